What follows belongs to an exercise in optimizing a design on an open flow for small area, a short achievable clock period and few clock cycles per item; a production flow would make more cautious choices.
At most, simulation tests tie the RTL to the original design; equivalence was not proved.
Runs are listed by start time; runs that overlapped did not see each other's results, and the first one shown may already differ from the original design.
Some runs may be left out. An edit can pass the tests and still lose a function that they never use.
For runs 4 to 6, 8 and 10, only the layout was checked, not whether the RTL still works.
Power figures rest on the tool's default switching activity, not on a simulated workload.

$ cat design/flow/config.mk
export PLATFORM = sky130hd
export DESIGN_NAME = conf_raymap
export DESIGN_NICKNAME = conf_raymap
export VERILOG_FILES = /design/flow/design.v
export SDC_FILE = /design/flow/constraint.sdc
export NUM_CORES = 4
export LEC_CHECK = 0
export CAP_MARGIN = 20
export CORE_MARGIN = 2
export CORE_UTILIZATION = 40
export SLEW_MARGIN = 20
$ cat design/flow/constraint.sdc
create_clock -name core_clock -period 20.0 [get_ports {clk}]
set_input_delay 4.0000 -clock core_clock [delete_from_list [all_inputs] [get_ports {clk}]]
set_output_delay 4.0000 -clock core_clock [all_outputs]
set_load 0.01 [all_outputs]
$ cat design/flow/run.sh
#!/bin/bash
# synth_recipe.tcl (not shown) runs the flow's synth.tcl, then flattens the netlist and writes it again
# the make line also repeats each setting of config.mk as NAME=value (left out here)
make -C /OpenROAD-flow-scripts/flow DESIGN_CONFIG=/design/flow/config.mk WORK_HOME=/design/flow/orfs CLKGATE_MAP_FILE= SYNTH_SCRIPT=/design/flow/synth_recipe.tcl finish
$ cat design/flow/design.v
module conf_fdiv (
    input  wire               clk,
    input  wire               rst,
    input  wire               start,
    input  wire signed [35:0] dividend,
    input  wire        [14:0] divisor,
    output reg                done,
    output reg  signed [35:0] quot,
    output reg         [14:0] rem
);
    reg        [35:0] mag;      
    reg        [15:0] r;        
    reg        [14:0] dsor;
    reg               neg;
    reg        [5:0]  cnt;
    reg               run;
    reg               fix;
    wire [15:0] r_shift = {r[14:0], mag[35]};
    wire        take    = (r_shift >= {1'b0, dsor});
    wire [15:0] r_next  = take ? (r_shift - {1'b0, dsor}) : r_shift;
    always @(posedge clk) begin
        if (rst) begin
            run  <= 1'b0;
            fix  <= 1'b0;
            done <= 1'b0;
            cnt  <= 6'd0;
        end else begin
            done <= 1'b0;
            if (start) begin
                neg  <= dividend[35];
                mag  <= dividend[35] ? (~dividend + 36'd1) : dividend;
                r    <= 16'd0;
                dsor <= divisor;
                cnt  <= 6'd36;
                run  <= 1'b1;
            end else if (run) begin
                mag <= {mag[34:0], take};
                r   <= r_next;
                cnt <= cnt - 6'd1;
                if (cnt == 6'd1) begin
                    run <= 1'b0;
                    fix <= 1'b1;
                end
            end else if (fix) begin
                fix  <= 1'b0;
                done <= 1'b1;
                if (neg) begin
                    if (r != 16'd0) begin
                        quot <= ~mag;                     
                        rem  <= dsor - r[14:0];
                    end else begin
                        quot <= ~mag + 36'd1;             
                        rem  <= 15'd0;
                    end
                end else begin
                    quot <= mag;
                    rem  <= r[14:0];
                end
            end
        end
    end
endmodule
module conf_raymap (
    input  wire        clk,
    input  wire        rst,
    input  wire [12:0] cfg_hogels_x,      
    input  wire [12:0] cfg_hogels_y,      
    input  wire [4:0]  cfg_views_u,       
    input  wire [4:0]  cfg_views_v,       
    input  wire [1:0]  cfg_lens_type,     
    input  wire [1:0]  cfg_layout,        
    input  wire [1:0]  cfg_view_flip,
    input  wire [7:0]  cfg_slant_p,       
    input  wire [4:0]  cfg_slant_q,       
    input  wire [14:0] cfg_pitch_x,       
    input  wire [14:0] cfg_pitch_y,       
    input  wire        req_valid,
    output wire        req_ready,
    input  wire [15:0] req_px,
    input  wire [15:0] req_py,
    input  wire [1:0]  req_k,
    output wire        map_req,
    output wire [23:0] map_addr,
    input  wire        map_ack,
    input  wire [63:0] map_data,
    output wire        res_valid,
    input  wire        res_ready,
    output wire [1:0]  res_kind,          
    output wire [29:0] res_ray,
    output wire [1:0]  res_colour         
);
    localparam [3:0] S_IDLE   = 4'd0,
                     S_SLANT  = 4'd1,
                     S_SLANTW = 4'd2,
                     S_HY     = 4'd3,
                     S_HYW    = 4'd4,
                     S_HX     = 4'd5,
                     S_HXW    = 4'd6,
                     S_CHECK  = 4'd7,
                     S_MAP    = 4'd8,
                     S_A      = 4'd9,
                     S_AW     = 4'd10,
                     S_B      = 4'd11,
                     S_BW     = 4'd12,
                     S_ROT    = 4'd13,
                     S_VIEW   = 4'd14,
                     S_OUT    = 4'd15;
    localparam [1:0] K_MAPPED = 2'd0, K_UNMAPPED = 2'd1, K_BLACK = 2'd2;
    reg [3:0] state;
    reg signed [31:0] x;         
    reg        [23:0] y;         
    reg        [23:0] hy;
    reg signed [31:0] hx;
    reg        [14:0] rx, ry;    
    reg        [23:0] idx;       
    reg signed [17:0] dx, dy;
    reg signed [11:0] rot, scale;
    reg signed [35:0] a, b;
    reg signed [35:0] a2, b2;
    reg        [1:0]  kind;
    reg        [29:0] ray;
    reg        [1:0]  colour;
    reg                div_start;
    reg  signed [35:0] div_n;
    reg         [14:0] div_d;
    wire               div_done;
    wire signed [35:0] div_q;
    wire        [14:0] div_r;
    conf_fdiv u_div (
        .clk(clk), .rst(rst), .start(div_start),
        .dividend(div_n), .divisor(div_d),
        .done(div_done), .quot(div_q), .rem(div_r)
    );
    wire [25:0] px768 = {req_px, 9'd0} + {1'b0, req_px, 8'd0};
    wire [23:0] py256 = {req_py, 8'd0};
    reg  [25:0] x_in;
    reg  [23:0] y_in;
    always @(*) begin
        if (cfg_lens_type == 2'd1 || cfg_layout[1]) begin
            x_in = px768 + 26'd384;
        end else begin
            x_in = px768 + {15'd0, req_k, 8'd0} + 26'd128;
        end
        if (cfg_lens_type != 2'd1 && cfg_layout[1]) begin
            y_in = py256 + 24'd43 + 24'd85 * {22'd0, req_k};
        end else begin
            y_in = py256 + 24'd128;
        end
    end
    wire signed [32:0] slant_prod = $signed(cfg_slant_p) * $signed({1'b0, y});
    wire signed [31:0] half_px    = {18'd0, cfg_pitch_x[14:1]};
    wire signed [31:0] half_py    = {18'd0, cfg_pitch_y[14:1]};
    wire               hx_out     = hx[31] || (hx >= $signed({19'd0, cfg_hogels_x}));
    wire               hy_out     = (hy >= {11'd0, cfg_hogels_y});
    wire        [23:0] idx_calc   = hy[11:0] * cfg_hogels_x[12:0] + hx[23:0];
    wire signed [15:0] e_dx    = map_data[15:0];
    wire signed [15:0] e_dy    = map_data[31:16];
    wire signed [11:0] e_rot   = map_data[43:32];
    wire signed [11:0] e_scale = map_data[55:44];
    wire               e_black = map_data[56];
    wire signed [47:0] sa = scale * a;
    wire signed [47:0] rb = rot * b;
    wire signed [47:0] sb = scale * b;
    wire signed [47:0] ra = rot * a;
    wire signed [47:0] ta = sa - rb;
    wire signed [47:0] tb = sb + ra;
    wire signed [5:0]  vu_s = $signed({1'b0, cfg_views_u});
    wire signed [5:0]  vv_s = $signed({1'b0, cfg_views_v});
    wire signed [41:0] up_prod = (a2 + 36'sd32768) * vu_s;
    wire signed [41:0] vp_prod = (b2 + 36'sd32768) * vv_s;
    wire signed [25:0] up_raw  = up_prod[41:16];
    wire signed [25:0] vp_raw  = vp_prod[41:16];
    reg         [3:0]  up, vp, vu, vv;
    always @(*) begin
        if (up_raw < 0)                               up = 4'd0;
        else if (up_raw > $signed({21'd0, cfg_views_u}) - 26'sd1) up = cfg_views_u[3:0] - 4'd1;
        else                                          up = up_raw[3:0];
        if (vp_raw < 0)                               vp = 4'd0;
        else if (vp_raw > $signed({21'd0, cfg_views_v}) - 26'sd1) vp = cfg_views_v[3:0] - 4'd1;
        else                                          vp = vp_raw[3:0];
        vu = cfg_view_flip[0] ? (cfg_views_u[3:0] - 4'd1 - up) : up;
        vv = cfg_view_flip[1] ? (cfg_views_v[3:0] - 4'd1 - vp) : vp;
    end
    wire [31:0] ray_calc = ({8'd0, idx} * {27'd0, cfg_views_v} + {28'd0, vv}) * {27'd0, cfg_views_u}
                         + {28'd0, vu};
    always @(*) begin
        div_start = 1'b0;
        div_n     = 36'sd0;
        div_d     = cfg_pitch_x;
        case (state)
            S_SLANT: begin
                div_start = 1'b1;
                div_n     = {{3{slant_prod[32]}}, slant_prod};
                div_d     = {10'd0, cfg_slant_q};
            end
            S_HY: begin
                div_start = 1'b1;
                div_n     = {12'd0, y};
                div_d     = cfg_pitch_y;
            end
            S_HX: begin
                div_start = 1'b1;
                div_n     = {{4{x[31]}}, x};
                div_d     = cfg_pitch_x;
            end
            S_A: begin
                div_start = 1'b1;
                div_n     = {{2{dx[17]}}, dx, 16'd0};
                div_d     = cfg_pitch_x;
            end
            S_B: begin
                div_start = 1'b1;
                div_n     = {{2{dy[17]}}, dy, 16'd0};
                div_d     = cfg_pitch_y;
            end
            default: ;
        endcase
    end
    always @(posedge clk) begin
        if (rst) begin
            state <= S_IDLE;
        end else begin
            case (state)
                S_IDLE: if (req_valid) begin
                    x      <= {6'd0, x_in};
                    y      <= y_in;
                    colour <= cfg_layout[0] ? (2'd2 - req_k) : req_k;
                    state  <= (cfg_lens_type == 2'd0) ? S_SLANT : S_HY;
                end
                S_SLANT:  state <= S_SLANTW;
                S_SLANTW: if (div_done) begin
                    x     <= x - div_q[31:0];
                    state <= S_HY;
                end
                S_HY:     state <= S_HYW;
                S_HYW: if (div_done) begin
                    hy    <= div_q[23:0];
                    ry    <= div_r;
                    if (cfg_lens_type == 2'd2 && div_q[0])
                        x <= x - half_px;
                    state <= S_HX;
                end
                S_HX:     state <= S_HXW;
                S_HXW: if (div_done) begin
                    hx    <= div_q[31:0];
                    rx    <= div_r;
                    state <= S_CHECK;
                end
                S_CHECK: begin
                    idx <= idx_calc;
                    if (hx_out || hy_out) begin
                        kind  <= K_UNMAPPED;
                        ray   <= 30'd0;
                        state <= S_OUT;
                    end else begin
                        state <= S_MAP;
                    end
                end
                S_MAP: if (map_ack) begin
                    if (e_black) begin
                        kind  <= K_BLACK;
                        ray   <= 30'd0;
                        state <= S_OUT;
                    end else begin
                        dx    <= $signed({3'd0, rx}) - $signed(half_px[17:0]) - e_dx;
                        dy    <= $signed({3'd0, ry}) - $signed(half_py[17:0]) - e_dy;
                        rot   <= e_rot;
                        scale <= e_scale;
                        state <= S_A;
                    end
                end
                S_A:      state <= S_AW;
                S_AW: if (div_done) begin
                    a     <= div_q;
                    state <= S_B;
                end
                S_B:      state <= S_BW;
                S_BW: if (div_done) begin
                    b     <= div_q;
                    state <= S_ROT;
                end
                S_ROT: begin
                    a2    <= a + {{4{ta[47]}}, ta[47:16]};
                    b2    <= b + {{4{tb[47]}}, tb[47:16]};
                    state <= S_VIEW;
                end
                S_VIEW: begin
                    kind  <= K_MAPPED;
                    ray   <= ray_calc[29:0];
                    state <= S_OUT;
                end
                S_OUT: if (res_ready) state <= S_IDLE;
                default: state <= S_IDLE;
            endcase
        end
    end
    assign req_ready  = (state == S_IDLE);
    assign map_req    = (state == S_MAP);
    assign map_addr   = idx;
    assign res_valid  = (state == S_OUT);
    assign res_kind   = kind;
    assign res_ray    = ray;
    assign res_colour = colour;
endmodule
==> results.toml, run 1 <==
[detailed_routing]
drcViolationCount = 0
drt_first_pass_iters = 6
drt-total-wl_um = 328000
dr.first_iter.drc_count = 5905
wl_per_cell_um = 19.3
num_vias = 87800
via_per_inst = 5.17
postRouteAntennaNets = 0

[final_layout]
final_common_cell = "inv_1"
syn2layout_area_growth_pct = 8.96
fin_area_um2 = 131000
mostFrequentLayoutCells = "inv_1, fa_1, nand2_1"
finalCoreUtilization = 0.438
drive_gt1_frac = 0.0436
fin_cells = 17000
nets = 16500

[setup_path]
worstSetupEndpointType = "flip-flop"
path_common_cell = "fa_1"
cp.arrival_ps = 19540
rrSetupSlack_ps = 3070
r2r-start = "b2[15]"
worstRegToRegCells = 81
cpMaxStageDelayCell = "fa_1"
worstSetupPathType = "primary input to flip-flop"
required_ps = 20420
cp_slowest_stage_delay_ps = 560
reg2reg_to = "ray[29]"
cp-start-kind = "primary input"
critPathMaxFanout = 11

[power_and_ir_drop]
ir_worst_vdd_v = 0.000157
powerDensity_nw_per_um2 = 78.0
p_leak_nw = 62.3

[synth]
yosys_register_bits = 530
async_flop_share = 0
yosys_most_used_dff = "edfxtp_1"
synthDistinctLibCells = 87
synth.cell_area_um2 = 120000
synth_top_area_frac = 0.387
synth_cells = 12900
synth_nets = 16400
synth_edf_count = 517
synth_top_cell_by_area = "fa_1"
synth_area_per_cell_um2 = 9.37
synth_area_leaders = "fa_1, edfxtp_1, ha_1"
yosys_warnings = 2
synth_seq_area_share = 0.131

[clocking]
clock_sinks = 530
cts_hold_buf = 0
clkTransAtPathRegs_ps = 60
cts_made_buffers = 73
htreeDepth = 3
insertion_delay_ps = 740
root_buffer = "clkbuf_16"
cts_tree = "done"
clk_path_buf_depth = 3

[floorplanning]
die_w_um = 553
start_util = 0.402
core-area_um2 = 300000
die_h_um = 553
boundaryPins = 249
rows = 201
design.die.area_um2 = 306000

[timing]
period_share = 0.956
final_hold_viol_count = 0
fin_setup_tns_ps = 0
clock_skew_ps = 58.1
slew_violations = 0
slew_headroom = 0.228
max_freq_mhz = 52.3
setup_viol = 0
tightest_slew_ps = 1150
layout_min_cycle_time_ps = 19110

[worst_hold_path]
min_from = "u_div.rem[1]"
hold_path_end = "rx[1]"
hold_class = "flip-flop to flip-flop"
holdPathStages = 0

[global_routing]
grt_pass1_vias = 90900
antenna_found_initial = 19
track_usage = 0.219
grt_max_degree = 73
grt_pass1_wl_um = 526000
grt_overflow = 0

[outcome]
status = "no timing/DRC/antenna violations"

[placement]
port_buffers = 241
dp_hpwl_um = 260000
gp_congestion = 0.899
place_inst = 16900
post_dp_cell_area_um2 = 129000

[job]
cap_violations = 0
-- flip-flops by register name (all words and copies together), names as in the netlist, 24 cells and up --
signal      count
a2             36
a              36
b2             36
b              36
u_div.mag      36
u_div.quot     36
hx             32
x              32
ray            30
hy             24
idx            24
-- final cells by class --
cell class / instances / area [um^2]
Fill cell: 29300 / 168000
Multi-Input combinational cell: 9287 / 93500
Sequential cell: 530 / 15800
Inverter: 2516 / 9450
Timing Repair Buffer: 574 / 4970
Tap cell: 3958 / 4950
Clock buffer: 76 / 1840
Clock inverter: 60 / 759
Antenna cell: 3 / 7.51
Timing Repair inverter: 1 / 5.00
-- cell usage after synthesis, types with 23 or more instances --
cell,number
ha_1,1027
o21bai_1,63
fa_1,2328
xnor2_1,379
nor3_1,113
xor2_1,153
nor4_1,39
and2_1,1180
a21boi_0,39
a211oi_1,45
nor2_1,520
a21o_1,211
nand2_1,1548
a31oi_1,32
a21oi_1,347
clkbuf_1,498
nand4_1,55
nand3_1,111
a22oi_1,23
and3_1,64
o21ai_0,258
nor2b_1,79
mux2i_1,35
o21a_1,66
edfxtp_1,517
inv_1,2513
nand2b_1,150
or3_1,31
o31ai_1,32
-- cells by family after synthesis --
logic type / count (synthesis) / share of synthesized area
and+or+nand+nor: 3990 / 0.163
adders and majority gates: 3355 / 0.493
buffers and inverters: 3039 / 0.0947
AOI/OAI and AO/OA: 1365 / 0.0749
xor gates and xnor gates: 534 / 0.0390
DFF: 530 / 0.131
muxes: 43 / 0.00366
-- per-layer routing --
layer | track usage | vias to the layer above | routed length [um]
li1 | - | 40200 | -
met3 | 0.0260 | 377 | 17500
met2 | 0.365 | 2152 | 156000
met1 | 0.303 | 45100 | 145000
met5 | 0 | - | 123
met4 | 0.0505 | 18 | 8370
-- worst max path at each step --
stage	depth (start not counted)	endpoint	from	slack (ps)
global route	78	ray[29]	cfg_views_v[2]	-70
CTS	74	ray[29]	cfg_views_v[0]	90
finish	78	ray[29]	cfg_views_v[0]	890
floorplan	72	ray[29]	cfg_views_v[2]	860
global placement	72	ray[29]	cfg_views_v[0]	-710
detailed placement	75	ray[29]	cfg_views_v[0]	-650
-- worst max-delay path, delay by kind of cell --
| family | cells | cell delay (ps) |
|---|---|---|
| adders and majority gates | 14 | 5580 |
| AOI/OAI and AO/OA | 26 | 4340 |
| and+or+nand+nor | 20 | 2580 |
| buffers and inverters | 13 | 1630 |
| xor gates and xnor gates | 4 | 1040 |
| muxes | 1 | 300 |
-- timing repair --
action / in CTS / in global routing
pin swaps: 0 / 15
setup buffers: 0 / 1
setup endpoints to repair: 1 / 8
gates cloned: 0 / 1
gates resized for setup: 1 / 36
-- report_power, final --
group          switching [mW]  internal, mW  total (mW)
sequential              0.154          1.45        1.60
combinational            4.03          3.18        7.20
clock                   0.619         0.818        1.44
total                    4.80          5.44        10.2
-- metrics by stage --
stage               worst slack [ps]  total power, mW  hold slack, ps
CTS                             86.2             10.2             430
finish                           888             10.2             435
floorplan                        859             6.62             421
detailed placement              -652             8.71             429
global route                   -66.0             11.3             434
global placement                -706             8.68             426
Testbench counts, summed over its fixed seeds: cycles 1,806,296, items 11,520.
==> inputs of run 2 (changes only) <==
==> design/flow/design.v (replaced) <==
module conf_fdiv (
    input  wire               clk,
    input  wire               rst,
    input  wire               start,
    input  wire        [14:0] r0,
    input  wire        [31:0] q0,
    input  wire        [3:0]  cycles,
    input  wire               neg,
    input  wire        [14:0] divisor,
    output reg                busy,
    output wire signed [32:0] quot,
    output wire        [14:0] rem
);
    reg [14:0] r;
    reg [31:0] q;
    reg [14:0] d;
    reg        ng;
    reg [3:0]  cnt;
    function [15:0] step;    
        input [14:0] rr;
        input        b;
        input [14:0] dd;
        reg   [15:0] t;
        reg   [16:0] s;
        begin
            t = {rr, b};
            s = {1'b0, t} - {2'b0, dd};
            if (s[16]) step = {1'b0, t[14:0]};
            else       step = {1'b1, s[14:0]};
        end
    endfunction
    wire [15:0] s3 = step(r,        q[31], d);
    wire [15:0] s2 = step(s3[14:0], q[30], d);
    wire [15:0] s1 = step(s2[14:0], q[29], d);
    wire [15:0] s0 = step(s1[14:0], q[28], d);
    always @(posedge clk) begin
        if (rst) begin
            busy <= 1'b0;
        end else if (start) begin
            r    <= r0;
            q    <= q0;
            d    <= divisor;
            ng   <= neg;
            cnt  <= cycles;
            busy <= 1'b1;
        end else if (busy) begin
            r   <= s0[14:0];
            q   <= {q[27:0], s3[15], s2[15], s1[15], s0[15]};
            cnt <= cnt - 4'd1;
            if (cnt == 4'd1) busy <= 1'b0;
        end
    end
    wire rnz = (r != 15'd0);
    assign quot = !ng ? $signed({1'b0, q}) :
                  rnz ? $signed(~{1'b0, q}) : -$signed({1'b0, q});
    assign rem  = (ng && rnz) ? (d - r) : r;
endmodule
module conf_raymap (
    input  wire        clk,
    input  wire        rst,
    input  wire [12:0] cfg_hogels_x,
    input  wire [12:0] cfg_hogels_y,
    input  wire [4:0]  cfg_views_u,
    input  wire [4:0]  cfg_views_v,
    input  wire [1:0]  cfg_lens_type,
    input  wire [1:0]  cfg_layout,
    input  wire [1:0]  cfg_view_flip,
    input  wire [7:0]  cfg_slant_p,
    input  wire [4:0]  cfg_slant_q,
    input  wire [14:0] cfg_pitch_x,
    input  wire [14:0] cfg_pitch_y,
    input  wire        req_valid,
    output wire        req_ready,
    input  wire [15:0] req_px,
    input  wire [15:0] req_py,
    input  wire [1:0]  req_k,
    output wire        map_req,
    output wire [23:0] map_addr,
    input  wire        map_ack,
    input  wire [63:0] map_data,
    output wire        res_valid,
    input  wire        res_ready,
    output wire [1:0]  res_kind,
    output wire [29:0] res_ray,
    output wire [1:0]  res_colour
);
    localparam [1:0] K_MAPPED = 2'd0, K_UNMAPPED = 2'd1, K_BLACK = 2'd2;
    reg [12:0] c_hx, c_hy;
    reg [4:0]  c_nu, c_nv;
    reg [1:0]  c_lens, c_lay, c_flip;
    reg [5:0]  c_pabs;
    reg        c_pneg;
    reg [4:0]  c_q;
    reg [14:0] c_px, c_py;
    reg [8:0]  c_nuv;
    wire [7:0] pneg_in = 8'd0 - cfg_slant_p;
    always @(posedge clk) begin
        if (rst) begin
            c_hx   <= cfg_hogels_x;
            c_hy   <= cfg_hogels_y;
            c_nu   <= cfg_views_u;
            c_nv   <= cfg_views_v;
            c_lens <= cfg_lens_type;
            c_lay  <= cfg_layout;
            c_flip <= cfg_view_flip;
            c_pneg <= cfg_slant_p[7];
            c_pabs <= cfg_slant_p[7] ? pneg_in[5:0] : cfg_slant_p[5:0];
            c_q    <= cfg_slant_q;
            c_px   <= cfg_pitch_x;
            c_py   <= cfg_pitch_y;
            c_nuv  <= cfg_views_u * cfg_views_v;
        end
    end
    wire        lens0 = (c_lens == 2'd0);
    wire        lens2 = (c_lens == 2'd2);
    wire        mode3 = (c_lens != 2'd1) && c_lay[1];
    wire [13:0] hpx   = c_px[14:1];
    wire [13:0] hpy   = c_py[14:1];
    reg  [25:0] q_x0 [0:1];
    reg  [23:0] q_y  [0:1];
    reg  [1:0]  q_li [0:1];
    reg  [1:0]  q_col[0:1];
    reg  [1:0]  q_cnt;
    wire [25:0] px768 = {req_px, 9'd0} + {1'b0, req_px, 8'd0};
    reg  [25:0] n_x0;
    reg  [23:0] n_y;
    always @(*) begin
        if (c_lens == 2'd1 || c_lay[1]) n_x0 = px768 + 26'd384;
        else                            n_x0 = px768 + {15'd0, req_k, 8'd0} + 26'd128;
        if (mode3) n_y = {req_py, 8'd0} + 24'd43 + 24'd85 * {22'd0, req_k};
        else       n_y = {req_py, 8'd0} + 24'd128;
    end
    wire [1:0] n_li  = mode3 ? req_k : 2'd0;
    wire [1:0] n_col = c_lay[0] ? (2'd2 - req_k) : req_k;
    assign req_ready = (q_cnt != 2'd2);
    wire   push = req_valid && req_ready;
    wire   pop;
    always @(posedge clk) begin
        if (rst) begin
            q_cnt <= 2'd0;
        end else begin
            if (pop) begin
                q_x0[0] <= q_x0[1]; q_y[0] <= q_y[1]; q_li[0] <= q_li[1]; q_col[0] <= q_col[1];
            end
            if (push) begin
                if (q_cnt == 2'd0 || (q_cnt == 2'd1 && pop)) begin
                    q_x0[0] <= n_x0; q_y[0] <= n_y; q_li[0] <= n_li; q_col[0] <= n_col;
                end else begin
                    q_x0[1] <= n_x0; q_y[1] <= n_y; q_li[1] <= n_li; q_col[1] <= n_col;
                end
            end
            q_cnt <= q_cnt + {1'b0, push} - {1'b0, pop};
        end
    end
    wire        hv    = (q_cnt != 2'd0);
    wire [25:0] h_x0  = q_x0[0];
    wire [23:0] h_y   = q_y[0];
    wire [1:0]  h_li  = q_li[0];
    wire [1:0]  h_col = q_col[0];
    reg         dx_start, dy_start;
    reg  [14:0] dx_r0, dy_r0, dx_d, dy_d;
    reg  [31:0] dx_q0, dy_q0;
    reg  [3:0]  dx_cyc, dy_cyc;
    reg         dx_neg, dy_neg;
    wire        dx_busy, dy_busy;
    wire signed [32:0] dx_quot, dy_quot;
    wire [14:0] dx_rem, dy_rem;
    conf_fdiv u_dx (.clk(clk), .rst(rst), .start(dx_start), .r0(dx_r0), .q0(dx_q0),
                    .cycles(dx_cyc), .neg(dx_neg), .divisor(dx_d),
                    .busy(dx_busy), .quot(dx_quot), .rem(dx_rem));
    conf_fdiv u_dy (.clk(clk), .rst(rst), .start(dy_start), .r0(dy_r0), .q0(dy_q0),
                    .cycles(dy_cyc), .neg(dy_neg), .divisor(dy_d),
                    .busy(dy_busy), .quot(dy_quot), .rem(dy_rem));
    reg         m_start;
    reg  [23:0] m_ain;
    reg  [12:0] m_bin;
    reg  [31:0] m_acc, m_a;
    reg  [12:0] m_b;
    reg         m_busy;
    always @(posedge clk) begin
        if (rst) begin
            m_busy <= 1'b0;
        end else if (m_start) begin
            m_acc  <= 32'd0;
            m_a    <= {8'd0, m_ain};
            m_b    <= m_bin;
            m_busy <= (m_bin != 13'd0);
        end else if (m_busy) begin
            m_acc <= m_acc + (m_b[0] ? m_a : 32'd0) + (m_b[1] ? {m_a[30:0], 1'b0} : 32'd0);
            m_a   <= {m_a[29:0], 2'b00};
            m_b   <= {2'b00, m_b[12:2]};
            if (m_b[12:2] == 11'd0) m_busy <= 1'b0;
        end
    end
    reg [25:0] k256q, k768q;
    reg [14:0] k256r, k768r;
    reg         l_v    [0:2];
    reg  [25:0] l_x0   [0:2];
    reg  [23:0] l_y    [0:2];
    reg  signed [32:0] l_x [0:2];
    reg         l_axv  [0:2];
    reg  [27:0] l_axq  [0:2];
    reg  [14:0] l_axr  [0:2];
    reg         l_yunm [0:2];
    reg  [11:0] l_hy   [0:2];
    reg  [15:0] l_ylow [0:2];
    reg  [14:0] l_yr   [0:2];
    reg  [23:0] l_rb   [0:2];
    reg         c_v    [0:2];
    reg  [23:0] c_tag  [0:2];
    reg         c_blk  [0:2];
    reg  signed [11:0] c_rot [0:2];
    reg  signed [11:0] c_scl [0:2];
    reg  signed [32:0] c_eaq [0:2];
    reg  [14:0] c_ear  [0:2];
    reg  signed [32:0] c_ebq [0:2];
    reg  [14:0] c_ebr  [0:2];
    reg  [29:0] c_rb   [0:2];
    localparam [3:0] S_PRE = 4'd0, S_PREW = 4'd1, S_RUN = 4'd2,
                     S_LR0 = 4'd3, S_LR1 = 4'd4, S_LR2 = 4'd5, S_LR3 = 4'd6,
                     S_AXR = 4'd7, S_AXW = 4'd8, S_F0 = 4'd9, S_F1 = 4'd10;
    reg [3:0] state;
    reg         t_yout, t_inr, t_yunm;
    reg  signed [32:0] t_x;
    reg  [11:0] t_hy;
    reg  [15:0] t_ylow;
    reg  [14:0] t_yr;
    reg  [23:0] f_idx, f_tag;
    reg  [1:0]  f_slot, rr;
    wire        L_v    = l_v[h_li];
    wire [25:0] L_x0   = l_x0[h_li];
    wire [23:0] L_y    = l_y[h_li];
    wire signed [32:0] L_x = l_x[h_li];
    wire        L_axv  = l_axv[h_li];
    wire [27:0] L_axq  = l_axq[h_li];
    wire [14:0] L_axr  = l_axr[h_li];
    wire        L_yunm = l_yunm[h_li];
    wire [11:0] L_hy   = l_hy[h_li];
    wire [15:0] L_ylow = l_ylow[h_li];
    wire [14:0] L_yr   = l_yr[h_li];
    wire [23:0] L_rb   = l_rb[h_li];
    wire [25:0] dd   = h_x0 - L_x0;
    wire        st0  = (dd == 26'd0);
    wire        st1  = (dd == 26'd256);
    wire        st2  = (dd == 26'd768);
    wire        lhit = L_v && (L_y == h_y) && (st0 || st1 || st2);
    wire [25:0] sq   = st0 ? 26'd0 : st1 ? k256q : k768q;
    wire [14:0] sr   = st0 ? 15'd0 : st1 ? k256r : k768r;
    wire [15:0] rsum = {1'b0, L_axr} + {1'b0, sr};
    wire        rcar = (rsum >= {1'b0, c_px});
    wire [14:0] axr_n = rcar ? (rsum[14:0] - c_px) : rsum[14:0];
    wire [27:0] axq_n = L_axq + {2'd0, sq} + {27'd0, rcar};
    wire signed [32:0] xn = L_x + $signed({7'd0, dd});
    wire        inr   = !xn[32] && (xn < $signed({6'd0, c_px, 12'd0}));
    wire [11:0] hxn   = axq_n[27:16];
    wire        unm   = L_yunm || !inr || (L_axv && ({1'b0, hxn} >= c_hx));
    wire [23:0] tag   = {L_hy, hxn};
    wire        ch0 = c_v[0] && (c_tag[0] == tag);
    wire        ch1 = c_v[1] && (c_tag[1] == tag);
    wire        ch2 = c_v[2] && (c_tag[2] == tag);
    wire        chit = ch0 || ch1 || ch2;
    wire [1:0]  cs   = ch0 ? 2'd0 : ch1 ? 2'd1 : 2'd2;
    wire        e_free;
    wire        run_ok = (state == S_RUN) && hv && lhit;
    wire        emit   = run_ok && (unm || (L_axv && chit)) && e_free;
    assign pop = emit;
    wire        yout_c = (h_y >= {c_py, 12'd0});
    wire signed [32:0] s_val = lens0 ? dx_quot : 33'sd0;
    wire [11:0] hy_c   = dy_quot[27:16];
    wire        yunm_c = t_yout || ({1'b0, hy_c} >= c_hy);
    wire signed [32:0] x_c = $signed({7'd0, h_x0}) - s_val
                             - ((lens2 && hy_c[0]) ? $signed({19'd0, hpx}) : 33'sd0);
    wire        inr_c  = !x_c[32] && (x_c < $signed({6'd0, c_px, 12'd0}));
    wire signed [15:0] e_dx    = map_data[15:0];
    wire signed [15:0] e_dy    = map_data[31:16];
    wire signed [16:0] cxa     = $signed({3'd0, hpx}) + e_dx;
    wire signed [16:0] cya     = $signed({3'd0, hpy}) + e_dy;
    wire [16:0] cxn = 17'd0 - cxa;
    wire [16:0] cyn = 17'd0 - cya;
    wire [15:0] cxm = cxa[16] ? cxn[15:0] : cxa[15:0];
    wire [15:0] cym = cya[16] ? cyn[15:0] : cya[15:0];
    always @(*) begin
        dx_start = 1'b0; dx_r0 = 15'd0; dx_q0 = 32'd0; dx_cyc = 4'd7; dx_neg = 1'b0; dx_d = c_px;
        dy_start = 1'b0; dy_r0 = 15'd0; dy_q0 = 32'd0; dy_cyc = 4'd7; dy_neg = 1'b0; dy_d = c_py;
        m_start  = 1'b0; m_ain = 24'd0; m_bin = 13'd0;
        case (state)
            S_PRE: begin
                dx_start = 1'b1; dx_q0 = 32'h1000_0000;
                dy_start = 1'b1; dy_q0 = 32'h3000_0000; dy_d = c_px;
            end
            S_LR0: begin
                dy_start = !yout_c;
                dy_r0 = {3'd0, h_y[23:12]}; dy_q0 = {h_y[11:0], 20'd0};
                m_start = lens0; m_ain = h_y; m_bin = {7'd0, c_pabs};
            end
            S_LR1: begin
                dx_start = lens0 && !m_busy;
                dx_q0 = m_acc; dx_cyc = 4'd8; dx_neg = c_pneg; dx_d = {10'd0, c_q};
            end
            S_LR2: if (!dx_busy && !dy_busy) begin
                dx_start = !yunm_c && inr_c;
                dx_r0 = x_c[26:12]; dx_q0 = {x_c[11:0], 20'd0};
                m_start = !yunm_c; m_ain = {11'd0, c_hx}; m_bin = {1'b0, hy_c};
            end
            S_AXR: begin
                dx_start = 1'b1;
                dx_r0 = t_x[26:12]; dx_q0 = {t_x[11:0], 20'd0};
            end
            S_F0: if (map_ack && !map_data[56]) begin
                dx_start = 1'b1; dx_q0 = {cxm, 16'd0}; dx_cyc = 4'd8;
                dx_neg = !cxa[16] && (cxa != 17'sd0);
                dy_start = 1'b1; dy_q0 = {cym, 16'd0}; dy_cyc = 4'd8;
                dy_neg = !cya[16] && (cya != 17'sd0);
                m_start = 1'b1; m_ain = f_idx; m_bin = {4'd0, c_nuv};
            end
            default: ;
        endcase
    end
    integer i;
    always @(posedge clk) begin
        if (rst) begin
            state <= S_PRE;
            rr    <= 2'd0;
            for (i = 0; i < 3; i = i + 1) begin
                l_v[i] <= 1'b0;
                c_v[i] <= 1'b0;
            end
        end else begin
            case (state)
                S_PRE:  state <= S_PREW;
                S_PREW: if (!dx_busy && !dy_busy) begin
                    k256q <= dx_quot[25:0]; k256r <= dx_rem;
                    k768q <= dy_quot[25:0]; k768r <= dy_rem;
                    state <= S_RUN;
                end
                S_RUN: if (hv) begin
                    if (!lhit) begin
                        state <= S_LR0;
                    end else if (emit) begin
                        l_x0[h_li]  <= h_x0;
                        l_x[h_li]   <= xn;
                        l_axq[h_li] <= axq_n;
                        l_axr[h_li] <= axr_n;
                        l_axv[h_li] <= L_axv && inr;
                    end else if (!unm && !L_axv) begin
                        t_x   <= xn;
                        state <= S_AXR;
                    end else if (!unm && !chit) begin
                        f_idx  <= L_rb + {12'd0, hxn};
                        f_tag  <= tag;
                        f_slot <= mode3 ? h_li : rr;
                        rr     <= (rr == 2'd2) ? 2'd0 : rr + 2'd1;
                        state  <= S_F0;
                    end
                end
                S_LR0: begin
                    t_yout <= yout_c;
                    state  <= S_LR1;
                end
                S_LR1: if (!lens0 || !m_busy) state <= S_LR2;
                S_LR2: if (!dx_busy && !dy_busy) begin
                    t_x    <= x_c;
                    t_inr  <= inr_c;
                    t_yunm <= yunm_c;
                    t_hy   <= hy_c;
                    t_ylow <= dy_quot[15:0];
                    t_yr   <= dy_rem;
                    state  <= S_LR3;
                end
                S_LR3: if (!dx_busy && !m_busy) begin
                    l_v[h_li]    <= 1'b1;
                    l_x0[h_li]   <= h_x0;
                    l_y[h_li]    <= h_y;
                    l_x[h_li]    <= t_x;
                    l_axv[h_li]  <= t_inr && !t_yunm;
                    l_axq[h_li]  <= dx_quot[27:0];
                    l_axr[h_li]  <= dx_rem;
                    l_yunm[h_li] <= t_yunm;
                    l_hy[h_li]   <= t_hy;
                    l_ylow[h_li] <= t_ylow;
                    l_yr[h_li]   <= t_yr;
                    l_rb[h_li]   <= m_acc[23:0];
                    state        <= S_RUN;
                end
                S_AXR: state <= S_AXW;
                S_AXW: if (!dx_busy) begin
                    l_x0[h_li]  <= h_x0;
                    l_x[h_li]   <= t_x;
                    l_axv[h_li] <= 1'b1;
                    l_axq[h_li] <= dx_quot[27:0];
                    l_axr[h_li] <= dx_rem;
                    state       <= S_RUN;
                end
                S_F0: if (map_ack) begin
                    c_tag[f_slot] <= f_tag;
                    c_blk[f_slot] <= map_data[56];
                    c_rot[f_slot] <= map_data[43:32];
                    c_scl[f_slot] <= map_data[55:44];
                    c_v[f_slot]   <= map_data[56];
                    state         <= map_data[56] ? S_RUN : S_F1;
                end
                S_F1: if (!dx_busy && !dy_busy && !m_busy) begin
                    c_eaq[f_slot] <= dx_quot;
                    c_ear[f_slot] <= dx_rem;
                    c_ebq[f_slot] <= dy_quot;
                    c_ebr[f_slot] <= dy_rem;
                    c_rb[f_slot]  <= m_acc[29:0];
                    c_v[f_slot]   <= 1'b1;
                    state         <= S_RUN;
                end
                default: state <= S_PRE;
            endcase
        end
    end
    assign map_req  = (state == S_F0);
    assign map_addr = f_idx;
    wire stall = res_valid && !res_ready;
    reg  v1, v2, v3, v4, vo;
    reg  ph;
    reg  [1:0]  e_kind, e_col;
    reg  [15:0] e_xlow, e_ylow;
    reg  [14:0] e_xr, e_yr, e_ear, e_ebr;
    reg  signed [32:0] e_eaq, e_ebq;
    reg  signed [11:0] e_rot, e_scl;
    reg  [29:0] e_rb;
    reg  [1:0]  a_kind, a_col;
    reg  signed [33:0] a_a, a_b;
    reg  signed [11:0] a_rot, a_scl;
    reg  [29:0] a_rb;
    wire wide_a = (a_kind == K_MAPPED) && ((a_a[33:17] != {17{a_a[17]}}) || (a_b[33:17] != {17{a_b[17]}}));
    wire hold   = v2 && wide_a && !ph;
    wire e_adv  = !stall && !hold;
    assign e_free = !v1 || e_adv;
    always @(posedge clk) begin
        if (rst) begin
            v1 <= 1'b0;
        end else if (emit) begin
            v1 <= 1'b1;
        end else if (e_adv) begin
            v1 <= 1'b0;
        end
        if (emit) begin
            e_kind <= unm ? K_UNMAPPED : (c_blk[cs] ? K_BLACK : K_MAPPED);
            e_col  <= h_col;
            e_xlow <= axq_n[15:0];
            e_xr   <= axr_n;
            e_ylow <= L_ylow;
            e_yr   <= L_yr;
            e_eaq  <= c_eaq[cs];
            e_ear  <= c_ear[cs];
            e_ebq  <= c_ebq[cs];
            e_ebr  <= c_ebr[cs];
            e_rot  <= c_rot[cs];
            e_scl  <= c_scl[cs];
            e_rb   <= c_rb[cs];
        end
    end
    wire [15:0] ca_s = {1'b0, e_xr} + {1'b0, e_ear};
    wire [15:0] cb_s = {1'b0, e_yr} + {1'b0, e_ebr};
    wire        ca   = (ca_s >= {1'b0, c_px});
    wire        cb   = (cb_s >= {1'b0, c_py});
    always @(posedge clk) begin
        if (rst) begin
            v2 <= 1'b0;
        end else if (e_adv) begin
            v2 <= v1;
        end
        if (e_adv) begin
            a_kind <= e_kind;
            a_col  <= e_col;
            a_a    <= $signed({18'd0, e_xlow}) + e_eaq + $signed({33'd0, ca});
            a_b    <= $signed({18'd0, e_ylow}) + e_ebq + $signed({33'd0, cb});
            a_rot  <= e_rot;
            a_scl  <= e_scl;
            a_rb   <= e_rb;
        end
    end
    wire signed [17:0] m_A = (wide_a && !ph) ? $signed({a_a[33], a_a[33:17]}) :
                             wide_a ? $signed({1'b0, a_a[16:0]}) : a_a[17:0];
    wire signed [17:0] m_B = (wide_a && !ph) ? $signed({a_b[33], a_b[33:17]}) :
                             wide_a ? $signed({1'b0, a_b[16:0]}) : a_b[17:0];
    wire signed [30:0] pa  = a_scl * m_A - a_rot * m_B;
    wire signed [30:0] pb  = a_scl * m_B + a_rot * m_A;
    reg  signed [30:0] hi_a, hi_b;
    reg  [1:0]  p_kind, p_col;
    reg  signed [33:0] p_a, p_b;
    reg  signed [30:0] p_hia, p_hib, p_loa, p_lob;
    reg  [29:0] p_rb;
    always @(posedge clk) begin
        if (rst) begin
            v3 <= 1'b0;
            ph <= 1'b0;
        end else if (!stall) begin
            if (hold) begin
                v3 <= 1'b0;
                ph <= 1'b1;
            end else begin
                v3 <= v2;
                ph <= 1'b0;
            end
        end
        if (!stall) begin
            if (hold) begin
                hi_a <= pa;
                hi_b <= pb;
            end else begin
                p_kind <= a_kind;
                p_col  <= a_col;
                p_a    <= a_a;
                p_b    <= a_b;
                p_hia  <= wide_a ? hi_a : 31'sd0;
                p_hib  <= wide_a ? hi_b : 31'sd0;
                p_loa  <= pa;
                p_lob  <= pb;
                p_rb   <= a_rb;
            end
        end
    end
    wire signed [47:0] ta  = ($signed({{17{p_hia[30]}}, p_hia}) <<< 17) + p_loa;
    wire signed [47:0] tb  = ($signed({{17{p_hib[30]}}, p_hib}) <<< 17) + p_lob;
    wire signed [35:0] wa  = p_a + (ta >>> 16) + 36'sd32768;
    wire signed [35:0] wb  = p_b + (tb >>> 16) + 36'sd32768;
    reg  [1:0]  s_kind, s_col;
    reg         s_ua, s_oa, s_ub, s_ob;
    reg  [15:0] s_va, s_vb;
    reg  [29:0] s_rb;
    always @(posedge clk) begin
        if (rst) begin
            v4 <= 1'b0;
        end else if (!stall) begin
            v4 <= v3;
        end
        if (!stall) begin
            s_kind <= p_kind;
            s_col  <= p_col;
            s_ua   <= wa[35];
            s_oa   <= !wa[35] && (wa[34:16] != 19'd0);
            s_va   <= wa[15:0];
            s_ub   <= wb[35];
            s_ob   <= !wb[35] && (wb[34:16] != 19'd0);
            s_vb   <= wb[15:0];
            s_rb   <= p_rb;
        end
    end
    wire [20:0] upm = s_va * c_nu;
    wire [20:0] vpm = s_vb * c_nv;
    wire [3:0]  nu1 = c_nu[3:0] - 4'd1;
    wire [3:0]  nv1 = c_nv[3:0] - 4'd1;
    wire [3:0]  up  = s_ua ? 4'd0 : s_oa ? nu1 : upm[19:16];
    wire [3:0]  vp  = s_ub ? 4'd0 : s_ob ? nv1 : vpm[19:16];
    wire [3:0]  vu  = c_flip[0] ? (nu1 - up) : up;
    wire [3:0]  vv  = c_flip[1] ? (nv1 - vp) : vp;
    wire [8:0]  vvnu = vv * c_nu;
    wire [29:0] ray = s_rb + {21'd0, vvnu} + {26'd0, vu};
    reg  [1:0]  o_kind, o_col;
    reg  [29:0] o_ray;
    always @(posedge clk) begin
        if (rst) begin
            vo <= 1'b0;
        end else if (!stall) begin
            vo <= v4;
        end
        if (!stall) begin
            o_kind <= s_kind;
            o_col  <= s_col;
            o_ray  <= (s_kind == K_MAPPED) ? ray : 30'd0;
        end
    end
    assign res_valid  = vo;
    assign res_kind   = o_kind;
    assign res_ray    = o_ray;
    assign res_colour = o_col;
endmodule
==> run 2 against run 1 <==
Final cell count rose by 19%; via count rose by 24%; sequential power rose to 4.4 times the previous value; sequential share of layout area rose by 28 points; area after synthesis rose by 36%; first-iteration DRC count rose by 72%; highest routed layer unchanged.
==> results.toml, run 2 <==
[final_layout]
drive_gt1_frac = 0.0632
syn2layout_area_growth_pct = 11.3
top_regs = "c_eaq x99, c_ebq x99, l_x x99"
fillers = 37800
final_common_cell = "edfxtp_1"
fin_cells = 20300
seq_area_um2 = 73300
multi_input_area_um2 = 83000
mostFrequentLayoutCells = "edfxtp_1, inv_1, nand2_1"
nets = 17000

[setup_path]
cp_slowest_stage_delay_ps = 900
cp-start-kind = "flip-flop"
worstSetupPathDepth = 64
cp.arrival_ps = 18760
crit_buf_inv = 5
reg2reg_to = "q_cnt[1]"
critPathMaxFanout = 82
worstSetupPathType = "flip-flop to flip-flop"
worstRegToRegCells = 64
path_common_cell = "a21oi_1"
cpMaxStageDelayCell = "dfxtp_4"
rrSetupSlack_ps = 2020
required_ps = 20780
critPathTopFamily = "compound AO/OA/AOI/OAI gates"
worstSetupEndpointType = "flip-flop"

[synth]
synth_area_per_cell_um2 = 11.3
synth_edf_count = 2425
yosys_most_used_dff = "edfxtp_1"
async_flop_share = 0
synth_seq_area_share = 0.449
yosys_register_bits = 2448
synth_top_area_frac = 0.446
yosys_warnings = 6
synthTopCellsByCount = "edfxtp_1, inv_1, nand2_1"
synth_top_cell_by_area = "edfxtp_1"
synth_most_common_cell = "edfxtp_1"
synthDistinctLibCells = 102
synth_cells = 14400
synth.cell_area_um2 = 163000
synth_nets = 16800
synth_area_leaders = "edfxtp_1, fa_1, ha_1"

[timing]
setup_viol = 0
max_freq_mhz = 55.6
clock_skew_ps = 76.6
tightest_slew_ps = 1160
layout_min_cycle_time_ps = 17980
final_hold_viol_count = 0
period_share = 0.899
fin_setup_tns_ps = 0
slew_headroom = 0.222
rsz0062_at_grt = "no"
slew_violations = 0

[placement]
place_inst = 19800
port_buffers = 240
dp_hpwl_um = 338000
gp_congestion = 0.906

[job]
cap_violations = 0

[power_and_ir_drop]
p_leak_nw = 74.4
powerDensity_nw_per_um2 = 153
ir_worst_vdd_v = 0.000684

[worst_hold_path]
hold_class = "flip-flop to flip-flop"
holdPathStages = 0
min_from = "p_rb[9]"
hold_path_end = "s_rb[9]"

[detailed_routing]
wl_per_cell_um = 22.6
drt_first_pass_iters = 7
num_vias = 109000
dr.first_iter.drc_count = 10200
postRouteAntennaNets = 0
drt-total-wl_um = 458000
via_per_inst = 5.37
drcViolationCount = 0

[floorplanning]
die_h_um = 643
rows = 234
boundaryPins = 249
start_util = 0.402
core-area_um2 = 406000
design.die.area_um2 = 413000
die_w_um = 643

[global_routing]
grt_max_degree = 128
grt_pass1_vias = 107000
grt_overflow = 0
track_usage = 0.219
antenna_found_initial = 46
grt_pass1_wl_um = 685000

[clocking]
htreeDepth = 5
post_cts_buffers = 0
clock_sinks = 2448
cts_tree = "done"
cts_made_buffers = 281
clkTransAtPathRegs_ps = 60
root_buffer = "clkbuf_16"
clk_path_buf_depth = 4
ctsResizeCount = 0
cts_hold_buf = 0
insertion_delay_ps = 930

[outcome]
status = "no timing/DRC/antenna violations"
[run 2: changes by cell type in the layout (fill, tap and decap cells not counted), sizes merged, moves of 128 or more]
cell	previous run	this run
a21oi	349	759
fa	2328	1098
mux2i	35	433
edfxtp	517	2425
xnor2	379	512
and2	1180	613
clkbuf	76	349
o21ai	264	633
inv	2522	1487
nor2	520	949
xor2	153	281
[run 2: worst reg2reg max path, delay by kind of cell, from the launching register on]
kind / cells / cell delay [ps]
flops: 1 / 900
fa+ha+maj: 9 / 3250
xor+xnor: 3 / 880
mux: 1 / 310
compound gates: 29 / 6240
buf+inv: 5 / 1480
simple gates: 17 / 4760
[run 2: layout make-up]
cell class | instances | area share
inverters | 1466 | 0.0303
diodes | 9 | 0.000124
clock inverters | 158 | 0.00899
well taps | 5428 | 0.0374
clock buffers | 348 | 0.0408
multi-input cells | 9994 | 0.456
flip-flops and latches | 2448 | 0.403
repair buffers | 468 | 0.0230
[run 2: how the worst max path moves through the flow]
stage                   start  endpoint  slack (ps)
finish              flip-flop  q_cnt[1]        2020
detailed placement  flip-flop  q_cnt[1]        2200
global placement    flip-flop  q_cnt[1]        2000
CTS                 flip-flop  q_cnt[1]        2130
global route        flip-flop  q_cnt[1]         930
floorplan           flip-flop  f_idx[0]        1040
[run 2: per-stage QoR]
step           setup WS, ps  utilization  hold WS, ps  power (mW)  cell area (um^2)
2_1_floorplan          1040            -          400        18.6            163000
3_3_place_gp           2000        0.425          402        22.4            173000
3_5_place_dp           2200        0.425          405        22.6            173000
4_1_cts                2130        0.447          393        27.8            182000
5_1_grt                 926        0.447          412        29.8            182000
6_report               2020        0.447          409        27.7            182000
[run 2: kinds of logic (layout without fill, tap and decap cells)]
logic type	Yosys count	count (layout)	share of synthesized area
AO/OA/AOI/OAI	2426	2426	0.0937
buffers and inverters	1970	2440	0.0457
AND/OR/NAND/NOR	4046	4046	0.117
adder cells (fa/ha/maj)	2172	2172	0.217
XOR/XNOR	796	796	0.0431
multiplexers	554	554	0.0349
other	0	9	0
flip-flops	2448	2448	0.449
[run 2: power by group]
part | internal [mW] | total (mW) | switching, mW
Combinational | 6.43 | 15.5 | 9.10
Sequential | 6.70 | 7.07 | 0.373
Clock | 2.93 | 5.12 | 2.19
Total | 16.1 | 27.7 | 11.7
[run 2: routing by layer]
layer,routed length (um),GRT usage,vias up
met5,120,0,-
met4,16800,0.0717,14
met3,31900,0.0307,632
met2,213000,0.356,3376
met1,197000,0.302,54400
li1,-,-,50700
Testbench counts for the RTL of run 2, summed over its fixed seeds: cycles 23,581, items 11,520.
==> inputs of run 3 (changes only) <==
--- a/design/flow/design.v
+++ b/design/flow/design.v
@@ -186,10 +186,11 @@
             m_b    <= m_bin;
             m_busy <= (m_bin != 13'd0);
         end else if (m_busy) begin
-            m_acc <= m_acc + (m_b[0] ? m_a : 32'd0) + (m_b[1] ? {m_a[30:0], 1'b0} : 32'd0);
-            m_a   <= {m_a[29:0], 2'b00};
-            m_b   <= {2'b00, m_b[12:2]};
-            if (m_b[12:2] == 11'd0) m_busy <= 1'b0;
+            m_acc <= m_acc + (m_b[0] ? m_a : 32'd0) + (m_b[1] ? {m_a[30:0], 1'b0} : 32'd0)
+                           + (m_b[2] ? {m_a[29:0], 2'b0} : 32'd0);
+            m_a   <= {m_a[28:0], 3'b000};
+            m_b   <= {3'b000, m_b[12:3]};
+            if (m_b[12:3] == 10'd0) m_busy <= 1'b0;
         end
     end
     reg [25:0] k256q, k768q;
@@ -220,13 +221,11 @@
                      S_LR0 = 4'd3, S_LR1 = 4'd4, S_LR2 = 4'd5, S_LR3 = 4'd6,
                      S_AXR = 4'd7, S_AXW = 4'd8, S_F0 = 4'd9, S_F1 = 4'd10;
     reg [3:0] state;
-    reg         t_yout, t_inr, t_yunm;
-    reg  signed [32:0] t_x;
-    reg  [11:0] t_hy;
-    reg  [15:0] t_ylow;
-    reg  [14:0] t_yr;
+    reg         t_yout;
     reg  [23:0] f_idx, f_tag;
     reg  [1:0]  f_slot, rr;
+    reg         f_blk;
+    reg  signed [11:0] f_rot, f_scl;
     wire        L_v    = l_v[h_li];
     wire [25:0] L_x0   = l_x0[h_li];
     wire [23:0] L_y    = l_y[h_li];
@@ -236,8 +235,6 @@
     wire [14:0] L_axr  = l_axr[h_li];
     wire        L_yunm = l_yunm[h_li];
     wire [11:0] L_hy   = l_hy[h_li];
-    wire [15:0] L_ylow = l_ylow[h_li];
-    wire [14:0] L_yr   = l_yr[h_li];
     wire [23:0] L_rb   = l_rb[h_li];
     wire [25:0] dd   = h_x0 - L_x0;
     wire        st0  = (dd == 26'd0);
@@ -261,6 +258,7 @@
     wire        chit = ch0 || ch1 || ch2;
     wire [1:0]  cs   = ch0 ? 2'd0 : ch1 ? 2'd1 : 2'd2;
     wire        e_free;
+    wire        wr_ok  = e_free;
     wire        run_ok = (state == S_RUN) && hv && lhit;
     wire        emit   = run_ok && (unm || (L_axv && chit)) && e_free;
     assign pop = emit;
@@ -279,6 +277,8 @@
     wire [16:0] cyn = 17'd0 - cya;
     wire [15:0] cxm = cxa[16] ? cxn[15:0] : cxa[15:0];
     wire [15:0] cym = cya[16] ? cyn[15:0] : cya[15:0];
+    wire        cxs = (cxm < {1'b0, c_px});    
+    wire        cys = (cym < {1'b0, c_py});
     always @(*) begin
         dx_start = 1'b0; dx_r0 = 15'd0; dx_q0 = 32'd0; dx_cyc = 4'd7; dx_neg = 1'b0; dx_d = c_px;
         dy_start = 1'b0; dy_r0 = 15'd0; dy_q0 = 32'd0; dy_cyc = 4'd7; dy_neg = 1'b0; dy_d = c_py;
@@ -294,23 +294,25 @@
                 m_start = lens0; m_ain = h_y; m_bin = {7'd0, c_pabs};
             end
             S_LR1: begin
-                dx_start = lens0 && !m_busy;
+                dx_start = !m_busy;
                 dx_q0 = m_acc; dx_cyc = 4'd8; dx_neg = c_pneg; dx_d = {10'd0, c_q};
             end
-            S_LR2: if (!dx_busy && !dy_busy) begin
+            S_LR2: if (!dx_busy && !dy_busy && wr_ok) begin
                 dx_start = !yunm_c && inr_c;
                 dx_r0 = x_c[26:12]; dx_q0 = {x_c[11:0], 20'd0};
                 m_start = !yunm_c; m_ain = {11'd0, c_hx}; m_bin = {1'b0, hy_c};
             end
             S_AXR: begin
                 dx_start = 1'b1;
-                dx_r0 = t_x[26:12]; dx_q0 = {t_x[11:0], 20'd0};
+                dx_r0 = L_x[26:12]; dx_q0 = {L_x[11:0], 20'd0};
             end
             S_F0: if (map_ack && !map_data[56]) begin
-                dx_start = 1'b1; dx_q0 = {cxm, 16'd0}; dx_cyc = 4'd8;
-                dx_neg = !cxa[16] && (cxa != 17'sd0);
-                dy_start = 1'b1; dy_q0 = {cym, 16'd0}; dy_cyc = 4'd8;
-                dy_neg = !cya[16] && (cya != 17'sd0);
+                dx_start = 1'b1; dx_neg = !cxa[16] && (cxa != 17'sd0);
+                if (cxs) begin dx_r0 = cxm[14:0]; dx_cyc = 4'd4; end
+                else     begin dx_q0 = {cxm, 16'd0}; dx_cyc = 4'd8; end
+                dy_start = 1'b1; dy_neg = !cya[16] && (cya != 17'sd0);
+                if (cys) begin dy_r0 = cym[14:0]; dy_cyc = 4'd4; end
+                else     begin dy_q0 = {cym, 16'd0}; dy_cyc = 4'd8; end
                 m_start = 1'b1; m_ain = f_idx; m_bin = {4'd0, c_nuv};
             end
             default: ;
@@ -343,7 +345,8 @@
                         l_axr[h_li] <= axr_n;
                         l_axv[h_li] <= L_axv && inr;
                     end else if (!unm && !L_axv) begin
-                        t_x   <= xn;
+                        l_x0[h_li]  <= h_x0;
+                        l_x[h_li]   <= xn;
                         state <= S_AXR;
                     end else if (!unm && !chit) begin
                         f_idx  <= L_rb + {12'd0, hxn};
@@ -355,51 +358,45 @@
                 end
                 S_LR0: begin
                     t_yout <= yout_c;
-                    state  <= S_LR1;
+                    state  <= lens0 ? S_LR1 : S_LR2;
                 end
-                S_LR1: if (!lens0 || !m_busy) state <= S_LR2;
-                S_LR2: if (!dx_busy && !dy_busy) begin
-                    t_x    <= x_c;
-                    t_inr  <= inr_c;
-                    t_yunm <= yunm_c;
-                    t_hy   <= hy_c;
-                    t_ylow <= dy_quot[15:0];
-                    t_yr   <= dy_rem;
-                    state  <= S_LR3;
-                end
-                S_LR3: if (!dx_busy && !m_busy) begin
-                    l_v[h_li]    <= 1'b1;
+                S_LR1: if (!m_busy) state <= S_LR2;
+                S_LR2: if (!dx_busy && !dy_busy && wr_ok) begin
                     l_x0[h_li]   <= h_x0;
                     l_y[h_li]    <= h_y;
-                    l_x[h_li]    <= t_x;
-                    l_axv[h_li]  <= t_inr && !t_yunm;
+                    l_x[h_li]    <= x_c;
+                    l_axv[h_li]  <= inr_c && !yunm_c;
+                    l_yunm[h_li] <= yunm_c;
+                    l_hy[h_li]   <= hy_c;
+                    l_ylow[h_li] <= dy_quot[15:0];
+                    l_yr[h_li]   <= dy_rem;
+                    state        <= S_LR3;
+                end
+                S_LR3: if (!dx_busy && !m_busy && wr_ok) begin
+                    l_v[h_li]    <= 1'b1;
                     l_axq[h_li]  <= dx_quot[27:0];
                     l_axr[h_li]  <= dx_rem;
-                    l_yunm[h_li] <= t_yunm;
-                    l_hy[h_li]   <= t_hy;
-                    l_ylow[h_li] <= t_ylow;
-                    l_yr[h_li]   <= t_yr;
                     l_rb[h_li]   <= m_acc[23:0];
                     state        <= S_RUN;
                 end
                 S_AXR: state <= S_AXW;
-                S_AXW: if (!dx_busy) begin
-                    l_x0[h_li]  <= h_x0;
-                    l_x[h_li]   <= t_x;
+                S_AXW: if (!dx_busy && wr_ok) begin
                     l_axv[h_li] <= 1'b1;
                     l_axq[h_li] <= dx_quot[27:0];
                     l_axr[h_li] <= dx_rem;
                     state       <= S_RUN;
                 end
                 S_F0: if (map_ack) begin
-                    c_tag[f_slot] <= f_tag;
-                    c_blk[f_slot] <= map_data[56];
-                    c_rot[f_slot] <= map_data[43:32];
-                    c_scl[f_slot] <= map_data[55:44];
-                    c_v[f_slot]   <= map_data[56];
-                    state         <= map_data[56] ? S_RUN : S_F1;
+                    f_blk <= map_data[56];
+                    f_rot <= map_data[43:32];
+                    f_scl <= map_data[55:44];
+                    state <= S_F1;
                 end
-                S_F1: if (!dx_busy && !dy_busy && !m_busy) begin
+                S_F1: if (!dx_busy && !dy_busy && !m_busy && wr_ok) begin
+                    c_tag[f_slot] <= f_tag;
+                    c_blk[f_slot] <= f_blk;
+                    c_rot[f_slot] <= f_rot;
+                    c_scl[f_slot] <= f_scl;
                     c_eaq[f_slot] <= dx_quot;
                     c_ear[f_slot] <= dx_rem;
                     c_ebq[f_slot] <= dy_quot;
@@ -417,12 +414,7 @@
     wire stall = res_valid && !res_ready;
     reg  v1, v2, v3, v4, vo;
     reg  ph;
-    reg  [1:0]  e_kind, e_col;
-    reg  [15:0] e_xlow, e_ylow;
-    reg  [14:0] e_xr, e_yr, e_ear, e_ebr;
-    reg  signed [32:0] e_eaq, e_ebq;
-    reg  signed [11:0] e_rot, e_scl;
-    reg  [29:0] e_rb;
+    reg  [1:0]  e_kind, e_col, e_li, e_cs;
     reg  [1:0]  a_kind, a_col;
     reg  signed [33:0] a_a, a_b;
     reg  signed [11:0] a_rot, a_scl;
@@ -442,21 +434,16 @@
         if (emit) begin
             e_kind <= unm ? K_UNMAPPED : (c_blk[cs] ? K_BLACK : K_MAPPED);
             e_col  <= h_col;
-            e_xlow <= axq_n[15:0];
-            e_xr   <= axr_n;
-            e_ylow <= L_ylow;
-            e_yr   <= L_yr;
-            e_eaq  <= c_eaq[cs];
-            e_ear  <= c_ear[cs];
-            e_ebq  <= c_ebq[cs];
-            e_ebr  <= c_ebr[cs];
-            e_rot  <= c_rot[cs];
-            e_scl  <= c_scl[cs];
-            e_rb   <= c_rb[cs];
+            e_li   <= h_li;
+            e_cs   <= cs;
         end
     end
-    wire [15:0] ca_s = {1'b0, e_xr} + {1'b0, e_ear};
-    wire [15:0] cb_s = {1'b0, e_yr} + {1'b0, e_ebr};
+    wire [15:0] E_xlow = l_axq[e_li][15:0];
+    wire [14:0] E_xr   = l_axr[e_li];
+    wire [15:0] E_ylow = l_ylow[e_li];
+    wire [14:0] E_yr   = l_yr[e_li];
+    wire [15:0] ca_s = {1'b0, E_xr} + {1'b0, c_ear[e_cs]};
+    wire [15:0] cb_s = {1'b0, E_yr} + {1'b0, c_ebr[e_cs]};
     wire        ca   = (ca_s >= {1'b0, c_px});
     wire        cb   = (cb_s >= {1'b0, c_py});
     always @(posedge clk) begin
@@ -468,11 +455,11 @@
         if (e_adv) begin
             a_kind <= e_kind;
             a_col  <= e_col;
-            a_a    <= $signed({18'd0, e_xlow}) + e_eaq + $signed({33'd0, ca});
-            a_b    <= $signed({18'd0, e_ylow}) + e_ebq + $signed({33'd0, cb});
-            a_rot  <= e_rot;
-            a_scl  <= e_scl;
-            a_rb   <= e_rb;
+            a_a    <= $signed({18'd0, E_xlow}) + c_eaq[e_cs] + $signed({33'd0, ca});
+            a_b    <= $signed({18'd0, E_ylow}) + c_ebq[e_cs] + $signed({33'd0, cb});
+            a_rot  <= c_rot[e_cs];
+            a_scl  <= c_scl[e_cs];
+            a_rb   <= c_rb[e_cs];
         end
     end
     wire signed [17:0] m_A = (wide_a && !ph) ? $signed({a_a[33], a_a[33:17]}) :
@@ -483,8 +470,9 @@
     wire signed [30:0] pb  = a_scl * m_B + a_rot * m_A;
     reg  signed [30:0] hi_a, hi_b;
     reg  [1:0]  p_kind, p_col;
+    reg         p_wide;
     reg  signed [33:0] p_a, p_b;
-    reg  signed [30:0] p_hia, p_hib, p_loa, p_lob;
+    reg  signed [30:0] p_loa, p_lob;
     reg  [29:0] p_rb;
     always @(posedge clk) begin
         if (rst) begin
@@ -506,18 +494,19 @@
             end else begin
                 p_kind <= a_kind;
                 p_col  <= a_col;
+                p_wide <= wide_a;
                 p_a    <= a_a;
                 p_b    <= a_b;
-                p_hia  <= wide_a ? hi_a : 31'sd0;
-                p_hib  <= wide_a ? hi_b : 31'sd0;
                 p_loa  <= pa;
                 p_lob  <= pb;
                 p_rb   <= a_rb;
             end
         end
     end
-    wire signed [47:0] ta  = ($signed({{17{p_hia[30]}}, p_hia}) <<< 17) + p_loa;
-    wire signed [47:0] tb  = ($signed({{17{p_hib[30]}}, p_hib}) <<< 17) + p_lob;
+    wire signed [30:0] hia = p_wide ? hi_a : 31'sd0;
+    wire signed [30:0] hib = p_wide ? hi_b : 31'sd0;
+    wire signed [47:0] ta  = ($signed({{17{hia[30]}}, hia}) <<< 17) + p_loa;
+    wire signed [47:0] tb  = ($signed({{17{hib[30]}}, hib}) <<< 17) + p_lob;
     wire signed [35:0] wa  = p_a + (ta >>> 16) + 36'sd32768;
     wire signed [35:0] wb  = p_b + (tb >>> 16) + 36'sd32768;
     reg  [1:0]  s_kind, s_col;
==> run 3 against run 2 <==
Clock power shrank 15%; critical path type unchanged; hold slack lost 5.6 ps; sequential cell count shrank 318; critical endpoint is now q_col[0][0]; still clean on timing, DRC and antenna; first-iteration DRC count shrank 7.3%.
==> results.toml, run 3 <==
[synth]
synth.cell_area_um2 = 156000
synth_comb_area_leader = "adder cells"
synth_xor_area_frac = 0.0438
synthTopCellsByCount = "edfxtp_1, nand2_1, inv_1"
synth_top_area_frac = 0.403
synth-adder-area-share = 0.232
synth_cells = 14500
synth_edf_count = 2100
yosys_register_bits = 2130
synth_seq_area_share = 0.407
synthDistinctLibCells = 103
synth_area_leaders = "edfxtp_1, fa_1, ha_1"
synth_most_common_cell = "edfxtp_1"
synth-compound-area-share = 0.107
yosys_most_used_dff = "edfxtp_1"
yosys_warnings = 6
async_flop_share = 0
synth_top_cell_by_area = "edfxtp_1"
synth.area.mux_share = 0.0340
synth-simple-area-share = 0.126
synth_area_per_cell_um2 = 10.8
synth_nets = 16900

[floorplanning]
die_h_um = 629
die_w_um = 629
start_util = 0.402
design.die.area_um2 = 396000
boundaryPins = 249
rows = 229
core-area_um2 = 389000

[clocking]
insertion_delay_ps = 980
ctsResizeCount = 0
clk_path_buf_depth = 4
htreeDepth = 4
clock_sinks = 2130
cts_tree = "done"
clkTransAtPathRegs_ps = 60
cts_made_buffers = 235
post_cts_buffers = 0
cts_hold_buf = 0
root_buffer = "clkbuf_16"

[detailed_routing]
topRoutingLayerUsed = "met5"
via_per_inst = 5.45
met3_length_um = 27200
num_vias = 109000
dr_wl_met2_um = 223000
drt_first_pass_iters = 8
postRouteAntennaNets = 0
dr.first_iter.drc_count = 9435
drcViolationCount = 0
drt-met1-wl_um = 200000
drt-total-wl_um = 476000
wl_per_cell_um = 23.7

[timing]
slew_headroom = 0.188
setup_viol = 0
slew_violations = 0
rsz0062_at_grt = "no"
clock_skew_ps = 136
layout_min_cycle_time_ps = 17530
final_hold_viol_count = 0
tightest_slew_ps = 1210
period_share = 0.876
whs_ps = 404
max_freq_mhz = 57.1

[setup_path]
rrSetupSlack_ps = 2470
worstSetupEndpointType = "flip-flop"
cp.arrival_ps = 18210
reg2reg_to = "q_col[0][0]"
required_ps = 20680
cp_slowest_stage_delay_ps = 850
critPathMaxFanout = 82
path_common_cell = "a21oi_1"
cp-start-kind = "flip-flop"
cpMaxStageDelayCell = "dfxtp_4"
worstRegToRegCells = 57
worstSetupPathType = "flip-flop to flip-flop"

[global_routing]
grt_overflow = 0
grt_pass1_wl_um = 704000
grt_max_degree = 88
track_usage = 0.237
antenna_found_initial = 25
grt_pass1_vias = 107000

[power_and_ir_drop]
p_leak_nw = 70.6
ir_worst_vdd_v = 0.000838
powerDensity_nw_per_um2 = 166
finalPower_mw = 28.7

[final_layout]
multi_input_area_um2 = 85300
fillers = 36700
seq_area_um2 = 63700
final_common_cell = "edfxtp_1"
drive_gt1_frac = 0.0572
mostFrequentLayoutCells = "edfxtp_1, nand2_1, inv_1"
top_regs = "c_eaq x99, c_ebq x99, l_x x99"
nets = 17100
syn2layout_area_growth_pct = 10.6

[placement]
gp_congestion = 0.958
port_buffers = 240
dp_hpwl_um = 360000

[worst_hold_path]
hold_class = "flip-flop to flip-flop"
min_from = "f_tag[13]"
hold_path_end = "c_tag[0][13]"
holdPathStages = 0

[outcome]
status = "no timing/DRC/antenna violations"

[job]
cap_violations = 0
-- run 3: cell count changes in the layout (fill, tap and decap cells not counted), moves of 43 or more --
cell and delta:
a21oi_1 -82, nand2_1 +128, o21ai_0 +180, clkbuf_16 -47
nor2_1 -179, edfxtp_1 -325, inv_1 +71, mux2_2 -61
and2_1 +43
-- run 3: how the worst max path moves through the flow --
| stage | endpoint | slack [ps] |
|---|---|---|
| 6_report | q_col[0][0] | 2470 |
| 5_1_grt | q_col[0][0] | 1520 |
| 4_1_cts | q_col[0][0] | 2770 |
| 3_5_place_dp | q_col[0][0] | 2870 |
| 3_3_place_gp | q_col[0][0] | 2830 |
| 2_1_floorplan | c_blk[1] | -1190 |
-- run 3: report_power, final --
| part | switching (mW) | internal [mW] |
|---|---|---|
| sequential | 0.438 | 5.95 |
| clock | 1.88 | 2.47 |
| combinational | 10.9 | 7.14 |
-- run 3: routing by layer --
layer | track usage | vias up
met5 | 0 | -
met3 | 0.0295 | 765
met1 | 0.312 | 54500
li1 | - | 50800
met2 | 0.391 | 3361
met4 | 0.108 | 10
-- run 3: area by class of cell --
cell class	instances	share of cell area
Antenna cell	17	0.000246
Timing Repair Buffer	472	0.0241
Multi-Input combinational cell	10300	0.493
Tap cell	5197	0.0376
Clock inverter	152	0.00878
Inverter	1538	0.0334
Sequential cell	2130	0.368
Clock buffer	281	0.0351
-- run 3: worst max-delay path: cells and delay by family (launching register included) --
family	cells	cell delay, ps
buffers and inverters	5	2060
DFF	1	850
and+or+nand+nor	12	3020
AOI/OAI and AO/OA	32	7930
adders and majority gates	6	2470
xor gates and xnor gates	2	570
-- run 3: per-stage QoR --
| stage | cells | instance area (um^2) | setup WS, ps | utilization | setup TNS [ps] |
|---|---|---|---|---|---|
| detailed placement | 19600 | 165000 | 2870 | 0.425 | 0 |
| global placement | 19600 | 165000 | 2830 | 0.425 | 0 |
| finish | 20100 | 173000 | 2470 | 0.445 | 0 |
| global route | 20100 | 173000 | 1520 | 0.445 | 0 |
| floorplan | 14500 | 156000 | -1190 | - | -463840 |
| CTS | 20100 | 173000 | 2770 | 0.445 | 0 |
-- run 3: logic make-up (layout without fill, tap and decap cells) --
kind of cell,Yosys count,count (layout)
AOI/OAI and AO/OA,2651,2651
and+or+nand+nor,4119,4119
muxes,519,519
adders and majority gates,2229,2229
xor gates and xnor gates,777,777
buffers and inverters,2069,2443
other,0,17
DFF,2130,2130
Testbench counts for the RTL of run 3, summed over its fixed seeds: cycles 21,139, items 11,520.
==> inputs of run 4 (changes only) <==
--- a/design/flow/design.v
+++ b/design/flow/design.v
@@ -112,26 +112,15 @@
         end
     end
     wire        lens0 = (c_lens == 2'd0);
+    wire        lens1 = (c_lens == 2'd1);
     wire        lens2 = (c_lens == 2'd2);
-    wire        mode3 = (c_lens != 2'd1) && c_lay[1];
+    wire        mode3 = !lens1 && c_lay[1];
     wire [13:0] hpx   = c_px[14:1];
     wire [13:0] hpy   = c_py[14:1];
-    reg  [25:0] q_x0 [0:1];
-    reg  [23:0] q_y  [0:1];
-    reg  [1:0]  q_li [0:1];
-    reg  [1:0]  q_col[0:1];
+    reg  [15:0] q_px [0:1];
+    reg  [15:0] q_py [0:1];
+    reg  [1:0]  q_k  [0:1];
     reg  [1:0]  q_cnt;
-    wire [25:0] px768 = {req_px, 9'd0} + {1'b0, req_px, 8'd0};
-    reg  [25:0] n_x0;
-    reg  [23:0] n_y;
-    always @(*) begin
-        if (c_lens == 2'd1 || c_lay[1]) n_x0 = px768 + 26'd384;
-        else                            n_x0 = px768 + {15'd0, req_k, 8'd0} + 26'd128;
-        if (mode3) n_y = {req_py, 8'd0} + 24'd43 + 24'd85 * {22'd0, req_k};
-        else       n_y = {req_py, 8'd0} + 24'd128;
-    end
-    wire [1:0] n_li  = mode3 ? req_k : 2'd0;
-    wire [1:0] n_col = c_lay[0] ? (2'd2 - req_k) : req_k;
     assign req_ready = (q_cnt != 2'd2);
     wire   push = req_valid && req_ready;
     wire   pop;
@@ -140,23 +129,30 @@
             q_cnt <= 2'd0;
         end else begin
             if (pop) begin
-                q_x0[0] <= q_x0[1]; q_y[0] <= q_y[1]; q_li[0] <= q_li[1]; q_col[0] <= q_col[1];
+                q_px[0] <= q_px[1]; q_py[0] <= q_py[1]; q_k[0] <= q_k[1];
             end
             if (push) begin
                 if (q_cnt == 2'd0 || (q_cnt == 2'd1 && pop)) begin
-                    q_x0[0] <= n_x0; q_y[0] <= n_y; q_li[0] <= n_li; q_col[0] <= n_col;
+                    q_px[0] <= req_px; q_py[0] <= req_py; q_k[0] <= req_k;
                 end else begin
-                    q_x0[1] <= n_x0; q_y[1] <= n_y; q_li[1] <= n_li; q_col[1] <= n_col;
+                    q_px[1] <= req_px; q_py[1] <= req_py; q_k[1] <= req_k;
                 end
             end
             q_cnt <= q_cnt + {1'b0, push} - {1'b0, pop};
         end
     end
     wire        hv    = (q_cnt != 2'd0);
-    wire [25:0] h_x0  = q_x0[0];
-    wire [23:0] h_y   = q_y[0];
-    wire [1:0]  h_li  = q_li[0];
-    wire [1:0]  h_col = q_col[0];
+    wire [15:0] h_px  = q_px[0];
+    wire [15:0] h_py  = q_py[0];
+    wire [1:0]  h_k   = q_k[0];
+    wire [1:0]  h_li  = mode3 ? h_k : 2'd0;
+    wire [1:0]  h_col = c_lay[0] ? (2'd2 - h_k) : h_k;
+    wire [25:0] h_px768 = {h_px, 9'd0} + {1'b0, h_px, 8'd0};
+    wire [25:0] h_x0 = (lens1 || c_lay[1]) ? (h_px768 + 26'd384)
+                                           : (h_px768 + {15'd0, h_k, 8'd0} + 26'd128);
+    wire [7:0]  h_k85 = {h_k, 6'd0} + {2'd0, h_k, 4'd0} + {4'd0, h_k, 2'd0} + {6'd0, h_k};
+    wire [23:0] h_y  = mode3 ? ({h_py, 8'd0} + 24'd43 + {16'd0, h_k85})
+                             : ({h_py, 8'd0} + 24'd128);
     reg         dx_start, dy_start;
     reg  [14:0] dx_r0, dy_r0, dx_d, dy_d;
     reg  [31:0] dx_q0, dy_q0;
@@ -196,8 +192,9 @@
     reg [25:0] k256q, k768q;
     reg [14:0] k256r, k768r;
     reg         l_v    [0:2];
-    reg  [25:0] l_x0   [0:2];
-    reg  [23:0] l_y    [0:2];
+    reg  [15:0] l_px   [0:2];
+    reg  [1:0]  l_k    [0:2];
+    reg  [15:0] l_py   [0:2];
     reg  signed [32:0] l_x [0:2];
     reg         l_axv  [0:2];
     reg  [27:0] l_axq  [0:2];
@@ -217,62 +214,105 @@
     reg  signed [32:0] c_ebq [0:2];
     reg  [14:0] c_ebr  [0:2];
     reg  [29:0] c_rb   [0:2];
+    reg         c_wide [0:2];    
     localparam [3:0] S_PRE = 4'd0, S_PREW = 4'd1, S_RUN = 4'd2,
                      S_LR0 = 4'd3, S_LR1 = 4'd4, S_LR2 = 4'd5, S_LR3 = 4'd6,
-                     S_AXR = 4'd7, S_AXW = 4'd8, S_F0 = 4'd9, S_F1 = 4'd10;
+                     S_AXR = 4'd7, S_AXW = 4'd8, S_F0 = 4'd9, S_F1 = 4'd10,
+                     S_F2 = 4'd11, S_LR2B = 4'd12;
     reg [3:0] state;
     reg         t_yout;
     reg  [23:0] f_idx, f_tag;
     reg  [1:0]  f_slot, rr;
     reg         f_blk;
     reg  signed [11:0] f_rot, f_scl;
+    reg  signed [15:0] f_dx, f_dy;
     wire        L_v    = l_v[h_li];
-    wire [25:0] L_x0   = l_x0[h_li];
-    wire [23:0] L_y    = l_y[h_li];
+    wire [15:0] L_px   = l_px[h_li];
+    wire [1:0]  L_k    = l_k[h_li];
+    wire [15:0] L_py   = l_py[h_li];
     wire signed [32:0] L_x = l_x[h_li];
     wire        L_axv  = l_axv[h_li];
     wire [27:0] L_axq  = l_axq[h_li];
     wire [14:0] L_axr  = l_axr[h_li];
     wire        L_yunm = l_yunm[h_li];
     wire [11:0] L_hy   = l_hy[h_li];
+    wire [15:0] L_ylow = l_ylow[h_li];
+    wire [14:0] L_yr   = l_yr[h_li];
     wire [23:0] L_rb   = l_rb[h_li];
-    wire [25:0] dd   = h_x0 - L_x0;
-    wire        st0  = (dd == 26'd0);
-    wire        st1  = (dd == 26'd256);
-    wire        st2  = (dd == 26'd768);
-    wire        lhit = L_v && (L_y == h_y) && (st0 || st1 || st2);
-    wire [25:0] sq   = st0 ? 26'd0 : st1 ? k256q : k768q;
-    wire [14:0] sr   = st0 ? 15'd0 : st1 ? k256r : k768r;
-    wire [15:0] rsum = {1'b0, L_axr} + {1'b0, sr};
-    wire        rcar = (rsum >= {1'b0, c_px});
-    wire [14:0] axr_n = rcar ? (rsum[14:0] - c_px) : rsum[14:0];
-    wire [27:0] axq_n = L_axq + {2'd0, sq} + {27'd0, rcar};
-    wire signed [32:0] xn = L_x + $signed({7'd0, dd});
-    wire        inr   = !xn[32] && (xn < $signed({6'd0, c_px, 12'd0}));
-    wire [11:0] hxn   = axq_n[27:16];
-    wire        unm   = L_yunm || !inr || (L_axv && ({1'b0, hxn} >= c_hx));
-    wire [23:0] tag   = {L_hy, hxn};
-    wire        ch0 = c_v[0] && (c_tag[0] == tag);
-    wire        ch1 = c_v[1] && (c_tag[1] == tag);
-    wire        ch2 = c_v[2] && (c_tag[2] == tag);
-    wire        chit = ch0 || ch1 || ch2;
-    wire [1:0]  cs   = ch0 ? 2'd0 : ch1 ? 2'd1 : 2'd2;
+    wire [15:0] L_px1  = L_px + 16'd1;
+    wire        s_same = (h_px == L_px) && (h_k == L_k);
+    wire        s_nk   = !mode3 && (h_px == L_px) && (h_k == L_k + 2'd1);
+    wire        s_np   = (h_px == L_px1) && (mode3 || (h_k == 2'd0 && L_k == 2'd2));
+    wire        lhit   = L_v && (h_py == L_py) && (s_same || s_nk || s_np);
+    wire        u256   = !lens1 && (s_nk || (s_np && !mode3));
+    wire        u768   = s_np && (mode3 || lens1);
+    wire [15:0] r256 = {1'b0, L_axr} + {1'b0, k256r};
+    wire [15:0] r768 = {1'b0, L_axr} + {1'b0, k768r};
+    wire        c256 = (r256 >= {1'b0, c_px});
+    wire        c768 = (r768 >= {1'b0, c_px});
+    wire [14:0] ar256 = c256 ? (r256[14:0] - c_px) : r256[14:0];
+    wire [14:0] ar768 = c768 ? (r768[14:0] - c_px) : r768[14:0];
+    wire [27:0] aq256 = L_axq + {2'd0, k256q} + {27'd0, c256};
+    wire [27:0] aq768 = L_axq + {2'd0, k768q} + {27'd0, c768};
+    wire [27:0] axq_n = u256 ? aq256 : u768 ? aq768 : L_axq;
+    wire [14:0] axr_n = u256 ? ar256 : u768 ? ar768 : L_axr;
+    wire signed [32:0] x256 = L_x + 33'sd256;
+    wire signed [32:0] x768 = L_x + 33'sd768;
+    wire signed [32:0] xn   = u256 ? x256 : u768 ? x768 : L_x;
+    wire        inr    = !xn[32] && (xn < $signed({6'd0, c_px, 12'd0}));
+    wire        need_ax = !L_yunm && inr && !L_axv;
+    reg         v_r2;
+    reg         r2_unm;
+    reg  [11:0] r2_hx, r2_hy;
+    reg  [15:0] r2_xlow, r2_ylow;
+    reg  [14:0] r2_xr, r2_yr;
+    reg  [23:0] r2_rb;
+    reg  [1:0]  r2_col, r2_li;
+    wire        r2_free;
+    wire        r1_go = (state == S_RUN) && hv && lhit && !need_ax && r2_free;
+    assign pop = r1_go;
+    wire        hxbig = ({1'b0, r2_hx} >= c_hx);
+    wire        unm2  = r2_unm || hxbig;
+    wire [23:0] tag   = {r2_hy, r2_hx};
+    wire        ch0   = c_v[0] && (c_tag[0] == tag);
+    wire        ch1   = c_v[1] && (c_tag[1] == tag);
+    wire        ch2   = c_v[2] && (c_tag[2] == tag);
+    wire        chit  = ch0 || ch1 || ch2;
+    wire [1:0]  cs    = ch0 ? 2'd0 : ch1 ? 2'd1 : 2'd2;
     wire        e_free;
-    wire        wr_ok  = e_free;
-    wire        run_ok = (state == S_RUN) && hv && lhit;
-    wire        emit   = run_ok && (unm || (L_axv && chit)) && e_free;
-    assign pop = emit;
+    wire        r2_emit = v_r2 && (unm2 || chit) && e_free;
+    wire        r2_miss = v_r2 && !unm2 && !chit;
+    assign r2_free = !v_r2 || r2_emit;
+    always @(posedge clk) begin
+        if (rst) begin
+            v_r2 <= 1'b0;
+        end else if (r1_go) begin
+            v_r2 <= 1'b1;
+        end else if (r2_emit) begin
+            v_r2 <= 1'b0;
+        end
+        if (r1_go) begin
+            r2_unm  <= L_yunm || !inr;
+            r2_hx   <= axq_n[27:16];
+            r2_hy   <= L_hy;
+            r2_xlow <= axq_n[15:0];
+            r2_xr   <= axr_n;
+            r2_ylow <= L_ylow;
+            r2_yr   <= L_yr;
+            r2_rb   <= L_rb;
+            r2_col  <= h_col;
+            r2_li   <= h_li;
+        end
+    end
     wire        yout_c = (h_y >= {c_py, 12'd0});
     wire signed [32:0] s_val = lens0 ? dx_quot : 33'sd0;
     wire [11:0] hy_c   = dy_quot[27:16];
     wire        yunm_c = t_yout || ({1'b0, hy_c} >= c_hy);
     wire signed [32:0] x_c = $signed({7'd0, h_x0}) - s_val
                              - ((lens2 && hy_c[0]) ? $signed({19'd0, hpx}) : 33'sd0);
-    wire        inr_c  = !x_c[32] && (x_c < $signed({6'd0, c_px, 12'd0}));
-    wire signed [15:0] e_dx    = map_data[15:0];
-    wire signed [15:0] e_dy    = map_data[31:16];
-    wire signed [16:0] cxa     = $signed({3'd0, hpx}) + e_dx;
-    wire signed [16:0] cya     = $signed({3'd0, hpy}) + e_dy;
+    wire        lx_inr = !L_x[32] && (L_x < $signed({6'd0, c_px, 12'd0}));
+    wire signed [16:0] cxa     = $signed({3'd0, hpx}) + f_dx;
+    wire signed [16:0] cya     = $signed({3'd0, hpy}) + f_dy;
     wire [16:0] cxn = 17'd0 - cxa;
     wire [16:0] cyn = 17'd0 - cya;
     wire [15:0] cxm = cxa[16] ? cxn[15:0] : cxa[15:0];
@@ -297,16 +337,16 @@
                 dx_start = !m_busy;
                 dx_q0 = m_acc; dx_cyc = 4'd8; dx_neg = c_pneg; dx_d = {10'd0, c_q};
             end
-            S_LR2: if (!dx_busy && !dy_busy && wr_ok) begin
-                dx_start = !yunm_c && inr_c;
-                dx_r0 = x_c[26:12]; dx_q0 = {x_c[11:0], 20'd0};
-                m_start = !yunm_c; m_ain = {11'd0, c_hx}; m_bin = {1'b0, hy_c};
+            S_LR2B: begin
+                dx_start = !L_yunm && lx_inr;
+                dx_r0 = L_x[26:12]; dx_q0 = {L_x[11:0], 20'd0};
+                m_start = !L_yunm; m_ain = {11'd0, c_hx}; m_bin = {1'b0, L_hy};
             end
             S_AXR: begin
                 dx_start = 1'b1;
                 dx_r0 = L_x[26:12]; dx_q0 = {L_x[11:0], 20'd0};
             end
-            S_F0: if (map_ack && !map_data[56]) begin
+            S_F1: if (!f_blk) begin
                 dx_start = 1'b1; dx_neg = !cxa[16] && (cxa != 17'sd0);
                 if (cxs) begin dx_r0 = cxm[14:0]; dx_cyc = 4'd4; end
                 else     begin dx_q0 = {cxm, 16'd0}; dx_cyc = 4'd8; end
@@ -318,6 +358,7 @@
             default: ;
         endcase
     end
+    wire        wr_ok = !v1;
     integer i;
     always @(posedge clk) begin
         if (rst) begin
@@ -328,6 +369,14 @@
                 c_v[i] <= 1'b0;
             end
         end else begin
+            if (r1_go) begin
+                l_px[h_li]  <= h_px;
+                l_k[h_li]   <= h_k;
+                l_x[h_li]   <= xn;
+                l_axq[h_li] <= axq_n;
+                l_axr[h_li] <= axr_n;
+                l_axv[h_li] <= L_axv && inr;
+            end
             case (state)
                 S_PRE:  state <= S_PREW;
                 S_PREW: if (!dx_busy && !dy_busy) begin
@@ -335,25 +384,20 @@
                     k768q <= dy_quot[25:0]; k768r <= dy_rem;
                     state <= S_RUN;
                 end
-                S_RUN: if (hv) begin
-                    if (!lhit) begin
-                        state <= S_LR0;
-                    end else if (emit) begin
-                        l_x0[h_li]  <= h_x0;
-                        l_x[h_li]   <= xn;
-                        l_axq[h_li] <= axq_n;
-                        l_axr[h_li] <= axr_n;
-                        l_axv[h_li] <= L_axv && inr;
-                    end else if (!unm && !L_axv) begin
-                        l_x0[h_li]  <= h_x0;
-                        l_x[h_li]   <= xn;
-                        state <= S_AXR;
-                    end else if (!unm && !chit) begin
-                        f_idx  <= L_rb + {12'd0, hxn};
+                S_RUN: begin
+                    if (r2_miss) begin
+                        f_idx  <= r2_rb + {12'd0, r2_hx};
                         f_tag  <= tag;
-                        f_slot <= mode3 ? h_li : rr;
+                        f_slot <= mode3 ? r2_li : rr;
                         rr     <= (rr == 2'd2) ? 2'd0 : rr + 2'd1;
                         state  <= S_F0;
+                    end else if (hv && !lhit) begin
+                        state <= S_LR0;
+                    end else if (hv && need_ax) begin
+                        l_px[h_li] <= h_px;
+                        l_k[h_li]  <= h_k;
+                        l_x[h_li]  <= xn;
+                        state      <= S_AXR;
                     end
                 end
                 S_LR0: begin
@@ -361,18 +405,22 @@
                     state  <= lens0 ? S_LR1 : S_LR2;
                 end
                 S_LR1: if (!m_busy) state <= S_LR2;
-                S_LR2: if (!dx_busy && !dy_busy && wr_ok) begin
-                    l_x0[h_li]   <= h_x0;
-                    l_y[h_li]    <= h_y;
+                S_LR2: if (!dx_busy && !dy_busy) begin
+                    l_px[h_li]   <= h_px;
+                    l_k[h_li]    <= h_k;
+                    l_py[h_li]   <= h_py;
                     l_x[h_li]    <= x_c;
-                    l_axv[h_li]  <= inr_c && !yunm_c;
                     l_yunm[h_li] <= yunm_c;
                     l_hy[h_li]   <= hy_c;
                     l_ylow[h_li] <= dy_quot[15:0];
                     l_yr[h_li]   <= dy_rem;
+                    state        <= S_LR2B;
+                end
+                S_LR2B: begin
+                    l_axv[h_li]  <= lx_inr && !L_yunm;
                     state        <= S_LR3;
                 end
-                S_LR3: if (!dx_busy && !m_busy && wr_ok) begin
+                S_LR3: if (!dx_busy && !m_busy) begin
                     l_v[h_li]    <= 1'b1;
                     l_axq[h_li]  <= dx_quot[27:0];
                     l_axr[h_li]  <= dx_rem;
@@ -380,19 +428,22 @@
                     state        <= S_RUN;
                 end
                 S_AXR: state <= S_AXW;
-                S_AXW: if (!dx_busy && wr_ok) begin
+                S_AXW: if (!dx_busy) begin
                     l_axv[h_li] <= 1'b1;
                     l_axq[h_li] <= dx_quot[27:0];
                     l_axr[h_li] <= dx_rem;
                     state       <= S_RUN;
                 end
                 S_F0: if (map_ack) begin
+                    f_dx  <= map_data[15:0];
+                    f_dy  <= map_data[31:16];
                     f_blk <= map_data[56];
                     f_rot <= map_data[43:32];
                     f_scl <= map_data[55:44];
                     state <= S_F1;
                 end
-                S_F1: if (!dx_busy && !dy_busy && !m_busy && wr_ok) begin
+                S_F1: state <= S_F2;
+                S_F2: if (!dx_busy && !dy_busy && !m_busy && wr_ok) begin
                     c_tag[f_slot] <= f_tag;
                     c_blk[f_slot] <= f_blk;
                     c_rot[f_slot] <= f_rot;
@@ -402,6 +453,8 @@
                     c_ebq[f_slot] <= dy_quot;
                     c_ebr[f_slot] <= dy_rem;
                     c_rb[f_slot]  <= m_acc[29:0];
+                    c_wide[f_slot] <= !((dx_quot[32:17] == {16{dx_quot[32]}}) && !(!dx_quot[32] && dx_quot[16]))
+                                   || !((dy_quot[32:17] == {16{dy_quot[32]}}) && !(!dy_quot[32] && dy_quot[16]));
                     c_v[f_slot]   <= 1'b1;
                     state         <= S_RUN;
                 end
@@ -411,39 +464,41 @@
     end
     assign map_req  = (state == S_F0);
     assign map_addr = f_idx;
-    wire stall = res_valid && !res_ready;
-    reg  v1, v2, v3, v4, vo;
+    reg  vsk;
+    wire en = !vsk;
+    reg  v1, v2, v3, v4, v5;
     reg  ph;
-    reg  [1:0]  e_kind, e_col, e_li, e_cs;
+    reg  [1:0]  e_kind, e_col, e_cs;
+    reg  [15:0] e_xlow, e_ylow;
+    reg  [14:0] e_xr, e_yr;
     reg  [1:0]  a_kind, a_col;
     reg  signed [33:0] a_a, a_b;
     reg  signed [11:0] a_rot, a_scl;
     reg  [29:0] a_rb;
-    wire wide_a = (a_kind == K_MAPPED) && ((a_a[33:17] != {17{a_a[17]}}) || (a_b[33:17] != {17{a_b[17]}}));
+    reg         wide_a;
     wire hold   = v2 && wide_a && !ph;
-    wire e_adv  = !stall && !hold;
+    wire e_adv  = en && !hold;
     assign e_free = !v1 || e_adv;
     always @(posedge clk) begin
         if (rst) begin
             v1 <= 1'b0;
-        end else if (emit) begin
+        end else if (r2_emit) begin
             v1 <= 1'b1;
         end else if (e_adv) begin
             v1 <= 1'b0;
         end
-        if (emit) begin
-            e_kind <= unm ? K_UNMAPPED : (c_blk[cs] ? K_BLACK : K_MAPPED);
-            e_col  <= h_col;
-            e_li   <= h_li;
+        if (r2_emit) begin
+            e_kind <= unm2 ? K_UNMAPPED : (c_blk[cs] ? K_BLACK : K_MAPPED);
+            e_col  <= r2_col;
             e_cs   <= cs;
+            e_xlow <= r2_xlow;
+            e_xr   <= r2_xr;
+            e_ylow <= r2_ylow;
+            e_yr   <= r2_yr;
         end
     end
-    wire [15:0] E_xlow = l_axq[e_li][15:0];
-    wire [14:0] E_xr   = l_axr[e_li];
-    wire [15:0] E_ylow = l_ylow[e_li];
-    wire [14:0] E_yr   = l_yr[e_li];
-    wire [15:0] ca_s = {1'b0, E_xr} + {1'b0, c_ear[e_cs]};
-    wire [15:0] cb_s = {1'b0, E_yr} + {1'b0, c_ebr[e_cs]};
+    wire [15:0] ca_s = {1'b0, e_xr} + {1'b0, c_ear[e_cs]};
+    wire [15:0] cb_s = {1'b0, e_yr} + {1'b0, c_ebr[e_cs]};
     wire        ca   = (ca_s >= {1'b0, c_px});
     wire        cb   = (cb_s >= {1'b0, c_py});
     always @(posedge clk) begin
@@ -455,11 +510,12 @@
         if (e_adv) begin
             a_kind <= e_kind;
             a_col  <= e_col;
-            a_a    <= $signed({18'd0, E_xlow}) + c_eaq[e_cs] + $signed({33'd0, ca});
-            a_b    <= $signed({18'd0, E_ylow}) + c_ebq[e_cs] + $signed({33'd0, cb});
+            a_a    <= $signed({18'd0, e_xlow}) + c_eaq[e_cs] + $signed({33'd0, ca});
+            a_b    <= $signed({18'd0, e_ylow}) + c_ebq[e_cs] + $signed({33'd0, cb});
             a_rot  <= c_rot[e_cs];
             a_scl  <= c_scl[e_cs];
             a_rb   <= c_rb[e_cs];
+            wide_a <= (e_kind == K_MAPPED) && c_wide[e_cs];
         end
     end
     wire signed [17:0] m_A = (wide_a && !ph) ? $signed({a_a[33], a_a[33:17]}) :
@@ -478,7 +534,7 @@
         if (rst) begin
             v3 <= 1'b0;
             ph <= 1'b0;
-        end else if (!stall) begin
+        end else if (en) begin
             if (hold) begin
                 v3 <= 1'b0;
                 ph <= 1'b1;
@@ -487,7 +543,7 @@
                 ph <= 1'b0;
             end
         end
-        if (!stall) begin
+        if (en) begin
             if (hold) begin
                 hi_a <= pa;
                 hi_b <= pb;
@@ -516,10 +572,10 @@
     always @(posedge clk) begin
         if (rst) begin
             v4 <= 1'b0;
-        end else if (!stall) begin
+        end else if (en) begin
             v4 <= v3;
         end
-        if (!stall) begin
+        if (en) begin
             s_kind <= p_kind;
             s_col  <= p_col;
             s_ua   <= wa[35];
@@ -540,19 +596,50 @@
     wire [3:0]  vu  = c_flip[0] ? (nu1 - up) : up;
     wire [3:0]  vv  = c_flip[1] ? (nv1 - vp) : vp;
     wire [8:0]  vvnu = vv * c_nu;
-    wire [29:0] ray = s_rb + {21'd0, vvnu} + {26'd0, vu};
-    reg  [1:0]  o_kind, o_col;
-    reg  [29:0] o_ray;
+    wire [8:0]  voff = vvnu + {5'd0, vu};
+    reg  [1:0]  w_kind, w_col;
+    reg  [8:0]  w_off;
+    reg  [29:0] w_rb;
     always @(posedge clk) begin
         if (rst) begin
-            vo <= 1'b0;
-        end else if (!stall) begin
-            vo <= v4;
-        end
-        if (!stall) begin
-            o_kind <= s_kind;
-            o_col  <= s_col;
-            o_ray  <= (s_kind == K_MAPPED) ? ray : 30'd0;
+            v5 <= 1'b0;
+        end else if (en) begin
+            v5 <= v4;
+        end
+        if (en) begin
+            w_kind <= s_kind;
+            w_col  <= s_col;
+            w_off  <= voff;
+            w_rb   <= s_rb;
+        end
+    end
+    wire [29:0] w_ray = (w_kind == K_MAPPED) ? (w_rb + {21'd0, w_off}) : 30'd0;
+    reg         vo;
+    reg  [1:0]  o_kind, o_col, k_kind, k_col;
+    reg  [29:0] o_ray, k_ray;
+    wire        o_free = !vo || res_ready;
+    always @(posedge clk) begin
+        if (rst) begin
+            vo  <= 1'b0;
+            vsk <= 1'b0;
+        end else if (vsk) begin
+            if (o_free) begin
+                vo  <= 1'b1;
+                vsk <= 1'b0;
+            end
+        end else if (o_free) begin
+            vo <= v5;
+        end else if (v5) begin
+            vsk <= 1'b1;
+        end
+        if (vsk) begin
+            if (o_free) begin
+                o_kind <= k_kind; o_col <= k_col; o_ray <= k_ray;
+            end
+        end else if (o_free) begin
+            o_kind <= w_kind; o_col <= w_col; o_ray <= w_ray;
+        end else begin
+            k_kind <= w_kind; k_col <= w_col; k_ray <= w_ray;
         end
     end
     assign res_valid  = vo;
--- a/design/flow/config.mk
+++ b/design/flow/config.mk
@@ -5,6 +5,7 @@
 export SDC_FILE = /design/flow/constraint.sdc
 export NUM_CORES = 4
 export LEC_CHECK = 0
+export ABC_CLOCK_PERIOD_IN_PS = 5000
 export CAP_MARGIN = 20
 export CORE_MARGIN = 2
 export CORE_UTILIZATION = 40
==> run 4 against run 3 <==
Synthesized cell count is 0.72% lower; sequential cell count is 211 higher; global-route usage down 0.91 points; critical path depth fell by 4; wire length down 1.6%; clock skew is 65 ps lower; maximum frequency increased by 21%; sequential share of layout area grew 2.5 points; via count up 0.32%; first-iteration DRC count decreased by 0.70%.
==> results.toml, run 4 <==
[outcome]
status = "no timing/DRC/antenna violations"

[clocking]
insertion_delay_ps = 930
post_cts_buffers = 0
htreeDepth = 5
cts_hold_buf = 0
cts_tree = "done"
root_buffer = "clkbuf_16"
ctsResizeCount = 0
clock_sinks = 2341
clk_path_buf_depth = 4
cts_made_buffers = 264
clkTransAtPathRegs_ps = 60

[placement]
gp_congestion = 0.941
pre_cts_ws_ps = 5810
dp_hpwl_um = 349000
port_buffers = 240

[timing]
max_freq_mhz = 69.2
layout_min_cycle_time_ps = 14460
slew_headroom = 0.152
setup_viol = 0
setup_ws_ps = 5540
clock_skew_ps = 71.2
slew_violations = 0
period_share = 0.723
tightest_slew_ps = 1270
fin_setup_tns_ps = 0
final_hold_viol_count = 0
rsz0062_at_grt = "no"

[detailed_routing]
postRouteAntennaNets = 0
via_per_inst = 5.47
wl_per_cell_um = 23.3
drt_first_pass_iters = 9
num_vias = 110000
drcViolationCount = 0
drt-total-wl_um = 468000
dr.first_iter.drc_count = 9369

[final_layout]
top_regs = "c_eaq x99, c_ebq x99, l_x x99"
syn2layout_area_growth_pct = 11.0
mostFrequentLayoutCells = "edfxtp_1, inv_1, nand2_1"
nets = 17000
final_common_cell = "edfxtp_1"
fillers = 37000
drive_gt1_frac = 0.0622

[synth]
synth_area_per_cell_um2 = 11.2
synth_top_area_frac = 0.432
synthDistinctLibCells = 97
synth_area_leaders = "edfxtp_1, fa_1, ha_1"
synth_seq_area_share = 0.436
synth_edf_count = 2312
synth_most_common_cell = "edfxtp_1"
yosys_register_bits = 2341
yosys_warnings = 5
synth.cell_area_um2 = 161000
synth_nets = 16800
synth_cells = 14400
yosys_most_used_dff = "edfxtp_1"
synthTopCellsByCount = "edfxtp_1, inv_1, nand2_1"
synth_top_cell_by_area = "edfxtp_1"
async_flop_share = 0

[setup_path]
cp-start-kind = "flip-flop"
worstSetupPathType = "flip-flop to flip-flop"
critPathTopFamily = "compound AO/OA/AOI/OAI gates"
cpMaxStageDelayCell = "nor2_1"
required_ps = 20800
worstSetupEndpointType = "flip-flop"
cp_slowest_stage_delay_ps = 980
critPathMaxFanout = 24
cp.arrival_ps = 15250
crit_buf_inv = 3

[power_and_ir_drop]
seqPwrFrac = 0.256
p_leak_nw = 72.0
p_int_mw = 15.2
ir_worst_vdd_v = 0.000862
switching_share = 0.423
p_clk_frac = 0.180
comb_power_share = 0.563
powerDensity_nw_per_um2 = 147
p_switching_mw = 11.1

[global_routing]
grt_pass1_wl_um = 699000
grt_pass1_vias = 109000
track_usage = 0.228
antenna_found_initial = 32
grt_overflow = 0
grt_max_degree = 156

[floorplanning]
design.die.area_um2 = 407000
start_util = 0.402
die_w_um = 638
rows = 232
boundaryPins = 249
die_h_um = 638
core-area_um2 = 400000

[job]
cap_violations = 0

[worst_hold_path]
hold_class = "flip-flop to flip-flop"
-- run 4: changes by cell type after synthesis, sizes merged, moves of 84 or more --
cell,before,now
o22ai,41,168
nand2,1595,1293
edfxtp,2100,2312
o21ai,813,716
mux2i,448,236
nor2,777,881
or3,77,161
-- run 4: power by group through the flow --
| stage | Combinational [mW] | Clock (mW) | Sequential (mW) |
|---|---|---|---|
| 2_1_floorplan | 10.7 | 0 | 6.64 |
| 6_report | 14.8 | 4.74 | 6.73 |
| 3_5_place_dp | 14.6 | 0 | 6.83 |
| 3_3_place_gp | 14.4 | 0 | 6.83 |
| 4_1_cts | 14.7 | 4.83 | 6.73 |
| 5_1_grt | 16.5 | 5.01 | 6.76 |
-- run 4: metrics by stage --
stage / total power, mW / hold slack, ps / instances / utilization / cell area [um^2]
finish: 26.3 / 408 / 20100 / 0.446 / 178000
global route: 28.3 / 416 / 20100 / 0.446 / 178000
CTS: 26.3 / 405 / 20100 / 0.446 / 178000
detailed placement: 21.4 / 405 / 19600 / 0.425 / 170000
global placement: 21.3 / 400 / 19600 / 0.425 / 170000
floorplan: 17.4 / 400 / 14400 / - / 161000
-- run 4: final timing paths --
path	depth (start not counted)	from	slack [ps]	to
setup reg to reg	53	u_dy.d[1]	5540	u_dy.r[5]
hold / removal	0	s_rb[7]	410	w_rb[7]
setup / recovery	53	u_dy.d[1]	5540	u_dy.r[5]
hold reg to reg	0	s_rb[7]	410	w_rb[7]
-- run 4: worst register-to-register path: cells and delay by family, from the launching register on --
kind            cells  cell delay [ps]
buf+inv             3              920
flops               1              530
compound gates     36             8350
simple gates        7             2080
mux                 3             1050
fa+ha+maj           4             1430
-- run 4: cells by family (layout without fill, tap and decap cells) --
| logic type | Yosys count | in the layout | synth area share |
|---|---|---|---|
| simple gates | 4011 | 4011 | 0.121 |
| compound gates | 2617 | 2617 | 0.102 |
| flops | 2341 | 2341 | 0.436 |
| fa+ha+maj | 2238 | 2238 | 0.226 |
| buf+inv | 2000 | 2415 | 0.0470 |
| xor+xnor | 832 | 832 | 0.0453 |
| mux | 351 | 351 | 0.0228 |
| other cells | 0 | 11 | 0 |
-- run 4: area by class of cell --
class | instances | area (um^2) | share of cell area
Clock inverter | 150 | 1370 | 0.00768
Tap cell | 5265 | 6590 | 0.0369
Inverter | 1468 | 5520 | 0.0310
Clock buffer | 318 | 6930 | 0.0388
Timing Repair Buffer | 479 | 4260 | 0.0239
Multi-Input combinational cell | 10000 | 83700 | 0.469
Sequential cell | 2341 | 70000 | 0.392
Antenna cell | 11 | 27.5 | 0.000154
-- run 4: layer usage --
layer,share of wire,routed length [um],vias to the layer above,GRT usage
met5,0.000098,46,-,0
met4,0.056,26300,6,0.109
met3,0.059,27500,814,0.0286
met2,0.48,223000,3409,0.381
met1,0.41,192000,54900,0.294
li1,-,-,50700,-
==> inputs of run 5 (changes only) <==
==> design/flow/flow/run.sh (new file) <==
#!/bin/bash
# Standard layout, with timing repair aiming well below the clock period.
set -euo pipefail
export SETUP_SLACK_MARGIN=${MARGIN:-12}
bash standard.sh > standard.log 2>&1
==> design/flow/standard.sh (new file) <==
#!/bin/bash
# synth_recipe.tcl (not shown) runs the flow's synth.tcl, then flattens the netlist and writes it again
# the make line also repeats each setting of config.mk as NAME=value (left out here)
make -C /OpenROAD-flow-scripts/flow DESIGN_CONFIG=/design/flow/config.mk WORK_HOME=/design/flow/orfs CLKGATE_MAP_FILE= SYNTH_SCRIPT=/design/flow/synth_recipe.tcl "${@:-finish}"
--- a/design/flow/config.mk
+++ b/design/flow/config.mk
@@ -10,3 +10,4 @@
 export CORE_MARGIN = 2
 export CORE_UTILIZATION = 40
 export SLEW_MARGIN = 20
+export TNS_END_PERCENT = 100
removed: design/flow/run.sh
==> run 5 against run 4 <==
Sequential power about the same; register-to-register slack better by 3600 ps; clock-buffer cell count up 1; via count up 5.4%.
==> results.toml, run 5 <==
[outcome]
status = "no timing/DRC/antenna violations"

[clocking]
clock_sinks = 2341
clkTransAtPathRegs_ps = 60
cts_made_buffers = 262
htreeDepth = 5
cts_hold_buf = 0
insertion_delay_ps = 930
clk_path_buf_depth = 4
cts_tree = "done"
root_buffer = "clkbuf_16"

[synth]
yosys_register_bits = 2341
synth_seq_area_share = 0.436
synth_top_cell_by_area = "edfxtp_1"
synth_most_common_cell = "edfxtp_1"
synth_nets = 16800
yosys_warnings = 5
async_flop_share = 0
synth_area_per_cell_um2 = 11.2
yosys_most_used_dff = "edfxtp_1"
synthTopCellsByCount = "edfxtp_1, inv_1, nand2_1"
synth_cells = 14400
synth_edf_count = 2312
synthDistinctLibCells = 97
synth.cell_area_um2 = 161000
synth_area_leaders = "edfxtp_1, fa_1, ha_1"
synth_top_area_frac = 0.432

[final_layout]
drive_gt1_frac = 0.146
top_regs = "c_eaq x99, c_ebq x99, l_x x99"
multi_input_area_um2 = 88200
fin_area_um2 = 191000
fillers = 35700
syn2layout_area_growth_pct = 18.8
mostFrequentLayoutCells = "edfxtp_1, inv_1, nand2_1"
final_common_cell = "edfxtp_1"
seq_area_um2 = 70000
nets = 17800
finalCoreUtilization = 0.478

[detailed_routing]
drt_first_pass_iters = 10
dr.first_iter.drc_count = 11100
num_vias = 116000
via_per_inst = 5.56
postRouteAntennaNets = 0
drt-total-wl_um = 523000
wl_per_cell_um = 25.1
drcViolationCount = 0

[timing]
slew_violations = 0
period_share = 0.544
slew_headroom = 0.0649
fin_setup_tns_ps = 0
clock_skew_ps = 64.2
final_hold_viol_count = 0
whs_ps = 398
rsz0062_at_grt = "yes"
tightest_slew_ps = 1390
setup_viol = 0
layout_min_cycle_time_ps = 10880
max_freq_mhz = 91.9

[setup_path]
critPathMaxFanout = 7
critPathTopFamily = "compound AO/OA/AOI/OAI gates"
cp_slowest_stage_delay_ps = 470
worstSetupEndpointType = "flip-flop"
crit_buf_inv = 5
worstSetupPathType = "flip-flop to flip-flop"
cp.arrival_ps = 11550
cp-start-kind = "flip-flop"
cpMaxStageDelayCell = "edfxtp_1"
required_ps = 20670

[floorplanning]
design.die.area_um2 = 407000
start_util = 0.402
boundaryPins = 249
rows = 232
core-area_um2 = 400000
die_h_um = 638
die_w_um = 638

[placement]
dp_hpwl_um = 349000
port_buffers = 240
post_dp_cell_area_um2 = 171000
gp_congestion = 0.929

[global_routing]
grt_pass1_wl_um = 744000
antenna_found_initial = 42
met2_usage = 0.406
grt_pass1_vias = 113000
track_usage = 0.245
busiest_layer = "met2"
grt_overflow = 0
grt_max_degree = 160
use_met1 = 0.312
grt_use_met3 = 0.0353

[job]
cap_violations = 0

[power_and_ir_drop]
ir_worst_vdd_v = 0.000843
finalPower_mw = 32.9
p_leak_nw = 77.6
powerDensity_nw_per_um2 = 172

[worst_hold_path]
hold_class = "flip-flop to flip-flop"
==> run 5: cell counts after synthesis <==
Identical to the previous run, type by type.
==> run 5: where the power goes <==
part           switching (mW)  internal [mW]
logic                    11.2           10.1
registers               0.358           6.36
clock network            2.10           2.71
==> run 5: layout make-up <==
class,instances,share of cell area
Clock buffer,319,0.0356
Timing Repair Buffer,1174,0.0635
Sequential cell,2341,0.367
Inverter,1468,0.0292
Tap cell,5265,0.0345
Multi-Input combinational cell,10100,0.462
Clock inverter,150,0.00831
Antenna cell,8,0.000105
Timing Repair inverter,2,0.0000917
==> run 5: per-layer routing <==
metal	wire length, um	part of all wire
met1	204000	0.39
met2	245000	0.47
met3	38200	0.073
met4	35800	0.069
met5	41	0.000078
==> run 5: path summary, 6_finish.rpt <==
| check | from | end | slack, ps | depth (start not counted) |
|---|---|---|---|---|
| max | u_dy.d[0] | u_dy.r[8] | 9120 | 56 |
| min | p_rb[9] | s_rb[9] | 400 | 0 |
| max reg2reg | u_dy.d[0] | u_dy.r[8] | 9120 | 56 |
| min reg2reg | p_rb[9] | s_rb[9] | 400 | 0 |
==> run 5: repair_timing <==
| item | 4_1_cts | 5_1_grt |
|---|---|---|
| hold endpoints to repair | 0 | 0 |
| gates resized for setup | 567 | 555 |
| gates cloned | 57 | 62 |
| endpoints found under the setup margin | 780 | 707 |
| setup buffers | 389 | 210 |
| pin swaps | 323 | 340 |
==> run 5: metrics by stage <==
step | worst slack (ps) | cells
global route | 8820 | 20800
floorplan | 9610 | 14400
CTS | 9210 | 20500
finish | 9120 | 20800
global placement | 7300 | 19600
detailed placement | 7440 | 19600
==> run 5: logic make-up (layout without fill, tap and decap cells) <==
family / Yosys count / count (layout) / share of synthesized area
adder cells (fa/ha/maj): 2238 / 2238 / 0.226
other: 0 / 8 / 0
AND/OR/NAND/NOR: 4011 / 4029 / 0.121
AO/OA/AOI/OAI: 2617 / 2621 / 0.102
buffers and inverters: 2000 / 3113 / 0.0470
multiplexers: 351 / 365 / 0.0228
XOR/XNOR: 832 / 832 / 0.0453
flip-flops: 2341 / 2341 / 0.436
==> run 5: worst reg2reg max path: cells and delay by family, from the launching register on <==
kind / cells / cell delay, ps
compound gates: 37 / 6660
fa+ha+maj: 5 / 1220
simple gates: 7 / 940
buf+inv: 5 / 720
mux: 2 / 600
flops: 1 / 470
==> inputs of run 6 (changes only) <==
--- a/design/flow/design.v
+++ b/design/flow/design.v
@@ -14,25 +14,29 @@
     reg [14:0] r;
     reg [31:0] q;
     reg [14:0] d;
+    reg [16:0] d3;
     reg        ng;
     reg [3:0]  cnt;
-    function [15:0] step;    
+    function [16:0] step4;    
         input [14:0] rr;
-        input        b;
+        input [1:0]  b;
         input [14:0] dd;
-        reg   [15:0] t;
-        reg   [16:0] s;
+        input [16:0] dd3;
+        reg   [16:0] t;
+        reg   [17:0] s1, s2, s3;
         begin
-            t = {rr, b};
-            s = {1'b0, t} - {2'b0, dd};
-            if (s[16]) step = {1'b0, t[14:0]};
-            else       step = {1'b1, s[14:0]};
+            t  = {rr, b};
+            s1 = {1'b0, t} - {3'b0, dd};
+            s2 = {1'b0, t} - {2'b0, dd, 1'b0};
+            s3 = {1'b0, t} - {1'b0, dd3};
+            if (!s3[17])      step4 = {2'd3, s3[14:0]};
+            else if (!s2[17]) step4 = {2'd2, s2[14:0]};
+            else if (!s1[17]) step4 = {2'd1, s1[14:0]};
+            else              step4 = {2'd0, t[14:0]};
         end
     endfunction
-    wire [15:0] s3 = step(r,        q[31], d);
-    wire [15:0] s2 = step(s3[14:0], q[30], d);
-    wire [15:0] s1 = step(s2[14:0], q[29], d);
-    wire [15:0] s0 = step(s1[14:0], q[28], d);
+    wire [16:0] s_hi = step4(r,           q[31:30], d, d3);
+    wire [16:0] s_lo = step4(s_hi[14:0],  q[29:28], d, d3);
     always @(posedge clk) begin
         if (rst) begin
             busy <= 1'b0;
@@ -40,12 +44,13 @@
             r    <= r0;
             q    <= q0;
             d    <= divisor;
+            d3   <= {2'b0, divisor} + {1'b0, divisor, 1'b0};
             ng   <= neg;
             cnt  <= cycles;
             busy <= 1'b1;
         end else if (busy) begin
-            r   <= s0[14:0];
-            q   <= {q[27:0], s3[15], s2[15], s1[15], s0[15]};
+            r   <= s_lo[14:0];
+            q   <= {q[27:0], s_hi[16:15], s_lo[16:15]};
             cnt <= cnt - 4'd1;
             if (cnt == 4'd1) busy <= 1'b0;
         end
@@ -252,8 +257,12 @@
     wire        c768 = (r768 >= {1'b0, c_px});
     wire [14:0] ar256 = c256 ? (r256[14:0] - c_px) : r256[14:0];
     wire [14:0] ar768 = c768 ? (r768[14:0] - c_px) : r768[14:0];
-    wire [27:0] aq256 = L_axq + {2'd0, k256q} + {27'd0, c256};
-    wire [27:0] aq768 = L_axq + {2'd0, k768q} + {27'd0, c768};
+    wire [27:0] aq256a = L_axq + {2'd0, k256q};
+    wire [27:0] aq256b = L_axq + {2'd0, k256q} + 28'd1;
+    wire [27:0] aq768a = L_axq + {2'd0, k768q};
+    wire [27:0] aq768b = L_axq + {2'd0, k768q} + 28'd1;
+    wire [27:0] aq256 = c256 ? aq256b : aq256a;
+    wire [27:0] aq768 = c768 ? aq768b : aq768a;
     wire [27:0] axq_n = u256 ? aq256 : u768 ? aq768 : L_axq;
     wire [14:0] axr_n = u256 ? ar256 : u768 ? ar768 : L_axr;
     wire signed [32:0] x256 = L_x + 33'sd256;
@@ -595,10 +604,8 @@
     wire [3:0]  vp  = s_ub ? 4'd0 : s_ob ? nv1 : vpm[19:16];
     wire [3:0]  vu  = c_flip[0] ? (nu1 - up) : up;
     wire [3:0]  vv  = c_flip[1] ? (nv1 - vp) : vp;
-    wire [8:0]  vvnu = vv * c_nu;
-    wire [8:0]  voff = vvnu + {5'd0, vu};
     reg  [1:0]  w_kind, w_col;
-    reg  [8:0]  w_off;
+    reg  [3:0]  w_vu, w_vv;
     reg  [29:0] w_rb;
     always @(posedge clk) begin
         if (rst) begin
@@ -609,11 +616,13 @@
         if (en) begin
             w_kind <= s_kind;
             w_col  <= s_col;
-            w_off  <= voff;
+            w_vu   <= vu;
+            w_vv   <= vv;
             w_rb   <= s_rb;
         end
     end
-    wire [29:0] w_ray = (w_kind == K_MAPPED) ? (w_rb + {21'd0, w_off}) : 30'd0;
+    wire [8:0]  w_vvnu = w_vv * c_nu;
+    wire [29:0] w_ray = (w_kind == K_MAPPED) ? (w_rb + {21'd0, w_vvnu} + {26'd0, w_vu}) : 30'd0;
     reg         vo;
     reg  [1:0]  o_kind, o_col, k_kind, k_col;
     reg  [29:0] o_ray, k_ray;
==> design/flow/run.sh (new file) <==
#!/bin/bash
# synth_recipe.tcl (not shown) runs the flow's synth.tcl, then flattens the netlist and writes it again
# the make line also repeats each setting of config.mk as NAME=value (left out here)
make -C /OpenROAD-flow-scripts/flow DESIGN_CONFIG=/design/flow/config.mk WORK_HOME=/design/flow/orfs CLKGATE_MAP_FILE= SYNTH_SCRIPT=/design/flow/synth_recipe.tcl finish
--- a/design/flow/config.mk
+++ b/design/flow/config.mk
@@ -10,4 +10,3 @@
 export CORE_MARGIN = 2
 export CORE_UTILIZATION = 40
 export SLEW_MARGIN = 20
-export TNS_END_PERCENT = 100
removed: design/flow/flow/run.sh
removed: design/flow/standard.sh
==> run 6 against run 5 <==
Combinational power decreased by 42%; sequential power about the same; core utilization decreased by 3.2 points; non-clock buffer count decreased by 637; register-to-register slack improved by 520 ps; maximum frequency increased by 5.1%.
==> results.toml, run 6 <==
[final_layout]
top_regs = "c_eaq x99, c_ebq x99, l_x x99"
finalCoreUtilization = 0.446
drive_gt1_frac = 0.0617
fillers = 39400
mostFrequentLayoutCells = "edfxtp_1, inv_1, nand2_1"
nets = 18200
fin_area_um2 = 187000
fin_cells = 21400
final_common_cell = "edfxtp_1"
syn2layout_area_growth_pct = 11.1

[job]
cap_violations = 0

[synth]
synth_top_cell_by_area = "edfxtp_1"
synth.cell_area_um2 = 169000
synth.area.mux_share = 0.0164
synth_xor_area_frac = 0.0477
yosys_warnings = 5
synth-adder-area-share = 0.224
yosys_most_used_dff = "edfxtp_1"
synth_top_area_frac = 0.418
async_flop_share = 0
synth_seq_area_share = 0.421
synthTopCellsByCount = "edfxtp_1, inv_1, nand2_1"
synth_comb_area_leader = "adder cells"
synth_edf_count = 2343
synth_cells = 15500
synth_most_common_cell = "edfxtp_1"
yosys_register_bits = 2372
synthDistinctLibCells = 107
synth-compound-area-share = 0.117
synth-simple-area-share = 0.127
synth_area_leaders = "edfxtp_1, fa_1, ha_1"
synth_area_per_cell_um2 = 10.9
synth_nets = 18000

[clocking]
root_buffer = "clkbuf_16"
htreeDepth = 5
cts_made_buffers = 265
ctsResizeCount = 0
clock_sinks = 2372
cts_tree = "done"
clkTransAtPathRegs_ps = 60
insertion_delay_ps = 940
cts_hold_buf = 0
post_cts_buffers = 0
clk_path_buf_depth = 4

[setup_path]
crit_buf_inv = 6
path_common_cell = "buf_4"
cpMaxStageDelayCell = "buf_4"
critPathTopFamily = "simple AND/OR/NAND/NOR gates"
worstSetupPathDepth = 32
worstRegToRegCells = 32
cp-start-kind = "flip-flop"
reg2reg_to = "l_px[0][0]"
worstSetupEndpointType = "flip-flop"
r2r-start = "q_k[0][1]"
rrSetupSlack_ps = 9650
critPathMaxFanout = 50
required_ps = 20540
worstSetupPathType = "flip-flop to flip-flop"
cp_slowest_stage_delay_ps = 740
cp.arrival_ps = 10890

[worst_hold_path]
min_from = "r2_xlow[2]"
hold_class = "flip-flop to flip-flop"
holdPathStages = 0
hold_path_end = "e_xlow[2]"

[placement]
dp_hpwl_um = 371000
gp_congestion = 0.951
place_inst = 20900
post_dp_cell_area_um2 = 178000
port_buffers = 240

[floorplanning]
rows = 238
start_util = 0.401
core-area_um2 = 420000
die_h_um = 653
design.die.area_um2 = 426000
die_w_um = 653
boundaryPins = 249

[timing]
period_share = 0.518
fin_setup_tns_ps = 0
slew_headroom = 0.148
tightest_slew_ps = 1260
rsz0062_at_grt = "no"
setup_viol = 0
max_freq_mhz = 96.6
clock_skew_ps = 75.5
layout_min_cycle_time_ps = 10350
slew_violations = 0
final_hold_viol_count = 0

[global_routing]
track_usage = 0.232
grt_overflow = 0
grt_max_degree = 168
antenna_found_initial = 12
grt_pass1_vias = 117000
grt_pass1_wl_um = 746000

[detailed_routing]
via_per_inst = 5.53
drt_first_pass_iters = 6
dr.first_iter.drc_count = 10100
drt-total-wl_um = 501000
postRouteAntennaNets = 0
wl_per_cell_um = 23.4
num_vias = 118000
drcViolationCount = 0

[power_and_ir_drop]
comb_power_share = 0.516
switching_share = 0.418
p_clk_frac = 0.207
p_switching_mw = 10.1
finalPower_mw = 24.3
powerDensity_nw_per_um2 = 130
seqPwrFrac = 0.278
ir_worst_vdd_v = 0.000167
p_int_mw = 14.1
p_leak_nw = 74.7

[outcome]
status = "no timing/DRC/antenna violations"
[run 6: worst max path at each step]
stage                  endpoint  slack (ps)       from
CTS                  l_px[0][0]        9810  q_k[0][1]
detailed placement  l_px[0][15]        9860  q_k[0][1]
floorplan             l_k[2][0]         730         v2
finish               l_px[0][0]        9650  q_k[0][1]
global route         l_px[0][0]        9160  q_k[0][1]
global placement    l_px[0][15]        9890  q_k[0][1]
[run 6: cells by family after synthesis]
group / after synthesis
flip-flops: 2372
XOR/XNOR: 916
buffers and inverters: 2100
adder cells (fa/ha/maj): 2339
multiplexers: 270
AO/OA/AOI/OAI: 3072
AND/OR/NAND/NOR: 4386
[run 6: worst reg2reg max path: cells and delay by family (launching register included)]
family | cells | cell delay, ps
compound gates | 11 | 2560
xor+xnor | 1 | 180
fa+ha+maj | 1 | 280
buf+inv | 6 | 2780
flops | 1 | 340
simple gates | 13 | 3790
[run 6: per-stage QoR]
| stage | hold slack, ps | worst slack, ps |
|---|---|---|
| 6_report | 408 | 9650 |
| 5_1_grt | 418 | 9160 |
| 4_1_cts | 408 | 9810 |
| 3_5_place_dp | 405 | 9860 |
| 3_3_place_gp | 401 | 9890 |
| 2_1_floorplan | 400 | 730 |
[run 6: power by group through the flow]
stage / Clock, mW / Combinational [mW] / Sequential (mW)
after floorplan: 0 / 8.90 / 6.63
after global placement: 0 / 12.1 / 6.83
after detailed placement: 0 / 12.3 / 6.83
after CTS: 5.10 / 12.4 / 6.73
after global routing: 5.28 / 13.9 / 6.77
final: 5.02 / 12.5 / 6.74
[run 6: metal layers]
layer / routed length, um / vias to the layer above / global-route usage
met5: 28 / - / 0
met4: 32000 / 4 / 0.126
met3: 30100 / 885 / 0.0302
met2: 234000 / 3711 / 0.381
met1: 205000 / 59000 / 0.299
li1: - / 54900 / -
[run 6: layout make-up]
cell class / count / area, um^2 / share of cell area
multi-input cells: 11000 / 90100 / 0.481
flip-flops and latches: 2372 / 70900 / 0.379
clock buffers: 316 / 6960 / 0.0372
well taps: 5520 / 6910 / 0.0369
inverters: 1537 / 5780 / 0.0309
repair buffers: 537 / 4690 / 0.0250
clock inverters: 162 / 1860 / 0.00992
diodes: 8 / 20.0 / 0.000107
==> inputs of run 7 (changes only) <==
--- a/design/flow/design.v
+++ b/design/flow/design.v
@@ -196,6 +196,10 @@
     end
     reg [25:0] k256q, k768q;
     reg [14:0] k256r, k768r;
+    reg [24:0] kdyq;
+    reg [14:0] kdyr;
+    reg signed [15:0] kdsq;
+    reg [4:0]  kdsr;
     reg         l_v    [0:2];
     reg  [15:0] l_px   [0:2];
     reg  [1:0]  l_k    [0:2];
@@ -209,6 +213,9 @@
     reg  [15:0] l_ylow [0:2];
     reg  [14:0] l_yr   [0:2];
     reg  [23:0] l_rb   [0:2];
+    reg  signed [31:0] l_s [0:2];    
+    reg  [4:0]  l_sr   [0:2];
+    reg         l_ayv  [0:2];        
     reg         c_v    [0:2];
     reg  [23:0] c_tag  [0:2];
     reg         c_blk  [0:2];
@@ -222,12 +229,19 @@
     reg         c_wide [0:2];    
     localparam [3:0] S_PRE = 4'd0, S_PREW = 4'd1, S_RUN = 4'd2,
                      S_LR0 = 4'd3, S_LR1 = 4'd4, S_LR2 = 4'd5, S_LR3 = 4'd6,
-                     S_AXR = 4'd7, S_AXW = 4'd8, S_F0 = 4'd9, S_F1 = 4'd10,
-                     S_F2 = 4'd11, S_LR2B = 4'd12;
+                     S_AXR = 4'd7, S_AXW = 4'd8, S_PRE2 = 4'd9, S_RS0 = 4'd10,
+                     S_RS1 = 4'd11, S_LR2B = 4'd12;
     reg [3:0] state;
-    reg         t_yout;
+    reg         t_yout, t_rbok;
+    localparam [1:0] FE_IDLE = 2'd0, FE_RD = 2'd1, FE_ST = 2'd2, FE_W = 2'd3;
+    reg  [1:0]  fe;
+    reg         f_pf;
+    wire        lr_want;
+    wire        fe_yield = (fe == FE_IDLE) || (f_pf && (fe == FE_ST || fe == FE_W));
+    wire        fe_abort;
+    wire        fe_start;
     reg  [23:0] f_idx, f_tag;
-    reg  [1:0]  f_slot, rr;
+    reg  [1:0]  f_slot, last_cs;
     reg         f_blk;
     reg  signed [11:0] f_rot, f_scl;
     reg  signed [15:0] f_dx, f_dy;
@@ -244,10 +258,13 @@
     wire [15:0] L_ylow = l_ylow[h_li];
     wire [14:0] L_yr   = l_yr[h_li];
     wire [23:0] L_rb   = l_rb[h_li];
-    wire [15:0] L_px1  = L_px + 16'd1;
+    wire signed [31:0] L_s = l_s[h_li];
+    wire [4:0]  L_sr   = l_sr[h_li];
+    wire        L_ayv  = l_ayv[h_li];
+    wire [16:0] L_px1  = {1'b0, L_px} + 17'd1;
     wire        s_same = (h_px == L_px) && (h_k == L_k);
     wire        s_nk   = !mode3 && (h_px == L_px) && (h_k == L_k + 2'd1);
-    wire        s_np   = (h_px == L_px1) && (mode3 || (h_k == 2'd0 && L_k == 2'd2));
+    wire        s_np   = ({1'b0, h_px} == L_px1) && (mode3 || (h_k == 2'd0 && L_k == 2'd2));
     wire        lhit   = L_v && (h_py == L_py) && (s_same || s_nk || s_np);
     wire        u256   = !lens1 && (s_nk || (s_np && !mode3));
     wire        u768   = s_np && (mode3 || lens1);
@@ -314,11 +331,26 @@
         end
     end
     wire        yout_c = (h_y >= {c_py, 12'd0});
-    wire signed [32:0] s_val = lens0 ? dx_quot : 33'sd0;
     wire [11:0] hy_c   = dy_quot[27:16];
     wire        yunm_c = t_yout || ({1'b0, hy_c} >= c_hy);
-    wire signed [32:0] x_c = $signed({7'd0, h_x0}) - s_val
-                             - ((lens2 && hy_c[0]) ? $signed({19'd0, hpx}) : 33'sd0);
+    wire signed [32:0] x_c = $signed({7'd0, h_x0}) - L_s
+                             - ((lens2 && L_hy[0]) ? $signed({19'd0, hpx}) : 33'sd0);
+    wire        rs_ok  = L_v && L_ayv && ({1'b0, h_py} == {1'b0, L_py} + 17'd1);
+    wire [15:0] ys     = {1'b0, L_yr} + {1'b0, kdyr};
+    wire        cy     = (ys >= {1'b0, c_py});
+    wire [14:0] yr_n   = cy ? (ys[14:0] - c_py) : ys[14:0];
+    wire [28:0] ay_n   = {1'b0, L_hy, L_ylow} + {4'd0, kdyq} + {28'd0, cy};
+    wire [11:0] hy_n   = ay_n[27:16];
+    wire        yunm_n = ay_n[28] || ({1'b0, hy_n} >= c_hy);
+    wire [5:0]  ss     = {1'b0, L_sr} + {1'b0, kdsr};
+    wire        csl    = (ss >= {1'b0, c_q});
+    wire [4:0]  sr_n   = csl ? (ss[4:0] - c_q) : ss[4:0];
+    wire signed [31:0] s_n = L_s + kdsq + $signed({31'd0, csl});
+    wire        hy_same = (hy_n == L_hy);
+    wire        hy_inc  = (hy_n == L_hy + 12'd1);
+    wire [23:0] rb_inc  = L_rb + {11'd0, c_hx};
+    wire [16:0] r3w     = {1'b0, k256r, 1'b0} + {2'b0, k256r};
+    wire [1:0]  c3      = (r3w >= {1'b0, c_px, 1'b0}) ? 2'd2 : (r3w >= {2'b0, c_px}) ? 2'd1 : 2'd0;
     wire        lx_inr = !L_x[32] && (L_x < $signed({6'd0, c_px, 12'd0}));
     wire signed [16:0] cxa     = $signed({3'd0, hpx}) + f_dx;
     wire signed [16:0] cya     = $signed({3'd0, hpy}) + f_dy;
@@ -335,7 +367,11 @@
         case (state)
             S_PRE: begin
                 dx_start = 1'b1; dx_q0 = 32'h1000_0000;
-                dy_start = 1'b1; dy_q0 = 32'h3000_0000; dy_d = c_px;
+                dy_start = 1'b1; dy_q0 = 32'h1000_0000;
+            end
+            S_PREW: if (!dx_busy && !dy_busy) begin
+                dx_start = lens0; dx_q0 = {2'd0, c_pabs, 8'd0, 16'd0}; dx_cyc = 4'd4;
+                dx_neg = c_pneg; dx_d = {10'd0, c_q};
             end
             S_LR0: begin
                 dy_start = !yout_c;
@@ -349,13 +385,15 @@
             S_LR2B: begin
                 dx_start = !L_yunm && lx_inr;
                 dx_r0 = L_x[26:12]; dx_q0 = {L_x[11:0], 20'd0};
-                m_start = !L_yunm; m_ain = {11'd0, c_hx}; m_bin = {1'b0, L_hy};
+                m_start = !L_yunm && !t_rbok; m_ain = {11'd0, c_hx}; m_bin = {1'b0, L_hy};
             end
             S_AXR: begin
                 dx_start = 1'b1;
                 dx_r0 = L_x[26:12]; dx_q0 = {L_x[11:0], 20'd0};
             end
-            S_F1: if (!f_blk) begin
+            default: ;
+        endcase
+        if (fe_start) begin
                 dx_start = 1'b1; dx_neg = !cxa[16] && (cxa != 17'sd0);
                 if (cxs) begin dx_r0 = cxm[14:0]; dx_cyc = 4'd4; end
                 else     begin dx_q0 = {cxm, 16'd0}; dx_cyc = 4'd8; end
@@ -363,19 +401,14 @@
                 if (cys) begin dy_r0 = cym[14:0]; dy_cyc = 4'd4; end
                 else     begin dy_q0 = {cym, 16'd0}; dy_cyc = 4'd8; end
                 m_start = 1'b1; m_ain = f_idx; m_bin = {4'd0, c_nuv};
-            end
-            default: ;
-        endcase
+        end
     end
-    wire        wr_ok = !v1;
-    integer i;
+    integer i, j;
     always @(posedge clk) begin
         if (rst) begin
             state <= S_PRE;
-            rr    <= 2'd0;
             for (i = 0; i < 3; i = i + 1) begin
                 l_v[i] <= 1'b0;
-                c_v[i] <= 1'b0;
             end
         end else begin
             if (r1_go) begin
@@ -390,19 +423,20 @@
                 S_PRE:  state <= S_PREW;
                 S_PREW: if (!dx_busy && !dy_busy) begin
                     k256q <= dx_quot[25:0]; k256r <= dx_rem;
-                    k768q <= dy_quot[25:0]; k768r <= dy_rem;
+                    kdyq  <= dy_quot[24:0]; kdyr  <= dy_rem;
+                    state <= S_PRE2;
+                end
+                S_PRE2: if (!dx_busy) begin
+                    k768q <= {k256q[24:0], 1'b0} + k256q + {24'd0, c3};
+                    k768r <= r3w[14:0] - ((c3 == 2'd2) ? {c_px[13:0], 1'b0} : (c3 == 2'd1) ? c_px : 15'd0);
+                    kdsq  <= lens0 ? dx_quot[15:0] : 16'sd0;
+                    kdsr  <= lens0 ? dx_rem[4:0] : 5'd0;
                     state <= S_RUN;
                 end
                 S_RUN: begin
-                    if (r2_miss) begin
-                        f_idx  <= r2_rb + {12'd0, r2_hx};
-                        f_tag  <= tag;
-                        f_slot <= mode3 ? r2_li : rr;
-                        rr     <= (rr == 2'd2) ? 2'd0 : rr + 2'd1;
-                        state  <= S_F0;
-                    end else if (hv && !lhit) begin
-                        state <= S_LR0;
-                    end else if (hv && need_ax) begin
+                    if (hv && !lhit && fe_yield) begin
+                        state <= rs_ok ? S_RS0 : S_LR0;
+                    end else if (hv && lhit && need_ax && fe_yield) begin
                         l_px[h_li] <= h_px;
                         l_k[h_li]  <= h_k;
                         l_x[h_li]  <= xn;
@@ -415,14 +449,34 @@
                 end
                 S_LR1: if (!m_busy) state <= S_LR2;
                 S_LR2: if (!dx_busy && !dy_busy) begin
-                    l_px[h_li]   <= h_px;
-                    l_k[h_li]    <= h_k;
                     l_py[h_li]   <= h_py;
-                    l_x[h_li]    <= x_c;
                     l_yunm[h_li] <= yunm_c;
+                    l_ayv[h_li]  <= !t_yout;
                     l_hy[h_li]   <= hy_c;
                     l_ylow[h_li] <= dy_quot[15:0];
                     l_yr[h_li]   <= dy_rem;
+                    l_s[h_li]    <= lens0 ? dx_quot[31:0] : 32'sd0;
+                    l_sr[h_li]   <= lens0 ? dx_rem[4:0] : 5'd0;
+                    t_rbok       <= 1'b0;
+                    state        <= S_RS1;
+                end
+                S_RS0: begin
+                    l_py[h_li]   <= h_py;
+                    l_yunm[h_li] <= yunm_n;
+                    l_ayv[h_li]  <= !ay_n[28];
+                    l_hy[h_li]   <= hy_n;
+                    l_ylow[h_li] <= ay_n[15:0];
+                    l_yr[h_li]   <= yr_n;
+                    l_s[h_li]    <= lens0 ? s_n : 32'sd0;
+                    l_sr[h_li]   <= sr_n;
+                    if (hy_inc) l_rb[h_li] <= rb_inc;
+                    t_rbok       <= hy_same || hy_inc;
+                    state        <= S_RS1;
+                end
+                S_RS1: begin
+                    l_px[h_li]   <= h_px;
+                    l_k[h_li]    <= h_k;
+                    l_x[h_li]    <= x_c;
                     state        <= S_LR2B;
                 end
                 S_LR2B: begin
@@ -433,7 +487,7 @@
                     l_v[h_li]    <= 1'b1;
                     l_axq[h_li]  <= dx_quot[27:0];
                     l_axr[h_li]  <= dx_rem;
-                    l_rb[h_li]   <= m_acc[23:0];
+                    if (!t_rbok) l_rb[h_li] <= m_acc[23:0];
                     state        <= S_RUN;
                 end
                 S_AXR: state <= S_AXW;
@@ -443,35 +497,86 @@
                     l_axr[h_li] <= dx_rem;
                     state       <= S_RUN;
                 end
-                S_F0: if (map_ack) begin
+                default: state <= S_PRE;
+            endcase
+        end
+    end
+    wire [11:0] nhx    = r2_hx + 12'd1;
+    wire [23:0] ntag   = {r2_hy, nhx};
+    wire        nh0    = c_v[0] && (c_tag[0] == ntag);
+    wire        nh1    = c_v[1] && (c_tag[1] == ntag);
+    wire        nh2    = c_v[2] && (c_tag[2] == ntag);
+    wire        pf_req = !mode3 && v_r2 && !unm2 && chit && !(nh0 || nh1 || nh2)
+                         && ({1'b0, nhx} < c_hx);
+    wire [1:0]  cs1    = (cs == 2'd2) ? 2'd0 : cs + 2'd1;
+    wire [1:0]  lcs1   = (last_cs == 2'd2) ? 2'd0 : last_cs + 2'd1;
+    wire        fill_ok = !(v1 && e_cs == f_slot) && !(v_r2 && chit && cs == f_slot);
+    wire        abort  = fe_abort;
+    assign lr_want  = hv && (!lhit || need_ax);
+    assign fe_abort = (state == S_RUN) && lr_want && f_pf && (fe == FE_ST || fe == FE_W);
+    assign fe_start = (fe == FE_ST) && !f_blk && (state == S_RUN) && !(f_pf && lr_want)
+                      && !(f_pf && r2_miss && tag != f_tag);
+    always @(posedge clk) begin
+        if (rst) begin
+            fe      <= FE_IDLE;
+            last_cs <= 2'd0;
+            for (j = 0; j < 3; j = j + 1) begin
+                c_v[j] <= 1'b0;
+            end
+        end else begin
+            if (r2_emit && !unm2) last_cs <= cs;
+            case (fe)
+                FE_IDLE: if (r2_miss) begin
+                    f_pf   <= 1'b0;
+                    f_idx  <= r2_rb + {12'd0, r2_hx};
+                    f_tag  <= tag;
+                    f_slot <= mode3 ? r2_li : lcs1;
+                    fe     <= FE_RD;
+                end else if (pf_req && state == S_RUN) begin
+                    f_pf   <= 1'b1;
+                    f_idx  <= r2_rb + {12'd0, nhx};
+                    f_tag  <= ntag;
+                    f_slot <= cs1;
+                    fe     <= FE_RD;
+                end
+                FE_RD: if (map_ack) begin
                     f_dx  <= map_data[15:0];
                     f_dy  <= map_data[31:16];
                     f_blk <= map_data[56];
                     f_rot <= map_data[43:32];
                     f_scl <= map_data[55:44];
-                    state <= S_F1;
+                    fe    <= FE_ST;
                 end
-                S_F1: state <= S_F2;
-                S_F2: if (!dx_busy && !dy_busy && !m_busy && wr_ok) begin
-                    c_tag[f_slot] <= f_tag;
-                    c_blk[f_slot] <= f_blk;
-                    c_rot[f_slot] <= f_rot;
-                    c_scl[f_slot] <= f_scl;
-                    c_eaq[f_slot] <= dx_quot;
-                    c_ear[f_slot] <= dx_rem;
-                    c_ebq[f_slot] <= dy_quot;
-                    c_ebr[f_slot] <= dy_rem;
-                    c_rb[f_slot]  <= m_acc[29:0];
-                    c_wide[f_slot] <= !((dx_quot[32:17] == {16{dx_quot[32]}}) && !(!dx_quot[32] && dx_quot[16]))
-                                   || !((dy_quot[32:17] == {16{dy_quot[32]}}) && !(!dy_quot[32] && dy_quot[16]));
-                    c_v[f_slot]   <= 1'b1;
-                    state         <= S_RUN;
+                FE_ST: begin
+                    if (r2_miss && tag == f_tag) f_pf <= 1'b0;
+                    if (abort || (f_pf && r2_miss && tag != f_tag)) fe <= FE_IDLE;
+                    else if (fe_start || f_blk) fe <= FE_W;
                 end
-                default: state <= S_PRE;
+                FE_W: begin
+                    if (r2_miss && tag == f_tag) f_pf <= 1'b0;
+                    if (abort || (f_pf && r2_miss && tag != f_tag)) begin
+                        fe <= FE_IDLE;
+                    end else if ((f_blk || (!dx_busy && !dy_busy && !m_busy)) && fill_ok) begin
+                        c_tag[f_slot] <= f_tag;
+                        c_blk[f_slot] <= f_blk;
+                        c_rot[f_slot] <= f_rot;
+                        c_scl[f_slot] <= f_scl;
+                        c_eaq[f_slot] <= dx_quot;
+                        c_ear[f_slot] <= dx_rem;
+                        c_ebq[f_slot] <= dy_quot;
+                        c_ebr[f_slot] <= dy_rem;
+                        c_rb[f_slot]  <= m_acc[29:0];
+                        c_wide[f_slot] <= !((dx_quot[32:17] == {16{dx_quot[32]}}) && !(!dx_quot[32] && dx_quot[16]))
+                                       || !((dy_quot[32:17] == {16{dy_quot[32]}}) && !(!dy_quot[32] && dy_quot[16]));
+                        c_v[f_slot]   <= 1'b1;
+                        fe            <= FE_IDLE;
+                    end
+                end
+                default: fe <= FE_IDLE;
             endcase
         end
     end
-    assign map_req  = (state == S_F0);
+    assign map_req  = (fe == FE_RD);
     assign map_addr = f_idx;
     reg  vsk;
     wire en = !vsk;
==> run 7 against run 6 <==
Final cell count is 12% higher; synthesized cell count is 12% higher; still clean; non-clock buffer count is 5 higher; critical endpoint is now l_rb[1][17]; combinational power is 6% higher; register-to-register slack worse by 2400 ps; largest power group unchanged; wire length is 12% higher.
==> results.toml, run 7 <==
[worst_hold_path]
hold_class = "flip-flop to flip-flop"

[setup_path]
worstSetupEndpointType = "flip-flop"
cp-start-kind = "flip-flop"
worstSetupPathType = "flip-flop to flip-flop"
critPathMaxFanout = 39
required_ps = 20600
cp_slowest_stage_delay_ps = 800
cp.arrival_ps = 13380
cpMaxStageDelayCell = "nor2_4"
path_common_cell = "o21ai_0"

[final_layout]
fin_area_um2 = 205000
top_regs = "c_eaq x99, c_ebq x99, l_x x99"
final_common_cell = "edfxtp_1"
drive_gt1_frac = 0.0578
mostFrequentLayoutCells = "edfxtp_1, inv_1, nand2_1"
syn2layout_area_growth_pct = 10.8
nets = 20300
finalCoreUtilization = 0.444
fillers = 43200
fin_cells = 23900

[floorplanning]
core-area_um2 = 463000
design.die.area_um2 = 469000
start_util = 0.401
boundaryPins = 249
die_h_um = 685
rows = 250
die_w_um = 685

[clocking]
root_buffer = "clkbuf_16"
cts_made_buffers = 289
post_cts_buffers = 0
clock_sinks = 2551
ctsResizeCount = 0
insertion_delay_ps = 980
cts_tree = "done"
cts_hold_buf = 0
clk_path_buf_depth = 4
clkTransAtPathRegs_ps = 60
htreeDepth = 5

[synth]
yosys_warnings = 5
synth_area_per_cell_um2 = 10.7
async_flop_share = 0
synthDistinctLibCells = 113
synth_top_cell_by_area = "edfxtp_1"
synth_edf_count = 2520
synth_seq_area_share = 0.412
synth.cell_area_um2 = 185000
synth_nets = 20100
synth_area_leaders = "edfxtp_1, fa_1, ha_1"
synth_cells = 17300
synth_top_area_frac = 0.408
synth_most_common_cell = "edfxtp_1"
synthTopCellsByCount = "edfxtp_1, inv_1, nand2_1"
yosys_most_used_dff = "edfxtp_1"
yosys_register_bits = 2551

[timing]
clock_skew_ps = 123
period_share = 0.639
rsz0062_at_grt = "no"
max_freq_mhz = 78.2
layout_min_cycle_time_ps = 12790
slew_violations = 0
tightest_slew_ps = 1280
setup_viol = 0
fin_setup_tns_ps = 0
slew_headroom = 0.146
final_hold_viol_count = 0

[detailed_routing]
num_vias = 133000
drt-total-wl_um = 560000
postRouteAntennaNets = 0
wl_per_cell_um = 23.4
via_per_inst = 5.54
drcViolationCount = 0
drt_first_pass_iters = 6
dr.first_iter.drc_count = 11500

[job]
cap_violations = 0

[global_routing]
grt_pass1_vias = 130000
grt_overflow = 0
track_usage = 0.235
grt_pass1_wl_um = 832000
grt_max_degree = 120
antenna_found_initial = 30

[power_and_ir_drop]
p_leak_nw = 81.5
finalPower_mw = 25.9
powerDensity_nw_per_um2 = 126
ir_worst_vdd_v = 0.000315

[placement]
place_inst = 23400
gp_congestion = 0.955
port_buffers = 240
post_dp_cell_area_um2 = 196000
dp_hpwl_um = 419000

[outcome]
status = "no timing/DRC/antenna violations"
[run 7: worst paths after layout]
check                     end       start  slack, ps  cells after the start
setup / recovery  l_rb[1][17]   c_lens[1]       7210                     48
hold / removal      e_xlow[3]  r2_xlow[3]        400                      0
setup reg to reg  l_rb[1][17]   c_lens[1]       7210                     48
hold reg to reg     e_xlow[3]  r2_xlow[3]        400                      0
[run 7: logic make-up (layout without fill, tap and decap cells)]
logic type / Yosys count / after routing / share of synthesized area
other: 0 / 12 / 0
XOR/XNOR: 1187 / 1187 / 0.0563
AO/OA/AOI/OAI: 3551 / 3551 / 0.120
flip-flops: 2551 / 2551 / 0.412
adder cells (fa/ha/maj): 2596 / 2596 / 0.221
buffers and inverters: 2303 / 2708 / 0.0472
multiplexers: 330 / 330 / 0.0183
AND/OR/NAND/NOR: 4813 / 4813 / 0.125
[run 7: layer usage]
layer / routed length (um) / share of wire / global-route usage / vias up
li1: - / - / - / 61400
met1: 236000 / 0.42 / 0.314 / 65900
met2: 262000 / 0.47 / 0.389 / 4425
met3: 39100 / 0.070 / 0.0332 / 846
met4: 22800 / 0.041 / 0.0829 / 4
met5: 27 / 0.000048 / 0 / -
[run 7: worst max-delay path, delay by kind of cell, from the launching register on]
family	cells	cell delay [ps]
and+or+nand+nor	12	3460
DFF	1	480
xor gates and xnor gates	3	790
buffers and inverters	5	1470
adders and majority gates	4	1160
AOI/OAI and AO/OA	24	4990
[run 7: power by group]
part,internal (mW),switching [mW],leakage [nW]
logic,5.08,8.08,53.0
clock network,3.13,2.30,4.62
registers,6.83,0.460,23.9
total,15.0,10.8,81.5
[run 7: stage by stage]
step / setup WS, ps / hold slack, ps
2_1_floorplan: 1490 / 400
3_3_place_gp: 7570 / 401
3_5_place_dp: 7570 / 405
4_1_cts: 7480 / 395
5_1_grt: 6420 / 401
6_report: 7210 / 398
[run 7: area by class of cell]
class                      instances  area [um^2]  area share
clock buffer                     323         7460      0.0364
tap                             6174         7720      0.0376
inverter                        1648         6200      0.0302
antenna                           12         30.0    0.000146
timing repair buffer             542         4710      0.0229
sequential                      2551        76300       0.372
clock inverter                   195         2060      0.0100
multi-input combinational      12500       101000       0.491
Testbench counts for the RTL of run 7, summed over its fixed seeds: cycles 18,214, items 11,520.
==> inputs of run 8 (changes only) <==
--- a/design/flow/design.v
+++ b/design/flow/design.v
@@ -232,12 +232,13 @@
                      S_AXR = 4'd7, S_AXW = 4'd8, S_PRE2 = 4'd9, S_RS0 = 4'd10,
                      S_RS1 = 4'd11, S_LR2B = 4'd12;
     reg [3:0] state;
-    reg         t_yout, t_rbok;
+    reg         t_yout, t_rbok, t_lr;
+    reg  [11:0] t_ohy;
     localparam [1:0] FE_IDLE = 2'd0, FE_RD = 2'd1, FE_ST = 2'd2, FE_W = 2'd3;
     reg  [1:0]  fe;
     reg         f_pf;
     wire        lr_want;
-    wire        fe_yield = (fe == FE_IDLE) || (f_pf && (fe == FE_ST || fe == FE_W));
+    wire        fe_yield = (fe == FE_IDLE) || (f_pf && fe == FE_W);
     wire        fe_abort;
     wire        fe_start;
     reg  [23:0] f_idx, f_tag;
@@ -332,7 +333,6 @@
     end
     wire        yout_c = (h_y >= {c_py, 12'd0});
     wire [11:0] hy_c   = dy_quot[27:16];
-    wire        yunm_c = t_yout || ({1'b0, hy_c} >= c_hy);
     wire signed [32:0] x_c = $signed({7'd0, h_x0}) - L_s
                              - ((lens2 && L_hy[0]) ? $signed({19'd0, hpx}) : 33'sd0);
     wire        rs_ok  = L_v && L_ayv && ({1'b0, h_py} == {1'b0, L_py} + 17'd1);
@@ -341,13 +341,12 @@
     wire [14:0] yr_n   = cy ? (ys[14:0] - c_py) : ys[14:0];
     wire [28:0] ay_n   = {1'b0, L_hy, L_ylow} + {4'd0, kdyq} + {28'd0, cy};
     wire [11:0] hy_n   = ay_n[27:16];
-    wire        yunm_n = ay_n[28] || ({1'b0, hy_n} >= c_hy);
     wire [5:0]  ss     = {1'b0, L_sr} + {1'b0, kdsr};
     wire        csl    = (ss >= {1'b0, c_q});
     wire [4:0]  sr_n   = csl ? (ss[4:0] - c_q) : ss[4:0];
     wire signed [31:0] s_n = L_s + kdsq + $signed({31'd0, csl});
-    wire        hy_same = (hy_n == L_hy);
-    wire        hy_inc  = (hy_n == L_hy + 12'd1);
+    wire        hy_same = (L_hy == t_ohy);
+    wire        hy_inc  = (L_hy == t_ohy + 12'd1);
     wire [23:0] rb_inc  = L_rb + {11'd0, c_hx};
     wire [16:0] r3w     = {1'b0, k256r, 1'b0} + {2'b0, k256r};
     wire [1:0]  c3      = (r3w >= {1'b0, c_px, 1'b0}) ? 2'd2 : (r3w >= {2'b0, c_px}) ? 2'd1 : 2'd0;
@@ -450,33 +449,34 @@
                 S_LR1: if (!m_busy) state <= S_LR2;
                 S_LR2: if (!dx_busy && !dy_busy) begin
                     l_py[h_li]   <= h_py;
-                    l_yunm[h_li] <= yunm_c;
                     l_ayv[h_li]  <= !t_yout;
                     l_hy[h_li]   <= hy_c;
                     l_ylow[h_li] <= dy_quot[15:0];
                     l_yr[h_li]   <= dy_rem;
                     l_s[h_li]    <= lens0 ? dx_quot[31:0] : 32'sd0;
                     l_sr[h_li]   <= lens0 ? dx_rem[4:0] : 5'd0;
-                    t_rbok       <= 1'b0;
+                    t_lr         <= 1'b1;
                     state        <= S_RS1;
                 end
                 S_RS0: begin
                     l_py[h_li]   <= h_py;
-                    l_yunm[h_li] <= yunm_n;
                     l_ayv[h_li]  <= !ay_n[28];
                     l_hy[h_li]   <= hy_n;
                     l_ylow[h_li] <= ay_n[15:0];
                     l_yr[h_li]   <= yr_n;
                     l_s[h_li]    <= lens0 ? s_n : 32'sd0;
                     l_sr[h_li]   <= sr_n;
-                    if (hy_inc) l_rb[h_li] <= rb_inc;
-                    t_rbok       <= hy_same || hy_inc;
+                    t_ohy        <= L_hy;
+                    t_lr         <= 1'b0;
                     state        <= S_RS1;
                 end
                 S_RS1: begin
+                    l_yunm[h_li] <= !L_ayv || ({1'b0, L_hy} >= c_hy);
                     l_px[h_li]   <= h_px;
                     l_k[h_li]    <= h_k;
                     l_x[h_li]    <= x_c;
+                    if (!t_lr && hy_inc) l_rb[h_li] <= rb_inc;
+                    t_rbok       <= !t_lr && (hy_same || hy_inc);
                     state        <= S_LR2B;
                 end
                 S_LR2B: begin
@@ -510,12 +510,13 @@
                          && ({1'b0, nhx} < c_hx);
     wire [1:0]  cs1    = (cs == 2'd2) ? 2'd0 : cs + 2'd1;
     wire [1:0]  lcs1   = (last_cs == 2'd2) ? 2'd0 : last_cs + 2'd1;
-    wire        fill_ok = !(v1 && e_cs == f_slot) && !(v_r2 && chit && cs == f_slot);
-    wire        abort  = fe_abort;
+    wire [1:0]  dem_slot = mode3 ? r2_li : lcs1;
+    wire        dem_ok   = !(v1 && e_cs == dem_slot);
+    wire        pf_ok    = !(v1 && e_cs == cs1);
+    wire        abort    = fe_abort;
     assign lr_want  = hv && (!lhit || need_ax);
-    assign fe_abort = (state == S_RUN) && lr_want && f_pf && (fe == FE_ST || fe == FE_W);
-    assign fe_start = (fe == FE_ST) && !f_blk && (state == S_RUN) && !(f_pf && lr_want)
-                      && !(f_pf && r2_miss && tag != f_tag);
+    assign fe_abort = (state == S_RUN) && lr_want && f_pf && (fe == FE_W);
+    assign fe_start = (fe == FE_ST) && !f_blk && (state == S_RUN);
     always @(posedge clk) begin
         if (rst) begin
             fe      <= FE_IDLE;
@@ -527,16 +528,20 @@
             if (r2_emit && !unm2) last_cs <= cs;
             case (fe)
                 FE_IDLE: if (r2_miss) begin
-                    f_pf   <= 1'b0;
-                    f_idx  <= r2_rb + {12'd0, r2_hx};
-                    f_tag  <= tag;
-                    f_slot <= mode3 ? r2_li : lcs1;
-                    fe     <= FE_RD;
-                end else if (pf_req && state == S_RUN) begin
+                    if (dem_ok) begin
+                        f_pf   <= 1'b0;
+                        f_idx  <= r2_rb + {12'd0, r2_hx};
+                        f_tag  <= tag;
+                        f_slot <= dem_slot;
+                        c_v[dem_slot] <= 1'b0;
+                        fe     <= FE_RD;
+                    end
+                end else if (pf_req && state == S_RUN && pf_ok) begin
                     f_pf   <= 1'b1;
                     f_idx  <= r2_rb + {12'd0, nhx};
                     f_tag  <= ntag;
                     f_slot <= cs1;
+                    c_v[cs1] <= 1'b0;
                     fe     <= FE_RD;
                 end
                 FE_RD: if (map_ack) begin
@@ -548,15 +553,13 @@
                     fe    <= FE_ST;
                 end
                 FE_ST: begin
-                    if (r2_miss && tag == f_tag) f_pf <= 1'b0;
-                    if (abort || (f_pf && r2_miss && tag != f_tag)) fe <= FE_IDLE;
-                    else if (fe_start || f_blk) fe <= FE_W;
+                    if (fe_start || f_blk) fe <= FE_W;
                 end
                 FE_W: begin
                     if (r2_miss && tag == f_tag) f_pf <= 1'b0;
                     if (abort || (f_pf && r2_miss && tag != f_tag)) begin
                         fe <= FE_IDLE;
-                    end else if ((f_blk || (!dx_busy && !dy_busy && !m_busy)) && fill_ok) begin
+                    end else if (f_blk || (!dx_busy && !dy_busy && !m_busy)) begin
                         c_tag[f_slot] <= f_tag;
                         c_blk[f_slot] <= f_blk;
                         c_rot[f_slot] <= f_rot;
@@ -615,6 +618,7 @@
     wire [15:0] cb_s = {1'b0, e_yr} + {1'b0, c_ebr[e_cs]};
     wire        ca   = (ca_s >= {1'b0, c_px});
     wire        cb   = (cb_s >= {1'b0, c_py});
+    reg         a_ca, a_cb;
     always @(posedge clk) begin
         if (rst) begin
             v2 <= 1'b0;
@@ -624,25 +628,35 @@
         if (e_adv) begin
             a_kind <= e_kind;
             a_col  <= e_col;
-            a_a    <= $signed({18'd0, e_xlow}) + c_eaq[e_cs] + $signed({33'd0, ca});
-            a_b    <= $signed({18'd0, e_ylow}) + c_ebq[e_cs] + $signed({33'd0, cb});
+            a_a    <= $signed({18'd0, e_xlow}) + c_eaq[e_cs];
+            a_b    <= $signed({18'd0, e_ylow}) + c_ebq[e_cs];
+            a_ca   <= ca;
+            a_cb   <= cb;
             a_rot  <= c_rot[e_cs];
             a_scl  <= c_scl[e_cs];
             a_rb   <= c_rb[e_cs];
             wide_a <= (e_kind == K_MAPPED) && c_wide[e_cs];
         end
     end
-    wire signed [17:0] m_A = (wide_a && !ph) ? $signed({a_a[33], a_a[33:17]}) :
+    wire        lo_pass = !(wide_a && !ph);
+    wire signed [17:0] m_A = !lo_pass ? $signed({a_a[33], a_a[33:17]}) :
                              wide_a ? $signed({1'b0, a_a[16:0]}) : a_a[17:0];
-    wire signed [17:0] m_B = (wide_a && !ph) ? $signed({a_b[33], a_b[33:17]}) :
+    wire signed [17:0] m_B = !lo_pass ? $signed({a_b[33], a_b[33:17]}) :
                              wide_a ? $signed({1'b0, a_b[16:0]}) : a_b[17:0];
-    wire signed [30:0] pa  = a_scl * m_A - a_rot * m_B;
-    wire signed [30:0] pb  = a_scl * m_B + a_rot * m_A;
-    reg  signed [30:0] hi_a, hi_b;
+    wire signed [12:0] sc1 = $signed({a_scl[11], a_scl});
+    wire signed [35:0] pya = (lo_pass && a_ca) ? 36'sd65536 + sc1 : 36'sd0;
+    wire signed [35:0] pyb = (lo_pass && a_cb) ? 36'sd65536 + sc1 : 36'sd0;
+    wire signed [35:0] pra = (lo_pass && a_ca) ? $signed({{24{a_rot[11]}}, a_rot}) : 36'sd0;
+    wire signed [35:0] prb = (lo_pass && a_cb) ? $signed({{24{a_rot[11]}}, a_rot}) : 36'sd0;
+    wire signed [35:0] off = lo_pass ? 36'sd2147483648 : 36'sd0;
+    wire signed [35:0] pa  = ($signed({{18{m_A[17]}}, m_A}) <<< 16) + a_scl * m_A - a_rot * m_B
+                             + pya - prb + off;
+    wire signed [35:0] pb  = ($signed({{18{m_B[17]}}, m_B}) <<< 16) + a_scl * m_B + a_rot * m_A
+                             + pyb + pra + off;
+    reg  signed [35:0] hi_a, hi_b;
     reg  [1:0]  p_kind, p_col;
     reg         p_wide;
-    reg  signed [33:0] p_a, p_b;
-    reg  signed [30:0] p_loa, p_lob;
+    reg  signed [35:0] p_loa, p_lob;
     reg  [29:0] p_rb;
     always @(posedge clk) begin
         if (rst) begin
@@ -665,20 +679,16 @@
                 p_kind <= a_kind;
                 p_col  <= a_col;
                 p_wide <= wide_a;
-                p_a    <= a_a;
-                p_b    <= a_b;
                 p_loa  <= pa;
                 p_lob  <= pb;
                 p_rb   <= a_rb;
             end
         end
     end
-    wire signed [30:0] hia = p_wide ? hi_a : 31'sd0;
-    wire signed [30:0] hib = p_wide ? hi_b : 31'sd0;
-    wire signed [47:0] ta  = ($signed({{17{hia[30]}}, hia}) <<< 17) + p_loa;
-    wire signed [47:0] tb  = ($signed({{17{hib[30]}}, hib}) <<< 17) + p_lob;
-    wire signed [35:0] wa  = p_a + (ta >>> 16) + 36'sd32768;
-    wire signed [35:0] wb  = p_b + (tb >>> 16) + 36'sd32768;
+    wire signed [53:0] ta  = p_wide ? (($signed({{18{hi_a[35]}}, hi_a}) <<< 17) + p_loa)
+                                    : $signed({{18{p_loa[35]}}, p_loa});
+    wire signed [53:0] tb  = p_wide ? (($signed({{18{hi_b[35]}}, hi_b}) <<< 17) + p_lob)
+                                    : $signed({{18{p_lob[35]}}, p_lob});
     reg  [1:0]  s_kind, s_col;
     reg         s_ua, s_oa, s_ub, s_ob;
     reg  [15:0] s_va, s_vb;
@@ -692,12 +702,12 @@
         if (en) begin
             s_kind <= p_kind;
             s_col  <= p_col;
-            s_ua   <= wa[35];
-            s_oa   <= !wa[35] && (wa[34:16] != 19'd0);
-            s_va   <= wa[15:0];
-            s_ub   <= wb[35];
-            s_ob   <= !wb[35] && (wb[34:16] != 19'd0);
-            s_vb   <= wb[15:0];
+            s_ua   <= ta[53];
+            s_oa   <= !ta[53] && (ta[52:32] != 21'd0);
+            s_va   <= ta[31:16];
+            s_ub   <= tb[53];
+            s_ob   <= !tb[53] && (tb[52:32] != 21'd0);
+            s_vb   <= tb[31:16];
             s_rb   <= p_rb;
         end
     end
==> run 8 against run 7 <==
Clock skew down 45 ps; largest power group unchanged; critical path type unchanged; synthesized cell count up 0.37%; via count up 0.32%; hold slack about the same; critical endpoint is now c_ebr[0][14]; area after synthesis up 0.85%; clock-buffer cell count up 46; sequential power about the same; total power up 1.1%.
==> results.toml, run 8 <==
[power_and_ir_drop]
ir_worst_vdd_v = 0.000217
powerDensity_nw_per_um2 = 126
p_leak_nw = 83.3
finalPower_mw = 26.1

[timing]
final_hold_viol_count = 0
max_freq_mhz = 87.0
layout_min_cycle_time_ps = 11500
whs_ps = 399
clock_skew_ps = 77.8
slew_violations = 0
tightest_slew_ps = 1190
fin_setup_tns_ps = 0
rsz0062_at_grt = "no"
setup_viol = 0
setup_ws_ps = 8500
slew_headroom = 0.199
period_share = 0.575

[placement]
port_buffers = 240
gp_congestion = 0.935
place_inst = 23500
dp_hpwl_um = 421000
pre_cts_ws_ps = 8660

[global_routing]
antenna_found_initial = 46
grt_max_degree = 122
grt_pass1_wl_um = 847000
grt_overflow = 0
grt_pass1_vias = 133000
track_usage = 0.238

[setup_path]
r2r-start = "q_k[0][1]"
reg2reg_to = "c_ebr[0][14]"
worstSetupPathType = "flip-flop to flip-flop"
critPathMaxFanout = 121
cp-start-kind = "flip-flop"
path_common_cell = "buf_4"
worstRegToRegCells = 30
cpMaxStageDelayCell = "buf_4"
worstSetupEndpointType = "flip-flop"
cp_slowest_stage_delay_ps = 740
cp.arrival_ps = 12060
required_ps = 20560
rrSetupSlack_ps = 8500

[worst_hold_path]
min_from = "p_rb[27]"
holdPathStages = 0
hold_class = "flip-flop to flip-flop"
hold_path_end = "s_rb[27]"

[floorplanning]
core-area_um2 = 466000
rows = 251
design.die.area_um2 = 473000
die_h_um = 688
boundaryPins = 249
start_util = 0.401
die_w_um = 688

[clocking]
root_buffer = "clkbuf_16"
cts_hold_buf = 0
clkTransAtPathRegs_ps = 60
insertion_delay_ps = 980
post_cts_buffers = 0
clock_sinks = 2518
clk_path_buf_depth = 4
cts_made_buffers = 299
cts_tree = "done"
ctsResizeCount = 0
htreeDepth = 5

[synth]
synth_nets = 20400
synth_area_leaders = "edfxtp_1, fa_1, ha_1"
synth_cells = 17400
synth_area_per_cell_um2 = 10.7
yosys_most_used_dff = "edfxtp_1"
synth_top_area_frac = 0.400
synth_top_cell_by_area = "edfxtp_1"
async_flop_share = 0
synth.cell_area_um2 = 187000
synth_most_common_cell = "edfxtp_1"
synth_seq_area_share = 0.403
synthDistinctLibCells = 107
synthTopCellsByCount = "edfxtp_1, inv_1, nand2_1"
yosys_warnings = 5
synth_edf_count = 2490
yosys_register_bits = 2518

[job]
cap_violations = 0

[detailed_routing]
drt-total-wl_um = 568000
wl_per_cell_um = 23.7
via_per_inst = 5.54
num_vias = 133000
dr.first_iter.drc_count = 11700
postRouteAntennaNets = 0
drcViolationCount = 0
drt_first_pass_iters = 7

[final_layout]
drive_gt1_frac = 0.0597
fin_cells = 24000
syn2layout_area_growth_pct = 11.0
nets = 20500
mostFrequentLayoutCells = "edfxtp_1, inv_1, nand2_1"
final_common_cell = "edfxtp_1"
top_regs = "c_eaq x99, c_ebq x99, l_x x99"

[outcome]
status = "no timing/DRC/antenna violations"
-- run 8: area by class of cell --
type / instances / area [um^2]
clock inverters: 175 / 2240
clock buffers: 369 / 7860
well taps: 6198 / 7750
repair buffers: 545 / 4760
diodes: 16 / 40.0
fillers: 43300 / 259000
multi-input cells: 12300 / 102000
flip-flops and latches: 2518 / 75300
inverters: 1900 / 7160
-- run 8: worst max path at each step --
stage / from / end / depth (start not counted)
after global placement: q_k[0][1] / c_scl[0][8] / 30
after detailed placement: q_k[0][1] / c_scl[0][8] / 30
after CTS: q_k[0][1] / c_ebr[0][12] / 30
after global routing: q_k[0][1] / l_hy[0][10] / 46
final: q_k[0][1] / c_ebr[0][14] / 30
after floorplan: wide_a / l_k[2][0] / 9
-- run 8: cells by family (layout without fill, tap and decap cells) --
family | count (synthesis) | after routing | share of synthesized area
XOR/XNOR | 1141 | 1141 | 0.0535
AO/OA/AOI/OAI | 3402 | 3402 | 0.116
multiplexers | 295 | 295 | 0.0163
flip-flops | 2518 | 2518 | 0.403
buffers and inverters | 2563 | 2989 | 0.0519
adder cells (fa/ha/maj) | 2771 | 2771 | 0.239
other | 0 | 16 | 0
AND/OR/NAND/NOR | 4705 | 4705 | 0.120
-- run 8: routing by layer --
layer / GRT usage / vias to the layer above / part of all wire
li1: - / 61100 / -
met1: 0.311 / 66400 / 0.41
met2: 0.397 / 4573 / 0.47
met3: 0.0384 / 950 / 0.073
met4: 0.0863 / 10 / 0.041
met5: 0 / - / 0.00012
-- run 8: stage by stage --
stage | instance area, um^2 | utilization
after floorplan | 187000 | -
after global placement | 197000 | 0.423
after detailed placement | 197000 | 0.423
after CTS | 207000 | 0.445
after global routing | 207000 | 0.445
final | 208000 | 0.445
-- run 8: report_power, final --
| part | leakage [nW] | switching (mW) | internal [mW] |
|---|---|---|---|
| Clock | 4.85 | 2.36 | 3.31 |
| Combinational | 55.0 | 8.03 | 5.19 |
| Sequential | 23.5 | 0.482 | 6.78 |
| Total | 83.3 | 10.9 | 15.3 |
-- run 8: worst max-delay path: cells and delay by family (launching register included) --
| family | cells | cell delay, ps |
|---|---|---|
| muxes | 1 | 230 |
| buffers and inverters | 7 | 3870 |
| adders and majority gates | 1 | 300 |
| AOI/OAI and AO/OA | 6 | 2050 |
| xor gates and xnor gates | 1 | 110 |
| and+or+nand+nor | 14 | 3900 |
| DFF | 1 | 320 |
==> inputs of run 9 (changes only) <==
--- a/design/flow/design.v
+++ b/design/flow/design.v
@@ -125,7 +125,11 @@
     reg  [15:0] q_px [0:1];
     reg  [15:0] q_py [0:1];
     reg  [1:0]  q_k  [0:1];
+    reg  [1:0]  q_li [0:1];
+    reg  [16:0] q_pm [0:1];    
     reg  [1:0]  q_cnt;
+    wire [1:0]  n_li = mode3 ? req_k : 2'd0;
+    wire [16:0] n_pm = {1'b0, req_px} - 17'd1;
     assign req_ready = (q_cnt != 2'd2);
     wire   push = req_valid && req_ready;
     wire   pop;
@@ -135,12 +139,15 @@
         end else begin
             if (pop) begin
                 q_px[0] <= q_px[1]; q_py[0] <= q_py[1]; q_k[0] <= q_k[1];
+                q_li[0] <= q_li[1]; q_pm[0] <= q_pm[1];
             end
             if (push) begin
                 if (q_cnt == 2'd0 || (q_cnt == 2'd1 && pop)) begin
                     q_px[0] <= req_px; q_py[0] <= req_py; q_k[0] <= req_k;
+                    q_li[0] <= n_li; q_pm[0] <= n_pm;
                 end else begin
                     q_px[1] <= req_px; q_py[1] <= req_py; q_k[1] <= req_k;
+                    q_li[1] <= n_li; q_pm[1] <= n_pm;
                 end
             end
             q_cnt <= q_cnt + {1'b0, push} - {1'b0, pop};
@@ -150,7 +157,8 @@
     wire [15:0] h_px  = q_px[0];
     wire [15:0] h_py  = q_py[0];
     wire [1:0]  h_k   = q_k[0];
-    wire [1:0]  h_li  = mode3 ? h_k : 2'd0;
+    wire [1:0]  h_li  = q_li[0];
+    wire [16:0] h_pm  = q_pm[0];
     wire [1:0]  h_col = c_lay[0] ? (2'd2 - h_k) : h_k;
     wire [25:0] h_px768 = {h_px, 9'd0} + {1'b0, h_px, 8'd0};
     wire [25:0] h_x0 = (lens1 || c_lay[1]) ? (h_px768 + 26'd384)
@@ -216,6 +224,7 @@
     reg  signed [31:0] l_s [0:2];    
     reg  [4:0]  l_sr   [0:2];
     reg         l_ayv  [0:2];        
+    reg         l_may  [0:2];        
     reg         c_v    [0:2];
     reg  [23:0] c_tag  [0:2];
     reg         c_blk  [0:2];
@@ -230,7 +239,7 @@
     localparam [3:0] S_PRE = 4'd0, S_PREW = 4'd1, S_RUN = 4'd2,
                      S_LR0 = 4'd3, S_LR1 = 4'd4, S_LR2 = 4'd5, S_LR3 = 4'd6,
                      S_AXR = 4'd7, S_AXW = 4'd8, S_PRE2 = 4'd9, S_RS0 = 4'd10,
-                     S_RS1 = 4'd11, S_LR2B = 4'd12;
+                     S_RS1 = 4'd11, S_LR2B = 4'd12, S_AXC = 4'd13, S_AXC2 = 4'd14;
     reg [3:0] state;
     reg         t_yout, t_rbok, t_lr;
     reg  [11:0] t_ohy;
@@ -262,10 +271,10 @@
     wire signed [31:0] L_s = l_s[h_li];
     wire [4:0]  L_sr   = l_sr[h_li];
     wire        L_ayv  = l_ayv[h_li];
-    wire [16:0] L_px1  = {1'b0, L_px} + 17'd1;
+    wire        L_may  = l_may[h_li];
     wire        s_same = (h_px == L_px) && (h_k == L_k);
     wire        s_nk   = !mode3 && (h_px == L_px) && (h_k == L_k + 2'd1);
-    wire        s_np   = ({1'b0, h_px} == L_px1) && (mode3 || (h_k == 2'd0 && L_k == 2'd2));
+    wire        s_np   = (h_pm == {1'b0, L_px}) && (mode3 || (h_k == 2'd0 && L_k == 2'd2));
     wire        lhit   = L_v && (h_py == L_py) && (s_same || s_nk || s_np);
     wire        u256   = !lens1 && (s_nk || (s_np && !mode3));
     wire        u768   = s_np && (mode3 || lens1);
@@ -296,8 +305,16 @@
     reg  [23:0] r2_rb;
     reg  [1:0]  r2_col, r2_li;
     wire        r2_free;
-    wire        r1_go = (state == S_RUN) && hv && lhit && !need_ax && r2_free;
+    reg         t_nax;
+    wire        r1_go = ((state == S_RUN && !L_may) || (state == S_AXC2 && !t_nax))
+                        && hv && lhit && r2_free;
     assign pop = r1_go;
+    function may_f;
+        input signed [32:0] xv;
+        begin
+            may_f = xv[32] && (xv[32:10] == {23{1'b1}}) && (xv[9:8] != 2'b00);
+        end
+    endfunction
     wire        hxbig = ({1'b0, r2_hx} >= c_hx);
     wire        unm2  = r2_unm || hxbig;
     wire [23:0] tag   = {r2_hy, r2_hx};
@@ -417,6 +434,7 @@
                 l_axq[h_li] <= axq_n;
                 l_axr[h_li] <= axr_n;
                 l_axv[h_li] <= L_axv && inr;
+                l_may[h_li] <= !(L_axv && inr) && !L_yunm && may_f(xn);
             end
             case (state)
                 S_PRE:  state <= S_PREW;
@@ -435,11 +453,24 @@
                 S_RUN: begin
                     if (hv && !lhit && fe_yield) begin
                         state <= rs_ok ? S_RS0 : S_LR0;
-                    end else if (hv && lhit && need_ax && fe_yield) begin
-                        l_px[h_li] <= h_px;
-                        l_k[h_li]  <= h_k;
-                        l_x[h_li]  <= xn;
-                        state      <= S_AXR;
+                    end else if (hv && lhit && L_may) begin
+                        state      <= S_AXC;
+                    end
+                end
+                S_AXC: begin
+                    t_nax <= need_ax;
+                    state <= S_AXC2;
+                end
+                S_AXC2: begin
+                    if (t_nax) begin
+                        if (fe_yield) begin
+                            l_px[h_li] <= h_px;
+                            l_k[h_li]  <= h_k;
+                            l_x[h_li]  <= xn;
+                            state      <= S_AXR;
+                        end
+                    end else if (r1_go) begin
+                        state <= S_RUN;
                     end
                 end
                 S_LR0: begin
@@ -481,6 +512,7 @@
                 end
                 S_LR2B: begin
                     l_axv[h_li]  <= lx_inr && !L_yunm;
+                    l_may[h_li]  <= !lx_inr && !L_yunm && may_f(L_x);
                     state        <= S_LR3;
                 end
                 S_LR3: if (!dx_busy && !m_busy) begin
@@ -493,6 +525,7 @@
                 S_AXR: state <= S_AXW;
                 S_AXW: if (!dx_busy) begin
                     l_axv[h_li] <= 1'b1;
+                    l_may[h_li] <= 1'b0;
                     l_axq[h_li] <= dx_quot[27:0];
                     l_axr[h_li] <= dx_rem;
                     state       <= S_RUN;
@@ -514,9 +547,9 @@
     wire        dem_ok   = !(v1 && e_cs == dem_slot);
     wire        pf_ok    = !(v1 && e_cs == cs1);
     wire        abort    = fe_abort;
-    assign lr_want  = hv && (!lhit || need_ax);
-    assign fe_abort = (state == S_RUN) && lr_want && f_pf && (fe == FE_W);
-    assign fe_start = (fe == FE_ST) && !f_blk && (state == S_RUN);
+    assign lr_want  = hv && (!lhit || L_may);
+    assign fe_abort = ((state == S_RUN && lr_want) || (state == S_AXC2 && t_nax)) && f_pf && (fe == FE_W);
+    assign fe_start = (fe == FE_ST) && !f_blk && (state == S_RUN || state == S_AXC || state == S_AXC2);
     always @(posedge clk) begin
         if (rst) begin
             fe      <= FE_IDLE;
==> run 9 against run 8 <==
Area after synthesis rose by 1.8%; final cell count is 2.0% higher; maximum frequency increased by 4.0%; critical endpoint is now hi_a[35]; non-clock buffer count increased by 11; first-iteration DRC count is 4.6% lower.
==> results.toml, run 9 <==
[setup_path]
cpMaxStageDelayCell = "nor4b_1"
required_ps = 20650
cp.arrival_ps = 11710
worstSetupEndpointType = "flip-flop"
worstSetupPathType = "flip-flop to flip-flop"
cp-start-kind = "flip-flop"
path_common_cell = "fa_1"
cp_slowest_stage_delay_ps = 780
critPathMaxFanout = 32

[placement]
place_inst = 24000
gp_congestion = 0.950
port_buffers = 240
pre_cts_ws_ps = 9030
post_dp_cell_area_um2 = 201000
dp_hpwl_um = 434000

[detailed_routing]
postRouteAntennaNets = 0
dr.first_iter.drc_count = 11200
drt-total-wl_um = 572000
via_per_inst = 5.46
drcViolationCount = 0
wl_per_cell_um = 23.3
drt_first_pass_iters = 7
num_vias = 134000

[clocking]
clock_sinks = 2562
ctsResizeCount = 0
htreeDepth = 5
insertion_delay_ps = 990
post_cts_buffers = 0
clkTransAtPathRegs_ps = 60
cts_hold_buf = 0
root_buffer = "clkbuf_16"
cts_tree = "done"
clk_path_buf_depth = 4
cts_made_buffers = 299

[global_routing]
grt_pass1_wl_um = 850000
grt_pass1_vias = 134000
antenna_found_initial = 69
busiest_layer = "met2"
grt_use_met3 = 0.0280
use_met1 = 0.299
grt_max_degree = 116
track_usage = 0.234
grt_overflow = 0
met2_usage = 0.398

[synth]
synth_top_area_frac = 0.400
yosys_register_bits = 2562
synth-adder-area-share = 0.235
yosys_warnings = 7
synth_area_per_cell_um2 = 10.7
synth_xor_area_frac = 0.0520
synth_area_leaders = "edfxtp_1, fa_1, ha_1"
synth_comb_area_leader = "adder cells"
synth-compound-area-share = 0.109
synthTopCellsByCount = "edfxtp_1, inv_1, nand2_1"
synth_top_cell_by_area = "edfxtp_1"
synth_cells = 17800
synth.area.mux_share = 0.0308
synth_most_common_cell = "edfxtp_1"
synth_edf_count = 2532
async_flop_share = 0
synth-simple-area-share = 0.119
synthDistinctLibCells = 103
synth_nets = 20700
synth_seq_area_share = 0.403
yosys_most_used_dff = "edfxtp_1"
synth.cell_area_um2 = 190000

[timing]
final_hold_viol_count = 0
setup_ws_ps = 8940
rsz0062_at_grt = "no"
setup_viol = 0
fin_setup_tns_ps = 0
tightest_slew_ps = 1260
slew_violations = 0
whs_ps = 410
period_share = 0.553
layout_min_cycle_time_ps = 11060
max_freq_mhz = 90.5
slew_headroom = 0.162
clock_skew_ps = 126

[final_layout]
top_regs = "c_eaq x99, c_ebq x99, l_x x99"
finalCoreUtilization = 0.444
syn2layout_area_growth_pct = 10.7
drive_gt1_frac = 0.0544
nets = 21000
mostFrequentLayoutCells = "edfxtp_1, inv_1, nand2_1"
fin_cells = 24500
fin_area_um2 = 211000
final_common_cell = "edfxtp_1"

[floorplanning]
die_h_um = 694
rows = 253
die_w_um = 694
core-area_um2 = 474000
start_util = 0.401
boundaryPins = 249
design.die.area_um2 = 481000

[power_and_ir_drop]
powerDensity_nw_per_um2 = 121
p_leak_nw = 86.2
finalPower_mw = 25.6
ir_worst_vdd_v = 0.000129

[worst_hold_path]
hold_class = "flip-flop to flip-flop"

[outcome]
status = "no timing/DRC/antenna violations"

[job]
cap_violations = 0
## run 9: cell types whose count changed in the layout (fill, tap and decap cells not counted), moves of 37 or more
| cell | delta |
|---|---|
| or3_1 | -106 |
| a21oi_1 | -46 |
| nor2_1 | +122 |
| nand2_1 | +145 |
| xor2_1 | +53 |
| o21a_1 | +42 |
| inv_1 | +134 |
| or2_2 | -37 |
| o22ai_1 | -134 |
| xnor2_1 | -51 |
| edfxtp_1 | +42 |
| a21o_1 | +60 |
| o21ai_0 | +39 |
| mux2i_1 | +245 |
## run 9: kinds of logic (layout without fill, tap and decap cells)
group,Yosys count,after routing
simple gates,4816,4816
compound gates,3289,3289
fa+ha+maj,2771,2771
mux,567,567
other cells,0,18
buf+inv,2629,3120
flops,2562,2562
xor+xnor,1130,1130
## run 9: cell type report
| class | instances | area (um^2) |
|---|---|---|
| Sequential cell | 2562 | 76600 |
| Clock inverter | 168 | 1780 |
| Multi-Input combinational cell | 12600 | 104000 |
| Inverter | 2029 | 7620 |
| Timing Repair Buffer | 556 | 4840 |
| Fill cell | 44400 | 264000 |
| Clock buffer | 367 | 7760 |
| Antenna cell | 18 | 45.0 |
| Tap cell | 6247 | 7820 |
## run 9: worst paths after layout
| path | from | to | slack [ps] | cells past startpoint |
|---|---|---|---|---|
| hold / removal | p_lob[16] | s_vb[0] | 410 | 0 |
| hold reg to reg | p_lob[16] | s_vb[0] | 410 | 0 |
| setup / recovery | wide_a | hi_a[35] | 8940 | 32 |
| setup reg to reg | wide_a | hi_a[35] | 8940 | 32 |
## run 9: per-layer routing
layer / share of wire / up-vias
li1: - / 62200
met1: 0.41 / 66800
met2: 0.48 / 4008
met3: 0.059 / 1044
met4: 0.054 / 10
met5: 0.00010 / -
## run 9: worst max-delay path, delay by kind of cell (launching register included)
kind | cells | cell delay, ps
adder cells (fa/ha/maj) | 9 | 3950
AO/OA/AOI/OAI | 7 | 1660
AND/OR/NAND/NOR | 8 | 2580
buffers and inverters | 7 | 1760
XOR/XNOR | 1 | 140
flip-flops | 1 | 630
## run 9: where the power goes
group          switching, mW  leakage, nW  total (mW)  internal, mW
registers              0.480         23.9        7.28          6.80
clock network           2.31         4.62        5.40          3.08
logic                   7.81         57.7        12.9          5.08
Testbench counts for the RTL of run 9, summed over its fixed seeds: cycles 18,279, items 11,520.
==> inputs of run 10 (changes only) <==
--- a/design/flow/design.v
+++ b/design/flow/design.v
@@ -590,9 +590,9 @@
                 end
                 FE_W: begin
                     if (r2_miss && tag == f_tag) f_pf <= 1'b0;
-                    if (abort || (f_pf && r2_miss && tag != f_tag)) begin
-                        fe <= FE_IDLE;
-                    end else if (f_blk || (!dx_busy && !dy_busy && !m_busy)) begin
+                    if (!f_blk && (dx_busy || dy_busy || m_busy)) begin
+                        if (abort || (f_pf && r2_miss && tag != f_tag)) fe <= FE_IDLE;
+                    end else begin
                         c_tag[f_slot] <= f_tag;
                         c_blk[f_slot] <= f_blk;
                         c_rot[f_slot] <= f_rot;
@@ -682,20 +682,24 @@
     wire signed [35:0] pra = (lo_pass && a_ca) ? $signed({{24{a_rot[11]}}, a_rot}) : 36'sd0;
     wire signed [35:0] prb = (lo_pass && a_cb) ? $signed({{24{a_rot[11]}}, a_rot}) : 36'sd0;
     wire signed [35:0] off = lo_pass ? 36'sd2147483648 : 36'sd0;
-    wire signed [35:0] pa  = ($signed({{18{m_A[17]}}, m_A}) <<< 16) + a_scl * m_A - a_rot * m_B
-                             + pya - prb + off;
-    wire signed [35:0] pb  = ($signed({{18{m_B[17]}}, m_B}) <<< 16) + a_scl * m_B + a_rot * m_A
-                             + pyb + pra + off;
+    wire signed [35:0] px1 = ($signed({{18{m_A[17]}}, m_A}) <<< 16) + a_scl * m_A + pya + off;
+    wire signed [30:0] px2 = a_rot * m_B + $signed(prb[30:0]);
+    wire signed [35:0] py1 = ($signed({{18{m_B[17]}}, m_B}) <<< 16) + a_scl * m_B + pyb + off;
+    wire signed [30:0] py2 = a_rot * m_A + $signed(pra[30:0]);
+    reg  signed [35:0] q_x1, q_y1;
+    reg  signed [30:0] q_x2, q_y2;
+    reg         q_hi;
     reg  signed [35:0] hi_a, hi_b;
     reg  [1:0]  p_kind, p_col;
     reg         p_wide;
-    reg  signed [35:0] p_loa, p_lob;
     reg  [29:0] p_rb;
     always @(posedge clk) begin
         if (rst) begin
-            v3 <= 1'b0;
-            ph <= 1'b0;
+            v3   <= 1'b0;
+            ph   <= 1'b0;
+            q_hi <= 1'b0;
         end else if (en) begin
+            q_hi <= hold;
             if (hold) begin
                 v3 <= 1'b0;
                 ph <= 1'b1;
@@ -705,23 +709,30 @@
             end
         end
         if (en) begin
-            if (hold) begin
-                hi_a <= pa;
-                hi_b <= pb;
-            end else begin
+            q_x1 <= px1;
+            q_x2 <= px2;
+            q_y1 <= py1;
+            q_y2 <= py2;
+            if (!hold) begin
                 p_kind <= a_kind;
                 p_col  <= a_col;
                 p_wide <= wide_a;
-                p_loa  <= pa;
-                p_lob  <= pb;
                 p_rb   <= a_rb;
             end
         end
     end
-    wire signed [53:0] ta  = p_wide ? (($signed({{18{hi_a[35]}}, hi_a}) <<< 17) + p_loa)
-                                    : $signed({{18{p_loa[35]}}, p_loa});
-    wire signed [53:0] tb  = p_wide ? (($signed({{18{hi_b[35]}}, hi_b}) <<< 17) + p_lob)
-                                    : $signed({{18{p_lob[35]}}, p_lob});
+    wire signed [35:0] pa = q_x1 - q_x2;
+    wire signed [35:0] pb = q_y1 + q_y2;
+    always @(posedge clk) begin
+        if (en && q_hi) begin
+            hi_a <= pa;
+            hi_b <= pb;
+        end
+    end
+    wire signed [53:0] ta  = p_wide ? (($signed({{18{hi_a[35]}}, hi_a}) <<< 17) + q_x1 - q_x2)
+                                    : $signed({{18{pa[35]}}, pa});
+    wire signed [53:0] tb  = p_wide ? (($signed({{18{hi_b[35]}}, hi_b}) <<< 17) + q_y1 + q_y2)
+                                    : $signed({{18{pb[35]}}, pb});
     reg  [1:0]  s_kind, s_col;
     reg         s_ua, s_oa, s_ub, s_ob;
     reg  [15:0] s_va, s_vb;
==> design/flow/flow/run.sh (new file) <==
#!/bin/bash
# Standard layout, with timing repair aiming well below the clock period.
set -euo pipefail
export SETUP_SLACK_MARGIN=${MARGIN:-10}
bash standard.sh > standard.log 2>&1
==> design/flow/standard.sh (new file) <==
#!/bin/bash
# synth_recipe.tcl (not shown) runs the flow's synth.tcl, then flattens the netlist and writes it again
# the make line also repeats each setting of config.mk as NAME=value (left out here)
make -C /OpenROAD-flow-scripts/flow DESIGN_CONFIG=/design/flow/config.mk WORK_HOME=/design/flow/orfs CLKGATE_MAP_FILE= SYNTH_SCRIPT=/design/flow/synth_recipe.tcl "${@:-finish}"
--- a/design/flow/config.mk
+++ b/design/flow/config.mk
@@ -10,3 +10,4 @@
 export CORE_MARGIN = 2
 export CORE_UTILIZATION = 40
 export SLEW_MARGIN = 20
+export TNS_END_PERCENT = 100
removed: design/flow/run.sh
==> run 10 against run 9 <==
Critical path type unchanged; clock-buffer cell count grew 4; critical endpoint is now k768q[25]; sequential cell count grew 94; cell area up 3.3%; synthesized cell count is 3.4% higher; largest cell class unchanged.
==> results.toml, run 10 <==
[timing]
clock_skew_ps = 61.0
layout_min_cycle_time_ps = 9730
setup_ws_ps = 10270
max_freq_mhz = 103
setup_viol = 0
final_hold_viol_count = 0
slew_violations = 0
rsz0062_at_grt = "yes"
tightest_slew_ps = 1250
period_share = 0.487
fin_setup_tns_ps = 0
slew_headroom = 0.160

[placement]
pre_cts_ws_ps = 10410
place_inst = 24800
dp_hpwl_um = 425000
gp_congestion = 0.934
port_buffers = 240

[final_layout]
finalCoreUtilization = 0.445
syn2layout_area_growth_pct = 10.9
mostFrequentLayoutCells = "edfxtp_1, inv_1, nand2_1"
top_regs = "c_eaq x99, c_ebq x99, l_x x99"
fillers = 45400
fin_cells = 25400
multi_input_area_um2 = 107000
nets = 21600
seq_area_um2 = 79500
final_common_cell = "edfxtp_1"
drive_gt1_frac = 0.0548

[detailed_routing]
num_vias = 137000
dr.first_iter.drc_count = 11300
drcViolationCount = 0
drt_first_pass_iters = 6
drt-total-wl_um = 569000
via_per_inst = 5.41
postRouteAntennaNets = 0
wl_per_cell_um = 22.4

[setup_path]
r2r-start = "k256r[0]"
rrSetupSlack_ps = 10270
reg2reg_to = "k768q[25]"
cp-start-kind = "flip-flop"
worstSetupPathType = "flip-flop to flip-flop"
startpoint = "k256r[0]"
cp.arrival_ps = 10430
path_common_cell = "o21ai_0"
worstSetupEndpointType = "flip-flop"
required_ps = 20690
critPathMaxFanout = 17
cpMaxStageDelayCell = "edfxtp_1"
cp_slowest_stage_delay_ps = 540
crit_path_end = "k768q[25]"
worstRegToRegCells = 37

[synth]
yosys_warnings = 7
synth_seq_area_share = 0.405
synth_area_per_cell_um2 = 10.7
synth_nets = 21400
yosys_register_bits = 2656
synth_edf_count = 2626
async_flop_share = 0
synthDistinctLibCells = 99
synth_top_area_frac = 0.402
yosys_most_used_dff = "edfxtp_1"
synth_area_leaders = "edfxtp_1, fa_1, ha_1"
synthTopCellsByCount = "edfxtp_1, inv_1, nand2_1"
synth_top_cell_by_area = "edfxtp_1"
synth.cell_area_um2 = 196000
synth_cells = 18400
synth_most_common_cell = "edfxtp_1"

[clocking]
htreeDepth = 5
root_buffer = "clkbuf_16"
insertion_delay_ps = 990
clk_path_buf_depth = 4
cts_made_buffers = 310
cts_tree = "done"
clkTransAtPathRegs_ps = 70
clock_sinks = 2656
post_cts_buffers = 0

[global_routing]
grt_max_degree = 133
antenna_found_initial = 37
grt_overflow = 0
grt_pass1_vias = 136000
track_usage = 0.226
grt_pass1_wl_um = 856000

[floorplanning]
die_h_um = 704
core-area_um2 = 489000
rows = 257
die_w_um = 704
start_util = 0.401
design.die.area_um2 = 496000
boundaryPins = 249

[power_and_ir_drop]
ir_worst_vdd_v = 0.000211
p_int_mw = 15.5
powerDensity_nw_per_um2 = 121
p_clk_frac = 0.220
seqPwrFrac = 0.288
switching_share = 0.410
p_switching_mw = 10.8
finalPower_mw = 26.3
comb_power_share = 0.492
p_leak_nw = 89.1

[outcome]
status = "no timing/DRC/antenna violations"

[job]
cap_violations = 0

[worst_hold_path]
hold_class = "flip-flop to flip-flop"
[run 10: worst min-delay path by stage]
stage	start	endpoint	slack (ps)	cells after the start
after floorplan	e_col[0]	a_col[0]	400	0
after global placement	s_rb[10]	w_rb[10]	400	0
after detailed placement	r2_col[1]	e_col[1]	400	0
after CTS	s_rb[9]	w_rb[9]	400	0
after global routing	s_rb[9]	w_rb[9]	410	0
final	r2_xr[11]	e_xr[11]	410	0
[run 10: area by class of cell]
type / instances / share of cell area
antenna: 19 / 0.000219
clock buffer: 371 / 0.0376
clock inverter: 188 / 0.00953
inverter: 2053 / 0.0355
multi-input combinational: 13100 / 0.493
sequential: 2656 / 0.365
tap: 6475 / 0.0373
timing repair buffer: 528 / 0.0215
[run 10: what timing repair did]
item / 4_1_cts / 5_1_grt
setup endpoints to repair: 0 / 12
hold buffers: 0 / 0
resized for setup: 0 / 5
[run 10: cell families after synthesis]
group,synth area share
multiplexers,0.0300
XOR/XNOR,0.0569
flip-flops,0.405
AO/OA/AOI/OAI,0.110
AND/OR/NAND/NOR,0.119
buffers and inverters,0.0509
adder cells (fa/ha/maj),0.229
[run 10: per-stage QoR]
step                      area, um^2  hold WS [ps]
final                         217000           408
after global routing          217000           410
after CTS                     217000           405
after detailed placement      207000           405
after global placement        207000           402
after floorplan               196000           400
[run 10: per-layer routing]
metal / global-route usage / wire length (um)
met5: 0 / 13
met3: 0.0282 / 32400
met1: 0.294 / 239000
met2: 0.376 / 265000
met4: 0.105 / 31400
[run 10: power groups by stage]
stage / logic, mW / registers (mW) / clock network, mW
after floorplan: 9.28 / 7.42 / 0
after global placement: 12.5 / 7.66 / 0
after detailed placement: 12.7 / 7.67 / 0
after CTS: 12.8 / 7.56 / 5.89
after global routing: 14.3 / 7.60 / 6.11
final: 12.9 / 7.56 / 5.79
[run 10: critical path, delay by kind of cell (launching register included)]
kind / cells / cell delay [ps]
buffers and inverters: 4 / 540
adder cells (fa/ha/maj): 6 / 2220
AO/OA/AOI/OAI: 21 / 5010
flip-flops: 1 / 540
XOR/XNOR: 1 / 90
AND/OR/NAND/NOR: 5 / 990
==> inputs of run 11 (changes only) <==
--- a/design/flow/design.v
+++ b/design/flow/design.v
@@ -239,9 +239,11 @@
     localparam [3:0] S_PRE = 4'd0, S_PREW = 4'd1, S_RUN = 4'd2,
                      S_LR0 = 4'd3, S_LR1 = 4'd4, S_LR2 = 4'd5, S_LR3 = 4'd6,
                      S_AXR = 4'd7, S_AXW = 4'd8, S_PRE2 = 4'd9, S_RS0 = 4'd10,
-                     S_RS1 = 4'd11, S_LR2B = 4'd12, S_AXC = 4'd13, S_AXC2 = 4'd14;
+                     S_RS1 = 4'd11, S_LR2B = 4'd12, S_AXC = 4'd13, S_AXC2 = 4'd14,
+                     S_PRE3 = 4'd15;
     reg [3:0] state;
     reg         t_yout, t_rbok, t_lr;
+    reg  [1:0]  t_c3;
     reg  [11:0] t_ohy;
     localparam [1:0] FE_IDLE = 2'd0, FE_RD = 2'd1, FE_ST = 2'd2, FE_W = 2'd3;
     reg  [1:0]  fe;
@@ -356,7 +358,9 @@
     wire [15:0] ys     = {1'b0, L_yr} + {1'b0, kdyr};
     wire        cy     = (ys >= {1'b0, c_py});
     wire [14:0] yr_n   = cy ? (ys[14:0] - c_py) : ys[14:0];
-    wire [28:0] ay_n   = {1'b0, L_hy, L_ylow} + {4'd0, kdyq} + {28'd0, cy};
+    wire [28:0] ay_na  = {1'b0, L_hy, L_ylow} + {4'd0, kdyq};
+    wire [28:0] ay_nb  = {1'b0, L_hy, L_ylow} + {4'd0, kdyq} + 29'd1;
+    wire [28:0] ay_n   = cy ? ay_nb : ay_na;
     wire [11:0] hy_n   = ay_n[27:16];
     wire [5:0]  ss     = {1'b0, L_sr} + {1'b0, kdsr};
     wire        csl    = (ss >= {1'b0, c_q});
@@ -443,9 +447,13 @@
                     kdyq  <= dy_quot[24:0]; kdyr  <= dy_rem;
                     state <= S_PRE2;
                 end
-                S_PRE2: if (!dx_busy) begin
-                    k768q <= {k256q[24:0], 1'b0} + k256q + {24'd0, c3};
-                    k768r <= r3w[14:0] - ((c3 == 2'd2) ? {c_px[13:0], 1'b0} : (c3 == 2'd1) ? c_px : 15'd0);
+                S_PRE2: begin
+                    t_c3  <= c3;
+                    state <= S_PRE3;
+                end
+                S_PRE3: if (!dx_busy) begin
+                    k768q <= {k256q[24:0], 1'b0} + k256q + {24'd0, t_c3};
+                    k768r <= r3w[14:0] - ((t_c3 == 2'd2) ? {c_px[13:0], 1'b0} : (t_c3 == 2'd1) ? c_px : 15'd0);
                     kdsq  <= lens0 ? dx_quot[15:0] : 16'sd0;
                     kdsr  <= lens0 ? dx_rem[4:0] : 5'd0;
                     state <= S_RUN;
@@ -651,7 +659,11 @@
     wire [15:0] cb_s = {1'b0, e_yr} + {1'b0, c_ebr[e_cs]};
     wire        ca   = (ca_s >= {1'b0, c_px});
     wire        cb   = (cb_s >= {1'b0, c_py});
-    reg         a_ca, a_cb;
+    reg         a_ca, a_cb, a_lo;
+    reg  signed [17:0] a_mA, a_mB;
+    wire signed [33:0] sum_a = $signed({18'd0, e_xlow}) + c_eaq[e_cs];
+    wire signed [33:0] sum_b = $signed({18'd0, e_ylow}) + c_ebq[e_cs];
+    wire        nwide = (e_kind == K_MAPPED) && c_wide[e_cs];
     always @(posedge clk) begin
         if (rst) begin
             v2 <= 1'b0;
@@ -661,21 +673,26 @@
         if (e_adv) begin
             a_kind <= e_kind;
             a_col  <= e_col;
-            a_a    <= $signed({18'd0, e_xlow}) + c_eaq[e_cs];
-            a_b    <= $signed({18'd0, e_ylow}) + c_ebq[e_cs];
+            a_a    <= sum_a;
+            a_b    <= sum_b;
+            a_mA   <= nwide ? $signed({sum_a[33], sum_a[33:17]}) : sum_a[17:0];
+            a_mB   <= nwide ? $signed({sum_b[33], sum_b[33:17]}) : sum_b[17:0];
+            a_lo   <= !nwide;
             a_ca   <= ca;
             a_cb   <= cb;
             a_rot  <= c_rot[e_cs];
             a_scl  <= c_scl[e_cs];
             a_rb   <= c_rb[e_cs];
-            wide_a <= (e_kind == K_MAPPED) && c_wide[e_cs];
+            wide_a <= nwide;
+        end else if (en && hold) begin
+            a_mA   <= $signed({1'b0, a_a[16:0]});
+            a_mB   <= $signed({1'b0, a_b[16:0]});
+            a_lo   <= 1'b1;
         end
     end
-    wire        lo_pass = !(wide_a && !ph);
-    wire signed [17:0] m_A = !lo_pass ? $signed({a_a[33], a_a[33:17]}) :
-                             wide_a ? $signed({1'b0, a_a[16:0]}) : a_a[17:0];
-    wire signed [17:0] m_B = !lo_pass ? $signed({a_b[33], a_b[33:17]}) :
-                             wide_a ? $signed({1'b0, a_b[16:0]}) : a_b[17:0];
+    wire        lo_pass = a_lo;
+    wire signed [17:0] m_A = a_mA;
+    wire signed [17:0] m_B = a_mB;
     wire signed [12:0] sc1 = $signed({a_scl[11], a_scl});
     wire signed [35:0] pya = (lo_pass && a_ca) ? 36'sd65536 + sc1 : 36'sd0;
     wire signed [35:0] pyb = (lo_pass && a_cb) ? 36'sd65536 + sc1 : 36'sd0;
==> design/flow/flow/run.sh (replaced) <==
#!/bin/bash
# Standard layout, with timing repair aiming well below the clock period.
set -euo pipefail
export SETUP_SLACK_MARGIN=${MARGIN:-11}
bash standard.sh > standard.log 2>&1
==> run 11 against run 10 <==
Still clean on timing, DRC and antenna; critical path depth decreased by 13; global-route usage increased by 0.46 points; area after synthesis increased by 1.2%; final cell count increased by 1.0%; clock skew increased by 78 ps; cell area increased by 1.1%; die area increased by 1.2%; via count increased by 2.9%; sequential cell count increased by 5; setup slack improved by 1200 ps; critical endpoint is now r2_unm.
==> results.toml, run 11 <==
[setup_path]
critPathMaxFanout = 40
cp_slowest_stage_delay_ps = 740
crit_path_cell_trace = "buf_4 -> buf_4 -> mux2_2 -> mux2i_1 -> xnor2_1 -> nor4_1 -> nand4_1 -> o21ai_1 -> a31oi_2 -> nor2_1 -> xnor2_1 -> ha_1 -> a21o_1 -> a21o_1 -> a21o_1 -> a21o_1 -> a21o_1 -> a21o_1 -> a21o_1 -> a21o_1 -> a211oi_1 -> nand4_1 -> nor3_1 -> nand2_1"
rrSetupSlack_ps = 11500
cp-start-kind = "flip-flop"
reg2reg_to = "r2_unm"
crit_path_end = "r2_unm"
worstSetupEndpointType = "flip-flop"
path_common_cell = "a21o_1"
worstSetupPathType = "flip-flop to flip-flop"
worstRegToRegCells = 24
cpMaxStageDelayCell = "buf_4"
cp.arrival_ps = 9200
required_ps = 20700

[clocking]
insertion_delay_ps = 1050
cts_hold_buf = 0
clkTransAtPathRegs_ps = 70
clk_path_buf_depth = 4
cts_tree = "done"
root_buffer = "clkbuf_16"
clock_sinks = 2661
htreeDepth = 5
cts_made_buffers = 311

[global_routing]
grt_pass1_wl_um = 877000
track_usage = 0.231
grt_pass1_vias = 140000
grt_max_degree = 137
antenna_found_initial = 50
grt_overflow = 0

[placement]
dp_hpwl_um = 442000
gp_congestion = 0.978
port_buffers = 240
post_dp_cell_area_um2 = 209000

[timing]
whs_ps = 337
clock_skew_ps = 139
max_freq_mhz = 118
final_hold_viol_count = 0
layout_min_cycle_time_ps = 8500
fin_setup_tns_ps = 0
slew_violations = 0
tightest_slew_ps = 1210
rsz0062_at_grt = "no"
slew_headroom = 0.194
setup_viol = 0
period_share = 0.425

[floorplanning]
start_util = 0.402
design.die.area_um2 = 502000
die_h_um = 708
core-area_um2 = 494000
die_w_um = 708
rows = 258
boundaryPins = 249

[final_layout]
finalCoreUtilization = 0.445
top_regs = "c_eaq x99, c_ebq x99, l_x x99"
nets = 21800
drive_gt1_frac = 0.0548
syn2layout_area_growth_pct = 10.8
final_common_cell = "edfxtp_1"
mostFrequentLayoutCells = "edfxtp_1, inv_1, nand2_1"
fin_area_um2 = 220000

[synth]
synth_top_area_frac = 0.398
yosys_register_bits = 2661
synth_cells = 18600
synthDistinctLibCells = 107
synth_area_per_cell_um2 = 10.7
yosys_warnings = 7
async_flop_share = 0
yosys_most_used_dff = "edfxtp_1"
synth.cell_area_um2 = 198000
synth_seq_area_share = 0.401
synth_edf_count = 2631
synth_nets = 21600
synth_area_leaders = "edfxtp_1, fa_1, ha_1"
synth_most_common_cell = "edfxtp_1"
synthTopCellsByCount = "edfxtp_1, inv_1, nand2_1"
synth_top_cell_by_area = "edfxtp_1"

[power_and_ir_drop]
seqPwrFrac = 0.282
switching_share = 0.420
p_clk_frac = 0.218
p_leak_nw = 90.0
p_int_mw = 15.7
ir_worst_vdd_v = 0.000180
powerDensity_nw_per_um2 = 123
comb_power_share = 0.500
finalPower_mw = 27.0
p_switching_mw = 11.4

[detailed_routing]
via_per_inst = 5.51
dr.first_iter.drc_count = 13100
wl_per_cell_um = 22.9
drt-total-wl_um = 586000
num_vias = 141000
postRouteAntennaNets = 0
drt_first_pass_iters = 8
drcViolationCount = 0

[outcome]
status = "no timing/DRC/antenna violations"

[job]
cap_violations = 0

[worst_hold_path]
hold_class = "flip-flop to flip-flop"
## run 11: cell types whose count changed in the layout (fill, tap and decap cells not counted), sizes merged, moves of 35 or more
cell / before / now
o21a: 139 / 177
nand2: 1845 / 1702
a31oi: 139 / 99
mux2i: 464 / 504
and2: 564 / 641
inv: 2073 / 2038
a21oi: 937 / 986
nor2: 1096 / 1148
## run 11: power groups by stage
| stage | clock network [mW] | logic, mW | registers [mW] |
|---|---|---|---|
| after detailed placement | 0 | 13.2 | 7.73 |
| after global routing | 6.20 | 14.8 | 7.66 |
| after global placement | 0 | 13.0 | 7.73 |
| after CTS | 5.99 | 13.3 | 7.62 |
| final | 5.89 | 13.5 | 7.63 |
| after floorplan | 0 | 9.52 | 7.44 |
## run 11: area by class of cell
type,instances,area (um^2)
diodes,28,70.1
well taps,6500,8130
flip-flops and latches,2661,79600
clock inverters,206,2420
multi-input cells,13300,109000
fillers,46100,274000
clock buffers,355,8080
repair buffers,535,4690
inverters,2023,7620
## run 11: critical path, delay by kind of cell, from the launching register on
kind / cells / cell delay, ps
AO/OA/AOI/OAI: 11 / 2340
multiplexers: 2 / 720
flip-flops: 1 / 660
XOR/XNOR: 2 / 410
adder cells (fa/ha/maj): 1 / 330
buffers and inverters: 2 / 1450
AND/OR/NAND/NOR: 6 / 2170
## run 11: repair_timing
item	in CTS	in global routing
pin swaps	0	0
resized for setup	3	8
endpoints found under the setup margin	63	69
setup buffers	0	1
## run 11: cells by family after synthesis
group,Yosys count,share of synthesized area
buf+inv,2616,0.0501
flops,2661,0.401
simple gates,4990,0.120
mux,607,0.0313
xor+xnor,1254,0.0555
compound gates,3636,0.116
fa+ha+maj,2821,0.226
## run 11: routing by layer
metal  up-vias  global-route usage  wire length [um]
met3      1022              0.0318             42500
met2      4719               0.371            266000
li1      65600                   -                 -
met5         -                   0                66
met4        10              0.0952             28800
met1     69900               0.313            249000
## run 11: stage by stage
stage | cells | setup WS (ps)
after global routing | 25600 | 11030
after floorplan | 18600 | 10530
after global placement | 25000 | 10460
after detailed placement | 25000 | 10390
after CTS | 25600 | 11020
final | 25600 | 11500
## run 11: worst min-delay path by stage
stage | startpoint | end | slack [ps] | depth (start not counted)
floorplan | e_col[0] | a_col[0] | 400 | 0
global placement | r2_yr[7] | e_yr[7] | 400 | 0
detailed placement | r2_xlow[4] | e_xlow[4] | 400 | 0
CTS | r2_xr[9] | e_xr[9] | 340 | 0
global route | r2_xr[9] | e_xr[9] | 360 | 0
finish | r2_xr[9] | e_xr[9] | 340 | 0
Testbench counts for the RTL of run 11, summed over its fixed seeds: cycles 18,314, items 11,520.
==> inputs of run 12 (changes only) <==
==> design/flow/run.sh (new file) <==
#!/bin/bash
# synth_recipe.tcl (not shown) runs the flow's synth.tcl, then flattens the netlist and writes it again
# the make line also repeats each setting of config.mk as NAME=value (left out here)
make -C /OpenROAD-flow-scripts/flow DESIGN_CONFIG=/design/flow/config.mk WORK_HOME=/design/flow/orfs CLKGATE_MAP_FILE= SYNTH_SCRIPT=/design/flow/synth_recipe.tcl finish
--- a/design/flow/config.mk
+++ b/design/flow/config.mk
@@ -10,4 +10,3 @@
 export CORE_MARGIN = 2
 export CORE_UTILIZATION = 40
 export SLEW_MARGIN = 20
-export TNS_END_PERCENT = 100
removed: design/flow/flow/run.sh
removed: design/flow/standard.sh
==> run 12 against run 11 <==
Non-clock buffer count grew 1; cell area down 0.17%; clock skew is 31 ps lower; largest power group unchanged; final cell count about the same; synthesized cell count unchanged; sequential share of layout area increased by 0.063 points; core utilization shrank 0.078 points; register-to-register slack worse by 480 ps; total power decreased by 0.56%; wire length up 0.54%.
==> results.toml, run 12 <==
[floorplanning]
die_h_um = 708
rows = 258
die_w_um = 708
start_util = 0.402
core-area_um2 = 494000
design.die.area_um2 = 502000
boundaryPins = 249

[synth]
yosys_warnings = 7
synthTopCellsByCount = "edfxtp_1, inv_1, nand2_1"
synth_most_common_cell = "edfxtp_1"
synth_cells = 18600
synth_area_per_cell_um2 = 10.7
synth_nets = 21600
async_flop_share = 0
synthDistinctLibCells = 107
synth_edf_count = 2631
synth_top_cell_by_area = "edfxtp_1"
yosys_most_used_dff = "edfxtp_1"
yosys_register_bits = 2661
synth_top_area_frac = 0.398
synth_area_leaders = "edfxtp_1, fa_1, ha_1"
synth.cell_area_um2 = 198000
synth_seq_area_share = 0.401

[final_layout]
top_regs = "c_eaq x99, c_ebq x99, l_x x99"
nets = 21800
fillers = 46200
seq_area_um2 = 79600
syn2layout_area_growth_pct = 10.7
fin_area_um2 = 220000
multi_input_area_um2 = 109000
drive_gt1_frac = 0.0541
final_common_cell = "edfxtp_1"
mostFrequentLayoutCells = "edfxtp_1, inv_1, nand2_1"

[clocking]
clk_path_buf_depth = 4
clock_sinks = 2661
cts_made_buffers = 309
insertion_delay_ps = 1010
htreeDepth = 5
cts_hold_buf = 0
root_buffer = "clkbuf_16"
clkTransAtPathRegs_ps = 60
cts_tree = "done"
post_cts_buffers = 0
ctsResizeCount = 0

[detailed_routing]
via_per_inst = 5.51
drt_first_pass_iters = 6
drt-total-wl_um = 590000
wl_per_cell_um = 23.0
num_vias = 141000
postRouteAntennaNets = 0
drcViolationCount = 0
dr.first_iter.drc_count = 11900

[power_and_ir_drop]
powerDensity_nw_per_um2 = 122
p_leak_nw = 89.7
ir_worst_vdd_v = 0.000149

[setup_path]
critPathMaxFanout = 26
cpMaxStageDelayCell = "nor2_1"
path_common_cell = "a21oi_1"
worstSetupEndpointType = "flip-flop"
cp.arrival_ps = 9610
required_ps = 20630
crit_buf_inv = 1
cp-start-kind = "flip-flop"
worstSetupPathType = "flip-flop to flip-flop"
cp_slowest_stage_delay_ps = 940
critPathTopFamily = "compound AO/OA/AOI/OAI gates"

[timing]
layout_min_cycle_time_ps = 8980
slew_headroom = 0.131
clock_skew_ps = 108
rsz0062_at_grt = "no"
max_freq_mhz = 111
tightest_slew_ps = 1290
slew_violations = 0
fin_setup_tns_ps = 0
period_share = 0.449
setup_ws_ps = 11020
setup_viol = 0
final_hold_viol_count = 0
whs_ps = 399

[global_routing]
grt_pass1_wl_um = 879000
grt_max_degree = 136
antenna_found_initial = 41
grt_overflow = 0
track_usage = 0.232
grt_pass1_vias = 139000

[worst_hold_path]
hold_class = "flip-flop to flip-flop"

[placement]
port_buffers = 240
pre_cts_ws_ps = 10860
post_dp_cell_area_um2 = 209000
dp_hpwl_um = 445000
gp_congestion = 0.968

[job]
cap_violations = 0

[outcome]
status = "no timing/DRC/antenna violations"
==> run 12: cell count changes in the layout (fill, tap and decap cells not counted), sizes merged <==
| cell | delta |
|---|---|
| buf | +1 |
| bufinv | -6 |
| clkinvlp | +7 |
| diode | +2 |
| inv | +2 |
| clkinv | -22 |
| clkbuf | +7 |
==> run 12: kinds of logic after synthesis <==
| kind of cell | Yosys count | synth area share |
|---|---|---|
| AO/OA/AOI/OAI | 3636 | 0.116 |
| adder cells (fa/ha/maj) | 2821 | 0.226 |
| multiplexers | 607 | 0.0313 |
| XOR/XNOR | 1254 | 0.0555 |
| flip-flops | 2661 | 0.401 |
| buffers and inverters | 2616 | 0.0501 |
| AND/OR/NAND/NOR | 4990 | 0.120 |
==> run 12: layout make-up <==
cell class | instances | share of cell area
inverter | 2023 | 0.0347
antenna | 30 | 0.000342
timing repair buffer | 536 | 0.0214
sequential | 2661 | 0.363
tap | 6500 | 0.0370
clock inverter | 187 | 0.00961
clock buffer | 362 | 0.0365
multi-input combinational | 13300 | 0.498
==> run 12: worst paths after layout <==
kind                      to  slack (ps)         from  cells past startpoint
setup / recovery   r2_hx[10]       11020    flip-flop                     28
hold / removal    e_ylow[14]         400  r2_ylow[14]                      0
setup reg to reg   r2_hx[10]       11020    flip-flop                     28
hold reg to reg   e_ylow[14]         400  r2_ylow[14]                      0
==> run 12: through the flow <==
| step | power [mW] | instances | utilization |
|---|---|---|---|
| after detailed placement | 21.0 | 25000 | 0.424 |
| after CTS | 26.8 | 25600 | 0.444 |
| after floorplan | 17.0 | 18600 | - |
| final | 26.9 | 25600 | 0.445 |
| after global placement | 20.8 | 25000 | 0.424 |
| after global routing | 28.6 | 25600 | 0.444 |
==> run 12: per-layer routing <==
metal,track usage,part of all wire,vias to the layer above
li1,-,-,65600
met1,0.314,0.43,70000
met2,0.374,0.45,4420
met3,0.0312,0.068,934
met4,0.0960,0.048,10
met5,0,0.00012,-
==> run 12: worst reg2reg max path, delay by kind of cell, from the launching register on <==
family | cells | cell delay (ps)
AOI/OAI and AO/OA | 16 | 4180
and+or+nand+nor | 5 | 1700
muxes | 1 | 290
buffers and inverters | 1 | 590
DFF | 1 | 650
adders and majority gates | 3 | 940
xor gates and xnor gates | 2 | 240
==> run 12: power by group <==
| part | internal, mW | switching [mW] |
|---|---|---|
| logic | 5.17 | 8.32 |
| registers | 7.10 | 0.554 |
| clock network | 3.28 | 2.46 |
==> inputs of run 13 (changes only) <==
--- a/design/flow/design.v
+++ b/design/flow/design.v
@@ -126,9 +126,11 @@
     reg  [15:0] q_py [0:1];
     reg  [1:0]  q_k  [0:1];
     reg  [1:0]  q_li [0:1];
+    reg  [2:0]  q_oh [0:1];
     reg  [16:0] q_pm [0:1];    
     reg  [1:0]  q_cnt;
     wire [1:0]  n_li = mode3 ? req_k : 2'd0;
+    wire [2:0]  n_oh = !mode3 ? 3'b001 : (req_k == 2'd0) ? 3'b001 : (req_k == 2'd1) ? 3'b010 : 3'b100;
     wire [16:0] n_pm = {1'b0, req_px} - 17'd1;
     assign req_ready = (q_cnt != 2'd2);
     wire   push = req_valid && req_ready;
@@ -139,15 +141,15 @@
         end else begin
             if (pop) begin
                 q_px[0] <= q_px[1]; q_py[0] <= q_py[1]; q_k[0] <= q_k[1];
-                q_li[0] <= q_li[1]; q_pm[0] <= q_pm[1];
+                q_li[0] <= q_li[1]; q_pm[0] <= q_pm[1]; q_oh[0] <= q_oh[1];
             end
             if (push) begin
                 if (q_cnt == 2'd0 || (q_cnt == 2'd1 && pop)) begin
                     q_px[0] <= req_px; q_py[0] <= req_py; q_k[0] <= req_k;
-                    q_li[0] <= n_li; q_pm[0] <= n_pm;
+                    q_li[0] <= n_li; q_pm[0] <= n_pm; q_oh[0] <= n_oh;
                 end else begin
                     q_px[1] <= req_px; q_py[1] <= req_py; q_k[1] <= req_k;
-                    q_li[1] <= n_li; q_pm[1] <= n_pm;
+                    q_li[1] <= n_li; q_pm[1] <= n_pm; q_oh[1] <= n_oh;
                 end
             end
             q_cnt <= q_cnt + {1'b0, push} - {1'b0, pop};
@@ -158,6 +160,7 @@
     wire [15:0] h_py  = q_py[0];
     wire [1:0]  h_k   = q_k[0];
     wire [1:0]  h_li  = q_li[0];
+    wire [2:0]  h_oh  = q_oh[0];
     wire [16:0] h_pm  = q_pm[0];
     wire [1:0]  h_col = c_lay[0] ? (2'd2 - h_k) : h_k;
     wire [25:0] h_px768 = {h_px, 9'd0} + {1'b0, h_px, 8'd0};
@@ -257,23 +260,23 @@
     reg         f_blk;
     reg  signed [11:0] f_rot, f_scl;
     reg  signed [15:0] f_dx, f_dy;
-    wire        L_v    = l_v[h_li];
-    wire [15:0] L_px   = l_px[h_li];
-    wire [1:0]  L_k    = l_k[h_li];
-    wire [15:0] L_py   = l_py[h_li];
-    wire signed [32:0] L_x = l_x[h_li];
-    wire        L_axv  = l_axv[h_li];
-    wire [27:0] L_axq  = l_axq[h_li];
-    wire [14:0] L_axr  = l_axr[h_li];
-    wire        L_yunm = l_yunm[h_li];
-    wire [11:0] L_hy   = l_hy[h_li];
-    wire [15:0] L_ylow = l_ylow[h_li];
-    wire [14:0] L_yr   = l_yr[h_li];
-    wire [23:0] L_rb   = l_rb[h_li];
-    wire signed [31:0] L_s = l_s[h_li];
-    wire [4:0]  L_sr   = l_sr[h_li];
-    wire        L_ayv  = l_ayv[h_li];
-    wire        L_may  = l_may[h_li];
+    wire        L_v = (h_oh[0] & l_v[0]) | (h_oh[1] & l_v[1]) | (h_oh[2] & l_v[2]);
+    wire [15:0] L_px = ({16{h_oh[0]}} & l_px[0]) | ({16{h_oh[1]}} & l_px[1]) | ({16{h_oh[2]}} & l_px[2]);
+    wire [1:0]  L_k = ({2{h_oh[0]}} & l_k[0]) | ({2{h_oh[1]}} & l_k[1]) | ({2{h_oh[2]}} & l_k[2]);
+    wire [15:0] L_py = ({16{h_oh[0]}} & l_py[0]) | ({16{h_oh[1]}} & l_py[1]) | ({16{h_oh[2]}} & l_py[2]);
+    wire signed [32:0] L_x = $signed(({33{h_oh[0]}} & l_x[0]) | ({33{h_oh[1]}} & l_x[1]) | ({33{h_oh[2]}} & l_x[2]));
+    wire        L_axv = (h_oh[0] & l_axv[0]) | (h_oh[1] & l_axv[1]) | (h_oh[2] & l_axv[2]);
+    wire [27:0] L_axq = ({28{h_oh[0]}} & l_axq[0]) | ({28{h_oh[1]}} & l_axq[1]) | ({28{h_oh[2]}} & l_axq[2]);
+    wire [14:0] L_axr = ({15{h_oh[0]}} & l_axr[0]) | ({15{h_oh[1]}} & l_axr[1]) | ({15{h_oh[2]}} & l_axr[2]);
+    wire        L_yunm = (h_oh[0] & l_yunm[0]) | (h_oh[1] & l_yunm[1]) | (h_oh[2] & l_yunm[2]);
+    wire [11:0] L_hy = ({12{h_oh[0]}} & l_hy[0]) | ({12{h_oh[1]}} & l_hy[1]) | ({12{h_oh[2]}} & l_hy[2]);
+    wire [15:0] L_ylow = ({16{h_oh[0]}} & l_ylow[0]) | ({16{h_oh[1]}} & l_ylow[1]) | ({16{h_oh[2]}} & l_ylow[2]);
+    wire [14:0] L_yr = ({15{h_oh[0]}} & l_yr[0]) | ({15{h_oh[1]}} & l_yr[1]) | ({15{h_oh[2]}} & l_yr[2]);
+    wire [23:0] L_rb = ({24{h_oh[0]}} & l_rb[0]) | ({24{h_oh[1]}} & l_rb[1]) | ({24{h_oh[2]}} & l_rb[2]);
+    wire signed [31:0] L_s = $signed(({32{h_oh[0]}} & l_s[0]) | ({32{h_oh[1]}} & l_s[1]) | ({32{h_oh[2]}} & l_s[2]));
+    wire [4:0]  L_sr = ({5{h_oh[0]}} & l_sr[0]) | ({5{h_oh[1]}} & l_sr[1]) | ({5{h_oh[2]}} & l_sr[2]);
+    wire        L_ayv = (h_oh[0] & l_ayv[0]) | (h_oh[1] & l_ayv[1]) | (h_oh[2] & l_ayv[2]);
+    wire        L_may = (h_oh[0] & l_may[0]) | (h_oh[1] & l_may[1]) | (h_oh[2] & l_may[2]);
     wire        s_same = (h_px == L_px) && (h_k == L_k);
     wire        s_nk   = !mode3 && (h_px == L_px) && (h_k == L_k + 2'd1);
     wire        s_np   = (h_pm == {1'b0, L_px}) && (mode3 || (h_k == 2'd0 && L_k == 2'd2));
@@ -555,6 +558,14 @@
     wire        dem_ok   = !(v1 && e_cs == dem_slot);
     wire        pf_ok    = !(v1 && e_cs == cs1);
     wire        abort    = fe_abort;
+    wire [11:0] chx      = f_tag[11:0] + 12'd1;
+    wire [23:0] ctag     = {f_tag[23:12], chx};
+    wire [1:0]  cvict    = (f_slot == 2'd2) ? 2'd0 : f_slot + 2'd1;
+    wire        cch      = (c_v[0] && c_tag[0] == ctag) || (c_v[1] && c_tag[1] == ctag)
+                           || (c_v[2] && c_tag[2] == ctag);
+    wire        cvbusy   = (cvict == 2'd0) ? ch0 : (cvict == 2'd1) ? ch1 : ch2;
+    wire        chain_ok = !mode3 && !f_pf && ({1'b0, chx} < c_hx) && !cch && (state == S_RUN)
+                           && !(v1 && e_cs == cvict) && !(v_r2 && cvbusy);
     assign lr_want  = hv && (!lhit || L_may);
     assign fe_abort = ((state == S_RUN && lr_want) || (state == S_AXC2 && t_nax)) && f_pf && (fe == FE_W);
     assign fe_start = (fe == FE_ST) && !f_blk && (state == S_RUN || state == S_AXC || state == S_AXC2);
@@ -613,7 +624,16 @@
                         c_wide[f_slot] <= !((dx_quot[32:17] == {16{dx_quot[32]}}) && !(!dx_quot[32] && dx_quot[16]))
                                        || !((dy_quot[32:17] == {16{dy_quot[32]}}) && !(!dy_quot[32] && dy_quot[16]));
                         c_v[f_slot]   <= 1'b1;
-                        fe            <= FE_IDLE;
+                        if (chain_ok) begin
+                            f_pf        <= 1'b1;
+                            f_tag       <= ctag;
+                            f_idx       <= f_idx + 24'd1;
+                            f_slot      <= cvict;
+                            c_v[cvict]  <= 1'b0;
+                            fe          <= FE_RD;
+                        end else begin
+                            fe          <= FE_IDLE;
+                        end
                     end
                 end
                 default: fe <= FE_IDLE;
==> design/flow/flow/run.sh (new file) <==
#!/bin/bash
# Standard layout, with timing repair aiming well below the clock period.
set -euo pipefail
export SETUP_SLACK_MARGIN=${MARGIN:-11}
bash standard.sh > standard.log 2>&1
==> design/flow/standard.sh (new file) <==
#!/bin/bash
# synth_recipe.tcl (not shown) runs the flow's synth.tcl, then flattens the netlist and writes it again
# the make line also repeats each setting of config.mk as NAME=value (left out here)
make -C /OpenROAD-flow-scripts/flow DESIGN_CONFIG=/design/flow/config.mk WORK_HOME=/design/flow/orfs CLKGATE_MAP_FILE= SYNTH_SCRIPT=/design/flow/synth_recipe.tcl "${@:-finish}"
--- a/design/flow/config.mk
+++ b/design/flow/config.mk
@@ -10,3 +10,4 @@
 export CORE_MARGIN = 2
 export CORE_UTILIZATION = 40
 export SLEW_MARGIN = 20
+export TNS_END_PERCENT = 100
removed: design/flow/run.sh
==> run 13 against run 12 <==
Still clean; combinational power hardly changed; clock power hardly changed; register-to-register slack gained 720 ps; via count rose by 1.2%; maximum frequency up 8.7%; sequential cell count rose by 3; first-iteration DRC count increased by 16%; sequential power barely moved; setup slack better by 720 ps; hold slack got worse by 35 ps; critical endpoint is now l_axq[0][24].
==> results.toml, run 13 <==
[outcome]
status = "no timing/DRC/antenna violations"

[final_layout]
top_regs = "c_eaq x99, c_ebq x99, l_x x99"
syn2layout_area_growth_pct = 10.7
nets = 21900
mostFrequentLayoutCells = "edfxtp_1, inv_1, nand2_1"
fin_cells = 25800
final_common_cell = "edfxtp_1"
drive_gt1_frac = 0.0553

[setup_path]
rrSetupSlack_ps = 11740
cp_slowest_stage_delay_ps = 670
crit_buf_inv = 2
r2r-start = "q_oh[0][1]"
reg2reg_to = "l_axq[0][24]"
worstSetupEndpointType = "flip-flop"
cp-start-kind = "flip-flop"
worstSetupPathType = "flip-flop to flip-flop"
critPathTopFamily = "simple AND/OR/NAND/NOR gates"
worstRegToRegCells = 27
cpMaxStageDelayCell = "nand3_1"
critPathMaxFanout = 100
path_common_cell = "nand2_1"
required_ps = 20870
cp.arrival_ps = 9120

[power_and_ir_drop]
ir_worst_vdd_v = 0.000165
switching_share = 0.420
comb_power_share = 0.503
seqPwrFrac = 0.283
finalPower_mw = 26.9
p_switching_mw = 11.3
p_int_mw = 15.6
powerDensity_nw_per_um2 = 122
p_leak_nw = 88.4
p_clk_frac = 0.213

[placement]
port_buffers = 240
pre_cts_ws_ps = 11720
gp_congestion = 0.950
dp_hpwl_um = 450000
place_inst = 25200

[global_routing]
antenna_found_initial = 56
track_usage = 0.234
grt_max_degree = 147
grt_pass1_wl_um = 891000
grt_overflow = 0
grt_pass1_vias = 140000

[detailed_routing]
postRouteAntennaNets = 0
drt-total-wl_um = 598000
drcViolationCount = 0
via_per_inst = 5.53
num_vias = 143000
dr.first_iter.drc_count = 13800
wl_per_cell_um = 23.2
drt_first_pass_iters = 9

[floorplanning]
start_util = 0.401
core-area_um2 = 496000
die_w_um = 709
die_h_um = 709
rows = 259
boundaryPins = 249
design.die.area_um2 = 503000

[clocking]
ctsResizeCount = 0
insertion_delay_ps = 1010
cts_hold_buf = 0
cts_made_buffers = 303
post_cts_buffers = 0
clk_path_buf_depth = 4
clkTransAtPathRegs_ps = 60
htreeDepth = 5
cts_tree = "done"
root_buffer = "clkbuf_16"
clock_sinks = 2664

[timing]
setup_ws_ps = 11740
slew_headroom = 0.191
layout_min_cycle_time_ps = 8260
rsz0062_at_grt = "no"
max_freq_mhz = 121
setup_viol = 0
final_hold_viol_count = 0
clock_skew_ps = 92.9
fin_setup_tns_ps = 0
period_share = 0.413
slew_violations = 0
tightest_slew_ps = 1210

[worst_hold_path]
holdPathStages = 0
hold_class = "flip-flop to flip-flop"
min_from = "a_rb[18]"
hold_path_end = "p_rb[18]"

[synth]
synth.cell_area_um2 = 199000
synth_top_area_frac = 0.397
synth_area_per_cell_um2 = 10.7
synth_seq_area_share = 0.400
synthDistinctLibCells = 102
synth_area_leaders = "edfxtp_1, fa_1, ha_1"
yosys_register_bits = 2664
synth_top_cell_by_area = "edfxtp_1"
async_flop_share = 0
synthTopCellsByCount = "edfxtp_1, inv_1, nand2_1"
yosys_most_used_dff = "edfxtp_1"
synth_edf_count = 2634
synth_nets = 21700
yosys_warnings = 8
synth_cells = 18700
synth_most_common_cell = "edfxtp_1"

[job]
cap_violations = 0
-- run 13: changes by cell type after synthesis, moves of 45 or more --
cell      delta
clkbuf_1    +74
xor2_1      +50
a21oi_1     -45
xnor2_1     +98
mux2i_1    -220
inv_1      +114
a22oi_1     +47
a222oi_1   +151
o21ai_1     -70
nor2_1      -46
-- run 13: power by group through the flow --
stage                     Clock (mW)  Combinational (mW)  Sequential (mW)
after floorplan                    0                9.55             7.47
after global placement             0                13.1             7.72
after detailed placement           0                13.3             7.73
after CTS                       5.85                13.4             7.62
after global routing            6.05                15.0             7.66
final                           5.75                13.6             7.63
-- run 13: logic make-up after synthesis --
family | after synthesis | share of synthesized area
buf+inv | 2768 | 0.0525
flops | 2664 | 0.400
compound gates | 3653 | 0.120
xor+xnor | 1401 | 0.0618
fa+ha+maj | 2835 | 0.226
mux | 384 | 0.0200
simple gates | 4964 | 0.120
-- run 13: worst max path at each step --
stage	slack (ps)	depth (start not counted)	to	start
final	11740	27	l_axq[0][24]	q_oh[0][1]
after detailed placement	11720	6	c_ebq[0][11]	rst
after global placement	11730	6	c_ebq[0][11]	rst
after global routing	11220	24	l_axq[2][24]	q_oh[0][1]
after CTS	11820	27	l_ayv[0]	q_oh[0][1]
after floorplan	10430	5	l_ayv[0]	rst
-- run 13: cell type report --
| cell class | instances | area, um^2 |
|---|---|---|
| antenna | 26 | 65.1 |
| clock buffer | 349 | 7850 |
| clock inverter | 199 | 2220 |
| fill | 46600 | 276000 |
| inverter | 2133 | 8030 |
| multi-input combinational | 13200 | 109000 |
| sequential | 2664 | 79700 |
| tap | 6655 | 8330 |
| timing repair buffer | 548 | 4830 |
-- run 13: routing by layer --
metal  track usage  share of wire  vias to the layer above
met1         0.319           0.43                    70700
met4        0.0955          0.048                       20
met3        0.0338          0.073                     1008
met5             0        0.00022                        -
met2         0.375           0.45                     4978
li1              -              -                    66000
-- run 13: through the flow --
step | hold WS (ps) | util | area, um^2
floorplan | 400 | - | 199000
global placement | 400 | 0.423 | 210000
detailed placement | 405 | 0.424 | 210000
CTS | 372 | 0.444 | 220000
global route | 376 | 0.444 | 220000
finish | 364 | 0.444 | 220000
Testbench counts for the RTL of run 13, summed over its fixed seeds: cycles 18,113, items 11,520.
==> inputs of run 14 (changes only) <==
==> design/flow/flow/run.sh (replaced) <==
#!/bin/bash
# Standard layout, with timing repair aiming well below the clock period.
set -euo pipefail
export SETUP_SLACK_MARGIN=${MARGIN:-12}
bash standard.sh > standard.log 2>&1
==> run 14 against run 13 <==
Sequential share of layout area is essentially flat; final cell count hardly changed; combinational power is essentially flat; cell area about the same; first-iteration DRC count fell by 6.1%; synthesized cell count unchanged; area after synthesis is the same; sequential power about the same; sequential cell count is the same; clock power fell by 1%; maximum frequency rose by 6.7%; critical endpoint is now u_dy.r[0].
==> results.toml, run 14 <==
[power_and_ir_drop]
p_leak_nw = 88.5
ir_worst_vdd_v = 0.000182
finalPower_mw = 26.9
powerDensity_nw_per_um2 = 122

[synth]
synth_area_per_cell_um2 = 10.7
synth.cell_area_um2 = 199000
synth_area_leaders = "edfxtp_1, fa_1, ha_1"
synth_seq_area_share = 0.400
yosys_most_used_dff = "edfxtp_1"
synth_top_area_frac = 0.397
yosys_register_bits = 2664
synthDistinctLibCells = 102
async_flop_share = 0
synth_top_cell_by_area = "edfxtp_1"
synthTopCellsByCount = "edfxtp_1, inv_1, nand2_1"
synth_nets = 21700
synth_most_common_cell = "edfxtp_1"
synth_edf_count = 2634
yosys_warnings = 8
synth_cells = 18700

[detailed_routing]
drcViolationCount = 0
postRouteAntennaNets = 0
via_per_inst = 5.49
dr.first_iter.drc_count = 13000
num_vias = 142000
drt_first_pass_iters = 9
drt-total-wl_um = 600000
wl_per_cell_um = 23.2

[timing]
setup_ws_ps = 12260
max_freq_mhz = 129
clock_skew_ps = 74.3
slew_headroom = 0.144
layout_min_cycle_time_ps = 7740
slew_violations = 0
tightest_slew_ps = 1280
final_hold_viol_count = 0
setup_viol = 0
fin_setup_tns_ps = 0
whs_ps = 400
period_share = 0.387
rsz0062_at_grt = "no"

[setup_path]
cp.arrival_ps = 8540
required_ps = 20800
critPathMaxFanout = 24
cp-start-kind = "flip-flop"
cp_slowest_stage_delay_ps = 580
cpMaxStageDelayCell = "edfxtp_1"
crit_buf_inv = 3
path_common_cell = "a21oi_1"
critPathTopFamily = "compound AO/OA/AOI/OAI gates"
worstSetupEndpointType = "flip-flop"
worstSetupPathType = "flip-flop to flip-flop"

[floorplanning]
start_util = 0.401
design.die.area_um2 = 503000
core-area_um2 = 496000
rows = 259
die_h_um = 709
die_w_um = 709
boundaryPins = 249

[placement]
place_inst = 25200
post_dp_cell_area_um2 = 210000
dp_hpwl_um = 450000
port_buffers = 240
gp_congestion = 0.965
pre_cts_ws_ps = 10890

[clocking]
insertion_delay_ps = 1000
clkTransAtPathRegs_ps = 60
htreeDepth = 5
root_buffer = "clkbuf_16"
cts_tree = "done"
cts_made_buffers = 303
clock_sinks = 2664
clk_path_buf_depth = 4

[final_layout]
fillers = 46800
finalCoreUtilization = 0.444
final_common_cell = "edfxtp_1"
seq_area_um2 = 79700
drive_gt1_frac = 0.0573
nets = 21900
fin_area_um2 = 221000
top_regs = "c_eaq x99, c_ebq x99, l_x x99"
mostFrequentLayoutCells = "edfxtp_1, inv_1, nand2_1"
fin_cells = 25800
syn2layout_area_growth_pct = 10.8
multi_input_area_um2 = 110000

[job]
cap_violations = 0

[global_routing]
antenna_found_initial = 43
grt_pass1_wl_um = 892000
grt_pass1_vias = 140000
grt_overflow = 0
track_usage = 0.234
grt_max_degree = 134

[worst_hold_path]
hold_class = "flip-flop to flip-flop"

[outcome]
status = "no timing/DRC/antenna violations"
-- run 14: cell counts after synthesis --
Identical to the previous run, type by type.
-- run 14: final timing paths --
check	from	end	slack [ps]	cells after the start
worst max-delay path	u_dy.q[31]	u_dy.r[0]	12260	27
worst min-delay path	r2_xlow[12]	e_xlow[12]	400	0
worst max register to register	u_dy.q[31]	u_dy.r[0]	12260	27
worst min register to register	r2_xlow[12]	e_xlow[12]	400	0
-- run 14: what timing repair did --
action,in CTS,in global routing
cloned,2,0
resized for setup,10,46
pin swaps,1,1
setup buffers,4,5
hold buffers,0,0
setup endpoints to repair,229,150
-- run 14: metal layers --
layer | GRT usage | wire (um)
met1 | 0.319 | 257000
met2 | 0.372 | 269000
met3 | 0.0335 | 42300
met4 | 0.107 | 31600
met5 | 0 | 57
-- run 14: logic make-up after synthesis --
| kind of cell | count (synthesis) | share of synthesized area |
|---|---|---|
| XOR/XNOR | 1401 | 0.0618 |
| adder cells (fa/ha/maj) | 2835 | 0.226 |
| AND/OR/NAND/NOR | 4964 | 0.120 |
| AO/OA/AOI/OAI | 3653 | 0.120 |
| buffers and inverters | 2768 | 0.0525 |
| flip-flops | 2664 | 0.400 |
| multiplexers | 384 | 0.0200 |
-- run 14: final cells by class --
cell class	instances	share of cell area
tap	6655	0.0377
clock inverter	181	0.00904
clock buffer	368	0.0361
inverter	2133	0.0364
sequential	2664	0.361
multi-input combinational	13200	0.496
antenna	20	0.000227
timing repair buffer	569	0.0229
-- run 14: worst reg2reg max path, stage by stage (launching register included) --
cell and delay (ps):
edfxtp_1 580, inv_1 230, ha_1 230, inv_1 60, fa_1 400, a21o_1 180
a21oi_1 230, o21bai_1 120, a2111oi_1 570, or3_1 270, a21o_1 160, a21o_1 120
buf_4 270, a21oi_2 210, mux2i_1 470, ha_1 350, o21ai_0 150, a21oi_1 160
o21a_1 210, a21oi_1 240, o21ai_0 230, o41ai_2 460, o211ai_1 210, o21ai_0 250
nand2_1 340, a21oi_2 390, mux2_2 370, a21oi_1 130
-- run 14: report_power, final --
part | internal, mW | switching, mW
sequential | 7.11 | 0.512
clock | 3.23 | 2.44
combinational | 5.27 | 8.31
total | 15.6 | 11.3
==> inputs of run 15 (changes only) <==
--- a/design/flow/design.v
+++ b/design/flow/design.v
@@ -98,6 +98,7 @@
     reg [4:0]  c_q;
     reg [14:0] c_px, c_py;
     reg [8:0]  c_nuv;
+    reg [18:0] c_b256, c_b768;    
     wire [7:0] pneg_in = 8'd0 - cfg_slant_p;
     always @(posedge clk) begin
         if (rst) begin
@@ -114,6 +115,8 @@
             c_px   <= cfg_pitch_x;
             c_py   <= cfg_pitch_y;
             c_nuv  <= cfg_views_u * cfg_views_v;
+            c_b256 <= {cfg_pitch_x, 4'd0} - 19'd1;
+            c_b768 <= {cfg_pitch_x, 4'd0} - 19'd3;
         end
     end
     wire        lens0 = (c_lens == 2'd0);
@@ -207,6 +210,7 @@
     end
     reg [25:0] k256q, k768q;
     reg [14:0] k256r, k768r;
+    reg [14:0] k256c, k768c;    
     reg [24:0] kdyq;
     reg [14:0] kdyr;
     reg signed [15:0] kdsq;
@@ -283,12 +287,10 @@
     wire        lhit   = L_v && (h_py == L_py) && (s_same || s_nk || s_np);
     wire        u256   = !lens1 && (s_nk || (s_np && !mode3));
     wire        u768   = s_np && (mode3 || lens1);
-    wire [15:0] r256 = {1'b0, L_axr} + {1'b0, k256r};
-    wire [15:0] r768 = {1'b0, L_axr} + {1'b0, k768r};
-    wire        c256 = (r256 >= {1'b0, c_px});
-    wire        c768 = (r768 >= {1'b0, c_px});
-    wire [14:0] ar256 = c256 ? (r256[14:0] - c_px) : r256[14:0];
-    wire [14:0] ar768 = c768 ? (r768[14:0] - c_px) : r768[14:0];
+    wire        c256 = (L_axr >= k256c);
+    wire        c768 = (L_axr >= k768c);
+    wire [14:0] ar256 = c256 ? (L_axr - k256c) : (L_axr + k256r);
+    wire [14:0] ar768 = c768 ? (L_axr - k768c) : (L_axr + k768r);
     wire [27:0] aq256a = L_axq + {2'd0, k256q};
     wire [27:0] aq256b = L_axq + {2'd0, k256q} + 28'd1;
     wire [27:0] aq768a = L_axq + {2'd0, k768q};
@@ -300,7 +302,10 @@
     wire signed [32:0] x256 = L_x + 33'sd256;
     wire signed [32:0] x768 = L_x + 33'sd768;
     wire signed [32:0] xn   = u256 ? x256 : u768 ? x768 : L_x;
-    wire        inr    = !xn[32] && (xn < $signed({6'd0, c_px, 12'd0}));
+    wire        inr0   = !L_x[32] && (L_x[32:12] < {6'd0, c_px});
+    wire        inr256 = ($signed(L_x[32:8]) >= -25'sd1) && ($signed(L_x[32:8]) < $signed({6'd0, c_b256}));
+    wire        inr768 = ($signed(L_x[32:8]) >= -25'sd3) && ($signed(L_x[32:8]) < $signed({6'd0, c_b768}));
+    wire        inr    = u256 ? inr256 : u768 ? inr768 : inr0;
     wire        need_ax = !L_yunm && inr && !L_axv;
     reg         v_r2;
     reg         r2_unm;
@@ -368,12 +373,16 @@
     wire [5:0]  ss     = {1'b0, L_sr} + {1'b0, kdsr};
     wire        csl    = (ss >= {1'b0, c_q});
     wire [4:0]  sr_n   = csl ? (ss[4:0] - c_q) : ss[4:0];
-    wire signed [31:0] s_n = L_s + kdsq + $signed({31'd0, csl});
+    wire signed [31:0] s_na = L_s + kdsq;
+    wire signed [31:0] s_nb = L_s + kdsq + 32'sd1;
+    wire signed [31:0] s_n  = csl ? s_nb : s_na;
     wire        hy_same = (L_hy == t_ohy);
     wire        hy_inc  = (L_hy == t_ohy + 12'd1);
     wire [23:0] rb_inc  = L_rb + {11'd0, c_hx};
     wire [16:0] r3w     = {1'b0, k256r, 1'b0} + {2'b0, k256r};
     wire [1:0]  c3      = (r3w >= {1'b0, c_px, 1'b0}) ? 2'd2 : (r3w >= {2'b0, c_px}) ? 2'd1 : 2'd0;
+    wire [16:0] px3     = {2'b0, c_px} + {1'b0, c_px, 1'b0};
+    wire [16:0] k3c     = ((t_c3 == 2'd2) ? px3 : (t_c3 == 2'd1) ? {1'b0, c_px, 1'b0} : {2'b0, c_px}) - r3w;
     wire        lx_inr = !L_x[32] && (L_x < $signed({6'd0, c_px, 12'd0}));
     wire signed [16:0] cxa     = $signed({3'd0, hpx}) + f_dx;
     wire signed [16:0] cya     = $signed({3'd0, hpy}) + f_dy;
@@ -455,6 +464,8 @@
                     state <= S_PRE3;
                 end
                 S_PRE3: if (!dx_busy) begin
+                    k256c <= c_px - k256r;
+                    k768c <= k3c[14:0];
                     k768q <= {k256q[24:0], 1'b0} + k256q + {24'd0, t_c3};
                     k768r <= r3w[14:0] - ((t_c3 == 2'd2) ? {c_px[13:0], 1'b0} : (t_c3 == 2'd1) ? c_px : 15'd0);
                     kdsq  <= lens0 ? dx_quot[15:0] : 16'sd0;
==> design/flow/flow/run.sh (replaced) <==
#!/bin/bash
# Standard layout, with timing repair aiming well below the clock period.
set -euo pipefail
export SETUP_SLACK_MARGIN=${MARGIN:-13}
bash standard.sh > standard.log 2>&1
==> run 15 against run 14 <==
Final cell count grew 2.5%; hold slack worse by 2.9 ps; clock-buffer cell count grew 16; cell area is 3.3% higher; critical path type unchanged; still clean on timing, DRC and antenna; highest routed layer unchanged; die area up 1.7%; area after synthesis rose by 1.7%.
==> results.toml, run 15 <==
[detailed_routing]
topRoutingLayerUsed = "met5"
num_vias = 146000
drt-total-wl_um = 621000
drt_first_pass_iters = 10
via_per_inst = 5.52
wl_per_cell_um = 23.5
dr_wl_met2_um = 281000
met3_length_um = 45200
postRouteAntennaNets = 0
drt-met1-wl_um = 263000
drcViolationCount = 0
dr.first_iter.drc_count = 13500

[synth]
synth.cell_area_um2 = 202000
async_flop_share = 0
synth_seq_area_share = 0.400
yosys_most_used_dff = "edfxtp_1"
synth_edf_count = 2679
synth_top_area_frac = 0.397
synth_area_leaders = "edfxtp_1, fa_1, ha_1"
yosys_warnings = 8
synth_cells = 19000
yosys_register_bits = 2709
synthDistinctLibCells = 114
synthTopCellsByCount = "edfxtp_1, inv_1, nand2_1"
synth_area_per_cell_um2 = 10.6
synth_top_cell_by_area = "edfxtp_1"
synth_nets = 22100
synth_most_common_cell = "edfxtp_1"

[global_routing]
grt_pass1_vias = 144000
track_usage = 0.236
grt_max_degree = 112
grt_pass1_wl_um = 914000
grt_overflow = 0
antenna_found_initial = 41

[floorplanning]
boundaryPins = 249
die_w_um = 715
die_h_um = 715
rows = 261
core-area_um2 = 505000
start_util = 0.401
design.die.area_um2 = 512000

[power_and_ir_drop]
ir_worst_vdd_v = 0.000171
p_leak_nw = 92.2
powerDensity_nw_per_um2 = 120

[timing]
rsz0062_at_grt = "yes"
fin_setup_tns_ps = 0
tightest_slew_ps = 1210
clock_skew_ps = 148
period_share = 0.357
setup_viol = 0
layout_min_cycle_time_ps = 7150
max_freq_mhz = 140
slew_headroom = 0.190
final_hold_viol_count = 0
slew_violations = 0

[final_layout]
fillers = 47000
drive_gt1_frac = 0.0751
syn2layout_area_growth_pct = 12.6
top_regs = "c_eaq x99, c_ebq x99, l_x x99"
nets = 22600
seq_area_um2 = 81100
mostFrequentLayoutCells = "edfxtp_1, inv_1, nand2_1"
final_common_cell = "edfxtp_1"
multi_input_area_um2 = 112000
finalCoreUtilization = 0.452

[clocking]
cts_hold_buf = 0
root_buffer = "clkbuf_16"
clkTransAtPathRegs_ps = 60
clock_sinks = 2709
cts_tree = "done"
clk_path_buf_depth = 4
cts_made_buffers = 313
htreeDepth = 5
insertion_delay_ps = 1030

[placement]
dp_hpwl_um = 450000
gp_congestion = 0.930
port_buffers = 240

[setup_path]
worstSetupEndpointType = "flip-flop"
cpMaxStageDelayCell = "fa_1"
cp.arrival_ps = 7820
cp_slowest_stage_delay_ps = 580
path_common_cell = "fa_1"
critPathMaxFanout = 2
crit_buf_inv = 6
critPathTopFamily = "adder cells"
cp-start-kind = "flip-flop"
worstSetupPathType = "flip-flop to flip-flop"
required_ps = 20670

[worst_hold_path]
hold_class = "flip-flop to flip-flop"

[outcome]
status = "no timing/DRC/antenna violations"

[job]
cap_violations = 0
## run 15: changes by cell type in the layout (fill, tap and decap cells not counted), sizes merged, moves of 32 or more
| cell | change |
|---|---|
| ha | +44 |
| nand2 | +56 |
| buf | +184 |
| xnor2 | +36 |
| and2 | -51 |
| clkbuf | +32 |
| a21oi | -35 |
| edfxtp | +45 |
| nand3 | +37 |
| nor2 | +57 |
| nor3 | +34 |
| o21ai | +41 |
| inv | +55 |
## run 15: power by group
part | internal, mW | leakage [nW] | switching, mW
registers | 7.20 | 25.4 | 0.525
logic | 5.51 | 61.9 | 8.26
clock network | 3.30 | 4.90 | 2.48
total | 16.0 | 92.2 | 11.3
## run 15: through the flow
stage	hold slack, ps	instances	area, um^2	setup slack, ps	power, mW
after global routing	412	26500	228000	12620	29.0
after global placement	401	25700	213000	11450	20.4
after detailed placement	405	25700	213000	11420	20.6
after CTS	405	26300	226000	12930	26.8
final	397	26500	228000	12850	27.3
after floorplan	400	19000	203000	10680	16.8
## run 15: layout make-up
type                       count  area share
sequential                  2709       0.356
clock inverter               183     0.00845
clock buffer                 384      0.0361
inverter                    2191      0.0362
multi-input combinational  13500       0.492
antenna                       20    0.000220
timing repair buffer         779      0.0348
tap                         6706      0.0368
## run 15: final timing paths
kind / from / to / slack, ps / depth (start not counted)
max: a_scl[11] / q_y1[33] / 12850 / 28
min: r2_xlow[8] / e_xlow[8] / 400 / 0
max reg2reg: a_scl[11] / q_y1[33] / 12850 / 28
min reg2reg: r2_xlow[8] / e_xlow[8] / 400 / 0
## run 15: repair_timing
action                     in CTS  in global routing
resized for setup             195                240
cloned                         16                 16
setup endpoints to repair     428                304
pin swaps                      41                118
setup buffers                  95                105
## run 15: kinds of logic after synthesis
kind of cell,after synthesis,share of synthesized area
mux,357,0.0182
simple gates,5123,0.121
buf+inv,2830,0.0534
compound gates,3680,0.119
fa+ha+maj,2880,0.225
xor+xnor,1464,0.0634
flops,2709,0.400
## run 15: layer usage
metal | up-vias | GRT usage
met5 | - | 0
met4 | 14 | 0.100
met3 | 1096 | 0.0360
met2 | 4784 | 0.380
met1 | 72500 | 0.316
li1 | 67700 | -
Testbench counts for the RTL of run 15, summed over its fixed seeds: cycles 18,113, items 11,520.
==> inputs of run 16 (changes only) <==
==> design/flow/flow/run.sh (replaced) <==
#!/bin/bash
# Standard layout, with timing repair aiming well below the clock period.
set -euo pipefail
export SETUP_SLACK_MARGIN=${MARGIN:-12}
bash standard.sh > standard.log 2>&1
==> run 16 against run 15 <==
Critical endpoint is now c_ebr[1][8]; combinational power down 5%; critical path depth down 21; still clean on timing, DRC and antenna; die area unchanged; via count down 1.1%; total power down 1.8%; clock-buffer cell count down 1; sequential share of layout area up 0.56 points; global-route usage down 0.50 points.
==> results.toml, run 16 <==
[placement]
port_buffers = 240
dp_hpwl_um = 450000
gp_congestion = 0.940

[clocking]
clk_path_buf_depth = 4
clkTransAtPathRegs_ps = 60
insertion_delay_ps = 1020
cts_tree = "done"
root_buffer = "clkbuf_16"
cts_hold_buf = 0
clock_sinks = 2709
cts_made_buffers = 317
htreeDepth = 5

[timing]
fin_setup_tns_ps = 0
clock_skew_ps = 105
whs_ps = 413
slew_headroom = 0.179
final_hold_viol_count = 0
period_share = 0.387
rsz0062_at_grt = "no"
layout_min_cycle_time_ps = 7730
max_freq_mhz = 129
tightest_slew_ps = 1220
slew_violations = 0
setup_viol = 0

[synth]
async_flop_share = 0
synth.cell_area_um2 = 202000
synth.area.mux_share = 0.0182
yosys_most_used_dff = "edfxtp_1"
synth_seq_area_share = 0.400
synth_xor_area_frac = 0.0634
synth_area_leaders = "edfxtp_1, fa_1, ha_1"
yosys_warnings = 8
synth-simple-area-share = 0.121
synth_top_cell_by_area = "edfxtp_1"
synth-compound-area-share = 0.119
synth_comb_area_leader = "adder cells"
synth_nets = 22100
synthDistinctLibCells = 114
synth_cells = 19000
synth_most_common_cell = "edfxtp_1"
synthTopCellsByCount = "edfxtp_1, inv_1, nand2_1"
synth_top_area_frac = 0.397
synth-adder-area-share = 0.225
synth_area_per_cell_um2 = 10.6
synth_edf_count = 2679
yosys_register_bits = 2709

[detailed_routing]
num_vias = 144000
postRouteAntennaNets = 0
dr.first_iter.drc_count = 13500
wl_per_cell_um = 22.8
via_per_inst = 5.50
drt-total-wl_um = 600000
drcViolationCount = 0
drt_first_pass_iters = 10

[worst_hold_path]
hold_class = "flip-flop to flip-flop"

[final_layout]
finalCoreUtilization = 0.445
seq_area_um2 = 81100
syn2layout_area_growth_pct = 10.9
top_regs = "c_eaq x99, c_ebq x99, l_x x99"
mostFrequentLayoutCells = "edfxtp_1, inv_1, nand2_1"
drive_gt1_frac = 0.0565
fillers = 47100
nets = 22300
final_common_cell = "edfxtp_1"
multi_input_area_um2 = 111000

[global_routing]
track_usage = 0.231
grt_overflow = 0
grt_max_degree = 113
antenna_found_initial = 30
grt_pass1_vias = 143000
grt_pass1_wl_um = 899000

[setup_path]
cp.arrival_ps = 8320
worstSetupEndpointType = "flip-flop"
cp-start-kind = "primary input"
r2r-start = "a_mB[9]"
critPathMaxFanout = 71
startpoint = "rst"
rrSetupSlack_ps = 12280
crit_path_end = "c_ebr[1][8]"
required_ps = 20580
reg2reg_to = "q_x2[26]"
worstRegToRegCells = 21
worstSetupPathType = "primary input to flip-flop"

[floorplanning]
start_util = 0.401
die_w_um = 715
design.die.area_um2 = 512000
core-area_um2 = 505000
rows = 261
boundaryPins = 249
die_h_um = 715

[power_and_ir_drop]
ir_worst_vdd_v = 0.000178
p_leak_nw = 90.6
powerDensity_nw_per_um2 = 119

[job]
cap_violations = 0

[outcome]
status = "no timing/DRC/antenna violations"
[run 16: layer usage]
| metal | wire [um] | global-route usage | up-vias |
|---|---|---|---|
| met1 | 261000 | 0.314 | 71800 |
| met5 | 63 | 0 | - |
| li1 | - | - | 67200 |
| met4 | 28800 | 0.0961 | 10 |
| met2 | 272000 | 0.372 | 4568 |
| met3 | 37600 | 0.0289 | 929 |
[run 16: area by class of cell]
| cell class | instances | area share |
|---|---|---|
| tap | 6706 | 0.0374 |
| clock buffer | 383 | 0.0371 |
| sequential | 2709 | 0.361 |
| multi-input combinational | 13500 | 0.495 |
| inverter | 2191 | 0.0368 |
| antenna | 20 | 0.000223 |
| clock inverter | 197 | 0.0103 |
| timing repair buffer | 558 | 0.0220 |
[run 16: logic make-up after synthesis]
logic type | Yosys count
simple gates | 5123
xor+xnor | 1464
flops | 2709
buf+inv | 2830
mux | 357
compound gates | 3680
fa+ha+maj | 2880
[run 16: metrics by stage]
stage                     std cells  instance area, um^2  power [mW]  setup WS (ps)
after floorplan               19000               203000        16.8          10680
after CTS                     26200               224000        26.6          12030
final                         26300               224000        26.8          12270
after global routing          26200               224000        28.6          11990
after detailed placement      25700               213000        20.5          10960
after global placement        25700               213000        20.4          11010
[run 16: worst min path at each step]
stage | startpoint | endpoint | cells after the start
2_1_floorplan | e_col[0] | a_col[0] | 0
3_3_place_gp | r2_yr[8] | e_yr[8] | 0
3_5_place_dp | r2_ylow[5] | e_ylow[5] | 0
4_1_cts | r2_yr[6] | e_yr[6] | 0
5_1_grt | p_rb[14] | s_rb[14] | 0
6_report | s_rb[26] | w_rb[26] | 0
[run 16: repair_timing]
action | CTS | global route
endpoints found under the setup margin | 40 | 71
pin swaps | 0 | 0
gates cloned | 0 | 0
gates resized for setup | 15 | 35
setup buffers | 2 | 10
[run 16: where the power goes]
group          total [mW]  internal [mW]  switching [mW]
sequential           7.73           7.20           0.523
clock                5.99           3.47            2.52
combinational        13.1           5.09            7.98
total                26.8           15.8            11.0
[run 16: worst max-delay path, cell delays in order]
cell and delay [ps]:
buf_8 180, inv_8 470, o211ai_1 590, nor2_4 800, buf_4 720, buf_6 640
buf_4 680
==> inputs of run 17 (changes only) <==
--- a/design/flow/design.v
+++ b/design/flow/design.v
@@ -730,11 +730,13 @@
     wire signed [35:0] pra = (lo_pass && a_ca) ? $signed({{24{a_rot[11]}}, a_rot}) : 36'sd0;
     wire signed [35:0] prb = (lo_pass && a_cb) ? $signed({{24{a_rot[11]}}, a_rot}) : 36'sd0;
     wire signed [35:0] off = lo_pass ? 36'sd2147483648 : 36'sd0;
-    wire signed [35:0] px1 = ($signed({{18{m_A[17]}}, m_A}) <<< 16) + a_scl * m_A + pya + off;
+    wire signed [30:0] px1 = a_scl * m_A + $signed(pya[30:0]);
     wire signed [30:0] px2 = a_rot * m_B + $signed(prb[30:0]);
-    wire signed [35:0] py1 = ($signed({{18{m_B[17]}}, m_B}) <<< 16) + a_scl * m_B + pyb + off;
+    wire signed [30:0] py1 = a_scl * m_B + $signed(pyb[30:0]);
     wire signed [30:0] py2 = a_rot * m_A + $signed(pra[30:0]);
-    reg  signed [35:0] q_x1, q_y1;
+    reg  signed [17:0] q_mA, q_mB;
+    reg         q_lo;
+    reg  signed [30:0] q_x1, q_y1;
     reg  signed [30:0] q_x2, q_y2;
     reg         q_hi;
     reg  signed [35:0] hi_a, hi_b;
@@ -759,6 +761,9 @@
         if (en) begin
             q_x1 <= px1;
             q_x2 <= px2;
+            q_mA <= m_A;
+            q_mB <= m_B;
+            q_lo <= lo_pass;
             q_y1 <= py1;
             q_y2 <= py2;
             if (!hold) begin
@@ -769,18 +774,17 @@
             end
         end
     end
-    wire signed [35:0] pa = q_x1 - q_x2;
-    wire signed [35:0] pb = q_y1 + q_y2;
+    wire signed [35:0] qoff = q_lo ? 36'sd2147483648 : 36'sd0;
+    wire signed [35:0] pa = ($signed({{18{q_mA[17]}}, q_mA}) <<< 16) + q_x1 - q_x2 + qoff;
+    wire signed [35:0] pb = ($signed({{18{q_mB[17]}}, q_mB}) <<< 16) + q_y1 + q_y2 + qoff;
     always @(posedge clk) begin
         if (en && q_hi) begin
             hi_a <= pa;
             hi_b <= pb;
         end
     end
-    wire signed [53:0] ta  = p_wide ? (($signed({{18{hi_a[35]}}, hi_a}) <<< 17) + q_x1 - q_x2)
-                                    : $signed({{18{pa[35]}}, pa});
-    wire signed [53:0] tb  = p_wide ? (($signed({{18{hi_b[35]}}, hi_b}) <<< 17) + q_y1 + q_y2)
-                                    : $signed({{18{pb[35]}}, pb});
+    wire signed [53:0] ta  = (p_wide ? ($signed({{18{hi_a[35]}}, hi_a}) <<< 17) : 54'sd0) + pa;
+    wire signed [53:0] tb  = (p_wide ? ($signed({{18{hi_b[35]}}, hi_b}) <<< 17) : 54'sd0) + pb;
     reg  [1:0]  s_kind, s_col;
     reg         s_ua, s_oa, s_ub, s_ob;
     reg  [15:0] s_va, s_vb;
==> design/flow/flow/run.sh (replaced) <==
#!/bin/bash
# Standard layout, with timing repair aiming well below the clock period.
set -euo pipefail
export SETUP_SLACK_MARGIN=${MARGIN:-13}
bash standard.sh > standard.log 2>&1
==> run 17 against run 16 <==
Still clean; sequential power is 1% higher; sequential cell count is 27 higher; non-clock buffer count is 405 higher; combinational power is 17% higher; setup slack worse by 500 ps; cell area is 1.4% higher.
==> results.toml, run 17 <==
[job]
cap_violations = 0

[global_routing]
grt_pass1_wl_um = 887000
grt_max_degree = 130
grt_pass1_vias = 143000
track_usage = 0.232
antenna_found_initial = 41
grt_overflow = 0

[setup_path]
worstSetupPathType = "flip-flop to flip-flop"
required_ps = 20650
cpMaxStageDelayCell = "or4_4"
cp-start-kind = "flip-flop"
critPathMaxFanout = 4
worstSetupEndpointType = "flip-flop"
crit_buf_inv = 1
cp.arrival_ps = 8880
cp_slowest_stage_delay_ps = 510
critPathTopFamily = "compound AO/OA/AOI/OAI gates"
path_common_cell = "ha_4"

[timing]
period_share = 0.412
rsz0062_at_grt = "yes"
setup_viol = 0
final_hold_viol_count = 0
layout_min_cycle_time_ps = 8230
whs_ps = 378
slew_violations = 0
max_freq_mhz = 121
fin_setup_tns_ps = 0
slew_headroom = 0.168
tightest_slew_ps = 1240
clock_skew_ps = 97.1

[final_layout]
mostFrequentLayoutCells = "edfxtp_1, inv_1, nand2_1"
nets = 22200
finalCoreUtilization = 0.460
final_common_cell = "edfxtp_1"
syn2layout_area_growth_pct = 14.4
fin_cells = 26200
top_regs = "c_eaq x99, c_ebq x99, l_x x99"
drive_gt1_frac = 0.0974

[floorplanning]
die_w_um = 709
die_h_um = 709
boundaryPins = 249
rows = 258
core-area_um2 = 495000
start_util = 0.402
design.die.area_um2 = 503000

[worst_hold_path]
hold_class = "flip-flop to flip-flop"

[power_and_ir_drop]
p_leak_nw = 91.6
powerDensity_nw_per_um2 = 128
ir_worst_vdd_v = 0.000196

[detailed_routing]
wl_per_cell_um = 22.7
drt-total-wl_um = 595000
via_per_inst = 5.49
drcViolationCount = 0
postRouteAntennaNets = 0
dr.first_iter.drc_count = 12000
num_vias = 144000
drt_first_pass_iters = 9

[clocking]
root_buffer = "clkbuf_16"
cts_made_buffers = 318
cts_hold_buf = 0
cts_tree = "done"
clkTransAtPathRegs_ps = 60
htreeDepth = 5
clk_path_buf_depth = 4
clock_sinks = 2736
insertion_delay_ps = 1010

[synth]
synth_seq_area_share = 0.412
async_flop_share = 0
synth_area_per_cell_um2 = 10.6
synth_nets = 21600
synth.cell_area_um2 = 199000
synth_edf_count = 2706
synthDistinctLibCells = 102
synth_area_leaders = "edfxtp_1, fa_1, ha_1"
synth_top_area_frac = 0.409
yosys_most_used_dff = "edfxtp_1"
synthTopCellsByCount = "edfxtp_1, inv_1, nand2_1"
synth_cells = 18700
synth_most_common_cell = "edfxtp_1"
synth_top_cell_by_area = "edfxtp_1"
yosys_warnings = 8
yosys_register_bits = 2736

[outcome]
status = "no timing/DRC/antenna violations"

[placement]
gp_congestion = 0.927
dp_hpwl_um = 432000
port_buffers = 240
place_inst = 25200
-- run 17: cell types whose count changed after synthesis, moves of 32 or more --
cell / delta
or3_1: -36
nor2_1: -43
and2_1: +32
nand2b_1: +50
a21oi_1: +100
fa_1: -136
nor3_1: -60
a211oi_1: -43
inv_1: -222
buf_1: +36
o21bai_1: +46
clkbuf_1: +39
nand2_1: +32
a31oi_1: -42
-- run 17: worst register-to-register path, delay by kind of cell, from the launching register on --
kind                     cells  cell delay [ps]
adder cells (fa/ha/maj)      5             1280
flip-flops                   1              440
XOR/XNOR                     1              310
AND/OR/NAND/NOR              9             1990
buffers and inverters        1              160
AO/OA/AOI/OAI               21             3720
-- run 17: timing repair --
item | in CTS | in global routing
setup buffers | 261 | 128
pin swaps | 187 | 270
setup endpoints to repair | 609 | 427
gates resized for setup | 411 | 333
cloned | 15 | 5
-- run 17: cell type report --
class                           count  area (um^2)
Multi-Input combinational cell  13300       110000
Clock buffer                      366         8240
Inverter                         1972         7450
Sequential cell                  2736        81900
Timing Repair Buffer              963         8760
Tap cell                         6630         8300
Clock inverter                    211         2560
Antenna cell                       22         55.1
Fill cell                       46000       267000
-- run 17: cell families after synthesis --
| kind of cell | after synthesis | share of synthesized area |
|---|---|---|
| xor+xnor | 1454 | 0.0640 |
| buf+inv | 2657 | 0.0505 |
| mux | 326 | 0.0168 |
| simple gates | 5093 | 0.122 |
| flops | 2736 | 0.412 |
| fa+ha+maj | 2762 | 0.217 |
| compound gates | 3667 | 0.118 |
-- run 17: final timing paths --
path	cells past startpoint	slack [ps]	to	startpoint
worst max-delay path	37	11770	s_ob	q_y2[2]
worst min-delay path	0	380	e_yr[3]	r2_yr[3]
worst max register to register	37	11770	s_ob	q_y2[2]
worst min register to register	0	380	e_yr[3]	r2_yr[3]
-- run 17: where the power goes --
part | switching [mW] | leakage [nW] | internal [mW]
logic | 8.90 | 60.8 | 6.37
clock network | 2.54 | 5.17 | 3.55
registers | 0.496 | 25.6 | 7.34
-- run 17: routing by layer --
| layer | track usage | routed length, um |
|---|---|---|
| met1 | 0.301 | 246000 |
| met2 | 0.381 | 276000 |
| met3 | 0.0319 | 39100 |
| met4 | 0.111 | 32800 |
| met5 | 0 | 119 |
-- run 17: metrics by stage --
| stage | power, mW | cell area, um^2 | setup WS, ps |
|---|---|---|---|
| 2_1_floorplan | 17.1 | 200000 | 10860 |
| 3_3_place_gp | 20.7 | 210000 | 10750 |
| 3_5_place_dp | 20.9 | 210000 | 10780 |
| 4_1_cts | 28.1 | 225000 | 11730 |
| 5_1_grt | 31.0 | 228000 | 11480 |
| 6_report | 29.2 | 228000 | 11770 |
Testbench counts for the RTL of run 17, summed over its fixed seeds: cycles 18,113, items 11,520.
==> inputs of run 18 (changes only) <==
--- a/design/flow/design.v
+++ b/design/flow/design.v
@@ -730,13 +730,11 @@
     wire signed [35:0] pra = (lo_pass && a_ca) ? $signed({{24{a_rot[11]}}, a_rot}) : 36'sd0;
     wire signed [35:0] prb = (lo_pass && a_cb) ? $signed({{24{a_rot[11]}}, a_rot}) : 36'sd0;
     wire signed [35:0] off = lo_pass ? 36'sd2147483648 : 36'sd0;
-    wire signed [30:0] px1 = a_scl * m_A + $signed(pya[30:0]);
+    wire signed [35:0] px1 = ($signed({{18{m_A[17]}}, m_A}) <<< 16) + a_scl * m_A + pya + off;
     wire signed [30:0] px2 = a_rot * m_B + $signed(prb[30:0]);
-    wire signed [30:0] py1 = a_scl * m_B + $signed(pyb[30:0]);
+    wire signed [35:0] py1 = ($signed({{18{m_B[17]}}, m_B}) <<< 16) + a_scl * m_B + pyb + off;
     wire signed [30:0] py2 = a_rot * m_A + $signed(pra[30:0]);
-    reg  signed [17:0] q_mA, q_mB;
-    reg         q_lo;
-    reg  signed [30:0] q_x1, q_y1;
+    reg  signed [35:0] q_x1, q_y1;
     reg  signed [30:0] q_x2, q_y2;
     reg         q_hi;
     reg  signed [35:0] hi_a, hi_b;
@@ -761,9 +759,6 @@
         if (en) begin
             q_x1 <= px1;
             q_x2 <= px2;
-            q_mA <= m_A;
-            q_mB <= m_B;
-            q_lo <= lo_pass;
             q_y1 <= py1;
             q_y2 <= py2;
             if (!hold) begin
@@ -774,17 +769,18 @@
             end
         end
     end
-    wire signed [35:0] qoff = q_lo ? 36'sd2147483648 : 36'sd0;
-    wire signed [35:0] pa = ($signed({{18{q_mA[17]}}, q_mA}) <<< 16) + q_x1 - q_x2 + qoff;
-    wire signed [35:0] pb = ($signed({{18{q_mB[17]}}, q_mB}) <<< 16) + q_y1 + q_y2 + qoff;
+    wire signed [35:0] pa = q_x1 - q_x2;
+    wire signed [35:0] pb = q_y1 + q_y2;
     always @(posedge clk) begin
         if (en && q_hi) begin
             hi_a <= pa;
             hi_b <= pb;
         end
     end
-    wire signed [53:0] ta  = (p_wide ? ($signed({{18{hi_a[35]}}, hi_a}) <<< 17) : 54'sd0) + pa;
-    wire signed [53:0] tb  = (p_wide ? ($signed({{18{hi_b[35]}}, hi_b}) <<< 17) : 54'sd0) + pb;
+    wire signed [53:0] ta  = p_wide ? (($signed({{18{hi_a[35]}}, hi_a}) <<< 17) + q_x1 - q_x2)
+                                    : $signed({{18{pa[35]}}, pa});
+    wire signed [53:0] tb  = p_wide ? (($signed({{18{hi_b[35]}}, hi_b}) <<< 17) + q_y1 + q_y2)
+                                    : $signed({{18{pb[35]}}, pb});
     reg  [1:0]  s_kind, s_col;
     reg         s_ua, s_oa, s_ub, s_ob;
     reg  [15:0] s_va, s_vb;
==> design/flow/flow/run.sh (replaced) <==
#!/bin/bash
# Standard layout, with timing repair aiming well below the clock period.
set -euo pipefail
export SETUP_SLACK_MARGIN=${MARGIN:-14}
bash standard.sh > standard.log 2>&1
==> run 18 against run 17 <==
Sequential share of layout area decreased by 1.9 points; synthesized cell count rose by 1.9%; largest power group unchanged; largest cell class unchanged; critical endpoint is now q_y1[35]; sequential power fell by 1%; highest routed layer unchanged.
==> results.toml, run 18 <==
[synth]
yosys_register_bits = 2709
synth_top_cell_by_area = "edfxtp_1"
synth_area_leaders = "edfxtp_1, fa_1, ha_1"
synthTopCellsByCount = "edfxtp_1, inv_1, nand2_1"
synth.cell_area_um2 = 202000
synth_most_common_cell = "edfxtp_1"
synth_top_area_frac = 0.397
synth_area_per_cell_um2 = 10.6
yosys_most_used_dff = "edfxtp_1"
async_flop_share = 0
synth_seq_area_share = 0.400
synth_nets = 22100
synth_cells = 19000
synth_edf_count = 2679
synthDistinctLibCells = 114
yosys_warnings = 8

[setup_path]
cp-start-kind = "flip-flop"
worstRegToRegCells = 24
rrSetupSlack_ps = 12980
reg2reg_to = "q_y1[35]"
critPathMaxFanout = 8
crit_path_end = "q_y1[35]"
startpoint = "a_mB[7]"
crit_buf_inv = 3
path_common_cell = "fa_1"
cpMaxStageDelayCell = "fa_1"
r2r-start = "a_mB[7]"
crit_path_cell_trace = "buf_12 -> nand2_4 -> fa_1 -> fa_1 -> inv_1 -> fa_1 -> fa_1 -> fa_1 -> fa_1 -> ha_1 -> a21o_1 -> a21oi_2 -> nor3b_2 -> buf_4 -> nand2b_4 -> o211ai_1 -> a311oi_2 -> o21a_1 -> o21a_4 -> o311ai_4 -> a21oi_2 -> a311o_1 -> a21oi_2 -> xnor2_2"
cp.arrival_ps = 7670
worstSetupPathType = "flip-flop to flip-flop"
worstSetupPathDepth = 24
cp_slowest_stage_delay_ps = 560
critPathTopFamily = "adder cells"
worstSetupEndpointType = "flip-flop"
required_ps = 20650

[placement]
port_buffers = 240
dp_hpwl_um = 453000
place_inst = 25600
gp_congestion = 0.950

[detailed_routing]
drcViolationCount = 0
dr.first_iter.drc_count = 15100
wl_per_cell_um = 24.0
postRouteAntennaNets = 0
drt-total-wl_um = 648000
via_per_inst = 5.57
num_vias = 150000
drt_first_pass_iters = 8

[power_and_ir_drop]
p_int_mw = 17.4
switching_share = 0.418
ir_worst_vdd_v = 0.000243
powerDensity_nw_per_um2 = 125
p_leak_nw = 96.1
p_switching_mw = 12.5
p_clk_frac = 0.193
comb_power_share = 0.548
seqPwrFrac = 0.259

[floorplanning]
boundaryPins = 249
die_w_um = 715
die_h_um = 715
core-area_um2 = 505000
rows = 261
start_util = 0.401
design.die.area_um2 = 512000

[timing]
slew_headroom = 0.155
tightest_slew_ps = 1260
max_freq_mhz = 142
slew_violations = 0
period_share = 0.351
fin_setup_tns_ps = 0
final_hold_viol_count = 0
rsz0062_at_grt = "yes"
layout_min_cycle_time_ps = 7020
clock_skew_ps = 103
setup_viol = 0

[clocking]
clkTransAtPathRegs_ps = 60
clk_path_buf_depth = 4
root_buffer = "clkbuf_16"
insertion_delay_ps = 1010
cts_made_buffers = 314
cts_hold_buf = 0
htreeDepth = 5
clock_sinks = 2709
cts_tree = "done"

[global_routing]
grt_max_degree = 101
grt_pass1_wl_um = 941000
grt_pass1_vias = 147000
grt_overflow = 0
track_usage = 0.243
antenna_found_initial = 44

[final_layout]
fin_cells = 27000
top_regs = "c_eaq x99, c_ebq x99, l_x x99"
syn2layout_area_growth_pct = 17.4
drive_gt1_frac = 0.129
final_common_cell = "edfxtp_1"
nets = 23100
mostFrequentLayoutCells = "edfxtp_1, inv_1, nand2_1"

[outcome]
status = "no timing/DRC/antenna violations"

[worst_hold_path]
hold_class = "flip-flop to flip-flop"

[job]
cap_violations = 0
==> run 18: changes by cell type in the layout (fill, tap and decap cells not counted), moves of 60 or more <==
| cell | change |
|---|---|
| buf_6 | +71 |
| a21oi_1 | -124 |
| buf_4 | +103 |
| xnor2_1 | -60 |
| ha_1 | -63 |
| inv_1 | +191 |
| buf_12 | +65 |
| fa_1 | +106 |
==> run 18: worst register-to-register path, cell delays in order, from the launching register on <==
cell	delay [ps]
edfxtp_1	480
buf_12	210
nand2_4	100
fa_1	450
fa_1	520
inv_1	50
fa_1	560
fa_1	440
fa_1	550
fa_1	440
ha_1	320
a21o_1	170
a21oi_2	150
nor3b_2	210
buf_4	150
nand2b_4	50
o211ai_1	300
a311oi_2	170
o21a_1	230
o21a_4	230
o311ai_4	260
a21oi_2	100
a311o_1	290
a21oi_2	190
xnor2_2	130
==> run 18: power groups by stage <==
stage	registers [mW]	clock network (mW)	logic [mW]
after global routing	7.75	6.05	17.7
after floorplan	7.56	0	9.48
after global placement	7.84	0	12.8
after CTS	7.71	5.85	15.0
after detailed placement	7.84	0	13.0
final	7.73	5.75	16.3
==> run 18: worst min-delay path by stage <==
stage | from | to | slack (ps) | cells after the start
after floorplan | e_col[0] | a_col[0] | 400 | 0
after global placement | r2_xr[14] | e_xr[14] | 400 | 0
after detailed placement | r2_xlow[10] | e_xlow[10] | 400 | 0
after CTS | p_rb[11] | s_rb[11] | 400 | 0
after global routing | p_rb[11] | s_rb[11] | 410 | 0
final | r2_xr[12] | e_xr[12] | 400 | 0
==> run 18: kinds of logic (layout without fill, tap and decap cells) <==
group                      Yosys count  in the layout  synth area share
AOI/OAI and AO/OA                 3680           3681             0.119
xor gates and xnor gates          1464           1464            0.0634
adders and majority gates         2880           2880             0.225
buffers and inverters             2830           4019            0.0534
DFF                               2709           2709             0.400
muxes                              357            357            0.0182
other                                0             11                 0
and+or+nand+nor                   5123           5127             0.121
==> run 18: what timing repair did <==
action                                  4_1_cts  5_1_grt
endpoints found under the setup margin     1680      759
pin swaps                                   307      458
gates cloned                                 38       21
gates resized for setup                     902      642
setup buffers                               391      277
==> run 18: final cells by class <==
cell class                 instances  area [um^2]
fill                           45900       267000
multi-input combinational      13500       117000
sequential                      2709        81100
timing repair buffer            1259        13100
tap                             6706         8390
inverter                        2191         8270
clock buffer                     379         8160
clock inverter                   190         2000
antenna                           11         27.5
==> run 18: metal layers <==
| metal | wire [um] | up-vias | GRT usage |
|---|---|---|---|
| met5 | 103 | - | 0 |
| met4 | 34200 | 16 | 0.103 |
| met3 | 52300 | 1207 | 0.0354 |
| met2 | 292000 | 5634 | 0.391 |
| met1 | 269000 | 74600 | 0.329 |
| li1 | - | 68700 | - |
==> run 18: per-stage QoR <==
stage	worst slack (ps)	instance area, um^2	power (mW)	util	hold WS (ps)
after detailed placement	11550	214000	20.8	0.424	405
final	12980	238000	29.8	0.471	405
after floorplan	10680	204000	17.0	-	400
after global routing	12710	238000	31.5	0.471	408
after CTS	13040	232000	28.6	0.460	397
after global placement	11610	214000	20.7	0.424	401
Testbench counts for the RTL of run 18, summed over its fixed seeds: cycles 18,113, items 11,520.
==> inputs of run 19 (changes only) <==
==> design/flow/flow/run.sh (replaced) <==
#!/bin/bash
# Standard layout, with timing repair aiming well below the clock period.
set -euo pipefail
export SETUP_SLACK_MARGIN=${MARGIN:-13}
bash standard.sh > standard.log 2>&1
--- a/design/flow/config.mk
+++ b/design/flow/config.mk
@@ -8,6 +8,6 @@
 export ABC_CLOCK_PERIOD_IN_PS = 5000
 export CAP_MARGIN = 20
 export CORE_MARGIN = 2
-export CORE_UTILIZATION = 40
+export CORE_UTILIZATION = 50
 export SLEW_MARGIN = 20
 export TNS_END_PERCENT = 100
==> run 19 against run 18 <==
Sequential share of layout area increased by 1.5 points; first-iteration DRC count decreased by 8.9%; clock-buffer cell count decreased by 11; clock power increased by 4.7%; clock skew decreased by 21 ps; maximum frequency decreased by 0.60%; critical path depth unchanged; total power decreased by 5.8%; synthesized cell count unchanged; register-to-register slack got worse by 40 ps; hold slack got worse by 6.8 ps; wire length decreased by 5.5%; highest routed layer unchanged.
==> results.toml, run 19 <==
[final_layout]
fin_cells = 25200
mostFrequentLayoutCells = "edfxtp_1, inv_1, nand2_1"
seq_area_um2 = 81100
drive_gt1_frac = 0.0810
multi_input_area_um2 = 113000
top_regs = "c_eaq x99, c_ebq x99, l_x x99"
finalCoreUtilization = 0.566
syn2layout_area_growth_pct = 12.6
nets = 22600
final_common_cell = "edfxtp_1"
fillers = 34800

[timing]
final_hold_viol_count = 0
setup_viol = 0
clock_skew_ps = 81.6
setup_ws_ps = 12930
tightest_slew_ps = 1210
slew_headroom = 0.186
rsz0062_at_grt = "yes"
whs_ps = 398
layout_min_cycle_time_ps = 7070
slew_violations = 0
max_freq_mhz = 142
fin_setup_tns_ps = 0
period_share = 0.353

[setup_path]
crit_buf_inv = 2
critPathTopFamily = "adder cells"
required_ps = 20670
cpMaxStageDelayCell = "fa_1"
cp_slowest_stage_delay_ps = 580
worstSetupEndpointType = "flip-flop"
path_common_cell = "fa_1"
worstSetupPathType = "flip-flop to flip-flop"
cp.arrival_ps = 7730
crit_path_cell_trace = "buf_6 -> buf_12 -> and2_4 -> fa_1 -> fa_1 -> fa_1 -> fa_1 -> fa_1 -> fa_1 -> ha_4 -> a21o_1 -> a21oi_2 -> nor3b_2 -> a21oi_1 -> or2_4 -> o211ai_1 -> a311oi_1 -> o21a_1 -> o21a_2 -> o311ai_4 -> a21oi_2 -> a311o_1 -> a21oi_2 -> xnor2_2"
critPathMaxFanout = 5
cp-start-kind = "flip-flop"

[synth]
yosys_warnings = 8
synth_edf_count = 2679
synth_top_cell_by_area = "edfxtp_1"
yosys_register_bits = 2709
synth.cell_area_um2 = 202000
synth_seq_area_share = 0.400
yosys_most_used_dff = "edfxtp_1"
synth_area_leaders = "edfxtp_1, fa_1, ha_1"
async_flop_share = 0
synth_top_area_frac = 0.397
synthDistinctLibCells = 114
synth_cells = 19000
synth_nets = 22100
synthTopCellsByCount = "edfxtp_1, inv_1, nand2_1"
synth_most_common_cell = "edfxtp_1"
synth_area_per_cell_um2 = 10.6

[global_routing]
grt_overflow = 0
antenna_found_initial = 44
track_usage = 0.292
grt_pass1_vias = 142000
grt_pass1_wl_um = 902000
grt_max_degree = 119

[placement]
pre_cts_ws_ps = 11270
place_inst = 24400
port_buffers = 240
dp_hpwl_um = 444000
gp_congestion = 0.957

[clocking]
insertion_delay_ps = 990
cts_tree = "done"
cts_made_buffers = 317
clkTransAtPathRegs_ps = 80
htreeDepth = 5
cts_hold_buf = 0
clk_path_buf_depth = 4
root_buffer = "clkbuf_16"
clock_sinks = 2709

[detailed_routing]
drt-total-wl_um = 612000
num_vias = 146000
via_per_inst = 5.80
dr.first_iter.drc_count = 13800
drcViolationCount = 0
drt_first_pass_iters = 7
wl_per_cell_um = 24.3
postRouteAntennaNets = 0

[outcome]
status = "no timing/DRC/antenna violations"

[floorplanning]
core-area_um2 = 403000
start_util = 0.502
design.die.area_um2 = 410000
boundaryPins = 249
rows = 233
die_h_um = 640
die_w_um = 640

[job]
cap_violations = 0

[power_and_ir_drop]
p_leak_nw = 92.9
ir_worst_vdd_v = 0.000200
powerDensity_nw_per_um2 = 123

[worst_hold_path]
hold_class = "flip-flop to flip-flop"
## run 19: cell count changes in the layout (fill, tap and decap cells not counted), sizes merged, moves of 7 or more
cell,previous run,this run
buf,983,547
clkdlybuf4s50,205,239
dlygate4sd2,25,0
clkbuf,404,385
bufinv,25,42
clkinvlp,16,23
## run 19: routing by layer
layer  track usage  wire, um
met5       0.00461       395
met4         0.111     28400
met3        0.0534     50200
met1         0.407    264000
met2         0.454    269000
## run 19: power breakdown
group / leakage [nW] / internal, mW / total, mW / switching (mW)
registers: 25.4 / 7.20 / 7.73 / 0.526
clock network: 5.17 / 3.51 / 6.02 / 2.51
logic: 62.4 / 5.79 / 14.3 / 8.54
total: 92.9 / 16.5 / 28.1 / 11.6
## run 19: kinds of logic after synthesis
kind of cell,share of synthesized area
AOI/OAI and AO/OA,0.119
xor gates and xnor gates,0.0634
adders and majority gates,0.225
buffers and inverters,0.0534
DFF,0.400
muxes,0.0182
and+or+nand+nor,0.121
## run 19: layout make-up
type | instances | area share
inverter | 2191 | 0.0363
timing repair buffer | 820 | 0.0367
tap | 5405 | 0.0297
sequential | 2709 | 0.356
antenna | 16 | 0.000176
clock inverter | 207 | 0.0110
multi-input combinational | 13500 | 0.495
clock buffer | 368 | 0.0359
## run 19: worst reg2reg max path, stage by stage, from the launching register on
cell	delay, ps
edfxtp_1	380
buf_6	140
buf_12	140
and2_4	160
fa_1	550
fa_1	440
fa_1	520
fa_1	430
fa_1	490
fa_1	580
ha_4	220
a21o_1	180
a21oi_2	130
nor3b_2	200
a21oi_1	110
or2_4	240
o211ai_1	150
a311oi_1	150
o21a_1	210
o21a_2	240
o311ai_4	330
a21oi_2	120
a311o_1	290
a21oi_2	190
xnor2_2	160
## run 19: final timing paths
check | slack [ps] | depth (start not counted) | startpoint | to
setup reg to reg | 12930 | 24 | a_mB[2] | q_y1[35]
setup / recovery | 12930 | 24 | a_mB[2] | q_y1[35]
hold / removal | 400 | 0 | r2_xlow[0] | e_xlow[0]
hold reg to reg | 400 | 0 | r2_xlow[0] | e_xlow[0]
## run 19: stage by stage
stage | power, mW | cell area (um^2)
finish | 28.1 | 228000
global route | 29.8 | 228000
CTS | 27.2 | 225000
detailed placement | 20.6 | 212000
global placement | 20.4 | 212000
floorplan | 16.8 | 203000
## run 19: timing repair
item / in CTS / in global routing
setup buffers: 81 / 150
setup endpoints to repair: 431 / 358
pin swaps: 46 / 141
gates cloned: 23 / 17
resized for setup: 224 / 295

static timing again, ports no longer ideal:
No port has a modelled driver above. Below, the same layouts with a new extraction and two added sets of constraints. Step 1: set_driving_cell puts a clkbuf_16 on clk and a buf_2 on each other input, an assumption about the parent block. Step 2 moves the port delays by t, midway between the first and last clock arrival at a register: inputs arrive t later, outputs are due t later. That takes back most of the time a late clock gives input paths. Slacks: no drivers / after step 1 / after step 2; pairs: no drivers / after step 1.
run	t, ns	slack for setup (ns)	worst register clock-pin slew, ns	worst slew at a driven data input, ns	cell pins on the clock port's net
run 1	0.809	0.888 / 0.961 / 0.151	0.07 / 0.07	0.14	1
run 2	0.998	2.021 / 2.021 / 2.021	0.07 / 0.07	0.10	1
run 3	1.012	2.474 / 2.474 / 2.474	0.07 / 0.07	0.12	1
run 4	1.003	5.542 / 5.542 / 5.542	0.07 / 0.07	0.26	1
run 5	1.004	9.123 / 9.123 / 9.123	0.07 / 0.07	0.20	1
run 6	1.013	9.648 / 9.648 / 9.648	0.07 / 0.07	0.10	1
run 7	1.043	7.215 / 7.215 / 7.215	0.08 / 0.08	0.18	1
run 8	1.060	8.500 / 8.500 / 8.500	0.08 / 0.08	0.34	1
run 9	1.053	8.945 / 8.945 / 8.945	0.07 / 0.07	0.14	1
run 10	1.070	10.269 / 10.269 / 10.269	0.07 / 0.07	0.24	1
run 11	1.105	11.501 / 11.501 / 11.501	0.07 / 0.07	0.11	1
run 12	1.073	11.024 / 11.024 / 10.811	0.07 / 0.07	0.10	1
run 13	1.071	11.742 / 11.742 / 11.653	0.07 / 0.07	0.14	1
run 14	1.081	12.263 / 12.263 / 11.525	0.07 / 0.07	0.15	1
run 15	1.082	12.850 / 12.850 / 12.080	0.07 / 0.07	0.10	1
run 16	1.093	12.265 / 12.277 / 11.261	0.07 / 0.07	0.10	1
run 17	1.086	11.769 / 11.769 / 11.769	0.07 / 0.07	0.15	1
run 18	1.088	12.977 / 12.977 / 12.977	0.07 / 0.07	0.10	1
run 19	1.063	12.935 / 12.935 / 12.197	0.08 / 0.08	0.11	1
After both steps every run listed still meets setup and hold. The setup slack of run 16, which loses most, moves by +0.012 ns with the drivers and by -1.004 ns with both steps.
